Source: an optimization exercise on an open RTL-to-GDS flow (aim: small area, a short achievable clock period and few clock cycles per item). Production flows keep margins and buffers that such runs may drop.
In this exercise RTL edits were held to simulation tests only and were not proved equivalent to the original.
Order is by start time. A run may have started before the one above it ended, and the first run may already hold edits.
Not every run is shown, and edits may drop behaviour that the tests do not exercise.

## flow/config.mk

```make
export PLATFORM = sky130hd
export DESIGN_NAME = hxs_fp16_group
export DESIGN_NICKNAME = hxs_fp16_group
export VERILOG_FILES = /design/flow/design.v
export SDC_FILE = /design/flow/constraint.sdc
export NUM_CORES = 4
export LEC_CHECK = 0
export CAP_MARGIN = 20
export CORE_MARGIN = 2
export CORE_UTILIZATION = 30
export GPL_ROUTABILITY_DRIVEN = 1
export PLACE_DENSITY = 0.35
export SLEW_MARGIN = 20
```

## flow/constraint.sdc

```tcl
create_clock -name core_clock -period 60.0 [get_ports {clk}]
set_input_delay 12.0000 -clock core_clock [delete_from_list [all_inputs] [get_ports {clk}]]
set_output_delay 12.0000 -clock core_clock [all_outputs]
set_load 0.01 [all_outputs]
```

## flow/design.v

```verilog
module fp16_group_lane (
    input  wire [15:0]       a,
    input  wire [15:0]       b,
    input  wire              en,      
    output wire              nan,     
    output wire              inf,     
    output wire              zero,    
    output wire              fin,     
    output wire              neg,     
    output wire              nv,      
    output wire [23:0]       sig,     
    output wire signed [10:0] lsb,
    output reg  signed [10:0] lead    
);
    wire [4:0] ea = a[14:10];
    wire [4:0] eb = b[14:10];
    wire [9:0] ma = a[9:0];
    wire [9:0] mb = b[9:0];
    wire a_nan  = (&ea) & (|ma);
    wire b_nan  = (&eb) & (|mb);
    wire a_inf  = (&ea) & ~(|ma);
    wire b_inf  = (&eb) & ~(|mb);
    wire a_zero = ~(|ea) & ~(|ma);
    wire b_zero = ~(|eb) & ~(|mb);
    wire op_nan  = a_nan | b_nan;
    wire inf_x_0 = ~op_nan & ((a_inf & b_zero) | (a_zero & b_inf));
    assign nan  = en & (op_nan | inf_x_0);
    assign nv   = en & inf_x_0;
    assign inf  = en & ~op_nan & ~inf_x_0 & (a_inf | b_inf);
    assign zero = en & ~op_nan & ~inf_x_0 & ~(a_inf | b_inf) & (a_zero | b_zero);
    assign fin  = en & ~op_nan & ~(a_inf | b_inf) & ~(a_zero | b_zero);
    assign neg  = a[15] ^ b[15];
    wire [10:0] siga = {|ea, ma};
    wire [10:0] sigb = {|eb, mb};
    wire signed [10:0] xa = $signed({6'd0, (|ea) ? ea : 5'd1}) - 11'sd25;
    wire signed [10:0] xb = $signed({6'd0, (|eb) ? eb : 5'd1}) - 11'sd25;
    wire [21:0] prod = siga * sigb;
    assign sig = {2'b00, prod};
    assign lsb = xa + xb;
    integer i;
    reg [4:0] msb;
    always @* begin
        msb = 5'd0;
        for (i = 0; i < 22; i = i + 1)
            if (prod[i]) msb = i[4:0];
        lead = lsb + $signed({6'd0, msb});
    end
endmodule
module fp16_group_sum (
    input  wire [127:0] a,         
    input  wire [127:0] b,         
    input  wire [7:0]   mask,      
    input  wire [31:0]  acc,       
    input  wire         has_acc,   
    output reg  [31:0]  res,
    output reg          nv,
    output reg          of
);
    localparam NT = 9;             
    wire [NT-1:0] t_nan, t_inf, t_zero, t_fin, t_neg, t_nv;
    wire [23:0]        t_sig  [0:NT-1];
    wire signed [10:0] t_lsb  [0:NT-1];
    wire signed [10:0] t_lead [0:NT-1];
    genvar g;
    generate
        for (g = 0; g < 8; g = g + 1) begin : lane
            fp16_group_lane u_lane (
                .a(a[16*g +: 16]), .b(b[16*g +: 16]), .en(mask[g]),
                .nan(t_nan[g]), .inf(t_inf[g]), .zero(t_zero[g]), .fin(t_fin[g]),
                .neg(t_neg[g]), .nv(t_nv[g]),
                .sig(t_sig[g]), .lsb(t_lsb[g]), .lead(t_lead[g])
            );
        end
    endgenerate
    wire [7:0]  acc_e = acc[30:23];
    wire [22:0] acc_m = acc[22:0];
    assign t_nan[8]  = has_acc & (&acc_e) & (|acc_m);
    assign t_inf[8]  = has_acc & (&acc_e) & ~(|acc_m);
    assign t_zero[8] = has_acc & ~(|acc_e) & ~(|acc_m);
    assign t_fin[8]  = has_acc & ~(&acc_e) & ((|acc_e) | (|acc_m));
    assign t_neg[8]  = acc[31];
    assign t_nv[8]   = 1'b0;
    assign t_sig[8]  = {|acc_e, acc_m};
    assign t_lsb[8]  = $signed({3'd0, (|acc_e) ? acc_e : 8'd1}) - 11'sd150;
    integer i;
    reg [4:0] acc_msb;
    always @* begin
        acc_msb = 5'd0;
        for (i = 0; i < 24; i = i + 1)
            if (t_sig[8][i]) acc_msb = i[4:0];
    end
    assign t_lead[8] = t_lsb[8] + $signed({6'd0, acc_msb});
    wire [NT-1:0] present = {has_acc, mask};
    wire any_nan  = |t_nan;
    wire any_nv   = |t_nv;
    wire pos_inf  = |(t_inf & ~t_neg);
    wire neg_inf  = |(t_inf & t_neg);
    wire any_fin  = |t_fin;
    wire all_negz = (|present) & ((t_zero & t_neg) == present);
    reg signed [10:0] emax;
    always @* begin
        emax = -11'sd1024;
        for (i = 0; i < NT; i = i + 1)
            if (t_fin[i] && t_lead[i] > emax) emax = t_lead[i];
    end
    reg signed [10:0] k;
    reg [71:0] wide;
    reg [48:0] al;
    reg signed [54:0] sum;
    always @* begin
        sum = 55'sd0;
        for (i = 0; i < NT; i = i + 1) begin
            k    = emax - t_lsb[i];
            wide = {t_sig[i], 48'd0} >> k[8:0];
            al   = (k > 11'sd71) ? 49'd0 : wide[48:0];
            if (t_fin[i])
                sum = t_neg[i] ? sum - $signed({6'd0, al}) : sum + $signed({6'd0, al});
        end
    end
    wire        s_neg = sum[54];
    wire signed [54:0] nsum = -sum;
    wire [52:0] mag   = s_neg ? nsum[52:0] : sum[52:0];
    reg [5:0] lz;                           
    always @* begin
        lz = 6'd0;
        for (i = 0; i < 53; i = i + 1)
            if (mag[i]) lz = i[5:0];
    end
    wire signed [10:0] ue = emax - 11'sd48 + $signed({5'd0, lz});    
    wire        normal = ue >= -11'sd126;
    wire signed [10:0] qe = (normal ? ue : -11'sd126) - 11'sd23;    
    wire signed [10:0] sh = qe - (emax - 11'sd48);                   
    wire signed [10:0] sh23w = sh + 11'sd23;
    wire [6:0]  sh23 = sh23w[6:0];                                    
    wire [77:0] x      = {mag, 25'd0};
    wire [77:0] y      = x >> sh23;
    wire [77:0] lowmsk = (78'd1 << sh23) - 78'd1;
    wire [24:0] r      = y[26:2];
    wire        guard  = y[1];
    wire        sticky = y[0] | (|(x & lowmsk));
    wire        inc    = guard & (sticky | r[0]);
    wire [24:0] r1     = r + {24'd0, inc};
    wire [23:0] r2     = r1[24] ? r1[24:1] : r1[23:0];
    wire signed [10:0] qe2 = r1[24] ? qe + 11'sd1 : qe;
    wire signed [10:0] fld = qe2 + 11'sd150;
    wire        ovf    = r2[23] && (fld > 11'sd254);
    wire [31:0] rounded = ovf   ? {s_neg, 8'hFF, 23'd0} :
                          r2[23] ? {s_neg, fld[7:0], r2[22:0]} :
                                   {s_neg, 8'd0, r2[22:0]};
    always @* begin
        nv = any_nv;
        of = 1'b0;
        if (any_nan) begin
            res = 32'h7FC0_0000;
        end else if (pos_inf && neg_inf) begin
            res = 32'h7FC0_0000;
            nv  = 1'b1;
        end else if (pos_inf) begin
            res = 32'h7F80_0000;
        end else if (neg_inf) begin
            res = 32'hFF80_0000;
        end else if (!any_fin) begin
            res = all_negz ? 32'h8000_0000 : 32'h0000_0000;
        end else if (sum == 55'sd0) begin
            res = 32'h0000_0000;
        end else begin
            res = rounded;
            of  = ovf;
        end
    end
endmodule
module hxs_fp16_group (
    input  wire         clk,
    input  wire         rst,         
    input  wire         in_valid,
    output wire         in_ready,
    input  wire [127:0] in_a,
    input  wire [127:0] in_b,
    input  wire [7:0]   in_mask,
    input  wire [31:0]  in_acc,
    input  wire         in_has_acc,
    output wire         out_valid,
    input  wire         out_ready,
    output wire [31:0]  out_res,
    output wire         out_nv,
    output wire         out_of
);
    reg         v1;
    reg [127:0] a1, b1;
    reg [7:0]   mask1;
    reg [31:0]  acc1;
    reg         has_acc1;
    reg         v2;
    reg [31:0]  res2;
    reg         nv2, of2;
    wire ready2 = ~v2 | out_ready;
    wire ready1 = ~v1 | ready2;
    assign in_ready = ready1;
    wire [31:0] res_c;
    wire        nv_c, of_c;
    fp16_group_sum u_sum (
        .a(a1), .b(b1), .mask(mask1), .acc(acc1), .has_acc(has_acc1),
        .res(res_c), .nv(nv_c), .of(of_c)
    );
    always @(posedge clk) begin
        if (rst) begin
            v1 <= 1'b0;
            v2 <= 1'b0;
        end else begin
            if (ready1) v1 <= in_valid;
            if (ready2) v2 <= v1;
        end
        if (ready1 && in_valid) begin
            a1       <= in_a;
            b1       <= in_b;
            mask1    <= in_mask;
            acc1     <= in_acc;
            has_acc1 <= in_has_acc;
        end
        if (ready2 && v1) begin
            res2 <= res_c;
            nv2  <= nv_c;
            of2  <= of_c;
        end
    end
    assign out_valid = v2;
    assign out_res   = res2;
    assign out_nv    = nv2;
    assign out_of    = of2;
endmodule
```

## flow/run.sh

```bash
#!/bin/bash
# synth_recipe.tcl (not shown) runs the flow's synth.tcl, then flattens the netlist and writes it again
# the make line also repeats each setting of config.mk as NAME=value (left out here)
make -C /OpenROAD-flow-scripts/flow DESIGN_CONFIG=/design/flow/config.mk WORK_HOME=/design/flow/orfs CLKGATE_MAP_FILE= SYNTH_SCRIPT=/design/flow/synth_recipe.tcl finish
```

==> impl_metrics.json, run 1 <==
{
  "min_path_cells": 2,
  "multiInputGateArea_mm2": 0.117,
  "async_reset_ff_frac": 0,
  "dp_hpwl_um": 620000,
  "critical_path_arrival_ns": 57.65,
  "dr.first_iter.drc_count": 14034,
  "drc": 0,
  "clock_skew_ns": 0.0898,
  "fmax_mhz": 17.5,
  "clockBufferDepth": 3,
  "cts-buffers-inserted": 50,
  "worst_setup_hold_path_clk_slew_ns": 0.06,
  "fin_crit_ns": 57.25,
  "utilization": 0.392,
  "synth_area_mm2": 0.133,
  "start_util": 0.301,
  "reg2reg_depth": 303,
  "overflow": 0,
  "ys_types": 140,
  "drt_pass1_iterations": 8,
  "nNetsFinal": 24209,
  "grt_pass1_wl_um": 1050000,
  "regArea_mm2": 0.00998,
  "cp_common_cell": "buf_4",
  "cp_slowest_cell": "fa_2",
  "grt_max_degree": 72,
  "ios": 337,
  "drive_gt1_frac": 0.215,
  "synth_cells": 18983,
  "die_w_um": 669,
  "worstMarginPinSlew_ns": 1.27,
  "stdcell_area_mm2": 0.173,
  "r2r-end": "res2[13]",
  "htreeDepth": 2,
  "r2r_start": "b1[10]",
  "endpoint_kind": "flip-flop",
  "holdPathEnd": "v2",
  "place.gp.congestion": 0.996,
  "globalRouteMet1Util": 0.466,
  "fillers": 47633,
  "syn-mean-instance-area_um2": 6.98,
  "yosysWarnings": 3,
  "maxCapViolations": 0,
  "clkSinkCount": 333,
  "cp.required_ns": 60.39,
  "report.final.slew_viol_count": 0,
  "die-area_mm2": 0.447,
  "hp-class": "flip-flop to flip-flop",
  "die_h_um": 669,
  "path_buf_inv": 56,
  "port_buffers": 336,
  "crit_type": "flip-flop to flip-flop",
  "setup_viol": 0,
  "wire_per_inst_um": 26.2,
  "yosysSeqAreaShare": 0.0753,
  "core_mm2": 0.441,
  "tritoncts": "done",
  "startpoint": "b1[10]",
  "use_met2": 0.478,
  "use_met3": 0.0344,
  "rrSetupSlack_ns": 2.75,
  "top_usage_layer": "met2",
  "syn_to_final_growth_pct": 30.3,
  "cp-start-kind": "flip-flop",
  "grt_pass1_vias": 147742,
  "ant_nets": 0,
  "grt_use_total": 0.315,
  "slew_headroom": 0.141,
  "critPathMaxStageDelay_ns": 0.62,
  "outcome": "no timing/DRC/antenna violations",
  "min_from": "v1",
  "viasPerCell": 5.57,
  "synth_flop_cell": "edfxtp_1",
  "wl_um": 732000,
  "post-route-period-util": 0.954,
  "clkLatencyLatePin_ns": 0.77,
  "ys_ff_latch": 333,
  "num_vias": 155987,
  "rows": 244,
  "critical_path.top_delay_family": "compound AO/OA/AOI/OAI gates",
  "ctsHoldBuffers": 0,
  "place_area_mm2": 0.167,
  "root_buffer": "clkbuf_16",
  "antenna_found_initial": 55,
  "crit_fanout": 13,
  "finalHoldViolations": 0,
  "synth-edff-count": 331
}
==> routing by layer <==
layer | routed length (um) | vias up
li1 | - | 74066
met1 | 356000 | 76271
met2 | 308000 | 4988
met3 | 43300 | 642
met4 | 23700 | 20
met5 | 144 | -
==> final cells by class <==
type / instances / area share
inverter: 1483 / 0.0323
tap: 5904 / 0.0428
antenna: 22 / 0.000319
clock buffer: 53 / 0.00731
multi-input combinational: 16226 / 0.678
sequential: 333 / 0.0578
timing repair buffer: 3926 / 0.179
clock inverter: 39 / 0.00275
==> synth_stat cells (224+ instances only) <==
cell	number	area share
nand2_1	2232	0.063
nor2_1	2100	0.059
inv_1	1473	0.042
a21oi_1	1379	0.052
o21ai_0	1227	0.046
ha_1	1212	0.11
clkbuf_1	814	0.023
fa_1	676	0.10
and2_1	661	0.031
xnor2_1	594	0.039
nor3_1	527	0.020
nand3_1	488	0.018
xor2_1	378	0.025
a21o_1	360	0.020
edfxtp_1	331	0.075
a31oi_1	305	0.014
mux2i_1	224	0.017
==> how the worst max path moves through the flow <==
stage | cells after the start | to | slack [ns]
global placement | 303 | res2[26] | -1.41
finish | 303 | res2[13] | 2.75
CTS | 311 | res2[9] | 0.03
floorplan | 324 | res2[9] | 0.09
global route | 329 | res2[16] | -0.20
detailed placement | 303 | res2[25] | -1.35
==> state kept, by name, summed over array words and instances, names as in the netlist <==
signal and cells:
mask1 8, b1 128, of2 1, has_acc1 1
nv2 1, v2 1, a1 128, v1 1
acc1 32, res2 32
==> layout by cell type (no fill, tap or decap), drive strengths merged, types with 122 or more instances in the layout <==
| cell type | synthesis | layout |
|---|---|---|
| a21boi | 146 | 146 |
| nand2 | 2235 | 2235 |
| a21oi | 1380 | 1380 |
| o31ai | 152 | 152 |
| xor2 | 381 | 381 |
| edfxtp | 331 | 331 |
| nor4 | 188 | 188 |
| ha | 1212 | 1212 |
| o211ai | 135 | 135 |
| a31oi | 309 | 309 |
| mux2 | 122 | 122 |
| o21a | 153 | 153 |
| o22ai | 138 | 138 |
| nand2b | 192 | 192 |
| buf | 127 | 3586 |
| clkdlybuf4s50 | 0 | 336 |
| or3 | 188 | 188 |
| xnor2 | 596 | 596 |
| nor2b | 155 | 155 |
| nor2 | 2105 | 2105 |
| nand4 | 127 | 127 |
| o21ai | 1291 | 1291 |
| fa | 676 | 676 |
| and2 | 665 | 665 |
| a21o | 360 | 360 |
| mux2i | 230 | 230 |
| and3 | 181 | 181 |
| nor3 | 532 | 532 |
| or2 | 130 | 130 |
| nand3 | 490 | 490 |
| inv | 1478 | 1491 |
| a211oi | 201 | 201 |
==> what timing repair did <==
action / 4_1_cts / 5_1_grt
setup buffers: 6 / 120
gates resized for setup: 51 / 667
setup endpoints to repair: 32 / 32
pin swaps: 7 / 246
cloned: 0 / 3
==> through the flow <==
| stage | hold WS [ns] | setup TNS (ns) | instances | worst slack (ns) |
|---|---|---|---|---|
| 2_1_floorplan | 0.478 | 0 | 18983 | 0.0864 |
| 3_3_place_gp | 0.513 | -42.68 | 27739 | -1.41 |
| 3_5_place_dp | 0.516 | -40.84 | 27742 | -1.35 |
| 4_1_cts | 0.524 | 0 | 27840 | 0.0257 |
| 5_1_grt | 0.547 | -4.84 | 27969 | -0.201 |
| 6_report | 0.517 | 0 | 27986 | 2.75 |
==> tightest hold or removal path: cells and delay by family (launching register included) <==
kind	cells	cell delay, ns
and+or+nand+nor	2	0.14
DFF	1	0.33
==> logic make-up (layout without fill, tap and decap cells) <==
| logic type | Yosys count | count (layout) | share of synthesized area |
|---|---|---|---|
| flops | 333 | 333 | 0.0753 |
| xor+xnor | 982 | 982 | 0.0657 |
| fa+ha+maj | 1891 | 1891 | 0.217 |
| compound gates | 5514 | 5514 | 0.273 |
| other cells | 0 | 22 | 0 |
| mux | 393 | 393 | 0.0352 |
| simple gates | 7446 | 7446 | 0.265 |
| buf+inv | 2424 | 5501 | 0.0696 |
Testbench counts, summed over its fixed seeds: cycles 16,016, items 16,000.
Power of run 1 is not shown: default switching activity piles up to over one toggle a cycle in this logic, so the estimate is an artifact.
==> run 2, diff against run 1 <==
==> flow/design.v (replaced) <==
module fp16_group_lane (
    input  wire [15:0]       a,
    input  wire [15:0]       b,
    input  wire              en,      
    output wire              nan,     
    output wire              inf,     
    output wire              zero,    
    output wire              fin,     
    output wire              neg,     
    output wire              nv,      
    output wire [21:0]       prod,    
    output wire [5:0]        lo,      
    output wire [6:0]        ub       
);
    wire [4:0] ea = a[14:10];
    wire [4:0] eb = b[14:10];
    wire [9:0] ma = a[9:0];
    wire [9:0] mb = b[9:0];
    wire a_max  = &ea;
    wire b_max  = &eb;
    wire a_nrm  = |ea;
    wire b_nrm  = |eb;
    wire a_nan  = a_max & (|ma);
    wire b_nan  = b_max & (|mb);
    wire a_inf  = a_max & ~(|ma);
    wire b_inf  = b_max & ~(|mb);
    wire a_zero = ~a_nrm & ~(|ma);
    wire b_zero = ~b_nrm & ~(|mb);
    wire op_nan  = a_nan | b_nan;
    wire inf_x_0 = ~op_nan & ((a_inf & b_zero) | (a_zero & b_inf));
    assign nan  = en & (op_nan | inf_x_0);
    assign nv   = en & inf_x_0;
    assign inf  = en & ~op_nan & ~inf_x_0 & (a_inf | b_inf);
    assign zero = en & ~op_nan & ~inf_x_0 & ~(a_inf | b_inf) & (a_zero | b_zero);
    assign fin  = en & ~a_max & ~b_max & ~a_zero & ~b_zero;
    assign neg  = a[15] ^ b[15];
    fp16_group_mul11 u_mul (.a({a_nrm, ma}), .b({b_nrm, mb}), .p(prod));
    wire [4:0] ea1 = a_nrm ? ea : 5'd1;
    wire [4:0] eb1 = b_nrm ? eb : 5'd1;
    assign lo = {1'b0, ea1} + {1'b0, eb1} - 6'd2;
    function [3:0] msb10(input nrm, input [9:0] m);
        integer i;
        begin
            msb10 = 4'd10;
            if (!nrm) begin
                msb10 = 4'd0;
                for (i = 0; i < 10; i = i + 1)
                    if (m[i]) msb10 = i[3:0];
            end
        end
    endfunction
    wire [3:0] pa = msb10(a_nrm, ma);
    wire [3:0] pb = msb10(b_nrm, mb);
    wire [6:0] ubr = {2'd0, ea1} + {2'd0, eb1} + {3'd0, pa} + {3'd0, pb} - 7'd1;
    assign ub = fin ? ubr : 7'd0;
endmodule
module fp16_group_mul11 (input wire [10:0] a, input wire [10:0] b, output wire [21:0] p);
    wire w1, w2, w3, w4, w5, w6, w7, w8, w9, w10, w11, w12, w13, w14, w15, w16, w17, w18, w19, w20, w21, w22, w23, w24, w25, w26, w27, w28, w29, w30, w31, w32, w33, w34, w35, w36, w37, w38, w39, w40, w41, w42, w43, w44, w45, w46, w47, w48, w49, w50, w51, w52, w53, w54, w55, w56, w57, w58, w59, w60, w61, w62, w63, w64, w65, w66, w67, w68, w69, w70, w71, w72, w73, w74, w75, w76, w77, w78, w79, w80, w81, w82, w83, w84, w85, w86, w87, w88, w89, w90, w91, w92, w93, w94, w95, w96, w97, w98, w99, w100, w101, w102, w103, w104, w105, w106, w107, w108, w109, w110, w111, w112, w113, w114, w115, w116, w117, w118, w119, w120, w121, w122, w123, w124, w125, w126, w127, w128, w129, w130, w131, w132, w133, w134, w135, w136, w137, w138, w139, w140, w141, w142, w143, w144, w145, w146, w147, w148, w149, w150, w151, w152, w153, w154, w155, w156, w157, w158, w159, w160, w161, w162, w163, w164, w165, w166, w167, w168, w169, w170, w171, w172, w173, w174, w175, w176, w177, w178, w179, w180;
    assign w1 = (a[0] & b[9]) ^ (a[1] & b[8]);
    assign w2 = (a[0] & b[9]) & (a[1] & b[8]);
    assign w3 = (a[0] & b[10]) ^ (a[1] & b[9]) ^ (a[2] & b[8]);
    assign w4 = ((a[0] & b[10]) & (a[1] & b[9])) | ((a[0] & b[10]) & (a[2] & b[8])) | ((a[1] & b[9]) & (a[2] & b[8]));
    assign w5 = (a[3] & b[7]) ^ (a[4] & b[6]);
    assign w6 = (a[3] & b[7]) & (a[4] & b[6]);
    assign w7 = (a[1] & b[10]) ^ (a[2] & b[9]) ^ (a[3] & b[8]);
    assign w8 = ((a[1] & b[10]) & (a[2] & b[9])) | ((a[1] & b[10]) & (a[3] & b[8])) | ((a[2] & b[9]) & (a[3] & b[8]));
    assign w9 = (a[4] & b[7]) ^ (a[5] & b[6]);
    assign w10 = (a[4] & b[7]) & (a[5] & b[6]);
    assign w11 = (a[2] & b[10]) ^ (a[3] & b[9]) ^ (a[4] & b[8]);
    assign w12 = ((a[2] & b[10]) & (a[3] & b[9])) | ((a[2] & b[10]) & (a[4] & b[8])) | ((a[3] & b[9]) & (a[4] & b[8]));
    assign w13 = (a[0] & b[6]) ^ (a[1] & b[5]);
    assign w14 = (a[0] & b[6]) & (a[1] & b[5]);
    assign w15 = (a[0] & b[7]) ^ (a[1] & b[6]) ^ (a[2] & b[5]);
    assign w16 = ((a[0] & b[7]) & (a[1] & b[6])) | ((a[0] & b[7]) & (a[2] & b[5])) | ((a[1] & b[6]) & (a[2] & b[5]));
    assign w17 = (a[3] & b[4]) ^ (a[4] & b[3]);
    assign w18 = (a[3] & b[4]) & (a[4] & b[3]);
    assign w19 = (a[0] & b[8]) ^ (a[1] & b[7]) ^ (a[2] & b[6]);
    assign w20 = ((a[0] & b[8]) & (a[1] & b[7])) | ((a[0] & b[8]) & (a[2] & b[6])) | ((a[1] & b[7]) & (a[2] & b[6]));
    assign w21 = (a[3] & b[5]) ^ (a[4] & b[4]) ^ (a[5] & b[3]);
    assign w22 = ((a[3] & b[5]) & (a[4] & b[4])) | ((a[3] & b[5]) & (a[5] & b[3])) | ((a[4] & b[4]) & (a[5] & b[3]));
    assign w23 = (a[6] & b[2]) ^ (a[7] & b[1]);
    assign w24 = (a[6] & b[2]) & (a[7] & b[1]);
    assign w25 = w1 ^ (a[2] & b[7]) ^ (a[3] & b[6]);
    assign w26 = (w1 & (a[2] & b[7])) | (w1 & (a[3] & b[6])) | ((a[2] & b[7]) & (a[3] & b[6]));
    assign w27 = (a[4] & b[5]) ^ (a[5] & b[4]) ^ (a[6] & b[3]);
    assign w28 = ((a[4] & b[5]) & (a[5] & b[4])) | ((a[4] & b[5]) & (a[6] & b[3])) | ((a[5] & b[4]) & (a[6] & b[3]));
    assign w29 = (a[7] & b[2]) ^ (a[8] & b[1]) ^ (a[9] & b[0]);
    assign w30 = ((a[7] & b[2]) & (a[8] & b[1])) | ((a[7] & b[2]) & (a[9] & b[0])) | ((a[8] & b[1]) & (a[9] & b[0]));
    assign w31 = w3 ^ w5 ^ (a[5] & b[5]);
    assign w32 = (w3 & w5) | (w3 & (a[5] & b[5])) | (w5 & (a[5] & b[5]));
    assign w33 = (a[6] & b[4]) ^ (a[7] & b[3]) ^ (a[8] & b[2]);
    assign w34 = ((a[6] & b[4]) & (a[7] & b[3])) | ((a[6] & b[4]) & (a[8] & b[2])) | ((a[7] & b[3]) & (a[8] & b[2]));
    assign w35 = (a[9] & b[1]) ^ (a[10] & b[0]) ^ w2;
    assign w36 = ((a[9] & b[1]) & (a[10] & b[0])) | ((a[9] & b[1]) & w2) | ((a[10] & b[0]) & w2);
    assign w37 = w7 ^ w9 ^ (a[6] & b[5]);
    assign w38 = (w7 & w9) | (w7 & (a[6] & b[5])) | (w9 & (a[6] & b[5]));
    assign w39 = (a[7] & b[4]) ^ (a[8] & b[3]) ^ (a[9] & b[2]);
    assign w40 = ((a[7] & b[4]) & (a[8] & b[3])) | ((a[7] & b[4]) & (a[9] & b[2])) | ((a[8] & b[3]) & (a[9] & b[2]));
    assign w41 = (a[10] & b[1]) ^ w4 ^ w6;
    assign w42 = ((a[10] & b[1]) & w4) | ((a[10] & b[1]) & w6) | (w4 & w6);
    assign w43 = w11 ^ (a[5] & b[7]) ^ (a[6] & b[6]);
    assign w44 = (w11 & (a[5] & b[7])) | (w11 & (a[6] & b[6])) | ((a[5] & b[7]) & (a[6] & b[6]));
    assign w45 = (a[7] & b[5]) ^ (a[8] & b[4]) ^ (a[9] & b[3]);
    assign w46 = ((a[7] & b[5]) & (a[8] & b[4])) | ((a[7] & b[5]) & (a[9] & b[3])) | ((a[8] & b[4]) & (a[9] & b[3]));
    assign w47 = (a[10] & b[2]) ^ w8 ^ w10;
    assign w48 = ((a[10] & b[2]) & w8) | ((a[10] & b[2]) & w10) | (w8 & w10);
    assign w49 = (a[3] & b[10]) ^ (a[4] & b[9]) ^ (a[5] & b[8]);
    assign w50 = ((a[3] & b[10]) & (a[4] & b[9])) | ((a[3] & b[10]) & (a[5] & b[8])) | ((a[4] & b[9]) & (a[5] & b[8]));
    assign w51 = (a[6] & b[7]) ^ (a[7] & b[6]) ^ (a[8] & b[5]);
    assign w52 = ((a[6] & b[7]) & (a[7] & b[6])) | ((a[6] & b[7]) & (a[8] & b[5])) | ((a[7] & b[6]) & (a[8] & b[5]));
    assign w53 = (a[9] & b[4]) ^ (a[10] & b[3]) ^ w12;
    assign w54 = ((a[9] & b[4]) & (a[10] & b[3])) | ((a[9] & b[4]) & w12) | ((a[10] & b[3]) & w12);
    assign w55 = (a[4] & b[10]) ^ (a[5] & b[9]) ^ (a[6] & b[8]);
    assign w56 = ((a[4] & b[10]) & (a[5] & b[9])) | ((a[4] & b[10]) & (a[6] & b[8])) | ((a[5] & b[9]) & (a[6] & b[8]));
    assign w57 = (a[7] & b[7]) ^ (a[8] & b[6]) ^ (a[9] & b[5]);
    assign w58 = ((a[7] & b[7]) & (a[8] & b[6])) | ((a[7] & b[7]) & (a[9] & b[5])) | ((a[8] & b[6]) & (a[9] & b[5]));
    assign w59 = (a[5] & b[10]) ^ (a[6] & b[9]) ^ (a[7] & b[8]);
    assign w60 = ((a[5] & b[10]) & (a[6] & b[9])) | ((a[5] & b[10]) & (a[7] & b[8])) | ((a[6] & b[9]) & (a[7] & b[8]));
    assign w61 = (a[0] & b[4]) ^ (a[1] & b[3]);
    assign w62 = (a[0] & b[4]) & (a[1] & b[3]);
    assign w63 = (a[0] & b[5]) ^ (a[1] & b[4]) ^ (a[2] & b[3]);
    assign w64 = ((a[0] & b[5]) & (a[1] & b[4])) | ((a[0] & b[5]) & (a[2] & b[3])) | ((a[1] & b[4]) & (a[2] & b[3]));
    assign w65 = (a[3] & b[2]) ^ (a[4] & b[1]);
    assign w66 = (a[3] & b[2]) & (a[4] & b[1]);
    assign w67 = w13 ^ (a[2] & b[4]) ^ (a[3] & b[3]);
    assign w68 = (w13 & (a[2] & b[4])) | (w13 & (a[3] & b[3])) | ((a[2] & b[4]) & (a[3] & b[3]));
    assign w69 = (a[4] & b[2]) ^ (a[5] & b[1]) ^ (a[6] & b[0]);
    assign w70 = ((a[4] & b[2]) & (a[5] & b[1])) | ((a[4] & b[2]) & (a[6] & b[0])) | ((a[5] & b[1]) & (a[6] & b[0]));
    assign w71 = w15 ^ w17 ^ (a[5] & b[2]);
    assign w72 = (w15 & w17) | (w15 & (a[5] & b[2])) | (w17 & (a[5] & b[2]));
    assign w73 = (a[6] & b[1]) ^ (a[7] & b[0]) ^ w14;
    assign w74 = ((a[6] & b[1]) & (a[7] & b[0])) | ((a[6] & b[1]) & w14) | ((a[7] & b[0]) & w14);
    assign w75 = w19 ^ w21 ^ w23;
    assign w76 = (w19 & w21) | (w19 & w23) | (w21 & w23);
    assign w77 = (a[8] & b[0]) ^ w16 ^ w18;
    assign w78 = ((a[8] & b[0]) & w16) | ((a[8] & b[0]) & w18) | (w16 & w18);
    assign w79 = w25 ^ w27 ^ w29;
    assign w80 = (w25 & w27) | (w25 & w29) | (w27 & w29);
    assign w81 = w20 ^ w22 ^ w24;
    assign w82 = (w20 & w22) | (w20 & w24) | (w22 & w24);
    assign w83 = w31 ^ w33 ^ w35;
    assign w84 = (w31 & w33) | (w31 & w35) | (w33 & w35);
    assign w85 = w26 ^ w28 ^ w30;
    assign w86 = (w26 & w28) | (w26 & w30) | (w28 & w30);
    assign w87 = w37 ^ w39 ^ w41;
    assign w88 = (w37 & w39) | (w37 & w41) | (w39 & w41);
    assign w89 = w32 ^ w34 ^ w36;
    assign w90 = (w32 & w34) | (w32 & w36) | (w34 & w36);
    assign w91 = w43 ^ w45 ^ w47;
    assign w92 = (w43 & w45) | (w43 & w47) | (w45 & w47);
    assign w93 = w38 ^ w40 ^ w42;
    assign w94 = (w38 & w40) | (w38 & w42) | (w40 & w42);
    assign w95 = w49 ^ w51 ^ w53;
    assign w96 = (w49 & w51) | (w49 & w53) | (w51 & w53);
    assign w97 = w44 ^ w46 ^ w48;
    assign w98 = (w44 & w46) | (w44 & w48) | (w46 & w48);
    assign w99 = w55 ^ w57 ^ (a[10] & b[4]);
    assign w100 = (w55 & w57) | (w55 & (a[10] & b[4])) | (w57 & (a[10] & b[4]));
    assign w101 = w50 ^ w52 ^ w54;
    assign w102 = (w50 & w52) | (w50 & w54) | (w52 & w54);
    assign w103 = w59 ^ (a[8] & b[7]) ^ (a[9] & b[6]);
    assign w104 = (w59 & (a[8] & b[7])) | (w59 & (a[9] & b[6])) | ((a[8] & b[7]) & (a[9] & b[6]));
    assign w105 = (a[10] & b[5]) ^ w56 ^ w58;
    assign w106 = ((a[10] & b[5]) & w56) | ((a[10] & b[5]) & w58) | (w56 & w58);
    assign w107 = (a[6] & b[10]) ^ (a[7] & b[9]) ^ (a[8] & b[8]);
    assign w108 = ((a[6] & b[10]) & (a[7] & b[9])) | ((a[6] & b[10]) & (a[8] & b[8])) | ((a[7] & b[9]) & (a[8] & b[8]));
    assign w109 = (a[9] & b[7]) ^ (a[10] & b[6]) ^ w60;
    assign w110 = ((a[9] & b[7]) & (a[10] & b[6])) | ((a[9] & b[7]) & w60) | ((a[10] & b[6]) & w60);
    assign w111 = (a[7] & b[10]) ^ (a[8] & b[9]) ^ (a[9] & b[8]);
    assign w112 = ((a[7] & b[10]) & (a[8] & b[9])) | ((a[7] & b[10]) & (a[9] & b[8])) | ((a[8] & b[9]) & (a[9] & b[8]));
    assign w113 = (a[0] & b[3]) ^ (a[1] & b[2]);
    assign w114 = (a[0] & b[3]) & (a[1] & b[2]);
    assign w115 = w61 ^ (a[2] & b[2]) ^ (a[3] & b[1]);
    assign w116 = (w61 & (a[2] & b[2])) | (w61 & (a[3] & b[1])) | ((a[2] & b[2]) & (a[3] & b[1]));
    assign w117 = w63 ^ w65 ^ (a[5] & b[0]);
    assign w118 = (w63 & w65) | (w63 & (a[5] & b[0])) | (w65 & (a[5] & b[0]));
    assign w119 = w67 ^ w69 ^ w64;
    assign w120 = (w67 & w69) | (w67 & w64) | (w69 & w64);
    assign w121 = w71 ^ w73 ^ w68;
    assign w122 = (w71 & w73) | (w71 & w68) | (w73 & w68);
    assign w123 = w75 ^ w77 ^ w72;
    assign w124 = (w75 & w77) | (w75 & w72) | (w77 & w72);
    assign w125 = w79 ^ w81 ^ w76;
    assign w126 = (w79 & w81) | (w79 & w76) | (w81 & w76);
    assign w127 = w83 ^ w85 ^ w80;
    assign w128 = (w83 & w85) | (w83 & w80) | (w85 & w80);
    assign w129 = w87 ^ w89 ^ w84;
    assign w130 = (w87 & w89) | (w87 & w84) | (w89 & w84);
    assign w131 = w91 ^ w93 ^ w88;
    assign w132 = (w91 & w93) | (w91 & w88) | (w93 & w88);
    assign w133 = w95 ^ w97 ^ w92;
    assign w134 = (w95 & w97) | (w95 & w92) | (w97 & w92);
    assign w135 = w99 ^ w101 ^ w96;
    assign w136 = (w99 & w101) | (w99 & w96) | (w101 & w96);
    assign w137 = w103 ^ w105 ^ w100;
    assign w138 = (w103 & w105) | (w103 & w100) | (w105 & w100);
    assign w139 = w107 ^ w109 ^ w104;
    assign w140 = (w107 & w109) | (w107 & w104) | (w109 & w104);
    assign w141 = w111 ^ (a[10] & b[7]) ^ w108;
    assign w142 = (w111 & (a[10] & b[7])) | (w111 & w108) | ((a[10] & b[7]) & w108);
    assign w143 = (a[8] & b[10]) ^ (a[9] & b[9]) ^ (a[10] & b[8]);
    assign w144 = ((a[8] & b[10]) & (a[9] & b[9])) | ((a[8] & b[10]) & (a[10] & b[8])) | ((a[9] & b[9]) & (a[10] & b[8]));
    assign w145 = (a[0] & b[2]) ^ (a[1] & b[1]);
    assign w146 = (a[0] & b[2]) & (a[1] & b[1]);
    assign w147 = w113 ^ (a[2] & b[1]) ^ (a[3] & b[0]);
    assign w148 = (w113 & (a[2] & b[1])) | (w113 & (a[3] & b[0])) | ((a[2] & b[1]) & (a[3] & b[0]));
    assign w149 = w115 ^ (a[4] & b[0]) ^ w114;
    assign w150 = (w115 & (a[4] & b[0])) | (w115 & w114) | ((a[4] & b[0]) & w114);
    assign w151 = w117 ^ w62 ^ w116;
    assign w152 = (w117 & w62) | (w117 & w116) | (w62 & w116);
    assign w153 = w119 ^ w66 ^ w118;
    assign w154 = (w119 & w66) | (w119 & w118) | (w66 & w118);
    assign w155 = w121 ^ w70 ^ w120;
    assign w156 = (w121 & w70) | (w121 & w120) | (w70 & w120);
    assign w157 = w123 ^ w74 ^ w122;
    assign w158 = (w123 & w74) | (w123 & w122) | (w74 & w122);
    assign w159 = w125 ^ w78 ^ w124;
    assign w160 = (w125 & w78) | (w125 & w124) | (w78 & w124);
    assign w161 = w127 ^ w82 ^ w126;
    assign w162 = (w127 & w82) | (w127 & w126) | (w82 & w126);
    assign w163 = w129 ^ w86 ^ w128;
    assign w164 = (w129 & w86) | (w129 & w128) | (w86 & w128);
    assign w165 = w131 ^ w90 ^ w130;
    assign w166 = (w131 & w90) | (w131 & w130) | (w90 & w130);
    assign w167 = w133 ^ w94 ^ w132;
    assign w168 = (w133 & w94) | (w133 & w132) | (w94 & w132);
    assign w169 = w135 ^ w98 ^ w134;
    assign w170 = (w135 & w98) | (w135 & w134) | (w98 & w134);
    assign w171 = w137 ^ w102 ^ w136;
    assign w172 = (w137 & w102) | (w137 & w136) | (w102 & w136);
    assign w173 = w139 ^ w106 ^ w138;
    assign w174 = (w139 & w106) | (w139 & w138) | (w106 & w138);
    assign w175 = w141 ^ w110 ^ w140;
    assign w176 = (w141 & w110) | (w141 & w140) | (w110 & w140);
    assign w177 = w143 ^ w112 ^ w142;
    assign w178 = (w143 & w112) | (w143 & w142) | (w112 & w142);
    assign w179 = (a[9] & b[10]) ^ (a[10] & b[9]) ^ w144;
    assign w180 = ((a[9] & b[10]) & (a[10] & b[9])) | ((a[9] & b[10]) & w144) | ((a[10] & b[9]) & w144);
    wire [21:0] r0 = {1'b0, (a[10] & b[10]), w179, w177, w175, w173, w171, w169, w167, w165, w163, w161, w159, w157, w155, w153, w151, w149, w147, w145, (a[0] & b[1]), (a[0] & b[0])};
    wire [21:0] r1 = {1'b0, w180, w178, w176, w174, w172, w170, w168, w166, w164, w162, w160, w158, w156, w154, w152, w150, w148, w146, (a[2] & b[0]), (a[1] & b[0]), 1'b0};
    assign p = r0 + r1;
endmodule
module fp16_group_sum (
    input  wire [127:0] a,         
    input  wire [127:0] b,         
    input  wire [7:0]   mask,      
    input  wire [31:0]  acc,       
    input  wire         has_acc,   
    output wire [175:0] prod,      
    output wire [47:0]  lo,        
    output wire [7:0]   fin,       
    output wire [7:0]   neg,       
    output wire         acc_fin,
    output wire signed [9:0] emax,
    output wire         sp,        
    output wire         sp_nan,    
    output wire         sp_inf,    
    output wire         sp_sgn,    
    output wire         nv
);
    wire [7:0] l_nan, l_inf, l_zero, l_nv;
    wire [6:0] l_ub [0:7];
    genvar g;
    generate
        for (g = 0; g < 8; g = g + 1) begin : lane
            fp16_group_lane u_lane (
                .a(a[16*g +: 16]), .b(b[16*g +: 16]), .en(mask[g]),
                .nan(l_nan[g]), .inf(l_inf[g]), .zero(l_zero[g]), .fin(fin[g]),
                .neg(neg[g]), .nv(l_nv[g]),
                .prod(prod[22*g +: 22]), .lo(lo[6*g +: 6]), .ub(l_ub[g])
            );
        end
    endgenerate
    wire [7:0]  acc_e = acc[30:23];
    wire [22:0] acc_m = acc[22:0];
    wire acc_nrm  = |acc_e;
    wire acc_nan  = has_acc & (&acc_e) & (|acc_m);
    wire acc_inf  = has_acc & (&acc_e) & ~(|acc_m);
    wire acc_zero = has_acc & ~acc_nrm & ~(|acc_m);
    assign acc_fin = has_acc & ~(&acc_e) & (acc_nrm | (|acc_m));
    wire acc_neg  = acc[31];
    integer i;
    reg [4:0] acc_msb;
    always @* begin
        acc_msb = 5'd0;
        for (i = 0; i < 23; i = i + 1)
            if (acc_m[i]) acc_msb = i[4:0];
    end
    wire signed [9:0] acc_lead = acc_nrm ? $signed({2'd0, acc_e}) - 10'sd127
                                         : $signed({5'd0, acc_msb}) - 10'sd149;
    wire [8:0] present = {has_acc, mask};
    wire [8:0] t_zero  = {acc_zero, l_zero};
    wire [8:0] t_neg   = {acc_neg, neg};
    wire [8:0] t_inf   = {acc_inf, l_inf};
    wire any_nan  = (|l_nan) | acc_nan;
    wire pos_inf  = |(t_inf & ~t_neg);
    wire neg_inf  = |(t_inf & t_neg);
    wire any_fin  = (|fin) | acc_fin;
    wire all_negz = (|present) & ((t_zero & t_neg) == present);
    assign nv     = (|l_nv) | (~any_nan & pos_inf & neg_inf);
    assign sp     = any_nan | pos_inf | neg_inf | ~any_fin;
    assign sp_nan = any_nan | (pos_inf & neg_inf);
    assign sp_inf = pos_inf | neg_inf;
    assign sp_sgn = sp_inf ? neg_inf : all_negz;
    wire [6:0] m01 = (l_ub[0] > l_ub[1]) ? l_ub[0] : l_ub[1];
    wire [6:0] m23 = (l_ub[2] > l_ub[3]) ? l_ub[2] : l_ub[3];
    wire [6:0] m45 = (l_ub[4] > l_ub[5]) ? l_ub[4] : l_ub[5];
    wire [6:0] m67 = (l_ub[6] > l_ub[7]) ? l_ub[6] : l_ub[7];
    wire [6:0] m03 = (m01 > m23) ? m01 : m23;
    wire [6:0] m47 = (m45 > m67) ? m45 : m67;
    wire [6:0] pmax = (m03 > m47) ? m03 : m47;
    wire signed [9:0] pm = (pmax == 7'd0) ? -10'sd100 : $signed({3'd0, pmax}) - 10'sd48;
    wire signed [9:0] am = acc_fin ? acc_lead : -10'sd100;
    assign emax = (am > pm) ? am : pm;
endmodule
module fp16_group_csa #(parameter W = 55) (
    input  wire [W-1:0] x, y, z,
    output wire [W-1:0] s, c
);
    wire [W-1:0] m = (x & y) | (x & z) | (y & z);
    assign s = x ^ y ^ z;
    assign c = {m[W-2:0], 1'b0};
endmodule
module fp16_group_align (
    input  wire [175:0] prod,
    input  wire [47:0]  lo,
    input  wire [7:0]   fin,
    input  wire [7:0]   neg,
    input  wire [31:0]  acc,
    input  wire         acc_fin,
    input  wire signed [9:0] emax,
    output wire [54:0]  sum         
);
    wire [49:0] al [0:8];
    genvar g;
    generate
        for (g = 0; g < 8; g = g + 1) begin : sh
            wire signed [10:0] k = $signed({emax[9], emax}) + 11'sd48 - $signed({5'd0, lo[6*g +: 6]});
            wire [6:0]  ks = (k > 11'sd70) ? 7'd71 : k[6:0];
            wire [70:0] w  = {prod[22*g +: 22], 49'd0} >> ks;
            assign al[g] = fin[g] ? w[49:0] : 50'd0;
        end
    endgenerate
    wire [7:0]  acc_e1 = (|acc[30:23]) ? acc[30:23] : 8'd1;
    wire signed [10:0] k8 = $signed({emax[9], emax}) + 11'sd150 - $signed({3'd0, acc_e1});
    wire [6:0]  ks8 = (k8 > 11'sd72) ? 7'd73 : k8[6:0];
    wire [72:0] w8  = {(|acc[30:23]), acc[22:0], 49'd0} >> ks8;
    assign al[8] = acc_fin ? w8[49:0] : 50'd0;
    integer i;
    reg top;
    always @* begin
        top = 1'b0;
        for (i = 0; i < 9; i = i + 1) top = top | al[i][49];
    end
    wire [8:0] sneg = {acc[31] & acc_fin, neg & fin};
    wire [54:0] row [0:9];
    generate
        for (g = 0; g < 9; g = g + 1) begin : rw
            assign row[g] = {5'd0, {al[g][49:1], al[g][0] & ~top} ^ {50{sneg[g]}}};
        end
    endgenerate
    wire [3:0] nneg = sneg[0] + sneg[1] + sneg[2] + sneg[3] + sneg[4]
                    + sneg[5] + sneg[6] + sneg[7] + sneg[8];
    wire [4:0] nneg_hi = 5'd0 - {1'b0, nneg};
    assign row[9] = {nneg_hi, 46'd0, nneg};
    wire [54:0] s1a, c1a, s1b, c1b, s1c, c1c;
    fp16_group_csa u1a (.x(row[0]), .y(row[1]), .z(row[2]), .s(s1a), .c(c1a));
    fp16_group_csa u1b (.x(row[3]), .y(row[4]), .z(row[5]), .s(s1b), .c(c1b));
    fp16_group_csa u1c (.x(row[6]), .y(row[7]), .z(row[8]), .s(s1c), .c(c1c));
    wire [54:0] s2a, c2a, s2b, c2b;
    fp16_group_csa u2a (.x(s1a), .y(c1a), .z(s1b), .s(s2a), .c(c2a));
    fp16_group_csa u2b (.x(c1b), .y(s1c), .z(c1c), .s(s2b), .c(c2b));
    wire [54:0] s3, c3;
    fp16_group_csa u3 (.x(s2a), .y(c2a), .z(s2b), .s(s3), .c(c3));
    wire [54:0] s4, c4;
    fp16_group_csa u4 (.x(s3), .y(c3), .z(c2b), .s(s4), .c(c4));
    wire [54:0] s5, c5;
    fp16_group_csa u5 (.x(s4), .y(c4), .z(row[9]), .s(s5), .c(c5));
    assign sum = s5 + c5;
endmodule
module fp16_group_round (
    input  wire [54:0] sum,
    input  wire signed [9:0] emax,
    input  wire        sp,
    input  wire        sp_nan,
    input  wire        sp_inf,
    input  wire        sp_sgn,
    output wire [31:0] res,
    output wire        of
);
    wire        s_neg = sum[54];
    wire [53:0] mag = (sum[53:0] ^ {54{s_neg}}) + {53'd0, s_neg};
    wire        is_zero = ~(|sum);
    integer i;
    reg [5:0] p;           
    reg [5:0] tz;          
    always @* begin
        p = 6'd0;
        for (i = 0; i < 54; i = i + 1)
            if (mag[i]) p = i[5:0];
        tz = 6'd0;
        for (i = 53; i >= 0; i = i - 1)
            if (sum[i]) tz = i[5:0];
    end
    wire [5:0] lz = 6'd53 - p;
    wire signed [10:0] smax = 11'sd130 + $signed({emax[9], emax});    
    wire normal = $signed({5'd0, lz}) <= smax;
    wire [5:0] L = normal ? lz : smax[5:0];
    wire [53:0] n = mag << L;
    wire [23:0] r = n[53:30];
    wire        g = n[29];
    wire [6:0]  tzl = {1'd0, tz} + {1'd0, L};
    wire        st = tzl < 7'd29;            
    wire        inc = g & (st | r[0]);
    wire signed [10:0] base = normal ? (11'sd131 + $signed({emax[9], emax}) - $signed({5'd0, lz})) : 11'sd0;
    wire [32:0] r32 = {base[9:0], r[22:0]} + {32'd0, inc};
    wire        ovf = r32[32:23] >= 10'd255;
    wire [31:0] rounded = ovf ? {s_neg, 8'hFF, 23'd0} : {s_neg, r32[30:0]};
    wire [31:0] special = sp_nan ? 32'h7FC0_0000 : {sp_sgn, {8{sp_inf}}, 23'd0};
    assign res = sp ? special : (is_zero ? 32'd0 : rounded);
    assign of  = ~sp & ~is_zero & ovf;
endmodule
module hxs_fp16_group (
    input  wire         clk,
    input  wire         rst,         
    input  wire         in_valid,
    output wire         in_ready,
    input  wire [127:0] in_a,
    input  wire [127:0] in_b,
    input  wire [7:0]   in_mask,
    input  wire [31:0]  in_acc,
    input  wire         in_has_acc,
    output wire         out_valid,
    input  wire         out_ready,
    output wire [31:0]  out_res,
    output wire         out_nv,
    output wire         out_of
);
    localparam DEPTH = 5;            
    localparam QN    = DEPTH - 1;    
    reg         v0;
    reg [127:0] a0, b0;
    reg [7:0]   mask0;
    reg [31:0]  acc0;
    reg         has_acc0;
    reg [2:0]   occ;                 
    assign in_ready = (occ < DEPTH);
    wire take_in  = in_valid & in_ready;
    wire take_out = out_valid & out_ready;
    always @(posedge clk) begin
        a0       <= in_a;
        b0       <= in_b;
        mask0    <= in_mask;
        acc0     <= in_acc;
        has_acc0 <= in_has_acc;
        if (rst) begin
            v0  <= 1'b0;
            occ <= 3'd0;
        end else begin
            v0  <= take_in;
            occ <= occ + {2'd0, take_in} - {2'd0, take_out};
        end
    end
    wire [175:0] prod_c;
    wire [47:0]  lo_c;
    wire [7:0]   fin_c, neg_c;
    wire         acc_fin_c;
    wire signed [9:0] emax_c;
    wire         sp_c, sp_nan_c, sp_inf_c, sp_sgn_c, nv_c;
    fp16_group_sum u_sum (
        .a(a0), .b(b0), .mask(mask0), .acc(acc0), .has_acc(has_acc0),
        .prod(prod_c), .lo(lo_c), .fin(fin_c), .neg(neg_c), .acc_fin(acc_fin_c),
        .emax(emax_c), .sp(sp_c), .sp_nan(sp_nan_c), .sp_inf(sp_inf_c),
        .sp_sgn(sp_sgn_c), .nv(nv_c)
    );
    reg         v1;
    reg [175:0] prod1;
    reg [47:0]  lo1;
    reg [7:0]   fin1, neg1;
    reg [31:0]  acc1;
    reg         acc_fin1;
    reg signed [9:0] emax1;
    reg         sp1, sp_nan1, sp_inf1, sp_sgn1, nv1;
    always @(posedge clk) begin
        prod1    <= prod_c;
        lo1      <= lo_c;
        fin1     <= fin_c;
        neg1     <= neg_c;
        acc1     <= acc0;
        acc_fin1 <= acc_fin_c;
        emax1    <= emax_c;
        sp1      <= sp_c;
        sp_nan1  <= sp_nan_c;
        sp_inf1  <= sp_inf_c;
        sp_sgn1  <= sp_sgn_c;
        nv1      <= nv_c;
        v1       <= rst ? 1'b0 : v0;
    end
    wire [54:0] sum_c;
    fp16_group_align u_align (
        .prod(prod1), .lo(lo1), .fin(fin1), .neg(neg1), .acc(acc1),
        .acc_fin(acc_fin1), .emax(emax1), .sum(sum_c)
    );
    reg         v2;
    reg [54:0]  sum2;
    reg signed [9:0] emax2;
    reg         sp2, sp_nan2, sp_inf2, sp_sgn2, nv2;
    always @(posedge clk) begin
        sum2    <= sum_c;
        emax2   <= emax1;
        sp2     <= sp1;
        sp_nan2 <= sp_nan1;
        sp_inf2 <= sp_inf1;
        sp_sgn2 <= sp_sgn1;
        nv2     <= nv1;
        v2      <= rst ? 1'b0 : v1;
    end
    wire [31:0] res_c;
    wire        of_c;
    fp16_group_round u_round (
        .sum(sum2), .emax(emax2), .sp(sp2), .sp_nan(sp_nan2), .sp_inf(sp_inf2),
        .sp_sgn(sp_sgn2), .res(res_c), .of(of_c)
    );
    reg         hv;
    reg [31:0]  hres;
    reg         hnv, hof;
    reg [33:0]  q [0:QN-1];
    reg [1:0]   qrp, qwp;
    reg [2:0]   qcnt;
    wire head_free = ~hv | out_ready;
    wire q_pop   = head_free & (qcnt != 3'd0);
    wire to_head = head_free & (qcnt == 3'd0) & v2;
    wire q_push  = v2 & ~to_head;
    always @(posedge clk) begin
        if (q_push) q[qwp] <= {res_c, nv2, of_c};
        if (q_pop) begin
            {hres, hnv, hof} <= q[qrp];
        end else if (to_head) begin
            {hres, hnv, hof} <= {res_c, nv2, of_c};
        end
        if (rst) begin
            hv   <= 1'b0;
            qrp  <= 2'd0;
            qwp  <= 2'd0;
            qcnt <= 3'd0;
        end else begin
            if (head_free) hv <= q_pop | to_head;
            if (q_pop)  qrp <= qrp + 2'd1;
            if (q_push) qwp <= qwp + 2'd1;
            qcnt <= qcnt + {2'd0, q_push} - {2'd0, q_pop};
        end
    end
    assign out_valid = hv;
    assign out_res   = hres;
    assign out_nv    = hnv;
    assign out_of    = hof;
endmodule
--- a/flow/config.mk
+++ b/flow/config.mk
@@ -6,8 +6,9 @@
 export NUM_CORES = 4
 export LEC_CHECK = 0
+export ABC_CLOCK_PERIOD_IN_PS = 10000
 export CAP_MARGIN = 20
 export CORE_MARGIN = 2
-export CORE_UTILIZATION = 30
+export CORE_UTILIZATION = 50
 export GPL_ROUTABILITY_DRIVEN = 1
-export PLACE_DENSITY = 0.35
+export PLACE_DENSITY = 0.6
 export SLEW_MARGIN = 20
==> impl_metrics.json, run 2 <==
{
  "synth_area_mm2": 0.105,
  "ys_types": 107,
  "dr.first_iter.drc_count": 8546,
  "ctsHoldBuffers": 0,
  "post-route-period-util": 0.257,
  "worstMarginPinSlew_ns": 1.19,
  "clockBufferDepth": 3,
  "yosysTopAreaCell": "fa_1",
  "fin_ws_ns": 44.58,
  "hp-class": "flip-flop to flip-flop",
  "setup_viol": 0,
  "tns_ns": 0,
  "drive_gt1_frac": 0.0446,
  "fillers": 19079,
  "drt_pass1_iterations": 9,
  "reg2reg_depth": 57,
  "maxCapViolations": 0,
  "die_w_um": 461,
  "rows": 167,
  "dp_hpwl_um": 307000,
  "ios": 337,
  "yosysMostFrequentCell": "inv_1",
  "grt_pass1_vias": 88268,
  "yosysTopAreaCellShare": 0.207,
  "yosysSeqAreaShare": 0.177,
  "synth_cells": 12193,
  "slew_headroom": 0.204,
  "core_mm2": 0.207,
  "largest_reg_flops": 176,
  "syn-mean-instance-area_um2": 8.58,
  "endpoint_kind": "flip-flop",
  "viasPerCell": 5.86,
  "crit_type": "flip-flop to flip-flop",
  "cts-buffers-inserted": 99,
  "syn_to_final_growth_pct": 8.97,
  "yosys-top-cells-area": "fa_1 21%, dfxtp_1 13%, ha_1 8.1%",
  "ys_ff_latch": 839,
  "place_ws_ns": 44.56,
  "synth_flop_cell": "dfxtp_1",
  "final_common_cell": "inv_1",
  "grt_use_total": 0.349,
  "drc": 0,
  "rsz0062_at_grt": "false",
  "htreeDepth": 3,
  "clkSinkCount": 839,
  "critical_path_arrival_ns": 16.02,
  "finalHoldViolations": 0,
  "cp_slowest_cell": "a21oi_1",
  "outcome": "no timing/DRC/antenna violations",
  "num_vias": 88199,
  "nNetsFinal": 14220,
  "worst_setup_hold_path_clk_slew_ns": 0.06,
  "report.final.slew_viol_count": 0,
  "antenna_found_initial": 23,
  "largest-register": "prod1",
  "overflow": 0,
  "grt_pass1_wl_um": 559000,
  "placed_cells": 14849,
  "fmax_mhz": 64.9,
  "wl_um": 376000,
  "yosysWarnings": 5,
  "wire_per_inst_um": 25.0,
  "stdcell_count": 15045,
  "multiInputGateArea_mm2": 0.0781,
  "critPathMaxStageDelay_ns": 0.78,
  "fin_crit_ns": 15.42,
  "cp_common_cell": "a21oi_1",
  "async_reset_ff_frac": 0,
  "port_buffers": 336,
  "synth-edff-count": 170,
  "largestRegisters": "prod1 (176), q (136)",
  "cp.required_ns": 60.60,
  "tritoncts": "done",
  "die_h_um": 461,
  "cp-start-kind": "flip-flop",
  "cts_setup_buffers": 0,
  "regArea_mm2": 0.0185,
  "die-area_mm2": 0.213,
  "critical_path.top_delay_family": "compound AO/OA/AOI/OAI gates",
  "start_util": 0.504,
  "synthTopCellsByCount": "1529 x inv_1, 1082 x fa_1, 913 x nor2_1",
  "path_buf_inv": 7,
  "grt_max_degree": 67,
  "root_buffer": "clkbuf_16",
  "min_path_cells": 0,
  "clkLatencyLatePin_ns": 0.84,
  "ant_nets": 0,
  "place.gp.congestion": 1.06,
  "clock_skew_ns": 0.133,
  "cts_resized": 0,
  "crit_fanout": 20,
  "cp_num_cells": 57,
  "final_cell_mix": "1529 x inv_1, 1082 x fa_1, 907 x nor2_1"
}
## run 2: kinds of logic after synthesis
logic type / share of synthesized area
adders and majority gates: 0.288
xor gates and xnor gates: 0.0740
muxes: 0.0820
DFF: 0.177
buffers and inverters: 0.0780
and+or+nand+nor: 0.178
AOI/OAI and AO/OA: 0.124
## run 2: metrics by stage
step | hold WS, ns | cell area [um2] | utilization
floorplan | 0.310 | 105000 | -
global placement | 0.312 | 110000 | 0.532
global route | 0.353 | 114000 | 0.549
CTS | 0.332 | 114000 | 0.549
detailed placement | 0.315 | 110000 | 0.532
finish | 0.334 | 114000 | 0.549
## run 2: path summary, 6_finish.rpt
kind	start	endpoint	slack [ns]
setup / recovery	emax1[0]	sum2[54]	44.58
hold / removal	sp_inf1	sp_inf2	0.33
setup reg to reg	emax1[0]	sum2[54]	44.58
hold reg to reg	sp_inf1	sp_inf2	0.33
## run 2: worst reg2reg max path, delay by kind of cell, from the launching register on
| kind | cells | cell delay [ns] |
|---|---|---|
| fa+ha+maj | 8 | 3.26 |
| compound gates | 30 | 6.73 |
| flops | 1 | 0.31 |
| mux | 6 | 1.65 |
| simple gates | 5 | 1.92 |
| buf+inv | 7 | 1.25 |
| xor+xnor | 1 | 0.12 |
## run 2: final cells by class
class | instances | area share
Antenna cell | 9 | 0.000198
Clock buffer | 116 | 0.0235
Clock inverter | 71 | 0.00810
Inverter | 1536 | 0.0506
Multi-Input combinational cell | 9199 | 0.685
Sequential cell | 839 | 0.162
Tap cell | 2788 | 0.0306
Timing Repair Buffer | 487 | 0.0395
## run 2: metal layers
metal | track usage | wire (um) | vias to the layer above
met5 | 0 | 76 | -
met4 | 0.190 | 24000 | 12
met3 | 0.0391 | 23500 | 710
met2 | 0.569 | 173000 | 3485
met1 | 0.453 | 155000 | 43580
li1 | - | - | 40412
Testbench counts for the RTL of run 2, summed over its fixed seeds: cycles 16,032, items 16,000.
Power of run 2 is left out for the same reason.
==> run 3, diff against run 2 <==
--- a/flow/design.v
+++ b/flow/design.v
@@ -39,22 +39,31 @@
     wire [4:0] eb1 = b_nrm ? eb : 5'd1;
     assign lo = {1'b0, ea1} + {1'b0, eb1} - 6'd2;
-    function [3:0] msb10(input nrm, input [9:0] m);
+    function [5:0] lg(input nrm, input [4:0] e, input [9:0] m);
         integer i;
         begin
-            msb10 = 4'd10;
+            lg = {1'b0, e} + 6'd10;
             if (!nrm) begin
-                msb10 = 4'd0;
+                lg = 6'd1;
                 for (i = 0; i < 10; i = i + 1)
-                    if (m[i]) msb10 = i[3:0];
+                    if (m[i]) lg = i[5:0] + 6'd1;
             end
         end
     endfunction
-    wire [3:0] pa = msb10(a_nrm, ma);
-    wire [3:0] pb = msb10(b_nrm, mb);
-    wire [6:0] ubr = {2'd0, ea1} + {2'd0, eb1} + {3'd0, pa} + {3'd0, pb} - 7'd1;
+    wire [6:0] ubr = {1'b0, lg(a_nrm, ea, ma)} + {1'b0, lg(b_nrm, eb, mb)} - 7'd1;
     assign ub = fin ? ubr : 7'd0;
 endmodule
 module fp16_group_mul11 (input wire [10:0] a, input wire [10:0] b, output wire [21:0] p);
-    wire w1, w2, w3, w4, w5, w6, w7, w8, w9, w10, w11, w12, w13, w14, w15, w16, w17, w18, w19, w20, w21, w22, w23, w24, w25, w26, w27, w28, w29, w30, w31, w32, w33, w34, w35, w36, w37, w38, w39, w40, w41, w42, w43, w44, w45, w46, w47, w48, w49, w50, w51, w52, w53, w54, w55, w56, w57, w58, w59, w60, w61, w62, w63, w64, w65, w66, w67, w68, w69, w70, w71, w72, w73, w74, w75, w76, w77, w78, w79, w80, w81, w82, w83, w84, w85, w86, w87, w88, w89, w90, w91, w92, w93, w94, w95, w96, w97, w98, w99, w100, w101, w102, w103, w104, w105, w106, w107, w108, w109, w110, w111, w112, w113, w114, w115, w116, w117, w118, w119, w120, w121, w122, w123, w124, w125, w126, w127, w128, w129, w130, w131, w132, w133, w134, w135, w136, w137, w138, w139, w140, w141, w142, w143, w144, w145, w146, w147, w148, w149, w150, w151, w152, w153, w154, w155, w156, w157, w158, w159, w160, w161, w162, w163, w164, w165, w166, w167, w168, w169, w170, w171, w172, w173, w174, w175, w176, w177, w178, w179, w180;
+    wire w1, w2, w3, w4, w5, w6, w7, w8, w9, w10, w11, w12, w13, w14, w15, w16;
+    wire w17, w18, w19, w20, w21, w22, w23, w24, w25, w26, w27, w28, w29, w30, w31, w32;
+    wire w33, w34, w35, w36, w37, w38, w39, w40, w41, w42, w43, w44, w45, w46, w47, w48;
+    wire w49, w50, w51, w52, w53, w54, w55, w56, w57, w58, w59, w60, w61, w62, w63, w64;
+    wire w65, w66, w67, w68, w69, w70, w71, w72, w73, w74, w75, w76, w77, w78, w79, w80;
+    wire w81, w82, w83, w84, w85, w86, w87, w88, w89, w90, w91, w92, w93, w94, w95, w96;
+    wire w97, w98, w99, w100, w101, w102, w103, w104, w105, w106, w107, w108, w109, w110, w111, w112;
+    wire w113, w114, w115, w116, w117, w118, w119, w120, w121, w122, w123, w124, w125, w126, w127, w128;
+    wire w129, w130, w131, w132, w133, w134, w135, w136, w137, w138, w139, w140, w141, w142, w143, w144;
+    wire w145, w146, w147, w148, w149, w150, w151, w152, w153, w154, w155, w156, w157, w158, w159, w160;
+    wire w161, w162, w163, w164, w165, w166, w167, w168, w169, w170, w171, w172, w173, w174, w175, w176;
+    wire w177, w178, w179, w180;
     assign w1 = (a[0] & b[9]) ^ (a[1] & b[8]);
     assign w2 = (a[0] & b[9]) & (a[1] & b[8]);
@@ -239,5 +248,11 @@
     wire [21:0] r0 = {1'b0, (a[10] & b[10]), w179, w177, w175, w173, w171, w169, w167, w165, w163, w161, w159, w157, w155, w153, w151, w149, w147, w145, (a[0] & b[1]), (a[0] & b[0])};
     wire [21:0] r1 = {1'b0, w180, w178, w176, w174, w172, w170, w168, w166, w164, w162, w160, w158, w156, w154, w152, w150, w148, w146, (a[2] & b[0]), (a[1] & b[0]), 1'b0};
-    assign p = r0 + r1;
+    wire [22:0] rc;
+    assign rc[0] = 1'b0;
+    genvar gi;
+    generate for (gi = 0; gi < 22; gi = gi + 1) begin : cpa
+        assign p[gi] = r0[gi] ^ r1[gi] ^ rc[gi];
+        assign rc[gi+1] = (r0[gi] & r1[gi]) | (r0[gi] & rc[gi]) | (r1[gi] & rc[gi]);
+    end endgenerate
 endmodule
 module fp16_group_sum (
@@ -247,9 +262,10 @@
     input  wire [31:0]  acc,       
     input  wire         has_acc,   
-    output wire [175:0] prod,      
-    output wire [47:0]  lo,        
-    output wire [7:0]   fin,       
-    output wire [7:0]   neg,       
-    output wire         acc_fin,
+    output wire [199:0] prod,      
+    output wire [39:0]  ks,        
+    output wire [7:0]   sneg,      
+    output wire [26:0]  acc_sig,   
+    output wire [4:0]   acc_ks,
+    output wire         acc_sneg,
     output wire signed [9:0] emax,
     output wire         sp,        
@@ -259,7 +275,9 @@
     output wire         nv
 );
-    wire [7:0] l_nan, l_inf, l_zero, l_nv;
+    wire [7:0] l_nan, l_inf, l_zero, l_nv, fin, neg;
+    wire [5:0] l_lo [0:7];
+    wire [21:0] l_prod [0:7];
     wire [6:0] l_ub [0:7];
-    genvar g;
+    genvar g, h;
     generate
         for (g = 0; g < 8; g = g + 1) begin : lane
@@ -268,8 +286,9 @@
                 .nan(l_nan[g]), .inf(l_inf[g]), .zero(l_zero[g]), .fin(fin[g]),
                 .neg(neg[g]), .nv(l_nv[g]),
-                .prod(prod[22*g +: 22]), .lo(lo[6*g +: 6]), .ub(l_ub[g])
+                .prod(l_prod[g]), .lo(l_lo[g]), .ub(l_ub[g])
             );
         end
     endgenerate
+    assign sneg = neg & fin;
     wire [7:0]  acc_e = acc[30:23];
     wire [22:0] acc_m = acc[22:0];
@@ -278,6 +297,8 @@
     wire acc_inf  = has_acc & (&acc_e) & ~(|acc_m);
     wire acc_zero = has_acc & ~acc_nrm & ~(|acc_m);
-    assign acc_fin = has_acc & ~(&acc_e) & (acc_nrm | (|acc_m));
+    wire acc_fin  = has_acc & ~(&acc_e) & (acc_nrm | (|acc_m));
     wire acc_neg  = acc[31];
+    wire [23:0] sig8 = {acc_nrm, acc_m};
+    assign acc_sneg = acc_neg & acc_fin;
     integer i;
     reg [4:0] acc_msb;
@@ -303,14 +324,58 @@
     assign sp_inf = pos_inf | neg_inf;
     assign sp_sgn = sp_inf ? neg_inf : all_negz;
-    wire [6:0] m01 = (l_ub[0] > l_ub[1]) ? l_ub[0] : l_ub[1];
-    wire [6:0] m23 = (l_ub[2] > l_ub[3]) ? l_ub[2] : l_ub[3];
-    wire [6:0] m45 = (l_ub[4] > l_ub[5]) ? l_ub[4] : l_ub[5];
-    wire [6:0] m67 = (l_ub[6] > l_ub[7]) ? l_ub[6] : l_ub[7];
-    wire [6:0] m03 = (m01 > m23) ? m01 : m23;
-    wire [6:0] m47 = (m45 > m67) ? m45 : m67;
-    wire [6:0] pmax = (m03 > m47) ? m03 : m47;
+    wire [7:0] ge [0:7];           
+    generate
+        for (g = 0; g < 8; g = g + 1) begin : cmp
+            for (h = 0; h < 8; h = h + 1) begin : c
+                if (g < h)      assign ge[g][h] = l_ub[g] >= l_ub[h];
+                else if (g > h) assign ge[g][h] = ~ge[h][g];
+                else            assign ge[g][h] = 1'b1;
+            end
+        end
+    endgenerate
+    wire [7:0] win;
+    generate
+        for (g = 0; g < 8; g = g + 1) begin : wn
+            wire [7:0] gt_lo;
+            for (h = 0; h < 8; h = h + 1) begin : w
+                if (h < g) assign gt_lo[h] = ~ge[h][g];
+                else       assign gt_lo[h] = ge[g][h];
+            end
+            assign win[g] = &gt_lo;
+        end
+    endgenerate
+    reg [6:0] pmax;
+    always @* begin
+        pmax = 7'd0;
+        for (i = 0; i < 8; i = i + 1)
+            pmax = pmax | (l_ub[i] & {7{win[i]}});
+    end
     wire signed [9:0] pm = (pmax == 7'd0) ? -10'sd100 : $signed({3'd0, pmax}) - 10'sd48;
     wire signed [9:0] am = acc_fin ? acc_lead : -10'sd100;
-    assign emax = (am > pm) ? am : pm;
+    wire acc_wins = am > pm;
+    assign emax = acc_wins ? am : pm;
+    wire signed [10:0] am48 = $signed({am[9], am}) + 11'sd48;
+    generate
+        for (g = 0; g < 8; g = g + 1) begin : shk
+            wire [6:0]  kp = pmax - {1'b0, l_lo[g]};                  
+            wire signed [10:0] ka = am48 - $signed({5'd0, l_lo[g]});  
+            wire [6:0]  kas = (|ka[10:7]) ? 7'd127 : ka[6:0];
+            wire [6:0]  k  = ~fin[g] ? 7'd127 : (acc_wins ? kas : kp);
+            assign prod[25*g +: 25] = {l_prod[g], 3'b000} >> k[1:0];
+            assign ks[5*g +: 5] = k[6:2];
+        end
+    endgenerate
+    reg [4:0] acc_top;
+    always @* begin
+        acc_top = 5'd0;
+        for (i = 0; i < 24; i = i + 1)
+            if (sig8[i]) acc_top = i[4:0];
+    end
+    wire [7:0]  acc_e1 = acc_nrm ? acc_e : 8'd1;
+    wire signed [10:0] k8 = $signed({pm[9], pm}) + 11'sd150 - $signed({3'd0, acc_e1});
+    wire [6:0]  k8s = (|k8[10:7]) ? 7'd127 : k8[6:0];
+    wire [6:0]  kacc = ~acc_fin ? 7'd127 : (acc_wins ? {2'd0, acc_top} : k8s);
+    assign acc_sig = {sig8, 3'b000} >> kacc[1:0];
+    assign acc_ks  = kacc[6:2];
 endmodule
 module fp16_group_csa #(parameter W = 55) (
@@ -323,45 +388,41 @@
 endmodule
 module fp16_group_align (
-    input  wire [175:0] prod,
-    input  wire [47:0]  lo,
-    input  wire [7:0]   fin,
-    input  wire [7:0]   neg,
-    input  wire [31:0]  acc,
-    input  wire         acc_fin,
-    input  wire signed [9:0] emax,
-    output wire [54:0]  sum         
+    input  wire [199:0] prod,      
+    input  wire [39:0]  ks,        
+    input  wire [7:0]   sneg,
+    input  wire [26:0]  acc_sig,
+    input  wire [4:0]   acc_ks,
+    input  wire         acc_sneg,
+    output wire [53:0]  mag,        
+    output wire         s_neg       
 );
     wire [49:0] al [0:8];
+    wire [8:0]  tp;                
     genvar g;
     generate
         for (g = 0; g < 8; g = g + 1) begin : sh
-            wire signed [10:0] k = $signed({emax[9], emax}) + 11'sd48 - $signed({5'd0, lo[6*g +: 6]});
-            wire [6:0]  ks = (k > 11'sd70) ? 7'd71 : k[6:0];
-            wire [70:0] w  = {prod[22*g +: 22], 49'd0} >> ks;
-            assign al[g] = fin[g] ? w[49:0] : 50'd0;
+            wire [6:0]  k = {ks[5*g +: 5], 2'b00};
+            wire [24:0] p = prod[25*g +: 25];
+            wire [70:0] w = {p, 46'd0} >> k;
+            assign al[g] = w[49:0];
+            assign tp[g] = (k < 7'd22) & p[k[4:0] + 5'd3];
         end
     endgenerate
-    wire [7:0]  acc_e1 = (|acc[30:23]) ? acc[30:23] : 8'd1;
-    wire signed [10:0] k8 = $signed({emax[9], emax}) + 11'sd150 - $signed({3'd0, acc_e1});
-    wire [6:0]  ks8 = (k8 > 11'sd72) ? 7'd73 : k8[6:0];
-    wire [72:0] w8  = {(|acc[30:23]), acc[22:0], 49'd0} >> ks8;
-    assign al[8] = acc_fin ? w8[49:0] : 50'd0;
-    integer i;
-    reg top;
-    always @* begin
-        top = 1'b0;
-        for (i = 0; i < 9; i = i + 1) top = top | al[i][49];
-    end
-    wire [8:0] sneg = {acc[31] & acc_fin, neg & fin};
+    wire [6:0]  k8w = {acc_ks, 2'b00};
+    wire [72:0] w8 = {acc_sig, 46'd0} >> k8w;
+    assign al[8] = w8[49:0];
+    assign tp[8] = (k8w < 7'd24) & acc_sig[k8w[4:0] + 5'd3];
+    wire top = |tp;
+    wire [8:0] sn = {acc_sneg, sneg};
     wire [54:0] row [0:9];
     generate
         for (g = 0; g < 9; g = g + 1) begin : rw
-            assign row[g] = {5'd0, {al[g][49:1], al[g][0] & ~top} ^ {50{sneg[g]}}};
+            assign row[g] = {5'd0, {al[g][49:1], al[g][0] & ~top} ^ {50{sn[g]}}};
         end
     endgenerate
-    wire [3:0] nneg = sneg[0] + sneg[1] + sneg[2] + sneg[3] + sneg[4]
-                    + sneg[5] + sneg[6] + sneg[7] + sneg[8];
+    wire [3:0] nneg = sn[0] + sn[1] + sn[2] + sn[3] + sn[4]
+                    + sn[5] + sn[6] + sn[7] + sn[8];
     wire [4:0] nneg_hi = 5'd0 - {1'b0, nneg};
-    assign row[9] = {nneg_hi, 46'd0, nneg};
+    assign row[9] = {nneg_hi, 46'd0, nneg} - 55'd1;
     wire [54:0] s1a, c1a, s1b, c1b, s1c, c1c;
     fp16_group_csa u1a (.x(row[0]), .y(row[1]), .z(row[2]), .s(s1a), .c(c1a));
@@ -374,11 +435,45 @@
     fp16_group_csa u3 (.x(s2a), .y(c2a), .z(s2b), .s(s3), .c(c3));
     wire [54:0] s4, c4;
-    fp16_group_csa u4 (.x(s3), .y(c3), .z(c2b), .s(s4), .c(c4));
+    fp16_group_csa u4 (.x(s3), .y(c3), .z(row[9]), .s(s4), .c(c4));
     wire [54:0] s5, c5;
-    fp16_group_csa u5 (.x(s4), .y(c4), .z(row[9]), .s(s5), .c(c5));
-    assign sum = s5 + c5;
+    fp16_group_csa u5 (.x(s4), .y(c4), .z(c2b), .s(s5), .c(c5));
+    wire [54:0] d, d1;
+    fp16_group_cadd #(.W(55)) u_add (.a(s5), .b(c5), .s0(d), .s1(d1));
+    assign s_neg   = d1[54];
+    assign mag     = s_neg ? ~d[53:0] : d1[53:0];
+endmodule
+module fp16_group_cadd #(parameter W = 55) (
+    input  wire [W-1:0] a, b,
+    output wire [W-1:0] s0, s1
+);
+    localparam L = 6;              
+    wire [W-1:0] p = a ^ b;
+    wire [W-1:0] gg [0:L];
+    wire [W-1:0] pp [0:L];
+    assign gg[0] = a & b;
+    assign pp[0] = p;
+    genvar l, i;
+    generate
+        for (l = 0; l < L; l = l + 1) begin : lv
+            for (i = 0; i < W; i = i + 1) begin : bt
+                if ((i >> l) & 1) begin
+                    localparam integer J = ((i >> l) << l) - 1;
+                    assign gg[l+1][i] = gg[l][i] | (pp[l][i] & gg[l][J]);
+                    assign pp[l+1][i] = pp[l][i] & pp[l][J];
+                end else begin
+                    assign gg[l+1][i] = gg[l][i];
+                    assign pp[l+1][i] = pp[l][i];
+                end
+            end
+        end
+    endgenerate
+    wire [W-1:0] c0 = {gg[L][W-2:0], 1'b0};
+    wire [W-1:0] c1 = {gg[L][W-2:0] | pp[L][W-2:0], 1'b1};
+    assign s0 = p ^ c0;
+    assign s1 = p ^ c1;
 endmodule
 module fp16_group_round (
-    input  wire [54:0] sum,
+    input  wire [53:0] mag,
+    input  wire        s_neg,
     input  wire signed [9:0] emax,
     input  wire        sp,
@@ -389,10 +484,8 @@
     output wire        of
 );
-    wire        s_neg = sum[54];
-    wire [53:0] mag = (sum[53:0] ^ {54{s_neg}}) + {53'd0, s_neg};
-    wire        is_zero = ~(|sum);
     integer i;
     reg [5:0] p;           
     reg [5:0] tz;          
+    wire      is_zero = ~(|mag);
     always @* begin
         p = 6'd0;
@@ -401,5 +494,5 @@
         tz = 6'd0;
         for (i = 53; i >= 0; i = i - 1)
-            if (sum[i]) tz = i[5:0];
+            if (mag[i]) tz = i[5:0];
     end
     wire [5:0] lz = 6'd53 - p;
@@ -462,50 +555,58 @@
         end
     end
-    wire [175:0] prod_c;
-    wire [47:0]  lo_c;
-    wire [7:0]   fin_c, neg_c;
-    wire         acc_fin_c;
+    wire [199:0] prod_c;
+    wire [39:0]  ks_c;
+    wire [7:0]   sneg_c;
+    wire [26:0]  acc_sig_c;
+    wire [4:0]   acc_ks_c;
+    wire         acc_sneg_c;
     wire signed [9:0] emax_c;
     wire         sp_c, sp_nan_c, sp_inf_c, sp_sgn_c, nv_c;
     fp16_group_sum u_sum (
         .a(a0), .b(b0), .mask(mask0), .acc(acc0), .has_acc(has_acc0),
-        .prod(prod_c), .lo(lo_c), .fin(fin_c), .neg(neg_c), .acc_fin(acc_fin_c),
+        .prod(prod_c), .ks(ks_c), .sneg(sneg_c), .acc_sig(acc_sig_c),
+        .acc_ks(acc_ks_c), .acc_sneg(acc_sneg_c),
         .emax(emax_c), .sp(sp_c), .sp_nan(sp_nan_c), .sp_inf(sp_inf_c),
         .sp_sgn(sp_sgn_c), .nv(nv_c)
     );
     reg         v1;
-    reg [175:0] prod1;
-    reg [47:0]  lo1;
-    reg [7:0]   fin1, neg1;
-    reg [31:0]  acc1;
-    reg         acc_fin1;
+    reg [199:0] prod1;
+    reg [39:0]  ks1;
+    reg [7:0]   sneg1;
+    reg [26:0]  acc_sig1;
+    reg [4:0]   acc_ks1;
+    reg         acc_sneg1;
     reg signed [9:0] emax1;
     reg         sp1, sp_nan1, sp_inf1, sp_sgn1, nv1;
     always @(posedge clk) begin
-        prod1    <= prod_c;
-        lo1      <= lo_c;
-        fin1     <= fin_c;
-        neg1     <= neg_c;
-        acc1     <= acc0;
-        acc_fin1 <= acc_fin_c;
-        emax1    <= emax_c;
-        sp1      <= sp_c;
-        sp_nan1  <= sp_nan_c;
-        sp_inf1  <= sp_inf_c;
-        sp_sgn1  <= sp_sgn_c;
-        nv1      <= nv_c;
-        v1       <= rst ? 1'b0 : v0;
+        prod1     <= prod_c;
+        ks1       <= ks_c;
+        sneg1     <= sneg_c;
+        acc_sig1  <= acc_sig_c;
+        acc_ks1   <= acc_ks_c;
+        acc_sneg1 <= acc_sneg_c;
+        emax1     <= emax_c;
+        sp1       <= sp_c;
+        sp_nan1   <= sp_nan_c;
+        sp_inf1   <= sp_inf_c;
+        sp_sgn1   <= sp_sgn_c;
+        nv1       <= nv_c;
+        v1        <= rst ? 1'b0 : v0;
     end
-    wire [54:0] sum_c;
+    wire [53:0] mag_c;
+    wire        s_neg_c;
     fp16_group_align u_align (
-        .prod(prod1), .lo(lo1), .fin(fin1), .neg(neg1), .acc(acc1),
-        .acc_fin(acc_fin1), .emax(emax1), .sum(sum_c)
+        .prod(prod1), .ks(ks1), .sneg(sneg1), .acc_sig(acc_sig1),
+        .acc_ks(acc_ks1), .acc_sneg(acc_sneg1),
+        .mag(mag_c), .s_neg(s_neg_c)
     );
     reg         v2;
-    reg [54:0]  sum2;
+    reg [53:0]  mag2;
+    reg         s_neg2;
     reg signed [9:0] emax2;
     reg         sp2, sp_nan2, sp_inf2, sp_sgn2, nv2;
     always @(posedge clk) begin
-        sum2    <= sum_c;
+        mag2    <= mag_c;
+        s_neg2  <= s_neg_c;
         emax2   <= emax1;
         sp2     <= sp1;
@@ -519,5 +620,5 @@
     wire        of_c;
     fp16_group_round u_round (
-        .sum(sum2), .emax(emax2), .sp(sp2), .sp_nan(sp_nan2), .sp_inf(sp_inf2),
+        .mag(mag2), .s_neg(s_neg2), .emax(emax2), .sp(sp2), .sp_nan(sp_nan2), .sp_inf(sp_inf2),
         .sp_sgn(sp_sgn2), .res(res_c), .of(of_c)
     );
--- a/flow/config.mk
+++ b/flow/config.mk
@@ -6,5 +6,4 @@
 export NUM_CORES = 4
 export LEC_CHECK = 0
-export ABC_CLOCK_PERIOD_IN_PS = 10000
 export CAP_MARGIN = 20
 export CORE_MARGIN = 2
==> impl_metrics.json, run 3 <==
{
  "ctsHoldBuffers": 0,
  "cp.required_ns": 48.00,
  "overflow": 0,
  "async_reset_ff_frac": 0,
  "grt_pass1_vias": 86645,
  "min_path_cells": 0,
  "drt_pass1_iterations": 8,
  "root_buffer": "clkbuf_16",
  "synth-edff-count": 170,
  "start_util": 0.503,
  "worstMarginPinSlew_ns": 1.18,
  "ant_nets": 0,
  "post-route-period-util": 0.236,
  "place.gp.congestion": 1.07,
  "viasPerCell": 5.78,
  "core_mm2": 0.210,
  "cts_setup_buffers": 0,
  "syn_to_final_growth_pct": 8.68,
  "yosysSeqAreaShare": 0.177,
  "critical_path.top_delay_family": "buffers and inverters",
  "synth_flop_cell": "dfxtp_1",
  "die-area_mm2": 0.215,
  "yosys-top-cells-area": "fa_1 24%, dfxtp_1 13%, ha_1 8.2%",
  "drc": 0,
  "syn-mean-instance-area_um2": 8.87,
  "hp-class": "flip-flop to flip-flop",
  "crit_fanout": 3,
  "finalHoldViolations": 0,
  "nNetsFinal": 14110,
  "dp_hpwl_um": 303000,
  "port_buffers": 336,
  "largestRegisters": "prod1 (200), q (136)",
  "path_buf_inv": 2,
  "clkSinkCount": 847,
  "die_w_um": 463,
  "rows": 168,
  "clkLatencyLatePin_ns": 0.78,
  "cts_resized": 0,
  "ys_types": 104,
  "die_h_um": 463,
  "tritoncts": "done",
  "num_vias": 85324,
  "cp_cell_sequence": "inv_1 > ha_1 > a21oi_1 > clkdlybuf4s50_1",
  "slew_headroom": 0.208,
  "fmax_mhz": 70.5,
  "crit_type": "flip-flop to output pin",
  "grt_use_total": 0.344,
  "drive_gt1_frac": 0.0566,
  "largest_reg_flops": 200,
  "critical_path_arrival_ns": 2.18,
  "report.final.slew_viol_count": 0,
  "dr.first_iter.drc_count": 8048,
  "synth_area_mm2": 0.106,
  "yosysTopAreaCell": "fa_1",
  "setup_viol": 0,
  "cp-start-kind": "flip-flop",
  "ys_ff_latch": 847,
  "synthTopCellsByCount": "1804 x inv_1, 1239 x fa_1, 799 x nor2_1",
  "maxCapViolations": 0,
  "placed_cells": 14583,
  "synth_cells": 11896,
  "cp_slowest_cell": "clkdlybuf4s50_1",
  "clock_skew_ns": 0.0496,
  "final_common_cell": "inv_1",
  "outcome": "no timing/DRC/antenna violations",
  "htreeDepth": 3,
  "endpoint_kind": "output pin",
  "fin_crit_ns": 14.18,
  "ios": 337,
  "tns_ns": 0,
  "rsz0062_at_grt": "false",
  "grt_max_degree": 83,
  "worst_setup_hold_path_clk_slew_ns": 0.06,
  "stdcell_count": 14763,
  "cp_num_cells": 4,
  "final_cell_mix": "1803 x inv_1, 1239 x fa_1, 794 x nor2_1",
  "yosysTopAreaCellShare": 0.235,
  "wl_um": 373000,
  "antenna_found_initial": 18,
  "yosysMostFrequentCell": "inv_1",
  "yosysWarnings": 6,
  "clockBufferDepth": 3,
  "reg2reg_depth": 37,
  "critPathMaxStageDelay_ns": 0.58,
  "rrSetupSlack_ns": 47.58,
  "largest-register": "prod1",
  "grt_pass1_wl_um": 557000,
  "cts-buffers-inserted": 95,
  "wire_per_inst_um": 25.3
}
==> run 3: changes by cell type in the layout (fill, tap and decap cells not counted), moves of 91 or more <==
| cell | before | now |
|---|---|---|
| mux2_2 | 49 | 168 |
| nand2_1 | 863 | 772 |
| inv_1 | 1529 | 1803 |
| a21oi_1 | 703 | 481 |
| nor2_1 | 907 | 794 |
| nor3_1 | 284 | 177 |
| xnor2_1 | 624 | 483 |
| o21bai_1 | 146 | 54 |
| fa_1 | 1082 | 1239 |
==> run 3: cell families (layout without fill, tap and decap cells) <==
group,count (synthesis),count (layout),synth area share
AOI/OAI and AO/OA,1852,1852,0.115
buffers and inverters,2422,2479,0.0872
and+or+nand+nor,3257,3257,0.155
muxes,844,844,0.0869
xor gates and xnor gates,741,741,0.0617
adders and majority gates,1933,1933,0.317
other,0,5,0
DFF,847,847,0.177
==> run 3: worst paths after layout <==
kind | start | to
setup reg to reg | ks1[22] | mag2[6]
hold / removal | sp1 | sp2
setup / recovery | occ[1] | in_ready
hold reg to reg | sp1 | sp2
==> run 3: metrics by stage <==
step                      hold WS, ns   util  setup WS [ns]  cell area [um2]
after floorplan                 0.310      -          46.03           106000
after global placement          0.315  0.531          45.42           111000
after detailed placement        0.317  0.531          45.52           111000
after CTS                       0.331  0.547          45.76           115000
after global routing            0.344  0.547          45.72           115000
final                           0.329  0.547          45.82           115000
==> run 3: worst reg2reg max path, delay by kind of cell, from the launching register on <==
family | cells | cell delay (ns)
buffers and inverters | 6 | 1.42
flip-flops | 1 | 0.79
AO/OA/AOI/OAI | 15 | 4.46
AND/OR/NAND/NOR | 6 | 1.75
adder cells (fa/ha/maj) | 7 | 3.25
XOR/XNOR | 3 | 0.62
==> run 3: layer usage <==
metal / global-route usage / routed length (um) / vias up
met4: 0.173 / 22100 / 8
met1: 0.456 / 156000 / 42324
met5: 0 / 51 / -
li1: - / - / 38826
met3: 0.0472 / 26300 / 651
met2: 0.550 / 169000 / 3515
==> run 3: layout make-up <==
type | count | area (um2)
Antenna cell | 5 | 12.5
Tap cell | 2805 | 3510
Inverter | 1820 | 6830
Fill cell | 19426 | 95100
Timing Repair Buffer | 485 | 4500
Multi-Input combinational cell | 8627 | 77900
Sequential cell | 847 | 18700
Clock buffer | 123 | 2680
Clock inverter | 51 | 593
Testbench counts for the RTL of run 3, summed over its fixed seeds: cycles 16,032, items 16,000.
Power of run 3 is not shown: the default activity estimate is doubtful for this run.
==> run 4, diff against run 3 <==
--- a/flow/design.v
+++ b/flow/design.v
@@ -538,7 +538,9 @@
     reg         has_acc0;
     reg [2:0]   occ;                 
-    assign in_ready = (occ < DEPTH);
-    wire take_in  = in_valid & in_ready;
+    reg         rdy;                 
+    assign in_ready = rdy;
+    wire take_in  = in_valid & rdy;
     wire take_out = out_valid & out_ready;
+    wire [2:0] occ_n = occ + {2'd0, take_in} - {2'd0, take_out};
     always @(posedge clk) begin
         a0       <= in_a;
@@ -550,7 +552,9 @@
             v0  <= 1'b0;
             occ <= 3'd0;
+            rdy <= 1'b1;
         end else begin
             v0  <= take_in;
-            occ <= occ + {2'd0, take_in} - {2'd0, take_out};
+            occ <= occ_n;
+            rdy <= occ_n < DEPTH;
         end
     end
==> impl_metrics.json, run 4 <==
{
  "use_met3": 0.0504,
  "synthTopCellsByCount": "1746 x inv_1, 1239 x fa_1, 857 x nor2_1",
  "critical_path_arrival_ns": 14.41,
  "hp-class": "flip-flop to flip-flop",
  "finalHoldViolations": 0,
  "crit_fanout": 11,
  "die_w_um": 466,
  "nNetsFinal": 14323,
  "cp-start-kind": "input port",
  "cts_setup_buffers": 0,
  "ys_ff_latch": 848,
  "place.gp.congestion": 1.03,
  "core_mm2": 0.212,
  "rows": 169,
  "synth-edff-count": 170,
  "min_from": "sp_inf1",
  "cts_resized": 0,
  "endpoint_kind": "flip-flop",
  "cts-buffers-inserted": 95,
  "largest-register": "prod1",
  "outcome": "no timing/DRC/antenna violations",
  "final_common_cell": "inv_1",
  "fin_crit_ns": 13.78,
  "final_cell_mix": "1746 x inv_1, 1239 x fa_1, 853 x nor2_1",
  "crit_type": "input port to flip-flop",
  "tns_ns": 0,
  "yosys-top-cells-area": "fa_1 23%, dfxtp_1 13%, ha_1 8.1%",
  "drc": 0,
  "grt_pass1_wl_um": 582000,
  "ys_types": 116,
  "syn_to_final_growth_pct": 8.47,
  "largest_reg_flops": 200,
  "syn-mean-instance-area_um2": 8.79,
  "grt_use_total": 0.356,
  "worstMarginPinSlew_ns": 1.19,
  "top_usage_layer": "met2",
  "drt_pass1_iterations": 6,
  "ant_nets": 0,
  "cp_cell_sequence": "clkdlybuf4s50_1 > nand2b_1 > nand2_1 > inv_2 > ha_1 > inv_1 > ha_1 > inv_1 > fa_1 > xor2_1 > xnor2_1 > nor2_1",
  "yosysTopAreaCellShare": 0.232,
  "holdPathEnd": "sp_inf2",
  "grt_pass1_vias": 89635,
  "fin_ws_ns": 46.22,
  "clockBufferDepth": 3,
  "antenna_found_initial": 21,
  "yosysSeqAreaShare": 0.175,
  "yosysMostFrequentCell": "inv_1",
  "clock_skew_ns": 0.0565,
  "yosysTopAreaCell": "fa_1",
  "r2r_start": "ks1[22]",
  "yosysWarnings": 6,
  "drive_gt1_frac": 0.0546,
  "worst_setup_hold_path_clk_slew_ns": 0.06,
  "setup_viol": 0,
  "min_path_cells": 0,
  "clkSinkCount": 848,
  "htreeDepth": 3,
  "dp_hpwl_um": 316000,
  "ctsHoldBuffers": 0,
  "r2r-end": "mag2[11]",
  "placed_cells": 14814,
  "grt_max_degree": 79,
  "largestRegisters": "prod1 (200), q (136)",
  "num_vias": 88576,
  "maxCapViolations": 0,
  "stdcell_count": 14997,
  "dr.first_iter.drc_count": 8877,
  "cp.required_ns": 60.62,
  "wire_per_inst_um": 25.9,
  "globalRouteMet1Util": 0.475,
  "critPathMaxStageDelay_ns": 0.44,
  "port_buffers": 336,
  "clkLatencyLatePin_ns": 0.79,
  "synth_area_mm2": 0.107,
  "overflow": 0,
  "fmax_mhz": 72.6,
  "root_buffer": "clkbuf_16",
  "viasPerCell": 5.91,
  "rrSetupSlack_ns": 47.76,
  "ios": 337,
  "slew_headroom": 0.201,
  "use_met2": 0.563,
  "die_h_um": 466,
  "tritoncts": "done",
  "start_util": 0.504,
  "synth_flop_cell": "dfxtp_1",
  "wl_um": 389000,
  "synth_cells": 12172,
  "post-route-period-util": 0.230,
  "report.final.slew_viol_count": 0,
  "reg2reg_depth": 39,
  "async_reset_ff_frac": 0,
  "rsz0062_at_grt": "false",
  "die-area_mm2": 0.218,
  "cp_slowest_cell": "clkdlybuf4s50_1",
  "place_ws_ns": 45.45
}
==> run 4: cell count changes in the layout (fill, tap and decap cells not counted), sizes merged, moves of 28 or more <==
cell | previous run | this run
a22o | 43 | 80
nand2 | 775 | 843
a211oi | 79 | 31
mux2i | 635 | 559
nand2b | 140 | 171
nand3 | 135 | 210
nor2 | 802 | 859
nand4 | 33 | 91
o21ai | 370 | 398
inv | 1829 | 1771
==> run 4: cells by family after synthesis <==
group,Yosys count,share of synthesized area
buf+inv,2423,0.0870
xor+xnor,735,0.0603
fa+ha+maj,1931,0.313
simple gates,3516,0.165
mux,756,0.0770
compound gates,1963,0.124
flops,848,0.175
==> run 4: cell type report <==
type | count | area [um2]
clock inverter | 59 | 843
sequential | 848 | 18700
antenna | 3 | 7.51
timing repair buffer | 482 | 4460
clock buffer | 120 | 2650
multi-input combinational | 8901 | 79200
inverter | 1763 | 6620
fill | 19743 | 96300
tap | 2821 | 3530
==> run 4: worst max path at each step <==
| stage | from | end | slack (ns) | cells after the start |
|---|---|---|---|---|
| 2_1_floorplan | out_ready | qcnt[2] | 45.76 | 13 |
| 3_3_place_gp | out_ready | qcnt[2] | 45.42 | 12 |
| 3_5_place_dp | out_ready | qcnt[2] | 45.45 | 12 |
| 4_1_cts | out_ready | qcnt[2] | 46.23 | 12 |
| 5_1_grt | out_ready | qcnt[2] | 46.07 | 12 |
| 6_report | out_ready | qcnt[2] | 46.22 | 12 |
==> run 4: through the flow <==
stage               area (um2)  utilization  hold WS, ns
detailed placement      112000        0.530        0.315
global placement        112000        0.530        0.311
finish                  116000        0.546        0.322
floorplan               107000            -        0.310
global route            116000        0.546        0.335
CTS                     116000        0.546        0.330
==> run 4: routing by layer <==
metal / share of wire / up-vias
met2: 0.45 / 3821
met4: 0.059 / 8
met1: 0.42 / 44086
met5: 0.00013 / -
met3: 0.072 / 740
li1: - / 39921
==> run 4: worst max-delay path: cells and delay by family <==
kind / cells / cell delay, ns
fa+ha+maj: 3 / 0.84
buf+inv: 4 / 0.65
simple gates: 3 / 0.61
xor+xnor: 2 / 0.31
Testbench counts for the RTL of run 4, summed over its fixed seeds: cycles 16,032, items 16,000.
Power of run 4 is left out: the tool's default activity adds up to more than one toggle a clock period on the data nets, which glitch-free logic cannot reach.
==> run 5, diff against run 4 <==
==> flow/design.v (replaced) <==
module fp16_group_fa (
    input  wire a, b, c,
    output wire s, co
);
    assign s  = a ^ b ^ c;
    assign co = (a & b) | (a & c) | (b & c);
endmodule
module fp16_group_ha (
    input  wire a, b,
    output wire s, co
);
    assign s  = a ^ b;
    assign co = a & b;
endmodule
module hxs_fp16_group (
    input  wire         clk,
    input  wire         rst,         
    input  wire         in_valid,
    output wire         in_ready,
    input  wire [127:0] in_a,
    input  wire [127:0] in_b,
    input  wire [7:0]   in_mask,
    input  wire [31:0]  in_acc,
    input  wire         in_has_acc,
    output wire         out_valid,
    input  wire         out_ready,
    output wire [31:0]  out_res,
    output wire         out_nv,
    output wire         out_of
);
    localparam DEPTH = 5;            
    localparam QN    = DEPTH - 1;    
    integer i;
    genvar g, h, l;
    reg         v0;
    reg [127:0] a0, b0;
    reg [7:0]   mask0;
    reg [31:0]  acc0;
    reg         has_acc0;
    reg [2:0]   occ;                 
    reg         rdy;                 
    assign in_ready = rdy;
    wire [2:0] occ_p = rdy ? occ + 3'd1 : occ;       
    wire [2:0] occ_m = hv  ? occ - 3'd1 : occ;       
    wire [2:0] occ_pm = (rdy && !hv) ? occ + 3'd1 : ((!rdy && hv) ? occ - 3'd1 : occ);
    wire [2:0] occ_n = in_valid ? (out_ready ? occ_pm : occ_p) : (out_ready ? occ_m : occ);
    always @(posedge clk) begin
        a0       <= in_a;
        b0       <= in_b;
        mask0    <= in_mask;
        acc0     <= in_acc;
        has_acc0 <= in_has_acc;
        if (rst) begin
            v0  <= 1'b0;
            occ <= 3'd0;
            rdy <= 1'b1;
        end else begin
            v0  <= in_valid & rdy;
            occ <= occ_n;
            rdy <= in_valid ? (out_ready ? (occ_pm < DEPTH) : (occ_p < DEPTH))
                            : (out_ready ? (occ_m < DEPTH) : (occ < DEPTH));
        end
    end
    function [5:0] lg(input nrm, input [4:0] e, input [9:0] m);
        integer k;
        begin
            lg = {1'b0, e} + 6'd10;
            if (!nrm) begin
                lg = 6'd1;
                for (k = 0; k < 10; k = k + 1)
                    if (m[k]) lg = k[5:0] + 6'd1;
            end
        end
    endfunction
    wire [7:0]  l_nan, l_inf, l_zero, l_nv, fin, neg;
    wire [5:0]  l_lo   [0:7];      
    wire [6:0]  l_ub   [0:7];      
    wire [21:0] l_prod [0:7];      
    generate
        for (g = 0; g < 8; g = g + 1) begin : lane
            wire [15:0] a  = a0[16*g +: 16];
            wire [15:0] b  = b0[16*g +: 16];
            wire        en = mask0[g];
            wire [4:0] ea = a[14:10];
            wire [4:0] eb = b[14:10];
            wire [9:0] ma = a[9:0];
            wire [9:0] mb = b[9:0];
            wire a_max  = &ea;
            wire b_max  = &eb;
            wire a_nrm  = |ea;
            wire b_nrm  = |eb;
            wire a_nan  = a_max & (|ma);
            wire b_nan  = b_max & (|mb);
            wire a_inf  = a_max & ~(|ma);
            wire b_inf  = b_max & ~(|mb);
            wire a_zero = ~a_nrm & ~(|ma);
            wire b_zero = ~b_nrm & ~(|mb);
            wire op_nan  = a_nan | b_nan;
            wire inf_x_0 = ~op_nan & ((a_inf & b_zero) | (a_zero & b_inf));
            assign l_nan[g]  = en & (op_nan | inf_x_0);
            assign l_nv[g]   = en & inf_x_0;
            assign l_inf[g]  = en & ~op_nan & ~inf_x_0 & (a_inf | b_inf);
            assign l_zero[g] = en & ~op_nan & ~inf_x_0 & ~(a_inf | b_inf) & (a_zero | b_zero);
            assign fin[g]    = en & ~a_max & ~b_max & ~a_zero & ~b_zero;
            assign neg[g]    = a[15] ^ b[15];
            wire [10:0] sa = {a_nrm, ma};
            wire [10:0] sb = {b_nrm, mb};
            wire [21:0] pr;
        wire m_k2, m_k3, m_k4, m_k5, m_k6, m_k7, m_k8, m_k9, m_k10, m_k11, m_k12, m_k13;
        wire m_k14, m_k15, m_k16, m_k17, m_k18, m_k19, m_k20, m_k21, m_k22;
        wire m_p0_0, m_p0_1, m_p1_0, m_p0_2, m_p1_1, m_p2_0, m_p0_3, m_p1_2, m_p2_1, m_p3_0, m_p0_4, m_p1_3;
        wire m_p2_2, m_p3_1, m_p4_0, m_p0_5, m_p1_4, m_p2_3, m_p3_2, m_p4_1, m_p5_0, m_p0_6, m_p1_5, m_p2_4;
        wire m_p3_3, m_p4_2, m_p5_1, m_p6_0, m_p0_7, m_p1_6, m_p2_5, m_p3_4, m_p4_3, m_p5_2, m_p6_1, m_p7_0;
        wire m_p0_8, m_p1_7, m_p2_6, m_p3_5, m_p4_4, m_p5_3, m_p6_2, m_p7_1, m_p8_0, m_p0_9, m_p1_8, m_p2_7;
        wire m_p3_6, m_p4_5, m_p5_4, m_p6_3, m_p7_2, m_p8_1, m_p9_0, m_p0_10, m_p1_9, m_p2_8, m_p3_7, m_p4_6;
        wire m_p5_5, m_p6_4, m_p7_3, m_p8_2, m_p9_1, m_p10_0, m_p1_10, m_p2_9, m_p3_8, m_p4_7, m_p5_6, m_p6_5;
        wire m_p7_4, m_p8_3, m_p9_2, m_p10_1, m_p2_10, m_p3_9, m_p4_8, m_p5_7, m_p6_6, m_p7_5, m_p8_4, m_p9_3;
        wire m_p10_2, m_p3_10, m_p4_9, m_p5_8, m_p6_7, m_p7_6, m_p8_5, m_p9_4, m_p10_3, m_p4_10, m_p5_9, m_p6_8;
        wire m_p7_7, m_p8_6, m_p9_5, m_p10_4, m_p5_10, m_p6_9, m_p7_8, m_p8_7, m_p9_6, m_p10_5, m_p6_10, m_p7_9;
        wire m_p8_8, m_p9_7, m_p10_6, m_p7_10, m_p8_9, m_p9_8, m_p10_7, m_p8_10, m_p9_9, m_p10_8, m_p9_10, m_p10_9;
        wire m_p10_10;
        assign m_p0_0 = sa[0] & sb[0];
        assign m_p0_1 = sa[0] & sb[1];
        assign m_p1_0 = sa[1] & sb[0];
        assign m_p0_2 = sa[0] & sb[2];
        assign m_p1_1 = sa[1] & sb[1];
        assign m_p2_0 = sa[2] & sb[0];
        assign m_p0_3 = sa[0] & sb[3];
        assign m_p1_2 = sa[1] & sb[2];
        assign m_p2_1 = sa[2] & sb[1];
        assign m_p3_0 = sa[3] & sb[0];
        assign m_p0_4 = sa[0] & sb[4];
        assign m_p1_3 = sa[1] & sb[3];
        assign m_p2_2 = sa[2] & sb[2];
        assign m_p3_1 = sa[3] & sb[1];
        assign m_p4_0 = sa[4] & sb[0];
        assign m_p0_5 = sa[0] & sb[5];
        assign m_p1_4 = sa[1] & sb[4];
        assign m_p2_3 = sa[2] & sb[3];
        assign m_p3_2 = sa[3] & sb[2];
        assign m_p4_1 = sa[4] & sb[1];
        assign m_p5_0 = sa[5] & sb[0];
        assign m_p0_6 = sa[0] & sb[6];
        assign m_p1_5 = sa[1] & sb[5];
        assign m_p2_4 = sa[2] & sb[4];
        assign m_p3_3 = sa[3] & sb[3];
        assign m_p4_2 = sa[4] & sb[2];
        assign m_p5_1 = sa[5] & sb[1];
        assign m_p6_0 = sa[6] & sb[0];
        assign m_p0_7 = sa[0] & sb[7];
        assign m_p1_6 = sa[1] & sb[6];
        assign m_p2_5 = sa[2] & sb[5];
        assign m_p3_4 = sa[3] & sb[4];
        assign m_p4_3 = sa[4] & sb[3];
        assign m_p5_2 = sa[5] & sb[2];
        assign m_p6_1 = sa[6] & sb[1];
        assign m_p7_0 = sa[7] & sb[0];
        assign m_p0_8 = sa[0] & sb[8];
        assign m_p1_7 = sa[1] & sb[7];
        assign m_p2_6 = sa[2] & sb[6];
        assign m_p3_5 = sa[3] & sb[5];
        assign m_p4_4 = sa[4] & sb[4];
        assign m_p5_3 = sa[5] & sb[3];
        assign m_p6_2 = sa[6] & sb[2];
        assign m_p7_1 = sa[7] & sb[1];
        assign m_p8_0 = sa[8] & sb[0];
        assign m_p0_9 = sa[0] & sb[9];
        assign m_p1_8 = sa[1] & sb[8];
        assign m_p2_7 = sa[2] & sb[7];
        assign m_p3_6 = sa[3] & sb[6];
        assign m_p4_5 = sa[4] & sb[5];
        assign m_p5_4 = sa[5] & sb[4];
        assign m_p6_3 = sa[6] & sb[3];
        assign m_p7_2 = sa[7] & sb[2];
        assign m_p8_1 = sa[8] & sb[1];
        assign m_p9_0 = sa[9] & sb[0];
        assign m_p0_10 = sa[0] & sb[10];
        assign m_p1_9 = sa[1] & sb[9];
        assign m_p2_8 = sa[2] & sb[8];
        assign m_p3_7 = sa[3] & sb[7];
        assign m_p4_6 = sa[4] & sb[6];
        assign m_p5_5 = sa[5] & sb[5];
        assign m_p6_4 = sa[6] & sb[4];
        assign m_p7_3 = sa[7] & sb[3];
        assign m_p8_2 = sa[8] & sb[2];
        assign m_p9_1 = sa[9] & sb[1];
        assign m_p10_0 = sa[10] & sb[0];
        assign m_p1_10 = sa[1] & sb[10];
        assign m_p2_9 = sa[2] & sb[9];
        assign m_p3_8 = sa[3] & sb[8];
        assign m_p4_7 = sa[4] & sb[7];
        assign m_p5_6 = sa[5] & sb[6];
        assign m_p6_5 = sa[6] & sb[5];
        assign m_p7_4 = sa[7] & sb[4];
        assign m_p8_3 = sa[8] & sb[3];
        assign m_p9_2 = sa[9] & sb[2];
        assign m_p10_1 = sa[10] & sb[1];
        assign m_p2_10 = sa[2] & sb[10];
        assign m_p3_9 = sa[3] & sb[9];
        assign m_p4_8 = sa[4] & sb[8];
        assign m_p5_7 = sa[5] & sb[7];
        assign m_p6_6 = sa[6] & sb[6];
        assign m_p7_5 = sa[7] & sb[5];
        assign m_p8_4 = sa[8] & sb[4];
        assign m_p9_3 = sa[9] & sb[3];
        assign m_p10_2 = sa[10] & sb[2];
        assign m_p3_10 = sa[3] & sb[10];
        assign m_p4_9 = sa[4] & sb[9];
        assign m_p5_8 = sa[5] & sb[8];
        assign m_p6_7 = sa[6] & sb[7];
        assign m_p7_6 = sa[7] & sb[6];
        assign m_p8_5 = sa[8] & sb[5];
        assign m_p9_4 = sa[9] & sb[4];
        assign m_p10_3 = sa[10] & sb[3];
        assign m_p4_10 = sa[4] & sb[10];
        assign m_p5_9 = sa[5] & sb[9];
        assign m_p6_8 = sa[6] & sb[8];
        assign m_p7_7 = sa[7] & sb[7];
        assign m_p8_6 = sa[8] & sb[6];
        assign m_p9_5 = sa[9] & sb[5];
        assign m_p10_4 = sa[10] & sb[4];
        assign m_p5_10 = sa[5] & sb[10];
        assign m_p6_9 = sa[6] & sb[9];
        assign m_p7_8 = sa[7] & sb[8];
        assign m_p8_7 = sa[8] & sb[7];
        assign m_p9_6 = sa[9] & sb[6];
        assign m_p10_5 = sa[10] & sb[5];
        assign m_p6_10 = sa[6] & sb[10];
        assign m_p7_9 = sa[7] & sb[9];
        assign m_p8_8 = sa[8] & sb[8];
        assign m_p9_7 = sa[9] & sb[7];
        assign m_p10_6 = sa[10] & sb[6];
        assign m_p7_10 = sa[7] & sb[10];
        assign m_p8_9 = sa[8] & sb[9];
        assign m_p9_8 = sa[9] & sb[8];
        assign m_p10_7 = sa[10] & sb[7];
        assign m_p8_10 = sa[8] & sb[10];
        assign m_p9_9 = sa[9] & sb[9];
        assign m_p10_8 = sa[10] & sb[8];
        assign m_p9_10 = sa[9] & sb[10];
        assign m_p10_9 = sa[10] & sb[9];
        assign m_p10_10 = sa[10] & sb[10];
        wire m_1, m_2, m_3, m_4, m_5, m_6, m_7, m_8, m_9, m_10, m_11, m_12;
        wire m_13, m_14, m_15, m_16, m_17, m_18, m_19, m_20, m_21, m_22, m_23, m_24;
        wire m_25, m_26, m_27, m_28, m_29, m_30, m_31, m_32, m_33, m_34, m_35, m_36;
        wire m_37, m_38, m_39, m_40, m_41, m_42, m_43, m_44, m_45, m_46, m_47, m_48;
        wire m_49, m_50, m_51, m_52, m_53, m_54, m_55, m_56, m_57, m_58, m_59, m_60;
        wire m_61, m_62, m_63, m_64, m_65, m_66, m_67, m_68, m_69, m_70, m_71, m_72;
        wire m_73, m_74, m_75, m_76, m_77, m_78, m_79, m_80, m_81, m_82, m_83, m_84;
        wire m_85, m_86, m_87, m_88, m_89, m_90, m_91, m_92, m_93, m_94, m_95, m_96;
        wire m_97, m_98, m_99, m_100, m_101, m_102, m_103, m_104, m_105, m_106, m_107, m_108;
        wire m_109, m_110, m_111, m_112, m_113, m_114, m_115, m_116, m_117, m_118, m_119, m_120;
        wire m_121, m_122, m_123, m_124, m_125, m_126, m_127, m_128, m_129, m_130, m_131, m_132;
        wire m_133, m_134, m_135, m_136, m_137, m_138, m_139, m_140, m_141, m_142, m_143, m_144;
        wire m_145, m_146, m_147, m_148, m_149, m_150, m_151, m_152, m_153, m_154, m_155, m_156;
        wire m_157, m_158, m_159, m_160, m_161, m_162, m_163, m_164, m_165, m_166, m_167, m_168;
        wire m_169, m_170, m_171, m_172, m_173, m_174, m_175, m_176, m_177, m_178, m_179, m_180;
        fp16_group_ha u_m_1 (.a(m_p0_9), .b(m_p1_8), .s(m_1), .co(m_2));
        fp16_group_fa u_m_3 (.a(m_p0_10), .b(m_p1_9), .c(m_p2_8), .s(m_3), .co(m_4));
        fp16_group_ha u_m_5 (.a(m_p3_7), .b(m_p4_6), .s(m_5), .co(m_6));
        fp16_group_fa u_m_7 (.a(m_p1_10), .b(m_p2_9), .c(m_p3_8), .s(m_7), .co(m_8));
        fp16_group_ha u_m_9 (.a(m_p4_7), .b(m_p5_6), .s(m_9), .co(m_10));
        fp16_group_fa u_m_11 (.a(m_p2_10), .b(m_p3_9), .c(m_p4_8), .s(m_11), .co(m_12));
        fp16_group_ha u_m_13 (.a(m_p0_6), .b(m_p1_5), .s(m_13), .co(m_14));
        fp16_group_fa u_m_15 (.a(m_p0_7), .b(m_p1_6), .c(m_p2_5), .s(m_15), .co(m_16));
        fp16_group_ha u_m_17 (.a(m_p3_4), .b(m_p4_3), .s(m_17), .co(m_18));
        fp16_group_fa u_m_19 (.a(m_p0_8), .b(m_p1_7), .c(m_p2_6), .s(m_19), .co(m_20));
        fp16_group_fa u_m_21 (.a(m_p3_5), .b(m_p4_4), .c(m_p5_3), .s(m_21), .co(m_22));
        fp16_group_ha u_m_23 (.a(m_p6_2), .b(m_p7_1), .s(m_23), .co(m_24));
        fp16_group_fa u_m_25 (.a(m_1), .b(m_p2_7), .c(m_p3_6), .s(m_25), .co(m_26));
        fp16_group_fa u_m_27 (.a(m_p4_5), .b(m_p5_4), .c(m_p6_3), .s(m_27), .co(m_28));
        fp16_group_fa u_m_29 (.a(m_p7_2), .b(m_p8_1), .c(m_p9_0), .s(m_29), .co(m_30));
        fp16_group_fa u_m_31 (.a(m_3), .b(m_5), .c(m_p5_5), .s(m_31), .co(m_32));
        fp16_group_fa u_m_33 (.a(m_p6_4), .b(m_p7_3), .c(m_p8_2), .s(m_33), .co(m_34));
        fp16_group_fa u_m_35 (.a(m_p9_1), .b(m_p10_0), .c(m_2), .s(m_35), .co(m_36));
        fp16_group_fa u_m_37 (.a(m_7), .b(m_9), .c(m_p6_5), .s(m_37), .co(m_38));
        fp16_group_fa u_m_39 (.a(m_p7_4), .b(m_p8_3), .c(m_p9_2), .s(m_39), .co(m_40));
        fp16_group_fa u_m_41 (.a(m_p10_1), .b(m_4), .c(m_6), .s(m_41), .co(m_42));
        fp16_group_fa u_m_43 (.a(m_11), .b(m_p5_7), .c(m_p6_6), .s(m_43), .co(m_44));
        fp16_group_fa u_m_45 (.a(m_p7_5), .b(m_p8_4), .c(m_p9_3), .s(m_45), .co(m_46));
        fp16_group_fa u_m_47 (.a(m_p10_2), .b(m_8), .c(m_10), .s(m_47), .co(m_48));
        fp16_group_fa u_m_49 (.a(m_p3_10), .b(m_p4_9), .c(m_p5_8), .s(m_49), .co(m_50));
        fp16_group_fa u_m_51 (.a(m_p6_7), .b(m_p7_6), .c(m_p8_5), .s(m_51), .co(m_52));
        fp16_group_fa u_m_53 (.a(m_p9_4), .b(m_p10_3), .c(m_12), .s(m_53), .co(m_54));
        fp16_group_fa u_m_55 (.a(m_p4_10), .b(m_p5_9), .c(m_p6_8), .s(m_55), .co(m_56));
        fp16_group_fa u_m_57 (.a(m_p7_7), .b(m_p8_6), .c(m_p9_5), .s(m_57), .co(m_58));
        fp16_group_fa u_m_59 (.a(m_p5_10), .b(m_p6_9), .c(m_p7_8), .s(m_59), .co(m_60));
        fp16_group_ha u_m_61 (.a(m_p0_4), .b(m_p1_3), .s(m_61), .co(m_62));
        fp16_group_fa u_m_63 (.a(m_p0_5), .b(m_p1_4), .c(m_p2_3), .s(m_63), .co(m_64));
        fp16_group_ha u_m_65 (.a(m_p3_2), .b(m_p4_1), .s(m_65), .co(m_66));
        fp16_group_fa u_m_67 (.a(m_13), .b(m_p2_4), .c(m_p3_3), .s(m_67), .co(m_68));
        fp16_group_fa u_m_69 (.a(m_p4_2), .b(m_p5_1), .c(m_p6_0), .s(m_69), .co(m_70));
        fp16_group_fa u_m_71 (.a(m_15), .b(m_17), .c(m_p5_2), .s(m_71), .co(m_72));
        fp16_group_fa u_m_73 (.a(m_p6_1), .b(m_p7_0), .c(m_14), .s(m_73), .co(m_74));
        fp16_group_fa u_m_75 (.a(m_19), .b(m_21), .c(m_23), .s(m_75), .co(m_76));
        fp16_group_fa u_m_77 (.a(m_p8_0), .b(m_16), .c(m_18), .s(m_77), .co(m_78));
        fp16_group_fa u_m_79 (.a(m_25), .b(m_27), .c(m_29), .s(m_79), .co(m_80));
        fp16_group_fa u_m_81 (.a(m_20), .b(m_22), .c(m_24), .s(m_81), .co(m_82));
        fp16_group_fa u_m_83 (.a(m_31), .b(m_33), .c(m_35), .s(m_83), .co(m_84));
        fp16_group_fa u_m_85 (.a(m_26), .b(m_28), .c(m_30), .s(m_85), .co(m_86));
        fp16_group_fa u_m_87 (.a(m_37), .b(m_39), .c(m_41), .s(m_87), .co(m_88));
        fp16_group_fa u_m_89 (.a(m_32), .b(m_34), .c(m_36), .s(m_89), .co(m_90));
        fp16_group_fa u_m_91 (.a(m_43), .b(m_45), .c(m_47), .s(m_91), .co(m_92));
        fp16_group_fa u_m_93 (.a(m_38), .b(m_40), .c(m_42), .s(m_93), .co(m_94));
        fp16_group_fa u_m_95 (.a(m_49), .b(m_51), .c(m_53), .s(m_95), .co(m_96));
        fp16_group_fa u_m_97 (.a(m_44), .b(m_46), .c(m_48), .s(m_97), .co(m_98));
        fp16_group_fa u_m_99 (.a(m_55), .b(m_57), .c(m_p10_4), .s(m_99), .co(m_100));
        fp16_group_fa u_m_101 (.a(m_50), .b(m_52), .c(m_54), .s(m_101), .co(m_102));
        fp16_group_fa u_m_103 (.a(m_59), .b(m_p8_7), .c(m_p9_6), .s(m_103), .co(m_104));
        fp16_group_fa u_m_105 (.a(m_p10_5), .b(m_56), .c(m_58), .s(m_105), .co(m_106));
        fp16_group_fa u_m_107 (.a(m_p6_10), .b(m_p7_9), .c(m_p8_8), .s(m_107), .co(m_108));
        fp16_group_fa u_m_109 (.a(m_p9_7), .b(m_p10_6), .c(m_60), .s(m_109), .co(m_110));
        fp16_group_fa u_m_111 (.a(m_p7_10), .b(m_p8_9), .c(m_p9_8), .s(m_111), .co(m_112));
        fp16_group_ha u_m_113 (.a(m_p0_3), .b(m_p1_2), .s(m_113), .co(m_114));
        fp16_group_fa u_m_115 (.a(m_61), .b(m_p2_2), .c(m_p3_1), .s(m_115), .co(m_116));
        fp16_group_fa u_m_117 (.a(m_63), .b(m_65), .c(m_p5_0), .s(m_117), .co(m_118));
        fp16_group_fa u_m_119 (.a(m_67), .b(m_69), .c(m_64), .s(m_119), .co(m_120));
        fp16_group_fa u_m_121 (.a(m_71), .b(m_73), .c(m_68), .s(m_121), .co(m_122));
        fp16_group_fa u_m_123 (.a(m_75), .b(m_77), .c(m_72), .s(m_123), .co(m_124));
        fp16_group_fa u_m_125 (.a(m_79), .b(m_81), .c(m_76), .s(m_125), .co(m_126));
        fp16_group_fa u_m_127 (.a(m_83), .b(m_85), .c(m_80), .s(m_127), .co(m_128));
        fp16_group_fa u_m_129 (.a(m_87), .b(m_89), .c(m_84), .s(m_129), .co(m_130));
        fp16_group_fa u_m_131 (.a(m_91), .b(m_93), .c(m_88), .s(m_131), .co(m_132));
        fp16_group_fa u_m_133 (.a(m_95), .b(m_97), .c(m_92), .s(m_133), .co(m_134));
        fp16_group_fa u_m_135 (.a(m_99), .b(m_101), .c(m_96), .s(m_135), .co(m_136));
        fp16_group_fa u_m_137 (.a(m_103), .b(m_105), .c(m_100), .s(m_137), .co(m_138));
        fp16_group_fa u_m_139 (.a(m_107), .b(m_109), .c(m_104), .s(m_139), .co(m_140));
        fp16_group_fa u_m_141 (.a(m_111), .b(m_p10_7), .c(m_108), .s(m_141), .co(m_142));
        fp16_group_fa u_m_143 (.a(m_p8_10), .b(m_p9_9), .c(m_p10_8), .s(m_143), .co(m_144));
        fp16_group_ha u_m_145 (.a(m_p0_2), .b(m_p1_1), .s(m_145), .co(m_146));
        fp16_group_fa u_m_147 (.a(m_113), .b(m_p2_1), .c(m_p3_0), .s(m_147), .co(m_148));
        fp16_group_fa u_m_149 (.a(m_115), .b(m_p4_0), .c(m_114), .s(m_149), .co(m_150));
        fp16_group_fa u_m_151 (.a(m_117), .b(m_62), .c(m_116), .s(m_151), .co(m_152));
        fp16_group_fa u_m_153 (.a(m_119), .b(m_66), .c(m_118), .s(m_153), .co(m_154));
        fp16_group_fa u_m_155 (.a(m_121), .b(m_70), .c(m_120), .s(m_155), .co(m_156));
        fp16_group_fa u_m_157 (.a(m_123), .b(m_74), .c(m_122), .s(m_157), .co(m_158));
        fp16_group_fa u_m_159 (.a(m_125), .b(m_78), .c(m_124), .s(m_159), .co(m_160));
        fp16_group_fa u_m_161 (.a(m_127), .b(m_82), .c(m_126), .s(m_161), .co(m_162));
        fp16_group_fa u_m_163 (.a(m_129), .b(m_86), .c(m_128), .s(m_163), .co(m_164));
        fp16_group_fa u_m_165 (.a(m_131), .b(m_90), .c(m_130), .s(m_165), .co(m_166));
        fp16_group_fa u_m_167 (.a(m_133), .b(m_94), .c(m_132), .s(m_167), .co(m_168));
        fp16_group_fa u_m_169 (.a(m_135), .b(m_98), .c(m_134), .s(m_169), .co(m_170));
        fp16_group_fa u_m_171 (.a(m_137), .b(m_102), .c(m_136), .s(m_171), .co(m_172));
        fp16_group_fa u_m_173 (.a(m_139), .b(m_106), .c(m_138), .s(m_173), .co(m_174));
        fp16_group_fa u_m_175 (.a(m_141), .b(m_110), .c(m_140), .s(m_175), .co(m_176));
        fp16_group_fa u_m_177 (.a(m_143), .b(m_112), .c(m_142), .s(m_177), .co(m_178));
        fp16_group_fa u_m_179 (.a(m_p9_10), .b(m_p10_9), .c(m_144), .s(m_179), .co(m_180));
        assign pr[0] = m_p0_0;
        fp16_group_ha u_m_k1 (.a(m_p0_1), .b(m_p1_0), .s(pr[1]), .co(m_k2));
        fp16_group_fa u_m_k2 (.a(m_145), .b(m_p2_0), .c(m_k2), .s(pr[2]), .co(m_k3));
        fp16_group_fa u_m_k3 (.a(m_147), .b(m_146), .c(m_k3), .s(pr[3]), .co(m_k4));
        fp16_group_fa u_m_k4 (.a(m_149), .b(m_148), .c(m_k4), .s(pr[4]), .co(m_k5));
        fp16_group_fa u_m_k5 (.a(m_151), .b(m_150), .c(m_k5), .s(pr[5]), .co(m_k6));
        fp16_group_fa u_m_k6 (.a(m_153), .b(m_152), .c(m_k6), .s(pr[6]), .co(m_k7));
        fp16_group_fa u_m_k7 (.a(m_155), .b(m_154), .c(m_k7), .s(pr[7]), .co(m_k8));
        fp16_group_fa u_m_k8 (.a(m_157), .b(m_156), .c(m_k8), .s(pr[8]), .co(m_k9));
        fp16_group_fa u_m_k9 (.a(m_159), .b(m_158), .c(m_k9), .s(pr[9]), .co(m_k10));
        fp16_group_fa u_m_k10 (.a(m_161), .b(m_160), .c(m_k10), .s(pr[10]), .co(m_k11));
        fp16_group_fa u_m_k11 (.a(m_163), .b(m_162), .c(m_k11), .s(pr[11]), .co(m_k12));
        fp16_group_fa u_m_k12 (.a(m_165), .b(m_164), .c(m_k12), .s(pr[12]), .co(m_k13));
        fp16_group_fa u_m_k13 (.a(m_167), .b(m_166), .c(m_k13), .s(pr[13]), .co(m_k14));
        fp16_group_fa u_m_k14 (.a(m_169), .b(m_168), .c(m_k14), .s(pr[14]), .co(m_k15));
        fp16_group_fa u_m_k15 (.a(m_171), .b(m_170), .c(m_k15), .s(pr[15]), .co(m_k16));
        fp16_group_fa u_m_k16 (.a(m_173), .b(m_172), .c(m_k16), .s(pr[16]), .co(m_k17));
        fp16_group_fa u_m_k17 (.a(m_175), .b(m_174), .c(m_k17), .s(pr[17]), .co(m_k18));
        fp16_group_fa u_m_k18 (.a(m_177), .b(m_176), .c(m_k18), .s(pr[18]), .co(m_k19));
        fp16_group_fa u_m_k19 (.a(m_179), .b(m_178), .c(m_k19), .s(pr[19]), .co(m_k20));
        fp16_group_fa u_m_k20 (.a(m_p10_10), .b(m_180), .c(m_k20), .s(pr[20]), .co(m_k21));
        fp16_group_ha u_m_k21 (.a(1'b0), .b(m_k21), .s(pr[21]), .co(m_k22));
            assign l_prod[g] = pr;
            wire [4:0] ea1 = a_nrm ? ea : 5'd1;
            wire [4:0] eb1 = b_nrm ? eb : 5'd1;
            assign l_lo[g] = {1'b0, ea1} + {1'b0, eb1} - 6'd2;
            wire [6:0] ubr = {1'b0, lg(a_nrm, ea, ma)} + {1'b0, lg(b_nrm, eb, mb)} - 7'd1;
            assign l_ub[g] = fin[g] ? ubr : 7'd0;
        end
    endgenerate
    wire [7:0] sneg_c = neg & fin;
    wire [7:0]  acc_e = acc0[30:23];
    wire [22:0] acc_m = acc0[22:0];
    wire acc_nrm  = |acc_e;
    wire acc_nan  = has_acc0 & (&acc_e) & (|acc_m);
    wire acc_inf  = has_acc0 & (&acc_e) & ~(|acc_m);
    wire acc_zero = has_acc0 & ~acc_nrm & ~(|acc_m);
    wire acc_fin  = has_acc0 & ~(&acc_e) & (acc_nrm | (|acc_m));
    wire acc_neg  = acc0[31];
    wire [23:0] sig8 = {acc_nrm, acc_m};
    reg [4:0] acc_msb;               
    reg [4:0] acc_top;               
    always @* begin
        acc_msb = 5'd0;
        for (i = 0; i < 23; i = i + 1)
            if (acc_m[i]) acc_msb = i[4:0];
        acc_top = 5'd0;
        for (i = 0; i < 24; i = i + 1)
            if (sig8[i]) acc_top = i[4:0];
    end
    wire signed [9:0] acc_lead = acc_nrm ? $signed({2'd0, acc_e}) - 10'sd127
                                         : $signed({5'd0, acc_msb}) - 10'sd149;
    wire [8:0] present = {has_acc0, mask0};
    wire [8:0] t_zero  = {acc_zero, l_zero};
    wire [8:0] t_neg   = {acc_neg, neg};
    wire [8:0] t_inf   = {acc_inf, l_inf};
    wire any_nan  = (|l_nan) | acc_nan;
    wire pos_inf  = |(t_inf & ~t_neg);
    wire neg_inf  = |(t_inf & t_neg);
    wire any_fin  = (|fin) | acc_fin;
    wire all_negz = (|present) & ((t_zero & t_neg) == present);
    wire nv_c     = (|l_nv) | (~any_nan & pos_inf & neg_inf);
    wire sp_c     = any_nan | pos_inf | neg_inf | ~any_fin;
    wire sp_nan_c = any_nan | (pos_inf & neg_inf);
    wire sp_inf_c = pos_inf | neg_inf;
    wire sp_sgn_c = sp_inf_c ? neg_inf : all_negz;
    wire [7:0] ge [0:7];             
    generate
        for (g = 0; g < 8; g = g + 1) begin : cmp
            for (h = 0; h < 8; h = h + 1) begin : c
                if (g < h)      assign ge[g][h] = l_ub[g] >= l_ub[h];
                else if (g > h) assign ge[g][h] = ~ge[h][g];
                else            assign ge[g][h] = 1'b1;
            end
        end
    endgenerate
    wire [7:0] win;
    generate
        for (g = 0; g < 8; g = g + 1) begin : wn
            wire [7:0] gt_lo;
            for (h = 0; h < 8; h = h + 1) begin : w
                if (h < g) assign gt_lo[h] = ~ge[h][g];
                else       assign gt_lo[h] = ge[g][h];
            end
            assign win[g] = &gt_lo;
        end
    endgenerate
    reg [6:0] pmax;
    always @* begin
        pmax = 7'd0;
        for (i = 0; i < 8; i = i + 1)
            pmax = pmax | (l_ub[i] & {7{win[i]}});
    end
    wire signed [9:0] pm = (pmax == 7'd0) ? -10'sd100 : $signed({3'd0, pmax}) - 10'sd48;
    wire signed [9:0] am = acc_fin ? acc_lead : -10'sd100;
    wire acc_wins = am > pm;
    wire signed [9:0] emax_c = acc_wins ? am : pm;
    wire [199:0] prod_c;             
    wire [39:0]  ks_c;               
    wire signed [10:0] am48 = $signed({am[9], am}) + 11'sd48;
    generate
        for (g = 0; g < 8; g = g + 1) begin : shk
            wire [6:0]  kp = pmax - {1'b0, l_lo[g]};                  
            wire signed [10:0] ka = am48 - $signed({5'd0, l_lo[g]});  
            wire [6:0]  kas = (|ka[10:7]) ? 7'd127 : ka[6:0];
            wire [6:0]  k  = ~fin[g] ? 7'd127 : (acc_wins ? kas : kp);
            assign prod_c[25*g +: 25] = {l_prod[g], 3'b000} >> k[1:0];
            assign ks_c[5*g +: 5] = k[6:2];
        end
    endgenerate
    wire [7:0]  acc_e1 = acc_nrm ? acc_e : 8'd1;
    wire signed [10:0] k8 = $signed({pm[9], pm}) + 11'sd150 - $signed({3'd0, acc_e1});
    wire [6:0]  k8s = (|k8[10:7]) ? 7'd127 : k8[6:0];
    wire [6:0]  kacc = ~acc_fin ? 7'd127 : (acc_wins ? {2'd0, acc_top} : k8s);
    wire [26:0] acc_sig_c = {sig8, 3'b000} >> kacc[1:0];
    wire        acc_sneg_c = acc_neg & acc_fin;
    reg         v1;
    reg [199:0] prod1;
    reg [39:0]  ks1;
    reg [7:0]   sneg1;
    reg [26:0]  acc_sig1;
    reg [4:0]   acc_ks1;
    reg         acc_sneg1;
    reg signed [9:0] emax1;
    reg         sp1, sp_nan1, sp_inf1, sp_sgn1, nv1;
    always @(posedge clk) begin
        prod1     <= prod_c;
        ks1       <= ks_c;
        sneg1     <= sneg_c;
        acc_sig1  <= acc_sig_c;
        acc_ks1   <= kacc[6:2];
        acc_sneg1 <= acc_sneg_c;
        emax1     <= emax_c;
        sp1       <= sp_c;
        sp_nan1   <= sp_nan_c;
        sp_inf1   <= sp_inf_c;
        sp_sgn1   <= sp_sgn_c;
        nv1       <= nv_c;
        v1        <= rst ? 1'b0 : v0;
    end
    wire [49:0] al [0:8];
    wire [8:0]  tp;                  
    generate
        for (g = 0; g < 8; g = g + 1) begin : sh
            wire [6:0]  k = {ks1[5*g +: 5], 2'b00};
            wire [24:0] p = prod1[25*g +: 25];
            wire [70:0] w = {p, 46'd0} >> k;
            assign al[g] = w[49:0];
            assign tp[g] = (k < 7'd22) & p[k[4:0] + 5'd3];
        end
    endgenerate
    wire [6:0]  k8w = {acc_ks1, 2'b00};
    wire [72:0] w8  = {acc_sig1, 46'd0} >> k8w;
    assign al[8] = w8[49:0];
    assign tp[8] = (k8w < 7'd24) & acc_sig1[k8w[4:0] + 5'd3];
    wire top = |tp;
    wire [8:0]  sn = {acc_sneg1, sneg1};
    wire [49:0] x0 = {al[0][49:1], al[0][0] & ~top} ^ {50{sn[0]}};
    wire [49:0] x1 = {al[1][49:1], al[1][0] & ~top} ^ {50{sn[1]}};
    wire [49:0] x2 = {al[2][49:1], al[2][0] & ~top} ^ {50{sn[2]}};
    wire [49:0] x3 = {al[3][49:1], al[3][0] & ~top} ^ {50{sn[3]}};
    wire [49:0] x4 = {al[4][49:1], al[4][0] & ~top} ^ {50{sn[4]}};
    wire [49:0] x5 = {al[5][49:1], al[5][0] & ~top} ^ {50{sn[5]}};
    wire [49:0] x6 = {al[6][49:1], al[6][0] & ~top} ^ {50{sn[6]}};
    wire [49:0] x7 = {al[7][49:1], al[7][0] & ~top} ^ {50{sn[7]}};
    wire [49:0] x8 = {al[8][49:1], al[8][0] & ~top} ^ {50{sn[8]}};
    wire [3:0] nneg = sn[0] + sn[1] + sn[2] + sn[3] + sn[4]
                    + sn[5] + sn[6] + sn[7] + sn[8];
    wire [4:0] nneg_hi = 5'd0 - {1'b0, nneg};
    wire [54:0] x9 = {nneg_hi, 46'd0, nneg} - 55'd1;
    wire [54:0] cs0, cs1;
    wire [54:0] s1a = {5'd0, x0} ^ {5'd0, x1} ^ {5'd0, x2};
    wire [54:0] c1am = ({5'd0, x0} & {5'd0, x1}) | ({5'd0, x0} & {5'd0, x2}) | ({5'd0, x1} & {5'd0, x2});
    wire [54:0] c1a = {c1am[53:0], 1'b0};
    wire [54:0] s1b = {5'd0, x3} ^ {5'd0, x4} ^ {5'd0, x5};
    wire [54:0] c1bm = ({5'd0, x3} & {5'd0, x4}) | ({5'd0, x3} & {5'd0, x5}) | ({5'd0, x4} & {5'd0, x5});
    wire [54:0] c1b = {c1bm[53:0], 1'b0};
    wire [54:0] s1c = {5'd0, x6} ^ {5'd0, x7} ^ {5'd0, x8};
    wire [54:0] c1cm = ({5'd0, x6} & {5'd0, x7}) | ({5'd0, x6} & {5'd0, x8}) | ({5'd0, x7} & {5'd0, x8});
    wire [54:0] c1c = {c1cm[53:0], 1'b0};
    wire [54:0] s2a = s1a ^ c1a ^ s1b;
    wire [54:0] c2am = (s1a & c1a) | (s1a & s1b) | (c1a & s1b);
    wire [54:0] c2a = {c2am[53:0], 1'b0};
    wire [54:0] s2b = c1b ^ s1c ^ c1c;
    wire [54:0] c2bm = (c1b & s1c) | (c1b & c1c) | (s1c & c1c);
    wire [54:0] c2b = {c2bm[53:0], 1'b0};
    wire [54:0] s3 = s2a ^ c2a ^ s2b;
    wire [54:0] c3m = (s2a & c2a) | (s2a & s2b) | (c2a & s2b);
    wire [54:0] c3 = {c3m[53:0], 1'b0};
    wire [54:0] s4 = s3 ^ c3 ^ x9;
    wire [54:0] c4m = (s3 & c3) | (s3 & x9) | (c3 & x9);
    wire [54:0] c4 = {c4m[53:0], 1'b0};
    wire [54:0] s5 = s4 ^ c4 ^ c2b;
    wire [54:0] c5m = (s4 & c4) | (s4 & c2b) | (c4 & c2b);
    wire [54:0] c5 = {c5m[53:0], 1'b0};
    assign cs0 = s5;
    assign cs1 = c5;
    wire [54:0] cp = cs0 ^ cs1;
    wire [54:0] gg [0:6];
    wire [54:0] pp [0:6];
    assign gg[0] = cs0 & cs1;
    assign pp[0] = cp;
    generate
        for (l = 0; l < 6; l = l + 1) begin : lv
            for (g = 0; g < 55; g = g + 1) begin : bt
                if ((g >> l) & 1) begin
                    localparam integer J = ((g >> l) << l) - 1;
                    assign gg[l+1][g] = gg[l][g] | (pp[l][g] & gg[l][J]);
                    assign pp[l+1][g] = pp[l][g] & pp[l][J];
                end else begin
                    assign gg[l+1][g] = gg[l][g];
                    assign pp[l+1][g] = pp[l][g];
                end
            end
        end
    endgenerate
    wire [54:0] d  = cp ^ {gg[6][53:0], 1'b0};
    wire [54:0] d1 = cp ^ {gg[6][53:0] | pp[6][53:0], 1'b1};
    wire        s_neg_c = d1[54];
    wire [53:0] mag_c   = s_neg_c ? ~d[53:0] : d1[53:0];
    reg         v2;
    reg [53:0]  mag2;
    reg         s_neg2;
    reg signed [9:0] emax2;
    reg         sp2, sp_nan2, sp_inf2, sp_sgn2, nv2;
    always @(posedge clk) begin
        mag2    <= mag_c;
        s_neg2  <= s_neg_c;
        emax2   <= emax1;
        sp2     <= sp1;
        sp_nan2 <= sp_nan1;
        sp_inf2 <= sp_inf1;
        sp_sgn2 <= sp_sgn1;
        nv2     <= nv1;
        v2      <= rst ? 1'b0 : v1;
    end
    reg [5:0] lp;                    
    reg [5:0] tz;                    
    always @* begin
        lp = 6'd0;
        for (i = 0; i < 54; i = i + 1)
            if (mag2[i]) lp = i[5:0];
        tz = 6'd0;
        for (i = 53; i >= 0; i = i - 1)
            if (mag2[i]) tz = i[5:0];
    end
    wire       is_zero = ~(|mag2);
    wire [5:0] lz = 6'd53 - lp;
    wire signed [10:0] smax = 11'sd130 + $signed({emax2[9], emax2});    
    wire normal = $signed({5'd0, lz}) <= smax;
    wire [5:0]  lsh = normal ? lz : smax[5:0];
    wire [53:0] nrm = mag2 << lsh;
    wire [23:0] r   = nrm[53:30];
    wire        grd = nrm[29];
    wire [6:0]  tzl = {1'd0, tz} + {1'd0, lsh};
    wire        st  = tzl < 7'd29;      
    wire        inc = grd & (st | r[0]);
    wire signed [10:0] base = normal ? (11'sd131 + $signed({emax2[9], emax2}) - $signed({5'd0, lz})) : 11'sd0;
    wire [32:0] r32 = {base[9:0], r[22:0]} + {32'd0, inc};
    wire        ovf = r32[32:23] >= 10'd255;
    wire [31:0] rounded = ovf ? {s_neg2, 8'hFF, 23'd0} : {s_neg2, r32[30:0]};
    wire [31:0] special = sp_nan2 ? 32'h7FC0_0000 : {sp_sgn2, {8{sp_inf2}}, 23'd0};
    wire [31:0] res_c = sp2 ? special : (is_zero ? 32'd0 : rounded);
    wire        of_c  = ~sp2 & ~is_zero & ovf;
    reg         hv;
    reg [31:0]  hres;
    reg         hnv, hof;
    reg [33:0]  q [0:QN-1];
    reg [1:0]   qrp, qwp;
    reg [2:0]   qcnt;
    wire        qne     = qcnt != 3'd0;
    wire        push_f  = v2 & qne;              
    wire        push_b  = v2;                    
    wire [2:0]  qcnt_f  = qcnt + {2'd0, push_f} - {2'd0, qne};
    wire [2:0]  qcnt_b  = qcnt + {2'd0, push_b};
    wire [1:0]  qwp_f   = qwp + {1'b0, push_f};
    wire [1:0]  qwp_b   = qwp + {1'b0, push_b};
    wire [1:0]  qrp_f   = qrp + {1'b0, qne};
    wire        hv_f    = qne | v2;
    wire        head_free = ~hv | out_ready;
    wire        q_push  = head_free ? push_f : push_b;
    always @(posedge clk) begin
        if (q_push) q[qwp] <= {res_c, nv2, of_c};
        if (head_free) begin
            if (qne) {hres, hnv, hof} <= q[qrp];
            else if (v2) {hres, hnv, hof} <= {res_c, nv2, of_c};
        end
        if (rst) begin
            hv   <= 1'b0;
            qrp  <= 2'd0;
            qwp  <= 2'd0;
            qcnt <= 3'd0;
        end else if (head_free) begin
            hv   <= hv_f;
            qrp  <= qrp_f;
            qwp  <= qwp_f;
            qcnt <= qcnt_f;
        end else begin
            qwp  <= qwp_b;
            qcnt <= qcnt_b;
        end
    end
    assign out_valid = hv;
    assign out_res   = hres;
    assign out_nv    = hnv;
    assign out_of    = hof;
endmodule
--- a/flow/config.mk
+++ b/flow/config.mk
@@ -12,2 +12,4 @@
 export PLACE_DENSITY = 0.6
 export SLEW_MARGIN = 20
+export SYNTH_HIERARCHICAL = 1
+export SYNTH_MINIMUM_KEEP_SIZE = 0
==> impl_metrics.json, run 5 <==
{
  "crit_fanout": 27,
  "largest_reg_flops": 200,
  "grt_max_degree": 70,
  "rows": 166,
  "synth_flop_cell": "dfxtp_1",
  "wire_per_inst_um": 26.7,
  "critical_path_arrival_ns": 14.73,
  "viasPerCell": 5.94,
  "tns_ns": 0,
  "maxCapViolations": 0,
  "finalHoldViolations": 0,
  "tritoncts": "done",
  "ctsHoldBuffers": 0,
  "largestRegisters": "prod1 (200), q (136)",
  "synth_cells": 11122,
  "yosys-top-cells-area": "fa_1 24%, dfxtp_1 13%, ha_1 8.5%",
  "r2r_start": "a0[39]",
  "fmax_mhz": 70.0,
  "grt_pass1_wl_um": 548000,
  "worstMarginPinSlew_ns": 1.22,
  "fillers": 18392,
  "start_util": 0.503,
  "largest-register": "prod1",
  "cts_resized": 0,
  "endpoint_kind": "flip-flop",
  "cp_slowest_cell": "nor3b_2",
  "grt_pass1_vias": 83324,
  "syn_to_final_growth_pct": 9.03,
  "ys_types": 108,
  "ios": 337,
  "drt_pass1_iterations": 7,
  "fin_crit_ns": 14.28,
  "timing.hold.ws_ns": 0.327,
  "clkSinkCount": 848,
  "yosysTopAreaCellShare": 0.241,
  "antenna_found_initial": 18,
  "final_cell_mix": "1238 x fa_1, 1036 x inv_1, 853 x nor2_1",
  "slew_headroom": 0.178,
  "syn-mean-instance-area_um2": 9.26,
  "outcome": "no timing/DRC/antenna violations",
  "report.final.slew_viol_count": 0,
  "synthTopCellsByCount": "1238 x fa_1, 1037 x inv_1, 859 x nor2_1",
  "clock_skew_ns": 0.0773,
  "clkLatencyLatePin_ns": 0.83,
  "critical_path.top_delay_family": "buffers and inverters",
  "cts_setup_buffers": 0,
  "crit_type": "input port to flip-flop",
  "async_reset_ff_frac": 0,
  "die_h_um": 458,
  "ys_ff_latch": 848,
  "dr.first_iter.drc_count": 7886,
  "cp_cell_sequence": "clkdlybuf4s50_1 > nand2b_1 > a21boi_0 > nor3b_2 > buf_4",
  "port_buffers": 336,
  "yosysWarnings": 7,
  "synth-edff-count": 170,
  "path_buf_inv": 2,
  "overflow": 0,
  "worst_setup_hold_path_clk_slew_ns": 0.06,
  "min_from": "emax1[1]",
  "grt_use_total": 0.350,
  "cp.required_ns": 60.45,
  "setup_viol": 0,
  "htreeDepth": 3,
  "yosysMostFrequentCell": "fa_1",
  "yosysSeqAreaShare": 0.181,
  "rsz0062_at_grt": "false",
  "nNetsFinal": 13350,
  "yosysTopAreaCell": "fa_1",
  "die_w_um": 458,
  "critPathMaxStageDelay_ns": 0.69,
  "hp-class": "flip-flop to flip-flop",
  "root_buffer": "clkbuf_16",
  "cp-start-kind": "input port",
  "drive_gt1_frac": 0.0538,
  "ant_nets": 0,
  "startpoint": "out_ready",
  "clockBufferDepth": 3,
  "dp_hpwl_um": 302000,
  "core_mm2": 0.205,
  "synth_area_mm2": 0.103,
  "num_vias": 82549,
  "final_common_cell": "fa_1",
  "place.gp.congestion": 1.05,
  "die-area_mm2": 0.210,
  "post-route-period-util": 0.238,
  "wl_um": 371000,
  "drc": 0,
  "cts-buffers-inserted": 97
}
[run 5: final timing paths]
| kind | slack (ns) | endpoint | cells past startpoint |
|---|---|---|---|
| worst min register to register | 0.33 | emax2[1] | 0 |
| worst max register to register | 47.72 | prod1[129] | 42 |
| worst min-delay path | 0.33 | emax2[1] | 0 |
| worst max-delay path | 45.72 | q[0][1] | 5 |
[run 5: worst reg2reg max path: cells and delay by family, from the launching register on]
kind | cells | cell delay, ns
muxes | 2 | 0.77
adders and majority gates | 3 | 0.80
and+or+nand+nor | 16 | 5.76
buffers and inverters | 5 | 1.21
AOI/OAI and AO/OA | 16 | 2.88
DFF | 1 | 0.67
[run 5: final cells by class]
cell class                 count  area [um2]  area share
multi-input combinational   8622       78200       0.697
inverter                    1058        3970      0.0354
clock inverter                64         813     0.00725
clock buffer                 115        2610      0.0232
sequential                   848       18700       0.166
timing repair buffer         488        4540      0.0405
antenna                        4        10.0   0.0000892
tap                         2688        3360      0.0300
[run 5: cells by family after synthesis]
kind of cell               synth area share
AOI/OAI and AO/OA                     0.117
xor gates and xnor gates             0.0629
adders and majority gates             0.326
buffers and inverters                0.0615
DFF                                   0.181
muxes                                0.0887
other                             0.0000364
and+or+nand+nor                       0.163
[run 5: metal layers]
metal	vias up	GRT usage	part of all wire
li1	37333	-	-
met1	41309	0.476	0.43
met2	3244	0.545	0.44
met3	649	0.0543	0.071
met4	14	0.170	0.057
met5	-	0	0.00032
[run 5: through the flow]
stage,setup slack [ns],util,cells,area (um2)
after global placement,44.90,0.531,13701,109000
after detailed placement,44.88,0.531,13701,109000
after floorplan,44.37,-,11129,103000
after CTS,45.74,0.548,13880,112000
after global routing,45.53,0.549,13884,112000
final,45.72,0.549,13887,112000
[run 5: per-module statistics from Yosys, one instance, submodules excluded]
module | cell area [um2] | copies in the design
fp16_group_ha | 12.5 | 96
fp16_group_fa | 20.0 | 792
hxs_fp16_group | 85900 | 1
Testbench counts for the RTL of run 5, summed over its fixed seeds: cycles 16,032, items 16,000.
Power of run 5 is left out for the same reason.
==> run 6, diff against run 5 <==
==> flow/flow/run.sh (new file) <==
#!/bin/bash
# The standard layout, with faster cells as the port buffers.
set -o pipefail
cp standard.sh standard.sh.copy 2>/dev/null
export BUFFER_PORTS_ARGS="-buffer_cell sky130_fd_sc_hd__buf_4"
bash standard.sh > standard.log 2>&1
==> flow/standard.sh (new file) <==
#!/bin/bash
# synth_recipe.tcl (not shown) runs the flow's synth.tcl, then flattens the netlist and writes it again
# the make line also repeats each setting of config.mk as NAME=value (left out here)
make -C /OpenROAD-flow-scripts/flow DESIGN_CONFIG=/design/flow/config.mk WORK_HOME=/design/flow/orfs CLKGATE_MAP_FILE= SYNTH_SCRIPT=/design/flow/synth_recipe.tcl "${@:-finish}"
removed: flow/run.sh
==> impl_metrics.json, run 6 <==
{
  "ant_nets": 0,
  "nNetsFinal": 13345,
  "path_buf_inv": 1,
  "cts-buffers-inserted": 99,
  "min_from": "emax1[7]",
  "grt_pass1_wl_um": 547000,
  "tritoncts": "done",
  "timing.hold.ws_ns": 0.327,
  "report.final.slew_viol_count": 0,
  "cp-start-kind": "flip-flop",
  "async_reset_ff_frac": 0,
  "cp_slowest_cell": "dfxtp_1",
  "setup_viol": 0,
  "ios": 337,
  "yosysWarnings": 7,
  "tns_ns": 0,
  "synth_cells": 11122,
  "ys_types": 108,
  "dr.first_iter.drc_count": 8596,
  "die-area_mm2": 0.210,
  "largest_reg_flops": 200,
  "r2r_start": "ks1[25]",
  "endpoint_kind": "output pin",
  "place.gp.congestion": 1.03,
  "start_util": 0.503,
  "critPathMaxStageDelay_ns": 0.61,
  "ys_ff_latch": 848,
  "htreeDepth": 3,
  "maxCapViolations": 0,
  "critical_path.top_delay_family": "flip-flops",
  "die_w_um": 458,
  "syn_to_final_growth_pct": 8.20,
  "core_mm2": 0.205,
  "final_common_cell": "fa_1",
  "largestRegisters": "prod1 (200), q (136)",
  "die_h_um": 458,
  "crit_fanout": 14,
  "overflow": 0,
  "min_path_cells": 0,
  "drc": 0,
  "dp_hpwl_um": 299000,
  "drive_gt1_frac": 0.0834,
  "worst_setup_hold_path_clk_slew_ns": 0.06,
  "hp-class": "flip-flop to flip-flop",
  "yosysSeqAreaShare": 0.181,
  "yosys-top-cells-area": "fa_1 24%, dfxtp_1 13%, ha_1 8.5%",
  "final_cell_mix": "1238 x fa_1, 1037 x inv_1, 853 x nor2_1",
  "antenna_found_initial": 20,
  "fmax_mhz": 73.6,
  "num_vias": 82414,
  "synth_flop_cell": "dfxtp_1",
  "largest-register": "prod1",
  "reg2reg_depth": 39,
  "yosysMostFrequentCell": "fa_1",
  "worstMarginPinSlew_ns": 1.14,
  "finalHoldViolations": 0,
  "grt_pass1_vias": 83272,
  "cp_cell_sequence": "buf_4",
  "outcome": "no timing/DRC/antenna violations",
  "cts_setup_buffers": 0,
  "cts_resized": 0,
  "rrSetupSlack_ns": 47.85,
  "wire_per_inst_um": 26.6,
  "ctsHoldBuffers": 0,
  "clkSinkCount": 848,
  "crit_type": "flip-flop to output pin",
  "slew_headroom": 0.233,
  "port_buffers": 336,
  "drt_pass1_iterations": 6,
  "wl_um": 369000,
  "rows": 166,
  "yosysTopAreaCellShare": 0.241,
  "clockBufferDepth": 3,
  "synth-edff-count": 170,
  "rsz0062_at_grt": "false",
  "post-route-period-util": 0.226,
  "synth_area_mm2": 0.103,
  "fin_crit_ns": 13.59,
  "clock_skew_ns": 0.0646,
  "syn-mean-instance-area_um2": 9.26,
  "holdPathEnd": "emax2[7]",
  "clkLatencyLatePin_ns": 0.82,
  "grt_max_degree": 59,
  "r2r-end": "mag2[46]",
  "synthTopCellsByCount": "1238 x fa_1, 1037 x inv_1, 859 x nor2_1",
  "critical_path_arrival_ns": 1.59,
  "grt_use_total": 0.349,
  "root_buffer": "clkbuf_16",
  "viasPerCell": 5.94,
  "cp.required_ns": 48.00,
  "yosysTopAreaCell": "fa_1"
}
run 6: changes by cell type in the layout (fill, tap and decap cells not counted), sizes merged:
cell and delta:
clkdlybuf4s50 -336, buf +329, clkbuf +2, clkinv +1
clkinvlp +1
run 6: final cells by class:
cell class,instances,area (um2)
repair buffers,481,3650
inverters,1058,3970
diodes,4,10.0
well taps,2688,3360
clock inverters,66,817
clock buffers,117,2640
flip-flops and latches,848,18700
fillers,18518,93200
multi-input cells,8622,78200
run 6: per-module statistics from Yosys, one instance, submodules excluded:
module          times used  flip-flops and latches  cells inside
hxs_fp16_group           1                     848         10234
fp16_group_fa          792                       0             1
fp16_group_ha           96                       0             1
run 6: routing by layer:
| layer | track usage | part of all wire | up-vias |
|---|---|---|---|
| li1 | - | - | 37332 |
| met1 | 0.475 | 0.42 | 41239 |
| met2 | 0.549 | 0.45 | 3225 |
| met3 | 0.0539 | 0.073 | 606 |
| met4 | 0.155 | 0.054 | 12 |
| met5 | 0 | 0.00022 | - |
run 6: through the flow:
stage,instance area (um2),setup WS (ns),std cells,util
after global routing,111000,46.31,13882,0.544
final,111000,46.41,13884,0.544
after detailed placement,108000,45.64,13695,0.527
after CTS,111000,46.34,13878,0.544
after global placement,108000,45.62,13695,0.527
after floorplan,103000,44.37,11129,-
run 6: how the worst max path moves through the flow:
stage / depth (start not counted) / from / endpoint
4_1_cts: 1 / hv / out_valid
6_report: 1 / hv / out_valid
3_3_place_gp: 5 / out_ready / q[1][29]
3_5_place_dp: 5 / out_ready / q[1][29]
5_1_grt: 1 / hv / out_valid
2_1_floorplan: 3 / out_ready / q[0][0]
run 6: cells by family (layout without fill, tap and decap cells):
| logic type | after synthesis | count (layout) | synth area share |
|---|---|---|---|
| XOR/XNOR | 739 | 739 | 0.0629 |
| multiplexers | 854 | 854 | 0.0887 |
| adder cells (fa/ha/maj) | 1936 | 1936 | 0.326 |
| flip-flops | 848 | 848 | 0.181 |
| buffers and inverters | 1659 | 1722 | 0.0615 |
| AND/OR/NAND/NOR | 3259 | 3259 | 0.163 |
| other | 1 | 12 | 0.0000364 |
| AO/OA/AOI/OAI | 1826 | 1826 | 0.117 |
Power of run 6 is left out for the same reason.
==> run 7, diff against run 6 <==
--- a/flow/design.v
+++ b/flow/design.v
@@ -416,7 +416,8 @@
         for (g = 0; g < 8; g = g + 1) begin : cmp
             for (h = 0; h < 8; h = h + 1) begin : c
-                if (g < h)      assign ge[g][h] = l_ub[g] >= l_ub[h];
-                else if (g > h) assign ge[g][h] = ~ge[h][g];
-                else            assign ge[g][h] = 1'b1;
+                if ((g >> 2) != (h >> 2)) assign ge[g][h] = 1'b0;
+                else if (g < h)           assign ge[g][h] = l_ub[g] >= l_ub[h];
+                else if (g > h)           assign ge[g][h] = ~ge[h][g];
+                else                      assign ge[g][h] = 1'b1;
             end
         end
@@ -425,18 +426,22 @@
     generate
         for (g = 0; g < 8; g = g + 1) begin : wn
-            wire [7:0] gt_lo;
-            for (h = 0; h < 8; h = h + 1) begin : w
-                if (h < g) assign gt_lo[h] = ~ge[h][g];
-                else       assign gt_lo[h] = ge[g][h];
+            wire [3:0] gt_lo;
+            for (h = 0; h < 4; h = h + 1) begin : w
+                if (h < (g & 3)) assign gt_lo[h] = ~ge[(g & 4) + h][g];
+                else             assign gt_lo[h] = ge[g][(g & 4) + h];
             end
             assign win[g] = &gt_lo;
         end
     endgenerate
-    reg [6:0] pmax;
+    reg [6:0] pmax_lo, pmax_hi;
     always @* begin
-        pmax = 7'd0;
-        for (i = 0; i < 8; i = i + 1)
-            pmax = pmax | (l_ub[i] & {7{win[i]}});
+        pmax_lo = 7'd0;
+        pmax_hi = 7'd0;
+        for (i = 0; i < 4; i = i + 1) begin
+            pmax_lo = pmax_lo | (l_ub[i] & {7{win[i]}});
+            pmax_hi = pmax_hi | (l_ub[i+4] & {7{win[i+4]}});
+        end
     end
+    wire [6:0] pmax = (pmax_hi > pmax_lo) ? pmax_hi : pmax_lo;
     wire signed [9:0] pm = (pmax == 7'd0) ? -10'sd100 : $signed({3'd0, pmax}) - 10'sd48;
     wire signed [9:0] am = acc_fin ? acc_lead : -10'sd100;
@@ -626,7 +631,6 @@
     wire        hv_f    = qne | v2;
     wire        head_free = ~hv | out_ready;
-    wire        q_push  = head_free ? push_f : push_b;
     always @(posedge clk) begin
-        if (q_push) q[qwp] <= {res_c, nv2, of_c};
+        if (v2) q[qwp] <= {res_c, nv2, of_c};
         if (head_free) begin
             if (qne) {hres, hnv, hof} <= q[qrp];
==> impl_metrics.json, run 7 <==
{
  "grt_use_total": 0.354,
  "place.gp.congestion": 1.07,
  "port_buffers": 336,
  "cp.required_ns": 48.00,
  "largestRegisters": "prod1 (200), q (136)",
  "wl_met3_um": 28900,
  "fillers": 18490,
  "dr_wl_met2_um": 165000,
  "viasPerCell": 5.96,
  "drive_gt1_frac": 0.0867,
  "critPathMaxStageDelay_ns": 0.53,
  "cts_resized": 0,
  "nNetsFinal": 13058,
  "hp-class": "flip-flop to flip-flop",
  "outcome": "no timing/DRC/antenna violations",
  "synth_cells": 10950,
  "ios": 337,
  "synth-edff-count": 170,
  "fin_crit_ns": 13.49,
  "slew_headroom": 0.154,
  "synthTopCellsByCount": "1238 x fa_1, 1010 x inv_1, 827 x and2_1",
  "grt_pass1_vias": 82723,
  "final_common_cell": "fa_1",
  "largest-register": "prod1",
  "report.final.slew_viol_count": 0,
  "die-area_mm2": 0.206,
  "ctsHoldBuffers": 0,
  "wl_um": 368000,
  "ys_ff_latch": 848,
  "synth_area_mm2": 0.101,
  "worstMarginPinSlew_ns": 1.27,
  "syn-mean-instance-area_um2": 9.25,
  "place_area_mm2": 0.106,
  "drt-met1-wl_um": 154000,
  "core_mm2": 0.202,
  "crit_type": "flip-flop to output pin",
  "antenna_found_initial": 29,
  "async_reset_ff_frac": 0,
  "clockBufferDepth": 3,
  "grt_max_degree": 70,
  "largest_reg_flops": 200,
  "num_vias": 81629,
  "path_buf_inv": 1,
  "tns_ns": 0,
  "yosysTopAreaCellShare": 0.245,
  "tritoncts": "done",
  "dp_hpwl_um": 299000,
  "yosysSeqAreaShare": 0.184,
  "yosys-top-cells-area": "fa_1 24%, dfxtp_1 13%, ha_1 7.3%",
  "synth_flop_cell": "dfxtp_1",
  "worst_setup_hold_path_clk_slew_ns": 0.06,
  "htreeDepth": 3,
  "clkLatencyLatePin_ns": 0.82,
  "stdcell_area_mm2": 0.110,
  "clkSinkCount": 848,
  "critical_path_arrival_ns": 1.49,
  "die_w_um": 454,
  "cts_setup_buffers": 0,
  "die_h_um": 454,
  "top_layer": "met5",
  "syn_to_final_growth_pct": 8.28,
  "fmax_mhz": 74.1,
  "grt_pass1_wl_um": 542000,
  "endpoint_kind": "output pin",
  "drc": 0,
  "final_cell_mix": "1238 x fa_1, 1010 x inv_1, 827 x and2_1",
  "cp_cell_sequence": "buf_4",
  "rows": 165,
  "cp_slowest_cell": "dfxtp_1",
  "critical_path.top_delay_family": "flip-flops",
  "start_util": 0.502,
  "root_buffer": "clkbuf_16",
  "ys_types": 113,
  "yosysTopAreaCell": "fa_1",
  "crit_fanout": 11,
  "wire_per_inst_um": 26.9,
  "setup_viol": 0,
  "maxCapViolations": 0,
  "drt_pass1_iterations": 6,
  "rsz0062_at_grt": "false",
  "dr.first_iter.drc_count": 8362,
  "yosysWarnings": 7,
  "post-route-period-util": 0.225,
  "finalHoldViolations": 0,
  "cts-buffers-inserted": 98,
  "yosysMostFrequentCell": "fa_1",
  "overflow": 0,
  "clock_skew_ns": 0.0639,
  "cp-start-kind": "flip-flop",
  "ant_nets": 0
}
-- run 7: changes by cell type after synthesis, moves of 17 or more --
cell	change
nor2b_1	-17
buf_1	-28
a31oi_1	+28
nand2_1	+52
nor2_1	-48
nand3_1	-20
a21o_1	-39
ha_1	-105
inv_1	-27
a21oi_1	-38
xnor2_1	+18
nor3_1	+27
o21ai_1	+19
nand2b_1	-22
-- run 7: modules after synthesis (local to each module, per instance) --
| module | copies in the design | area [um2] | flops+latches | cells |
|---|---|---|---|---|
| hxs_fp16_group | 1 | 84300 | 848 | 10062 |
| fp16_group_fa | 792 | 20.0 | 0 | 1 |
| fp16_group_ha | 96 | 12.5 | 0 | 1 |
-- run 7: path summary, 6_finish.rpt --
path | from | to | slack, ns | cells past startpoint
worst max-delay path | hv | out_valid | 46.51 | 1
worst min-delay path | emax1[4] | emax2[4] | 0.33 | 0
worst max register to register | b0[1] | prod1[14] | 46.67 | 47
worst min register to register | emax1[4] | emax2[4] | 0.33 | 0
-- run 7: kinds of logic after synthesis --
family / count (synthesis) / synth area share
mux: 838 / 0.0885
buf+inv: 1639 / 0.0626
compound gates: 1805 / 0.117
flops: 848 / 0.184
other cells: 1 / 0.0000370
simple gates: 3245 / 0.165
fa+ha+maj: 1829 / 0.318
xor+xnor: 745 / 0.0648
-- run 7: area by class of cell --
cell class	count	area (um2)	area share
multi-input cells	8470	76600	0.698
diodes	19	47.5	0.000433
clock inverters	62	873	0.00796
inverters	1026	3850	0.0351
repair buffers	484	3630	0.0331
clock buffers	122	2660	0.0243
well taps	2672	3340	0.0305
flip-flops and latches	848	18700	0.170
-- run 7: stage by stage --
step	hold slack, ns	setup slack, ns	utilization	cells
5_1_grt	0.335	46.12	0.544	13694
2_1_floorplan	0.310	46.04	-	10957
4_1_cts	0.326	46.45	0.544	13683
3_3_place_gp	0.312	46.61	0.526	13497
6_report	0.325	46.51	0.544	13703
3_5_place_dp	0.312	46.51	0.526	13499
-- run 7: metal layers --
layer	up-vias	GRT usage
met5	-	0.00490
li1	36702	-
met2	3382	0.553
met1	40781	0.467
met3	742	0.0720
met4	22	0.170
Testbench counts for the RTL of run 7, summed over its fixed seeds: cycles 16,032, items 16,000.
Power of run 7 is left out for the same reason.
==> run 8, diff against run 7 <==
--- a/flow/config.mk
+++ b/flow/config.mk
@@ -9,4 +9,6 @@
 export CORE_MARGIN = 2
 export CORE_UTILIZATION = 50
+export CTS_CLUSTER_DIAMETER = 100
+export CTS_CLUSTER_SIZE = 30
 export GPL_ROUTABILITY_DRIVEN = 1
 export PLACE_DENSITY = 0.6
==> impl_metrics.json, run 8 <==
{
  "outcome": "no timing/DRC/antenna violations",
  "clock_skew_ns": 0.0721,
  "crit_fanout": 11,
  "endpoint_kind": "output pin",
  "cp.required_ns": 48.00,
  "drive_gt1_frac": 0.0804,
  "drc": 0,
  "rsz0062_at_grt": "false",
  "num_vias": 81311,
  "yosysTopAreaCellShare": 0.245,
  "critPathMaxStageDelay_ns": 0.55,
  "largest-register": "prod1",
  "overflow": 0,
  "fin_crit_ns": 13.47,
  "final_cell_mix": "1238 x fa_1, 1010 x inv_1, 827 x and2_1",
  "grt_pass1_vias": 82087,
  "clockBufferDepth": 3,
  "startpoint": "hv",
  "cp_cell_sequence": "buf_4",
  "clkSinkCount": 848,
  "place.gp.congestion": 1.07,
  "async_reset_ff_frac": 0,
  "die_h_um": 454,
  "r2r_start": "b0[1]",
  "setup_viol": 0,
  "worst_setup_hold_path_clk_slew_ns": 0.11,
  "yosysSeqAreaShare": 0.184,
  "path_buf_inv": 1,
  "die-area_mm2": 0.206,
  "critical_path.top_delay_family": "flip-flops",
  "final_common_cell": "fa_1",
  "synthTopCellsByCount": "1238 x fa_1, 1010 x inv_1, 827 x and2_1",
  "dp_hpwl_um": 299000,
  "post-route-period-util": 0.224,
  "fillers": 18641,
  "ys_types": 113,
  "core_mm2": 0.202,
  "wire_per_inst_um": 27.0,
  "root_buffer": "clkbuf_16",
  "antenna_found_initial": 23,
  "cp_slowest_cell": "dfxtp_1",
  "dr.first_iter.drc_count": 7969,
  "synth_flop_cell": "dfxtp_1",
  "cp-start-kind": "flip-flop",
  "port_buffers": 336,
  "rrSetupSlack_ns": 46.68,
  "viasPerCell": 5.97,
  "finalHoldViolations": 0,
  "clkLatencyLatePin_ns": 0.77,
  "syn-mean-instance-area_um2": 9.25,
  "rows": 165,
  "nNetsFinal": 13012,
  "start_util": 0.502,
  "synth-edff-count": 170,
  "cts_resized": 0,
  "worstMarginPinSlew_ns": 1.19,
  "wl_um": 367000,
  "maxCapViolations": 0,
  "cts-buffers-inserted": 52,
  "yosysTopAreaCell": "fa_1",
  "grt_pass1_wl_um": 540000,
  "crit_type": "flip-flop to output pin",
  "critical_path_arrival_ns": 1.47,
  "yosysMostFrequentCell": "fa_1",
  "largestRegisters": "prod1 (200), q (136)",
  "min_from": "emax1[4]",
  "grt_use_total": 0.352,
  "htreeDepth": 2,
  "synth_cells": 10950,
  "ys_ff_latch": 848,
  "die_w_um": 454,
  "tns_ns": 0,
  "ctsHoldBuffers": 0,
  "tritoncts": "done",
  "synth_area_mm2": 0.101,
  "yosys-top-cells-area": "fa_1 24%, dfxtp_1 13%, ha_1 7.3%",
  "slew_headroom": 0.207,
  "fmax_mhz": 74.3,
  "ant_nets": 0,
  "hp-class": "flip-flop to flip-flop",
  "report.final.slew_viol_count": 0,
  "cts_setup_buffers": 0,
  "ios": 337,
  "syn_to_final_growth_pct": 6.75,
  "largest_reg_flops": 200,
  "drt_pass1_iterations": 6,
  "grt_max_degree": 70,
  "yosysWarnings": 7
}
run 8: area by class of cell:
type / count / area, um2 / share of cell area
clock inverter: 35 / 633 / 0.00585
inverter: 1026 / 3850 / 0.0356
antenna: 16 / 40.0 / 0.000370
multi-input combinational: 8470 / 76600 / 0.708
tap: 2672 / 3340 / 0.0309
sequential: 848 / 18700 / 0.173
clock buffer: 61 / 1370 / 0.0126
timing repair buffer: 484 / 3630 / 0.0336
run 8: per-module statistics from Yosys, one instance, submodules excluded:
module          copies in the design  flops+latches  cells inside  area, um2
fp16_group_fa                    792              0             1       20.0
fp16_group_ha                     96              0             1       12.5
hxs_fp16_group                     1            848         10062      84300
run 8: path summary, 6_finish.rpt:
check | to | depth (start not counted)
min | emax2[4] | 0
min reg2reg | emax2[4] | 0
max reg2reg | prod1[9] | 47
max | out_valid | 1
run 8: through the flow:
stage | instances | hold WS (ns) | setup slack (ns) | util | instance area (um2)
6_report | 13612 | 0.336 | 46.53 | 0.536 | 108000
5_1_grt | 13601 | 0.346 | 46.10 | 0.536 | 108000
4_1_cts | 13595 | 0.337 | 46.47 | 0.536 | 108000
3_5_place_dp | 13499 | 0.312 | 46.51 | 0.526 | 106000
3_3_place_gp | 13497 | 0.312 | 46.61 | 0.526 | 106000
2_1_floorplan | 10957 | 0.310 | 46.04 | - | 101000
run 8: metal layers:
layer | up-vias | global-route usage | wire (um)
li1 | 36563 | - | -
met1 | 40694 | 0.466 | 153000
met2 | 3384 | 0.552 | 164000
met3 | 658 | 0.0708 | 29500
met4 | 12 | 0.166 | 20600
met5 | - | 0 | 82
run 8: cell families (layout without fill, tap and decap cells):
family	after synthesis	after routing	share of synthesized area
buf+inv	1639	1606	0.0626
compound gates	1805	1805	0.117
fa+ha+maj	1829	1829	0.318
other cells	1	24	0.0000370
xor+xnor	745	745	0.0648
simple gates	3245	3245	0.165
flops	848	848	0.184
mux	838	838	0.0885
Power of run 8 is left out for the same reason.
==> run 9, diff against run 8 <==
--- a/flow/design.v
+++ b/flow/design.v
@@ -40,8 +40,9 @@
     reg [2:0]   occ;                 
     reg         rdy;                 
-    assign in_ready = rdy;
-    wire [2:0] occ_p = rdy ? occ + 3'd1 : occ;       
+    assign in_ready = rdy;           
+    wire        room = occ < DEPTH;  
+    wire [2:0] occ_p = room ? occ + 3'd1 : occ;       
     wire [2:0] occ_m = hv  ? occ - 3'd1 : occ;       
-    wire [2:0] occ_pm = (rdy && !hv) ? occ + 3'd1 : ((!rdy && hv) ? occ - 3'd1 : occ);
+    wire [2:0] occ_pm = (room && !hv) ? occ + 3'd1 : ((!room && hv) ? occ - 3'd1 : occ);
     wire [2:0] occ_n = in_valid ? (out_ready ? occ_pm : occ_p) : (out_ready ? occ_m : occ);
     always @(posedge clk) begin
@@ -56,5 +57,5 @@
             rdy <= 1'b1;
         end else begin
-            v0  <= in_valid & rdy;
+            v0  <= in_valid & room;
             occ <= occ_n;
             rdy <= in_valid ? (out_ready ? (occ_pm < DEPTH) : (occ_p < DEPTH))
@@ -616,4 +617,5 @@
     wire        of_c  = ~sp2 & ~is_zero & ovf;
     reg         hv;
+    reg         hv_o;                
     reg [31:0]  hres;
     reg         hnv, hof;
@@ -637,4 +639,6 @@
             else if (v2) {hres, hnv, hof} <= {res_c, nv2, of_c};
         end
+        if (rst)                     hv_o <= 1'b0;
+        else if (~hv_o | out_ready)  hv_o <= hv_f;
         if (rst) begin
             hv   <= 1'b0;
@@ -652,5 +656,5 @@
         end
     end
-    assign out_valid = hv;
+    assign out_valid = hv_o;
     assign out_res   = hres;
     assign out_nv    = hnv;
==> impl_metrics.json, run 9 <==
{
  "outcome": "no timing/DRC/antenna violations",
  "drt-met1-wl_um": 150000,
  "drt_pass1_iterations": 7,
  "slew_headroom": 0.160,
  "core_mm2": 0.200,
  "yosys-top-cells-area": "fa_1 25%, dfxtp_1 13%, ha_1 7.3%",
  "worstMarginPinSlew_ns": 1.25,
  "ctsHoldBuffers": 0,
  "die-area_mm2": 0.205,
  "clockBufferDepth": 3,
  "synth_area_mm2": 0.101,
  "largest-register": "prod1",
  "place.gp.congestion": 1.10,
  "path_buf_inv": 1,
  "post-route-period-util": 0.222,
  "hp-class": "flip-flop to flip-flop",
  "grt_use_total": 0.356,
  "synthTopCellsByCount": "1238 x fa_1, 1042 x inv_1, 830 x and2_1",
  "fmax_mhz": 75.2,
  "cp-start-kind": "flip-flop",
  "ys_ff_latch": 849,
  "crit_fanout": 1,
  "dr.first_iter.drc_count": 7795,
  "yosysSeqAreaShare": 0.185,
  "syn_to_final_growth_pct": 7.00,
  "ys_types": 106,
  "yosysTopAreaCell": "fa_1",
  "r2r-end": "acc_sig1[24]",
  "reg2reg_depth": 46,
  "cp_cell_sequence": "buf_4",
  "nNetsFinal": 13009,
  "synth_cells": 10940,
  "startpoint": "hres[15]",
  "htreeDepth": 2,
  "critPathCapture": "out_res[15]",
  "min_path_cells": 0,
  "grt_pass1_vias": 82400,
  "ant_nets": 0,
  "tns_ns": 0,
  "critPathMaxStageDelay_ns": 0.39,
  "num_vias": 80746,
  "syn-mean-instance-area_um2": 9.23,
  "crit_type": "flip-flop to output pin",
  "cts_setup_buffers": 0,
  "overflow": 0,
  "die_h_um": 453,
  "largestRegisters": "prod1 (200), q (136)",
  "top_layer": "met5",
  "worst_setup_hold_path_clk_slew_ns": 0.11,
  "start_util": 0.504,
  "dp_hpwl_um": 303000,
  "r2r_start": "b0[65]",
  "rsz0062_at_grt": "false",
  "clock_skew_ns": 0.0629,
  "wl_um": 369000,
  "async_reset_ff_frac": 0,
  "critical_path.top_delay_family": "flip-flops",
  "viasPerCell": 5.94,
  "clkSinkCount": 849,
  "wire_per_inst_um": 27.2,
  "largest_reg_flops": 200,
  "port_buffers": 336,
  "final_common_cell": "fa_1",
  "yosysWarnings": 7,
  "root_buffer": "clkbuf_16",
  "cp_num_cells": 1,
  "grt_max_degree": 63,
  "maxCapViolations": 0,
  "dr_wl_met2_um": 169000,
  "drc": 0,
  "cp_slowest_cell": "edfxtp_1",
  "yosysTopAreaCellShare": 0.246,
  "endpoint_kind": "output pin",
  "setup_viol": 0,
  "synth-edff-count": 170,
  "drive_gt1_frac": 0.0775,
  "report.final.slew_viol_count": 0,
  "yosysMostFrequentCell": "fa_1",
  "die_w_um": 453,
  "rrSetupSlack_ns": 47.00,
  "cts-buffers-inserted": 55,
  "synth_flop_cell": "dfxtp_1",
  "fin_crit_ns": 13.30,
  "critical_path_arrival_ns": 1.30,
  "ios": 337,
  "cts_resized": 0,
  "antenna_found_initial": 15,
  "final_cell_mix": "1238 x fa_1, 1041 x inv_1, 830 x and2_1",
  "grt_pass1_wl_um": 543000,
  "clkLatencyLatePin_ns": 0.78,
  "tritoncts": "done",
  "wl_met3_um": 22100,
  "cp.required_ns": 48.00,
  "finalHoldViolations": 0,
  "rows": 164
}
==> run 9: changes by cell type in the layout (fill, tap and decap cells not counted), sizes merged, moves of 18 or more <==
| cell | previous run | this run |
|---|---|---|
| o211ai | 26 | 44 |
| nand2 | 570 | 521 |
| o21ai | 388 | 455 |
| mux2i | 694 | 624 |
| inv | 1039 | 1069 |
| o22ai | 100 | 78 |
| a211oi | 57 | 122 |
| a31oi | 54 | 26 |
| a21oi | 422 | 446 |
==> run 9: worst min-delay path by stage <==
| stage | from | to | slack [ns] |
|---|---|---|---|
| 5_1_grt | sp_sgn1 | sp_sgn2 | 0.32 |
| 2_1_floorplan | emax1[0] | emax2[0] | 0.31 |
| 6_report | sp_sgn1 | sp_sgn2 | 0.32 |
| 3_3_place_gp | nv1 | nv2 | 0.31 |
| 4_1_cts | sp_sgn1 | sp_sgn2 | 0.32 |
| 3_5_place_dp | emax1[0] | emax2[0] | 0.31 |
==> run 9: layout make-up <==
| cell class | instances | area (um2) |
|---|---|---|
| Clock inverter | 40 | 843 |
| Sequential cell | 849 | 18700 |
| Antenna cell | 10 | 25.0 |
| Fill cell | 18568 | 92300 |
| Inverter | 1056 | 3960 |
| Clock buffer | 63 | 1430 |
| Tap cell | 2656 | 3320 |
| Multi-Input combinational cell | 8443 | 76200 |
| Timing Repair Buffer | 474 | 3560 |
==> run 9: Yosys stat by module (local to each module, per instance) <==
module	area, um2	cells inside
fp16_group_ha	12.5	1
hxs_fp16_group	83900	10052
fp16_group_fa	20.0	1
==> run 9: per-stage QoR <==
| step | hold slack (ns) | setup slack [ns] | util | instance area [um2] | std cells |
|---|---|---|---|---|---|
| after global placement | 0.312 | 46.61 | 0.528 | 106000 | 13478 |
| after CTS | 0.323 | 46.64 | 0.539 | 108000 | 13581 |
| final | 0.322 | 46.70 | 0.539 | 108000 | 13591 |
| after global routing | 0.321 | 46.34 | 0.539 | 108000 | 13591 |
| after detailed placement | 0.312 | 46.58 | 0.528 | 106000 | 13478 |
| after floorplan | 0.310 | 46.05 | - | 101000 | 10947 |
==> run 9: logic make-up (layout without fill, tap and decap cells) <==
logic type,after synthesis,count (layout),share of synthesized area
adder cells (fa/ha/maj),1829,1829,0.319
multiplexers,773,773,0.0829
XOR/XNOR,744,744,0.0646
other,1,18,0.0000371
AO/OA/AOI/OAI,1895,1895,0.122
AND/OR/NAND/NOR,3194,3194,0.164
flip-flops,849,849,0.185
buffers and inverters,1655,1633,0.0627
==> run 9: per-layer routing <==
| metal | track usage | vias to the layer above |
|---|---|---|
| met5 | 0 | - |
| met4 | 0.222 | 4 |
| met3 | 0.0428 | 722 |
| met2 | 0.573 | 3154 |
| met1 | 0.457 | 40358 |
| li1 | - | 36508 |
Testbench counts for the RTL of run 9, summed over its fixed seeds: cycles 16,032, items 16,000.
Power of run 9 is left out for the same reason.
==> run 10, diff against run 9 <==
--- a/flow/design.v
+++ b/flow/design.v
@@ -417,8 +417,7 @@
         for (g = 0; g < 8; g = g + 1) begin : cmp
             for (h = 0; h < 8; h = h + 1) begin : c
-                if ((g >> 2) != (h >> 2)) assign ge[g][h] = 1'b0;
-                else if (g < h)           assign ge[g][h] = l_ub[g] >= l_ub[h];
-                else if (g > h)           assign ge[g][h] = ~ge[h][g];
-                else                      assign ge[g][h] = 1'b1;
+                if (g < h)      assign ge[g][h] = l_ub[g] >= l_ub[h];
+                else if (g > h) assign ge[g][h] = ~ge[h][g];
+                else            assign ge[g][h] = 1'b1;
             end
         end
@@ -427,22 +426,18 @@
     generate
         for (g = 0; g < 8; g = g + 1) begin : wn
-            wire [3:0] gt_lo;
-            for (h = 0; h < 4; h = h + 1) begin : w
-                if (h < (g & 3)) assign gt_lo[h] = ~ge[(g & 4) + h][g];
-                else             assign gt_lo[h] = ge[g][(g & 4) + h];
+            wire [7:0] gt_lo;
+            for (h = 0; h < 8; h = h + 1) begin : w
+                if (h < g) assign gt_lo[h] = ~ge[h][g];
+                else       assign gt_lo[h] = ge[g][h];
             end
             assign win[g] = &gt_lo;
         end
     endgenerate
-    reg [6:0] pmax_lo, pmax_hi;
+    reg [6:0] pmax;
     always @* begin
-        pmax_lo = 7'd0;
-        pmax_hi = 7'd0;
-        for (i = 0; i < 4; i = i + 1) begin
-            pmax_lo = pmax_lo | (l_ub[i] & {7{win[i]}});
-            pmax_hi = pmax_hi | (l_ub[i+4] & {7{win[i+4]}});
-        end
+        pmax = 7'd0;
+        for (i = 0; i < 8; i = i + 1)
+            pmax = pmax | (l_ub[i] & {7{win[i]}});
     end
-    wire [6:0] pmax = (pmax_hi > pmax_lo) ? pmax_hi : pmax_lo;
     wire signed [9:0] pm = (pmax == 7'd0) ? -10'sd100 : $signed({3'd0, pmax}) - 10'sd48;
     wire signed [9:0] am = acc_fin ? acc_lead : -10'sd100;
==> impl_metrics.json, run 10 <==
{
  "yosysWarnings": 7,
  "synthTopCellsByCount": "1238 x fa_1, 1039 x inv_1, 837 x and2_1",
  "ctsHoldBuffers": 0,
  "start_util": 0.502,
  "ant_nets": 0,
  "maxCapViolations": 0,
  "clkSinkCount": 849,
  "clkLatencyLatePin_ns": 0.77,
  "final_cell_mix": "1238 x fa_1, 1038 x inv_1, 837 x and2_1",
  "cp_cell_sequence": "buf_4",
  "antenna_found_initial": 12,
  "grt_use_total": 0.349,
  "globalRouteMet1Util": 0.485,
  "clockBufferDepth": 3,
  "yosysTopAreaCell": "fa_1",
  "die-area_mm2": 0.211,
  "drt_pass1_iterations": 7,
  "tns_ns": 0,
  "hp-class": "flip-flop to flip-flop",
  "outcome": "no timing/DRC/antenna violations",
  "syn_to_final_growth_pct": 6.80,
  "endpoint_kind": "output pin",
  "cts-buffers-inserted": 53,
  "cts_setup_buffers": 0,
  "drc": 0,
  "cp_slowest_cell": "edfxtp_1",
  "yosysSeqAreaShare": 0.180,
  "use_met2": 0.555,
  "rows": 167,
  "yosysTopAreaCellShare": 0.239,
  "cts_resized": 0,
  "dr.first_iter.drc_count": 7999,
  "synth_flop_cell": "dfxtp_1",
  "yosys-top-cells-area": "fa_1 24%, dfxtp_1 13%, ha_1 8.4%",
  "viasPerCell": 5.98,
  "synth_area_mm2": 0.104,
  "top_usage_layer": "met2",
  "nNetsFinal": 13384,
  "rsz0062_at_grt": "false",
  "fmax_mhz": 75.3,
  "setup_viol": 0,
  "largestRegisters": "prod1 (200), q (136)",
  "grt_pass1_wl_um": 551000,
  "path_buf_inv": 1,
  "critical_path_arrival_ns": 1.29,
  "grt_pass1_vias": 83391,
  "place.gp.congestion": 1.06,
  "worstMarginPinSlew_ns": 1.20,
  "core_mm2": 0.207,
  "critical_path.top_delay_family": "flip-flops",
  "largest-register": "prod1",
  "use_met3": 0.0359,
  "synth_cells": 11239,
  "final_common_cell": "fa_1",
  "dp_hpwl_um": 303000,
  "die_h_um": 459,
  "async_reset_ff_frac": 0,
  "yosysMostFrequentCell": "fa_1",
  "crit_fanout": 1,
  "syn-mean-instance-area_um2": 9.22,
  "tritoncts": "done",
  "clock_skew_ns": 0.0731,
  "synth-edff-count": 170,
  "timing.hold.ws_ns": 0.339,
  "grt_max_degree": 53,
  "cp-start-kind": "flip-flop",
  "drive_gt1_frac": 0.0786,
  "root_buffer": "clkbuf_16",
  "worst_setup_hold_path_clk_slew_ns": 0.11,
  "num_vias": 83105,
  "die_w_um": 459,
  "slew_headroom": 0.196,
  "finalHoldViolations": 0,
  "port_buffers": 336,
  "ys_types": 108,
  "overflow": 0,
  "crit_type": "flip-flop to output pin",
  "critPathMaxStageDelay_ns": 0.39,
  "ios": 337,
  "post-route-period-util": 0.221,
  "fin_crit_ns": 13.29,
  "htreeDepth": 2,
  "cp.required_ns": 48.00,
  "report.final.slew_viol_count": 0,
  "ys_ff_latch": 849,
  "largest_reg_flops": 200,
  "wire_per_inst_um": 26.9,
  "wl_um": 374000
}
## run 10: cell types whose count changed after synthesis, sizes merged, moves of 39 or more
cell    change
ha        +105
a211oi     -92
nand3      +73
o21ai      -72
nor3       -53
o211ai     +40
mux2i      +39
## run 10: kinds of logic (layout without fill, tap and decap cells)
family,Yosys count,after routing,share of synthesized area
other,1,21,0.0000362
xor gates and xnor gates,735,735,0.0621
DFF,849,849,0.180
muxes,832,832,0.0864
buffers and inverters,1686,1630,0.0616
AOI/OAI and AO/OA,1873,1873,0.119
and+or+nand+nor,3329,3329,0.167
adders and majority gates,1934,1934,0.323
## run 10: area by class of cell
class	count	area, um2
fillers	19132	95900
repair buffers	478	3600
clock inverters	40	816
flip-flops and latches	849	18700
diodes	13	32.5
clock buffers	56	1340
inverters	1056	3970
well taps	2704	3380
multi-input cells	8711	78900
## run 10: per-module statistics from Yosys, one instance, submodules excluded
module / cells inside / flip-flops and latches / cell area (um2) / times used
fp16_group_ha: 1 / 0 / 12.5 / 96
fp16_group_fa: 1 / 0 / 20.0 / 792
hxs_fp16_group: 10351 / 849 / 86600 / 1
## run 10: through the flow
stage                     std cells  setup slack [ns]  instance area [um2]   util
after detailed placement      13797             46.43               109000  0.525
after floorplan               11246             46.04               104000      -
after global placement        13797             46.50               109000  0.525
after global routing          13900             46.66               111000  0.536
final                         13907             46.71               111000  0.536
after CTS                     13893             46.67               111000  0.536
## run 10: per-layer routing
metal	vias to the layer above	share of wire
li1	37577	-
met1	41776	0.43
met2	3285	0.45
met3	465	0.065
met4	2	0.049
met5	-	0.000035
## run 10: worst paths after layout
kind | startpoint | endpoint | slack [ns] | cells past startpoint
worst max-delay path | hres[19] | out_res[19] | 46.71 | 1
worst min-delay path | emax1[6] | emax2[6] | 0.34 | 0
worst max register to register | b0[33] | acc_sig1[15] | 47.85 | 43
worst min register to register | emax1[6] | emax2[6] | 0.34 | 0
Testbench counts for the RTL of run 10, summed over its fixed seeds: cycles 16,032, items 16,000.
Power of run 10 is left out for the same reason.
==> run 11, diff against run 10 <==
--- a/flow/design.v
+++ b/flow/design.v
@@ -417,7 +417,8 @@
         for (g = 0; g < 8; g = g + 1) begin : cmp
             for (h = 0; h < 8; h = h + 1) begin : c
-                if (g < h)      assign ge[g][h] = l_ub[g] >= l_ub[h];
-                else if (g > h) assign ge[g][h] = ~ge[h][g];
-                else            assign ge[g][h] = 1'b1;
+                if ((g >> 2) != (h >> 2)) assign ge[g][h] = 1'b0;
+                else if (g < h)           assign ge[g][h] = l_ub[g] >= l_ub[h];
+                else if (g > h)           assign ge[g][h] = ~ge[h][g];
+                else                      assign ge[g][h] = 1'b1;
             end
         end
@@ -426,18 +427,22 @@
     generate
         for (g = 0; g < 8; g = g + 1) begin : wn
-            wire [7:0] gt_lo;
-            for (h = 0; h < 8; h = h + 1) begin : w
-                if (h < g) assign gt_lo[h] = ~ge[h][g];
-                else       assign gt_lo[h] = ge[g][h];
+            wire [3:0] gt_lo;
+            for (h = 0; h < 4; h = h + 1) begin : w
+                if (h < (g & 3)) assign gt_lo[h] = ~ge[(g & 4) + h][g];
+                else             assign gt_lo[h] = ge[g][(g & 4) + h];
             end
             assign win[g] = &gt_lo;
         end
     endgenerate
-    reg [6:0] pmax;
+    reg [6:0] pmax_lo, pmax_hi;
     always @* begin
-        pmax = 7'd0;
-        for (i = 0; i < 8; i = i + 1)
-            pmax = pmax | (l_ub[i] & {7{win[i]}});
+        pmax_lo = 7'd0;
+        pmax_hi = 7'd0;
+        for (i = 0; i < 4; i = i + 1) begin
+            pmax_lo = pmax_lo | (l_ub[i] & {7{win[i]}});
+            pmax_hi = pmax_hi | (l_ub[i+4] & {7{win[i+4]}});
+        end
     end
+    wire [6:0] pmax = (pmax_hi > pmax_lo) ? pmax_hi : pmax_lo;
     wire signed [9:0] pm = (pmax == 7'd0) ? -10'sd100 : $signed({3'd0, pmax}) - 10'sd48;
     wire signed [9:0] am = acc_fin ? acc_lead : -10'sd100;
==> flow/flow/run.sh (replaced) <==
#!/bin/bash
# The standard layout, with faster cells as the port buffers.
set -o pipefail
cp standard.sh standard.sh.copy 2>/dev/null
export BUFFER_PORTS_ARGS="-buffer_cell sky130_fd_sc_hd__buf_2"
bash standard.sh > standard.log 2>&1
==> impl_metrics.json, run 11 <==
{
  "wl_met3_um": 22100,
  "ys_types": 106,
  "start_util": 0.504,
  "endpoint_kind": "flip-flop",
  "clkSinkCount": 849,
  "yosysSeqAreaShare": 0.185,
  "grt_use_total": 0.356,
  "htreeDepth": 2,
  "viasPerCell": 5.94,
  "place.gp.congestion": 1.08,
  "root_buffer": "clkbuf_16",
  "final_common_cell": "fa_1",
  "wire_per_inst_um": 27.1,
  "fillers": 18652,
  "critPathMaxStageDelay_ns": 0.93,
  "report.final.slew_viol_count": 0,
  "slew_headroom": 0.143,
  "stdcell_area_mm2": 0.107,
  "stdcell_count": 13592,
  "wl_um": 368000,
  "yosysMostFrequentCell": "fa_1",
  "core_mm2": 0.200,
  "place_area_mm2": 0.105,
  "worst_setup_hold_path_clk_slew_ns": 0.11,
  "num_vias": 80677,
  "yosys-top-cells-area": "fa_1 25%, dfxtp_1 13%, ha_1 7.3%",
  "largest_reg_flops": 200,
  "dp_hpwl_um": 304000,
  "cts-buffers-inserted": 52,
  "yosysWarnings": 7,
  "overflow": 0,
  "clockBufferDepth": 3,
  "rrSetupSlack_ns": 46.70,
  "drt_pass1_iterations": 7,
  "crit_fanout": 21,
  "cts_resized": 0,
  "hp-class": "flip-flop to flip-flop",
  "drc": 0,
  "rows": 164,
  "die_h_um": 453,
  "clock_skew_ns": 0.0475,
  "finalHoldViolations": 0,
  "cp.required_ns": 60.61,
  "tns_ns": 0,
  "utilization": 0.534,
  "yosysTopAreaCellShare": 0.246,
  "critical_path_arrival_ns": 13.90,
  "path_buf_inv": 4,
  "cp_common_cell": "a21oi_1",
  "ios": 337,
  "top_layer": "met5",
  "dr_wl_met2_um": 168000,
  "synth_area_mm2": 0.101,
  "synth-edff-count": 170,
  "setup_viol": 0,
  "die_w_um": 453,
  "clkLatencyLatePin_ns": 0.76,
  "post-route-period-util": 0.222,
  "tritoncts": "done",
  "antenna_found_initial": 21,
  "maxCapViolations": 0,
  "multiInputGateArea_mm2": 0.0762,
  "ys_ff_latch": 849,
  "ctsHoldBuffers": 0,
  "final_cell_mix": "1238 x fa_1, 1041 x inv_1, 830 x and2_1",
  "port_buffers": 336,
  "nNetsFinal": 13006,
  "synthTopCellsByCount": "1238 x fa_1, 1042 x inv_1, 830 x and2_1",
  "fmax_mhz": 75.2,
  "regArea_mm2": 0.0187,
  "cp-start-kind": "flip-flop",
  "cts_setup_buffers": 0,
  "die-area_mm2": 0.205,
  "rsz0062_at_grt": "false",
  "grt_pass1_vias": 82062,
  "fin_crit_ns": 13.30,
  "ant_nets": 0,
  "grt_max_degree": 59,
  "placed_cells": 13477,
  "synth_cells": 10940,
  "dr.first_iter.drc_count": 7483,
  "cp_slowest_cell": "a211oi_1",
  "grt_pass1_wl_um": 541000,
  "largest-register": "prod1",
  "critical_path.top_delay_family": "compound AO/OA/AOI/OAI gates",
  "drt-met1-wl_um": 149000,
  "worstMarginPinSlew_ns": 1.28,
  "outcome": "no timing/DRC/antenna violations",
  "async_reset_ff_frac": 0,
  "yosysTopAreaCell": "fa_1",
  "synth_flop_cell": "dfxtp_1",
  "drive_gt1_frac": 0.0772,
  "crit_type": "flip-flop to flip-flop",
  "largestRegisters": "prod1 (200), q (136)",
  "syn-mean-instance-area_um2": 9.23,
  "syn_to_final_growth_pct": 5.98
}
run 11: logic make-up (layout without fill, tap and decap cells):
kind of cell | count (synthesis) | in the layout | synth area share
AOI/OAI and AO/OA | 1895 | 1895 | 0.122
DFF | 849 | 849 | 0.185
other | 1 | 25 | 0.0000371
adders and majority gates | 1829 | 1829 | 0.319
xor gates and xnor gates | 744 | 744 | 0.0646
buffers and inverters | 1655 | 1627 | 0.0627
muxes | 773 | 773 | 0.0829
and+or+nand+nor | 3194 | 3194 | 0.164
run 11: worst reg2reg max path: cells and delay by family, from the launching register on:
family	cells	cell delay, ns
adder cells (fa/ha/maj)	7	2.27
flip-flops	1	0.62
AND/OR/NAND/NOR	12	2.54
buffers and inverters	4	0.96
AO/OA/AOI/OAI	21	5.29
multiplexers	1	0.64
XOR/XNOR	1	0.83
run 11: final timing paths:
| check | startpoint | end | cells past startpoint |
|---|---|---|---|
| setup reg to reg | b0[17] | acc_sig1[24] | 46 |
| setup / recovery | b0[17] | acc_sig1[24] | 46 |
| hold reg to reg | emax1[0] | emax2[0] | 0 |
| hold / removal | emax1[0] | emax2[0] | 0 |
run 11: final cells by class:
cell class                      count  share of cell area
Timing Repair Buffer              474              0.0254
Sequential cell                   849               0.175
Clock buffer                       60              0.0125
Inverter                         1056              0.0371
Multi-Input combinational cell   8443               0.712
Tap cell                         2656              0.0311
Clock inverter                     37             0.00653
Antenna cell                       17            0.000398
run 11: routing by layer:
| metal | GRT usage | vias to the layer above |
|---|---|---|
| met2 | 0.569 | 3105 |
| met4 | 0.229 | 16 |
| met5 | 0 | - |
| met3 | 0.0449 | 724 |
| li1 | - | 36497 |
| met1 | 0.455 | 40335 |
run 11: Yosys stat by module (local to each module, per instance):
module          flops+latches  cells  copies in the design  area, um2
fp16_group_fa               0      1                   792       20.0
fp16_group_ha               0      1                    96       12.5
hxs_fp16_group            849  10052                     1      83900
run 11: through the flow:
step | hold WS, ns | setup slack [ns]
3_5_place_dp | 0.312 | 46.50
6_report | 0.316 | 46.70
4_1_cts | 0.320 | 46.65
3_3_place_gp | 0.313 | 46.51
5_1_grt | 0.323 | 45.86
2_1_floorplan | 0.310 | 46.05
Testbench counts for the RTL of run 11, summed over its fixed seeds: cycles 16,032, items 16,000.
Power of run 11 is left out for the same reason.
==> run 12, diff against run 11 <==
--- a/flow/config.mk
+++ b/flow/config.mk
@@ -8,9 +8,9 @@
 export CAP_MARGIN = 20
 export CORE_MARGIN = 2
-export CORE_UTILIZATION = 50
+export CORE_UTILIZATION = 60
 export CTS_CLUSTER_DIAMETER = 100
 export CTS_CLUSTER_SIZE = 30
 export GPL_ROUTABILITY_DRIVEN = 1
-export PLACE_DENSITY = 0.6
+export PLACE_DENSITY = 0.7
 export SLEW_MARGIN = 20
 export SYNTH_HIERARCHICAL = 1
==> impl_metrics.json, run 12 <==
{
  "fillers": 14101,
  "clkSinkCount": 849,
  "ys_ff_latch": 849,
  "tritoncts": "done",
  "grt_max_degree": 65,
  "crit_fanout": 1,
  "nNetsFinal": 12980,
  "grt_pass1_vias": 82613,
  "clockBufferDepth": 3,
  "cp.required_ns": 48.00,
  "cts_setup_buffers": 0,
  "place.gp.congestion": 1.13,
  "cp-start-kind": "flip-flop",
  "synth_cells": 10940,
  "regArea_mm2": 0.0187,
  "worst_setup_hold_path_clk_slew_ns": 0.11,
  "path_buf_inv": 1,
  "multiInputGateArea_mm2": 0.0762,
  "placed_cells": 13005,
  "cp_slowest_cell": "edfxtp_1",
  "rsz0062_at_grt": "false",
  "yosysWarnings": 7,
  "maxCapViolations": 0,
  "post-route-period-util": 0.222,
  "start_util": 0.604,
  "critical_path_arrival_ns": 1.29,
  "die_w_um": 414,
  "dp_hpwl_um": 279000,
  "overflow": 0,
  "dr.first_iter.drc_count": 8978,
  "ctsHoldBuffers": 0,
  "cts_resized": 0,
  "viasPerCell": 6.27,
  "yosysTopAreaCellShare": 0.246,
  "final_cell_mix": "1238 x fa_1, 1040 x inv_1, 830 x and2_1",
  "syn-mean-instance-area_um2": 9.23,
  "critPathMaxStageDelay_ns": 0.40,
  "ant_nets": 0,
  "drive_gt1_frac": 0.0746,
  "root_buffer": "clkbuf_16",
  "die-area_mm2": 0.172,
  "finalHoldViolations": 0,
  "synth_area_mm2": 0.101,
  "cts-buffers-inserted": 47,
  "outcome": "no timing/DRC/antenna violations",
  "report.final.slew_viol_count": 0,
  "rows": 150,
  "yosysTopAreaCell": "fa_1",
  "endpoint_kind": "output pin",
  "ios": 337,
  "drt_pass1_iterations": 9,
  "yosysSeqAreaShare": 0.185,
  "ys_types": 106,
  "synthTopCellsByCount": "1238 x fa_1, 1042 x inv_1, 830 x and2_1",
  "final_common_cell": "fa_1",
  "yosysMostFrequentCell": "fa_1",
  "hp-class": "flip-flop to flip-flop",
  "largestRegisters": "prod1 (200), q (136)",
  "syn_to_final_growth_pct": 4.99,
  "htreeDepth": 2,
  "antenna_found_initial": 7,
  "grt_pass1_wl_um": 517000,
  "tns_ns": 0,
  "place_area_mm2": 0.104,
  "fmax_mhz": 75.2,
  "port_buffers": 336,
  "yosys-top-cells-area": "fa_1 25%, dfxtp_1 13%, ha_1 7.3%",
  "stdcell_count": 13096,
  "core_mm2": 0.167,
  "synth-edff-count": 170,
  "grt_use_total": 0.398,
  "largest_reg_flops": 200,
  "synth_flop_cell": "dfxtp_1",
  "setup_viol": 0,
  "largest-register": "prod1",
  "clock_skew_ns": 0.111,
  "die_h_um": 414,
  "worstMarginPinSlew_ns": 1.37,
  "clkLatencyLatePin_ns": 0.79,
  "cp_cell_sequence": "buf_2",
  "num_vias": 82062,
  "async_reset_ff_frac": 0,
  "critical_path.top_delay_family": "flip-flops",
  "fin_crit_ns": 13.29,
  "utilization": 0.634,
  "stdcell_area_mm2": 0.106,
  "wl_um": 346000,
  "crit_type": "flip-flop to output pin",
  "slew_headroom": 0.0768,
  "wire_per_inst_um": 26.4,
  "drc": 0
}
## run 12: cell types whose count changed in the layout (fill, tap and decap cells not counted), moves of 2 or more
cell	delta
a21oi_2	+2
a21oi_4	-2
buf_4	-20
clkbuf_16	-5
clkinv_8	-4
diode_2	-12
inv_12	-4
inv_8	+2
o21ai_1	+2
xor2_1	-3
xor2_2	+3
## run 12: per-module statistics from Yosys, one instance, submodules excluded
module          cells inside  copies in the design  flops+latches
hxs_fp16_group         10052                     1            849
fp16_group_fa              1                   792              0
fp16_group_ha              1                    96              0
## run 12: path summary, 6_finish.rpt
path / start / to / slack, ns / cells after the start
worst max register to register: b0[17] / acc_sig1[24] / 46.71 / 45
worst min register to register: emax1[7] / emax2[7] / 0.33 / 0
worst max-delay path: hres[1] / out_res[1] / 46.71 / 1
worst min-delay path: emax1[7] / emax2[7] / 0.33 / 0
## run 12: per-layer routing
metal,share of wire,routed length (um),global-route usage
met5,0.00016,56,0
met4,0.083,28600,0.268
met3,0.087,30200,0.0767
met2,0.45,155000,0.629
met1,0.38,132000,0.498
## run 12: stage by stage
stage / hold slack (ns) / worst slack [ns]
2_1_floorplan: 0.310 / 46.05
3_3_place_gp: 0.312 / 46.78
3_5_place_dp: 0.312 / 46.77
4_1_cts: 0.337 / 46.64
5_1_grt: 0.343 / 46.28
6_report: 0.334 / 46.71
## run 12: layout make-up
class / count / area share
tap: 2204 / 0.0260
multi-input combinational: 8443 / 0.719
clock inverter: 29 / 0.00529
antenna: 5 / 0.000118
clock buffer: 57 / 0.0116
timing repair buffer: 453 / 0.0242
sequential: 849 / 0.177
inverter: 1056 / 0.0374
## run 12: logic make-up (layout without fill, tap and decap cells)
kind of cell	after synthesis	after routing	share of synthesized area
other	1	13	0.0000371
xor gates and xnor gates	744	744	0.0646
DFF	849	849	0.185
adders and majority gates	1829	1829	0.319
buffers and inverters	1655	1595	0.0627
and+or+nand+nor	3194	3194	0.164
AOI/OAI and AO/OA	1895	1895	0.122
muxes	773	773	0.0829
Power of run 12 is left out for the same reason.

## re-timing with driven ports
No port has a modelled driver above. Below, the same layouts with a new extraction and two added sets of constraints. Step 1 assumes that a clkbuf_16 drives the clock port and a buf_2 every other input. Step 2 also shifts input and output timing later by t, the mid clock arrival at the registers, as if the neighbouring blocks saw the same clock. a / b / c = ideal ports / drivers / drivers and shift; a / b = the first two.
run	t (ns)	setup WS [ns]	slew at the worst register clock pin (ns)	worst data-port slew with drivers (ns)	cell pins on the clock port's net
run 1	0.845	2.747 / 2.746 / 2.746	0.08 / 0.08	0.16	1
run 2	0.857	44.584 / 44.584 / 44.584	0.08 / 0.08	0.10	1
run 3	0.847	45.825 / 45.735 / 45.467	0.07 / 0.07	0.05	1
run 4	0.843	46.218 / 46.257 / 45.435	0.08 / 0.08	0.05	1
run 5	0.877	45.718 / 45.779 / 44.902	0.08 / 0.08	0.05	1
run 6	0.883	46.412 / 46.318 / 45.768	0.08 / 0.08	0.05	1
run 7	0.873	46.506 / 46.423 / 46.554	0.08 / 0.08	0.06	1
run 8	0.841	46.532 / 46.428 / 46.532	0.11 / 0.11	0.06	1
run 9	0.844	46.700 / 46.604 / 46.588	0.11 / 0.11	0.06	1
run 10	0.834	46.712 / 46.615 / 46.648	0.12 / 0.12	0.04	1
run 11	0.834	46.703 / 46.616 / 46.533	0.12 / 0.12	0.06	1
run 12	0.822	46.706 / 46.617 / 46.707	0.12 / 0.12	0.06	1
After both steps every run listed still meets setup and hold. The setup slack of run 5, which loses most, moves by +0.061 ns with the drivers and by -0.816 ns with both steps.
